From an optimization exercise on the open Yosys and OpenROAD flow, aimed at small area, a short achievable clock period and few clock cycles per item; shortcuts taken in it are not production practice.
Where RTL was checked, it was by simulation tests only, not by an equivalence proof against the original.
Runs are listed by start time; runs that overlapped did not see each other's results, and the first one shown may already differ from the original design.
Some runs may be left out. An edit can pass the tests and still lose a function that they never use.
The RTL of run 2 was laid out without a check of its function.
Power is estimated from default activity; no workload was simulated.

## design/flow/run.sh

```bash
#!/bin/bash
# synth_recipe.tcl (not shown) runs the flow's synth.tcl, then flattens the netlist and writes it again
# the make line also repeats each setting of config.mk as NAME=value (left out here)
make -C /OpenROAD-flow-scripts/flow DESIGN_CONFIG=/design/flow/config.mk WORK_HOME=/design/flow/orfs CLKGATE_MAP_FILE= SYNTH_SCRIPT=/design/flow/synth_recipe.tcl finish
```

## design/flow/config.mk

```make
export PLATFORM = sky130hd
export DESIGN_NAME = filet_dec
export DESIGN_NICKNAME = filet_dec
export VERILOG_FILES = /design/flow/design.v
export SDC_FILE = /design/flow/constraint.sdc
export NUM_CORES = 4
export LEC_CHECK = 0
export CAP_MARGIN = 20
export CORE_MARGIN = 2
export CORE_UTILIZATION = 40
export SLEW_MARGIN = 20
```

## design/flow/constraint.sdc

```tcl
create_clock -name core_clock -period 24.0 [get_ports {clk}]
set_input_delay 4.8000 -clock core_clock [delete_from_list [all_inputs] [get_ports {clk}]]
set_output_delay 4.8000 -clock core_clock [all_outputs]
set_load 0.01 [all_outputs]
```

## design/flow/design.v

```verilog
module filet_dec (
    input  wire        clk,
    input  wire        rst,           
    input  wire        in_valid,
    output wire        in_ready,
    input  wire [31:0] in_data,
    input  wire        in_last,       
    input  wire [1:0]  cfg_depth,     
    input  wire [12:0] cfg_len0,      
    input  wire [12:0] cfg_len1,      
    input  wire [12:0] cfg_len2,      
    output reg         out_valid,
    input  wire        out_ready,
    output reg  [19:0] out_data,
    output reg         out_eos,       
    output reg         out_eol,       
    output reg         out_err        
);
    localparam S_IDLE  = 3'd0;        
    localparam S_HDR   = 3'd1;        
    localparam S_SMP   = 3'd2;        
    localparam S_END   = 3'd3;        
    localparam S_FLUSH = 3'd4;        
    localparam S_DRAIN = 3'd5;        
    reg  [2:0]  state;
    reg  [95:0] bb;                   
    reg  [6:0]  bcnt;                 
    reg         got_last;             
    reg  [4:0]  b;
    reg  [12:0] len1, len2;
    reg  [1:0]  seq;
    reg  [12:0] srem;                 
    reg  [5:0]  bn;                   
    reg  [4:0]  k;
    reg         verb;
    reg  [6:0]  step;
    reg  [19:0] pred;
    reg         err;
    reg  [19:0] lastval;
    wire [19:0] top = (20'd1 << b) - 20'd1;
    wire [19:0] init = 20'd1 << (b - 5'd1);
    wire       take_any = (state == S_DRAIN) && !got_last;
    wire       take_buf = (state == S_IDLE) ||
                          ((state == S_HDR || state == S_SMP || state == S_END) &&
                           !got_last && bcnt <= 7'd64);
    assign in_ready = take_any || take_buf;
    wire       in_fire = in_valid && in_ready;
    wire       slot  = !out_valid || out_ready;
    wire       avail = (bcnt >= 7'd45) || got_last;
    reg  [4:0] m;
    integer i;
    always @* begin
        m = 5'd24;
        for (i = 0; i <= 23; i = i + 1)
            if (!bb[72 + i]) m = 5'd23 - i;
    end
    wire [95:0] after_ones = bb << (m + 5'd1);
    wire [95:0] after_esc  = bb << 24;
    wire [20:0] rice_bits  = (k == 5'd0) ? 21'd0 : (after_ones[95:75] >> (5'd21 - k));
    wire [20:0] esc_bits   = after_esc[95:75] >> (5'd20 - b);
    wire [25:0] u   = (m < 5'd24) ? (({21'd0, m} << k) | {5'd0, rice_bits})
                                  : {5'd0, esc_bits};
    wire [6:0]  rlen = (m < 5'd24) ? ({2'd0, m} + 7'd1 + {2'd0, k})
                                   : (7'd25 + {2'd0, b});
    wire [6:0]  need = verb ? {2'd0, b} : rlen;
    wire [24:0] qm   = u[0] ? (u[25:1] + 25'd1) : u[25:1];
    wire [31:0] prod = qm * step;
    wire signed [33:0] ysum = u[0] ? ($signed({14'd0, pred}) - $signed({2'd0, prod}))
                                   : ($signed({14'd0, pred}) + $signed({2'd0, prod}));
    wire [19:0] yr = (ysum < 0) ? 20'd0 :
                     (ysum > $signed({14'd0, top})) ? top : ysum[19:0];
    wire [19:0] yv = bb[95:76] >> (5'd20 - b);
    wire [19:0] y  = verb ? yv : yr;
    wire [5:0]  h_e = bb[95:90];
    wire [4:0]  h_k = bb[89:85];
    wire        seq_end  = (srem == 13'd1);
    wire        has_next = (seq == 2'd0 && len1 != 13'd0) ||
                           (seq == 2'd1 && len2 != 13'd0);
    wire        line_end = seq_end && !has_next;
    wire [12:0] next_len = (seq == 2'd0) ? len1 : len2;
    wire [4:0]  padn = bcnt[4:0];
    wire [95:0] padmask = ~(96'hFFFF_FFFF_FFFF_FFFF_FFFF_FFFF >> padn);
    wire        pad_bad = |(bb & padmask);
    reg  [6:0]  use_n;
    reg         step_ok;              
    always @* begin
        use_n = 7'd0;
        step_ok = 1'b0;
        if (state == S_HDR && avail && bcnt >= 7'd11) begin
            use_n = 7'd11;
            step_ok = 1'b1;
        end else if (state == S_SMP && avail && slot && bcnt >= need) begin
            use_n = need;
            step_ok = 1'b1;
        end
    end
    wire        fail_hdr = (state == S_HDR) && got_last && bcnt < 7'd11;
    wire        fail_smp = (state == S_SMP) && got_last && slot && bcnt < need;
    wire [6:0]  bcnt_u = bcnt - use_n;
    wire [95:0] bb_u   = bb << use_n;
    always @(posedge clk) begin
        if (rst) begin
            state     <= S_IDLE;
            bcnt      <= 7'd0;
            bb        <= 96'd0;
            got_last  <= 1'b0;
            out_valid <= 1'b0;
        end else begin
            if (out_ready)
                out_valid <= 1'b0;
            if (in_fire && take_buf) begin
                bb   <= bb_u | ({in_data, 64'd0} >> bcnt_u);
                bcnt <= bcnt_u + 7'd32;
            end else begin
                bb   <= bb_u;
                bcnt <= bcnt_u;
            end
            if (in_fire && in_last)
                got_last <= 1'b1;
            case (state)
            S_IDLE: if (in_fire) begin
                b    <= (cfg_depth == 2'd0) ? 5'd10 :
                        (cfg_depth == 2'd1) ? 5'd12 : 5'd20;
                pred <= (cfg_depth == 2'd0) ? 20'd512 :
                        (cfg_depth == 2'd1) ? 20'd2048 : 20'd524288;
                len1 <= cfg_len1;
                len2 <= cfg_len2;
                seq  <= 2'd0;
                srem <= cfg_len0;
                err  <= 1'b0;
                state <= S_HDR;
            end
            S_HDR: if (fail_hdr) begin
                err   <= 1'b1;
                state <= S_FLUSH;
            end else if (step_ok) begin
                k    <= h_k;
                verb <= (h_k == 5'd31);
                step <= {h_e, 1'b1};
                bn   <= (srem >= 13'd32) ? 6'd32 : srem[5:0];
                if (h_k != 5'd31 && h_k > b) begin
                    err   <= 1'b1;
                    state <= S_FLUSH;
                end else begin
                    state <= S_SMP;
                end
            end
            S_SMP: if (fail_smp) begin
                err   <= 1'b1;
                state <= S_FLUSH;
            end else if (step_ok) begin
                pred <= y;
                srem <= srem - 13'd1;
                bn   <= bn - 6'd1;
                if (line_end) begin
                    lastval <= y;
                    state   <= S_END;
                end else begin
                    out_valid <= 1'b1;
                    out_data  <= y;
                    out_eos   <= seq_end;
                    out_eol   <= 1'b0;
                    out_err   <= 1'b0;
                    if (seq_end) begin
                        seq   <= seq + 2'd1;
                        srem  <= next_len;
                        pred  <= init;
                        state <= S_HDR;
                    end else if (bn == 6'd1) begin
                        state <= S_HDR;
                    end
                end
            end
            S_END: if (got_last) begin
                if (slot) begin
                    out_valid <= 1'b1;
                    out_data  <= lastval;
                    out_eos   <= 1'b1;
                    out_eol   <= 1'b1;
                    out_err   <= err || pad_bad || (bcnt > {2'd0, padn});
                    got_last  <= 1'b0;
                    bcnt      <= 7'd0;
                    bb        <= 96'd0;
                    state     <= S_IDLE;
                end
            end else begin
                err   <= 1'b1;
                state <= S_DRAIN;
            end
            S_FLUSH: if (slot) begin
                if (line_end) begin
                    lastval <= 20'd0;
                    state   <= S_DRAIN;
                end else begin
                    out_valid <= 1'b1;
                    out_data  <= 20'd0;
                    out_eos   <= seq_end;
                    out_eol   <= 1'b0;
                    out_err   <= 1'b0;
                    srem      <= seq_end ? next_len : srem - 13'd1;
                    if (seq_end) seq <= seq + 2'd1;
                end
            end
            default: if (got_last && slot) begin    
                out_valid <= 1'b1;
                out_data  <= lastval;
                out_eos   <= 1'b1;
                out_eol   <= 1'b1;
                out_err   <= 1'b1;
                got_last  <= 1'b0;
                bcnt      <= 7'd0;
                bb        <= 96'd0;
                state     <= S_IDLE;
            end
            endcase
        end
    end
endmodule
```

==> results.json, run 1 <==
{
  "dieWidth_microns": 301,
  "drtPass1Iterations": 6,
  "dpl.hpwl_mm": 106,
  "cts_tree": "built",
  "hold_ws_ns": 0.545,
  "cts.htree.levels": 1,
  "clk_latency_ns": 0.58,
  "synth_edf_count": 127,
  "synth-seq-area-share": 0.170,
  "regArea_sq_um": 5980,
  "antenna_found_initial": 2,
  "post-cts-setup-buffer-count": 0,
  "rsz0062_at_grt": "false",
  "fin_area_sq_um": 38100,
  "grt_pass1_wl_mm": 208,
  "synth.top_cell.area_share": 0.119,
  "finalSetupTns_ns": 0,
  "wirelength_mm": 138,
  "synth.cells.most_frequent": "521 x nor2_1, 468 x nand2_1, 418 x mux2i_1",
  "synthesis.area_sq_um": 35200,
  "rows": 108,
  "clk_path_buf_depth": 3,
  "routedWlPerCell_microns": 24.7,
  "post-route-min-period_ns": 17.86,
  "area_growth_pct": 8.19,
  "avgSynthCellArea_sq_um": 7.82,
  "synth-seq-cells": 235,
  "detail-route-antenna-nets": 0,
  "ys_warn_count": 1,
  "cts_root_buf": "clkbuf_16",
  "ios": 103,
  "die-area_sq_um": 90500,
  "place_area_sq_um": 37200,
  "start_util": 0.405,
  "vias_per_cell": 6.29,
  "period_share": 0.744,
  "syn-num-nets": 4861,
  "cts.reportedPaths.clkPinSlew_ns": 0.07,
  "crit_slowest_cell": "dfxtp_1",
  "path_max_fanout": 69,
  "max_stage_delay_ns": 0.78,
  "skew_ns": 0.0197,
  "timing.final.ws_setup_ns": 6.14,
  "syn_inst": 4507,
  "ys_types": 110,
  "clock_sinks": 235,
  "multi_input_area_sq_um": 27300,
  "async_reset_ff_frac": 0,
  "final-setup-viol-count": 0,
  "fmax_mhz": 56.0,
  "drive_above_1_share": 0.0904,
  "hp-class": "register to register",
  "end_kind": "register",
  "synth.largest_area_cell": "mux2i_1",
  "fp.dieH_microns": 301,
  "maxSlewHeadroom": 0.287,
  "final_nets": 4748,
  "cts_made_buffers": 25,
  "outcome": "no timing/DRC/antenna violations",
  "hold_viol": 0,
  "yosysMostFrequentCell": "nor2_1",
  "dp_slack_ns": 6.53,
  "slew_viol_final": 0,
  "io_buffers": 102,
  "crit_type": "register to register",
  "remaining_drc_errors": 0,
  "dr_total_vias": 35000,
  "track_usage": 0.295,
  "place_congestion": 1.02,
  "maxCapViolCount": 0,
  "num-fill-cells": 8840,
  "yosys-top-cells-area": "mux2i_1 12%, edfxtp_1 11%, fa_1 6.7%",
  "drt_iter0_drc": 4099,
  "tightest_slew_ns": 1.06,
  "core_sq_um": 87000,
  "worst_ep_arrival_time_ns": 18.29,
  "synthFlopType": "edfxtp_1",
  "crit_path_frequent_cell": "a21oi_1",
  "start_kind": "register",
  "cts_resized": 0,
  "grt_max_degree": 89,
  "grt_overflow": 0,
  "required_ns": 24.43,
  "hold_buffers": 0,
  "grt_pass1_vias": 33500
}
-- cell type report --
type,instances,share of cell area
diodes,1,0.0000656
clock buffers,30,0.0177
clock inverters,16,0.00561
inverters,224,0.0221
multi-input cells,3718,0.716
flip-flops and latches,235,0.157
well taps,1155,0.0379
repair buffers,190,0.0441
-- critical path, delay by kind of cell (launching register included) --
kind / cells / cell delay, ns
DFF: 1 / 0.78
muxes: 2 / 0.70
AOI/OAI and AO/OA: 22 / 6.02
xor gates and xnor gates: 2 / 0.70
buffers and inverters: 9 / 2.18
and+or+nand+nor: 13 / 3.49
adders and majority gates: 9 / 3.74
-- cells by family after synthesis --
logic type	synth area share
AOI/OAI and AO/OA	0.214
xor gates and xnor gates	0.0293
DFF	0.170
and+or+nand+nor	0.211
muxes	0.190
buffers and inverters	0.0627
adders and majority gates	0.123
-- through the flow --
step,instances,utilization
finish,5569,0.438
global route,5568,0.438
CTS,5568,0.438
floorplan,4507,-
global placement,5522,0.428
detailed placement,5522,0.428
-- placed cells by master (no fill, tap or decap), types with 101 or more instances in the layout --
cell / netlist / final
and2_1: 124 / 124
nor3_1: 117 / 114
mux2_2: 119 / 119
nand2_1: 468 / 467
fa_1: 118 / 118
mux2i_1: 418 / 418
clkdlybuf4s50_1: 0 / 102
dfxtp_1: 108 / 108
o21ai_0: 222 / 221
inv_1: 215 / 214
a21oi_1: 272 / 272
nand3_1: 101 / 101
nor2_1: 521 / 517
ha_1: 158 / 155
edfxtp_1: 127 / 127
-- sequential cells by signal, indices dropped and copies added (netlist names) --
register and flops:
b 4, bb 96, bcnt 7, bn 6, err 1, got_last 1, k 5, lastval 20
len1 13, len2 13, out_data 20, out_eol 1, out_eos 1, out_err 1, out_valid 1, pred 20
seq 2, srem 13, state 3, step 6, verb 1
-- path summary, 6_finish.rpt --
path / start / to / slack (ns) / cells past startpoint
worst min-delay path: lastval[14] / out_data[14] / 0.55 / 2
worst min register to register: lastval[14] / out_data[14] / 0.55 / 2
worst max register to register: bb[88] / lastval[4] / 6.14 / 57
worst max-delay path: bb[88] / lastval[4] / 6.14 / 57
-- per-layer routing --
layer  wire length [microns]  track usage
met1                   58400        0.403
met2                   63000        0.476
met3                    9950       0.0299
met4                    6220        0.119
met5                       7            0
Testbench counts, summed over its fixed seeds: cycles 114,239, samples 109,175.
Power of run 1 is not shown: the default activity estimate is doubtful for this run.
==> inputs of run 2 (changes only) <==
==> design/flow/design.v (replaced) <==
module filet_dec (
    input  wire        clk,
    input  wire        rst,           
    input  wire        in_valid,
    output wire        in_ready,
    input  wire [31:0] in_data,
    input  wire        in_last,       
    input  wire [1:0]  cfg_depth,     
    input  wire [12:0] cfg_len0,      
    input  wire [12:0] cfg_len1,      
    input  wire [12:0] cfg_len2,      
    output reg         out_valid,
    input  wire        out_ready,
    output reg  [19:0] out_data,
    output reg         out_eos,       
    output reg         out_eol,       
    output reg         out_err        
);
    localparam S_IDLE  = 3'd0;        
    localparam S_HDR   = 3'd1;        
    localparam S_SMP   = 3'd2;        
    localparam S_END   = 3'd3;        
    localparam S_FLUSH = 3'd4;        
    localparam S_DRAIN = 3'd5;        
    reg         kv;                   
    reg  [19:0] k_data;
    reg         k_eos, k_eol, k_err;
    wire        en = !kv;             
    reg  [2:0]  st;
    reg  [31:0] wa, wb, wc;           
    reg  [1:0]  nw;                   
    reg  [4:0]  p;                    
    reg         got_last;             
    reg         in_rdy;
    reg  [1:0]  dep;
    reg  [12:0] len1, len2;           
    reg  [12:0] srem;                 
    reg  [4:0]  blk;                  
    reg         first;                
    reg  [4:0]  k;
    reg  [5:0]  e;
    reg         verb;
    assign in_ready = in_rdy;
    wire        fire = in_valid && in_rdy;
    wire        d10 = (dep == 2'd0);
    wire        d12 = (dep == 2'd1);
    wire [4:0]  bval = d10 ? 5'd10 : d12 ? 5'd12 : 5'd20;
    wire [95:0] bufw = {wa, wb, wc} << p;
    wire [44:0] win  = bufw[95:51];
    reg  [4:0]  m;
    integer i;
    always @* begin
        m = 5'd24;
        for (i = 23; i >= 0; i = i - 1)
            if (!win[44 - i]) m = i;
    end
    wire        esc = (m == 5'd24);
    reg  [5:0]  clen;
    always @* begin
        if (st == S_HDR)  clen = 6'd11;
        else if (verb)    clen = {1'b0, bval};
        else if (esc)     clen = 6'd25 + {1'b0, bval};
        else              clen = {1'b0, m} + {1'b0, k} + 6'd1;
    end
    wire [6:0]  sum  = {2'b0, p} + {1'b0, clen};
    wire        fits = ({nw, 5'd0} >= sum);
    wire        parse    = (st == S_HDR || st == S_SMP) && en;
    wire        step     = parse && fits;
    wire        short    = parse && !fits && got_last;
    wire [4:0]  h_k      = win[38:34];
    wire        hdr_bad  = (h_k != 5'd31) && (h_k > bval);
    wire        seq_end  = (srem == 13'd1);
    wire        line_end = seq_end && (len1 == 13'd0);
    wire [31:0] rest    = wa << p;
    wire        pad_ok  = (nw == 2'd0) || (nw == 2'd1 && p != 5'd0 && rest == 32'd0);
    wire [1:0]  drop = step ? sum[6:5] : 2'd0;
    wire [1:0]  nw_d = nw - drop;
    wire        keep = (st == S_IDLE || st == S_HDR || st == S_SMP || st == S_END);
    wire        wr   = fire && keep;
    reg  [2:0]  st_n;
    reg         gl_n;
    reg  [1:0]  nw_n;
    always @* begin
        st_n = st;
        gl_n = got_last || (fire && in_last);
        nw_n = nw_d + {1'b0, wr};
        case (st)
        S_IDLE:  if (fire) st_n = S_HDR;
        S_HDR:   if (short || (step && hdr_bad)) st_n = S_FLUSH;
                 else if (step) st_n = S_SMP;
        S_SMP:   if (short) st_n = S_FLUSH;
                 else if (step) st_n = line_end ? S_END :
                                       (seq_end || blk == 5'd31) ? S_HDR : S_SMP;
        S_END:   if (en) st_n = got_last ? S_IDLE : S_DRAIN;
        S_FLUSH: if (en && line_end) st_n = S_DRAIN;
        default: if (got_last) st_n = S_IDLE;
        endcase
        if (st_n == S_IDLE && st != S_IDLE) begin
            gl_n = 1'b0;
            nw_n = 2'd0;
        end
    end
    always @(posedge clk) begin
        if (rst) begin
            st       <= S_IDLE;
            nw       <= 2'd0;
            got_last <= 1'b0;
            in_rdy   <= 1'b1;
        end else begin
            st       <= st_n;
            nw       <= nw_n;
            got_last <= gl_n;
            in_rdy   <= (st_n == S_IDLE) ||
                        (!gl_n && (st_n == S_FLUSH || st_n == S_DRAIN || nw_n != 2'd3));
        end
    end
    always @(posedge clk) begin
        case (drop)
        2'd0: ;
        2'd1: begin wa <= wb; wb <= wc; end
        default: wa <= wc;
        endcase
        if (wr) begin
            if (nw_d == 2'd0) wa <= in_data;
            if (nw_d == 2'd1) wb <= in_data;
            if (nw_d == 2'd2) wc <= in_data;
        end
    end
    always @(posedge clk) begin
        if (st == S_IDLE) begin
            p     <= 5'd0;
            dep   <= cfg_depth;
            len1  <= cfg_len1;
            len2  <= cfg_len2;
            srem  <= cfg_len0;
            blk   <= 5'd0;
            first <= 1'b1;
        end else begin
            if (step) p <= sum[4:0];
            if (step && st == S_HDR) begin
                e    <= win[44:39];
                k    <= h_k;
                verb <= (h_k == 5'd31);
            end
            if ((step && st == S_SMP) || (en && st == S_FLUSH)) begin
                first <= seq_end;
                blk   <= seq_end ? 5'd0 : blk + 5'd1;
                srem  <= seq_end ? len1 : srem - 13'd1;
                if (seq_end) begin
                    len1 <= len2;
                    len2 <= 13'd0;
                end
            end
        end
    end
    reg         r2v, r2eos, r2eol, r2err, r2ss, r2verb, r2esc;
    reg  [1:0]  r2dep;
    reg  [4:0]  r2m;
    reg  [21:0] r2x;
    wire [44:0] winm = win << ((verb || st != S_SMP) ? 5'd0 : m);
    always @(posedge clk) begin
        if (rst) begin
            r2v <= 1'b0;
        end else if (en) begin
            r2v    <= (step && st == S_SMP) || st == S_FLUSH;
            r2eos  <= seq_end;
            r2eol  <= line_end;
            r2err  <= (st == S_FLUSH);
            r2ss   <= first;
            r2verb <= verb || st == S_FLUSH;
            r2esc  <= esc;
            r2dep  <= dep;
            r2m    <= m;
            r2x    <= winm[44:23];
        end
    end
    wire        x10 = (r2dep == 2'd0);
    wire        x12 = (r2dep == 2'd1);
    wire [20:0] rem = (k == 5'd0) ? 21'd0 : (r2x[20:0] >> (5'd21 - k));
    wire [24:0] urice = ({20'd0, r2m} << k) | {4'd0, rem};
    wire [20:0] uesc  = x10 ? {10'd0, r2x[21:11]} : x12 ? {8'd0, r2x[21:9]} : r2x[21:1];
    wire [19:0] yverb = x10 ? {10'd0, r2x[21:12]} : x12 ? {8'd0, r2x[21:10]} : r2x[21:2];
    wire [24:0] u     = r2esc ? {4'd0, uesc} : urice;
    wire        endok = got_last && pad_ok;
    reg         r3v, r3eos, r3eol, r3err, r3ss, r3verb, r3s, r3big;
    reg  [1:0]  r3dep;
    reg  [19:0] r3h;
    reg  [5:0]  r3e;
    always @(posedge clk) begin
        if (rst) begin
            r3v <= 1'b0;
        end else if (en) begin
            r3v    <= r2v;
            r3eos  <= r2eos;
            r3eol  <= r2eol;
            r3err  <= r2err || (st == S_END && !endok);
            r3ss   <= r2ss;
            r3verb <= r2verb;
            r3dep  <= r2dep;
            r3e    <= e;
            r3h    <= r2verb ? yverb : u[20:1];
            r3s    <= !r2verb && u[0];
            r3big  <= !r2verb && (u[24:21] != 4'd0);
        end
    end
    wire [6:0]  stp  = {r3e, 1'b1};
    wire [26:0] prod = r3h * stp + (r3s ? {20'd0, stp} : 27'd0);
    wire        sat  = r3big || (prod[26:20] != 7'd0);
    reg         r4v, r4eos, r4eol, r4err, r4ss, r4verb, r4neg;
    reg  [1:0]  r4dep;
    reg  [20:0] r4d;
    always @(posedge clk) begin
        if (rst) begin
            r4v <= 1'b0;
        end else if (en) begin
            r4v    <= r3v;
            r4eos  <= r3eos;
            r4eol  <= r3eol;
            r4err  <= r3err;
            r4ss   <= r3ss;
            r4verb <= r3verb;
            r4neg  <= r3s;
            r4dep  <= r3dep;
            r4d    <= r3verb ? {1'b0, r3h} : sat ? 21'h100000 : {1'b0, prod[19:0]};
        end
    end
    wire        y10 = (r4dep == 2'd0);
    wire        y12 = (r4dep == 2'd1);
    wire [19:0] init = y10 ? 20'h00200 : y12 ? 20'h00800 : 20'h80000;
    wire [19:0] top  = y10 ? 20'h003FF : y12 ? 20'h00FFF : 20'hFFFFF;
    wire [19:0] base = r4ss ? init : out_data;
    wire [21:0] diff = {2'b0, base} - {1'b0, r4d};
    wire [20:0] plus = {1'b0, base} + r4d;
    wire        over = y10 ? (plus[20:10] != 11'd0) :
                       y12 ? (plus[20:12] != 9'd0) : plus[20];
    wire [19:0] y    = r4verb ? r4d[19:0] :
                       r4neg  ? (diff[21] ? 20'd0 : diff[19:0]) :
                                (over ? top : plus[19:0]);
    wire        push = en && r4v;
    wire        ofree = !out_valid || out_ready;
    always @(posedge clk) begin
        if (rst) begin
            out_valid <= 1'b0;
            kv        <= 1'b0;
        end else if (ofree) begin
            out_valid <= kv || push;
            kv        <= 1'b0;
        end else if (push) begin
            kv        <= 1'b1;
        end
    end
    always @(posedge clk) begin
        if (ofree) begin
            if (kv) begin
                out_data <= k_data;
                out_eos  <= k_eos;
                out_eol  <= k_eol;
                out_err  <= k_err;
            end else if (push) begin
                out_data <= y;
                out_eos  <= r4eos;
                out_eol  <= r4eol;
                out_err  <= r4err;
            end
        end
        if (push) begin
            k_data <= y;
            k_eos  <= r4eos;
            k_eol  <= r4eol;
            k_err  <= r4err;
        end
    end
endmodule
==> results.json, run 2 <==
{
  "outcome": "no timing/DRC/antenna violations",
  "dr_total_vias": 27300,
  "dieWidth_microns": 285,
  "cts_resized": 0,
  "fmax_mhz": 94.1,
  "ys_warn_count": 1,
  "detail-route-antenna-nets": 0,
  "synth_edf_count": 230,
  "ys_types": 105,
  "leakagePower_nw": 12.8,
  "start_util": 0.402,
  "maxCapViolCount": 0,
  "synth.cells.most_frequent": "405 x nand2_1, 282 x nor2_1, 230 x edfxtp_1",
  "grt_pass1_wl_mm": 158,
  "final_cell_mix": "405 x nand2_1, 278 x nor2_1, 230 x edfxtp_1",
  "hold_ws_ns": 0.413,
  "finalSetupTns_ns": 0,
  "synth.largest_area_cell": "edfxtp_1",
  "core_sq_um": 78600,
  "die-area_sq_um": 81200,
  "worst_ep_arrival_time_ns": 11.13,
  "fp.dieH_microns": 285,
  "grt_pass1_vias": 26400,
  "hold_buffers": 0,
  "wirelength_mm": 102,
  "track_usage": 0.245,
  "synth-seq-area-share": 0.274,
  "synthesis.area_sq_um": 31600,
  "slew_viol_final": 0,
  "start_kind": "register",
  "vdd_drop_max_v": 0.0000682,
  "rsz0062_at_grt": "false",
  "cts_made_buffers": 37,
  "routedWlPerCell_microns": 22.7,
  "maxSlewHeadroom": 0.267,
  "required_ns": 24.51,
  "synth.top_cell.area_share": 0.219,
  "synth-seq-cells": 317,
  "async_reset_ff_frac": 0,
  "power_frac_clock": 0.158,
  "swShare": 0.475,
  "drtPass1Iterations": 6,
  "final_common_cell": "nand2_1",
  "grt_max_degree": 74,
  "netSwitchingPower_w": 0.00179,
  "ios": 103,
  "post-route-min-period_ns": 10.62,
  "cts_root_buf": "clkbuf_16",
  "rows": 103,
  "period_share": 0.443,
  "seq_power_share": 0.276,
  "top_regs": "wa: 32 flops, wb: 32 flops, wc: 32 flops",
  "pwr-share-comb": 0.566,
  "crit_slowest_cell": "buf_4",
  "antenna_found_initial": 4,
  "place_congestion": 0.973,
  "max_stage_delay_ns": 0.75,
  "dpl.hpwl_mm": 75.9,
  "cts_tree": "built",
  "p_per_area_nw_per_um2": 110,
  "path_max_fanout": 58,
  "final_util": 0.436,
  "crit_type": "register to register",
  "place_area_sq_um": 33000,
  "clk_latency_ns": 0.57,
  "syn-num-nets": 3779,
  "yosys-top-cells-area": "edfxtp_1 22%, mux4_2 7.3%, mux2i_1 7.0%",
  "hold_viol": 0,
  "drt_iter0_drc": 2925,
  "crit_path_frequent_cell": "ha_1",
  "yosysMostFrequentCell": "nand2_1",
  "fin_area_sq_um": 34300,
  "skew_ns": 0.0387,
  "clk_path_buf_depth": 3,
  "cts.htree.levels": 2,
  "post-cts-setup-buffer-count": 0,
  "syn_inst": 3477,
  "end_kind": "register",
  "tightest_slew_ns": 1.10,
  "avgSynthCellArea_sq_um": 9.08,
  "cellInternalPower_w": 0.00198,
  "io_buffers": 102,
  "grt_overflow": 0,
  "drive_above_1_share": 0.103,
  "synthFlopType": "edfxtp_1",
  "power_w": 0.00377,
  "hp-class": "register to register",
  "cts.reportedPaths.clkPinSlew_ns": 0.06,
  "clock_sinks": 317,
  "final_nets": 3699,
  "remaining_drc_errors": 0,
  "vias_per_cell": 6.10,
  "area_growth_pct": 8.57,
  "final-setup-viol-count": 0
}
==> run 2: worst paths after layout <==
check / cells past startpoint / endpoint / slack, ns / start
setup / recovery: 35 / wa[12] / 13.38 / p[1]
hold reg to reg: 0 / r3e[5] / 0.41 / e[5]
setup reg to reg: 35 / wa[12] / 13.38 / p[1]
hold / removal: 0 / r3e[5] / 0.41 / e[5]
==> run 2: critical path: cells and delay by family, from the launching register on <==
| family | cells | cell delay [ns] |
|---|---|---|
| compound gates | 14 | 3.89 |
| buf+inv | 4 | 1.92 |
| simple gates | 8 | 1.45 |
| fa+ha+maj | 5 | 1.35 |
| xor+xnor | 3 | 0.72 |
| flops | 1 | 0.71 |
| mux | 1 | 0.42 |
==> run 2: area by class of cell <==
| type | instances | area, sq um |
|---|---|---|
| multi-input combinational | 2713 | 21000 |
| fill | 7750 | 44300 |
| sequential | 317 | 8660 |
| clock buffer | 43 | 980 |
| tap | 1050 | 1310 |
| timing repair buffer | 140 | 1310 |
| inverter | 188 | 706 |
| clock inverter | 24 | 302 |
| antenna | 3 | 7.51 |
==> run 2: cells by family (layout without fill, tap and decap cells) <==
| kind of cell | after synthesis | after routing | share of synthesized area |
|---|---|---|---|
| xor gates and xnor gates | 70 | 70 | 0.0200 |
| adders and majority gates | 224 | 224 | 0.113 |
| DFF | 317 | 317 | 0.274 |
| muxes | 410 | 410 | 0.175 |
| and+or+nand+nor | 1129 | 1129 | 0.167 |
| AOI/OAI and AO/OA | 880 | 880 | 0.190 |
| buffers and inverters | 447 | 395 | 0.0620 |
| other | 0 | 3 | 0 |
==> run 2: metrics by stage <==
step | instances | setup WS [ns]
floorplan | 3477 | 14.31
global placement | 4408 | 13.65
detailed placement | 4408 | 13.48
CTS | 4475 | 13.45
global route | 4477 | 12.51
finish | 4478 | 13.38
==> run 2: layer usage <==
layer | global-route usage | wire length [microns] | vias to the layer above
met1 | 0.328 | 42400 | 13100
met3 | 0.0376 | 7530 | 269
li1 | - | - | 12600
met5 | 0 | 0 | -
met2 | 0.390 | 46500 | 1275
met4 | 0.114 | 5280 | 0
==> run 2: power by group through the flow <==
stage	sequential [W]	combinational [W]	clock (W)
after floorplan	0.000837	0.00165	0
after global placement	0.00103	0.00209	0
after detailed placement	0.00103	0.00209	0
after CTS	0.00102	0.00210	0.000607
after global routing	0.00104	0.00235	0.000628
final	0.00104	0.00213	0.000595
==> inputs of run 3 (changes only) <==
--- a/design/flow/design.v
+++ b/design/flow/design.v
@@ -22,12 +22,25 @@
     localparam S_END   = 3'd3;        
     localparam S_FLUSH = 3'd4;        
     localparam S_DRAIN = 3'd5;        
+    function [2:0] ff8(input [7:0] x);
+        casez (x)
+        8'b???????1: ff8 = 3'd0;
+        8'b??????10: ff8 = 3'd1;
+        8'b?????100: ff8 = 3'd2;
+        8'b????1000: ff8 = 3'd3;
+        8'b???10000: ff8 = 3'd4;
+        8'b??100000: ff8 = 3'd5;
+        8'b?1000000: ff8 = 3'd6;
+        default:     ff8 = 3'd7;
+        endcase
+    endfunction
     reg         kv;                   
     reg  [19:0] k_data;
     reg         k_eos, k_eol, k_err;
     wire        en = !kv;             
     reg  [2:0]  st;
     reg  [31:0] wa, wb, wc;           
+    reg  [20:0] wp;                   
     reg  [1:0]  nw;                   
     reg  [4:0]  p;                    
     reg         got_last;             
@@ -38,6 +51,7 @@
     reg  [4:0]  blk;                  
     reg         first;                
     reg  [4:0]  k;
+    reg  [5:0]  k1;                   
     reg  [5:0]  e;
     reg         verb;
     assign in_ready = in_rdy;
@@ -45,35 +59,56 @@
     wire        d10 = (dep == 2'd0);
     wire        d12 = (dep == 2'd1);
     wire [4:0]  bval = d10 ? 5'd10 : d12 ? 5'd12 : 5'd20;
-    wire [95:0] bufw = {wa, wb, wc} << p;
-    wire [44:0] win  = bufw[95:51];
-    reg  [4:0]  m;
+    wire [95:0] bufw = {wa, wb, wc};
+    reg  [63:0] ge;                   
+    reg  [63:0] zc;                   
+    reg  [63:0] ec;                   
     integer i;
     always @* begin
-        m = 5'd24;
-        for (i = 23; i >= 0; i = i - 1)
-            if (!win[44 - i]) m = i;
-    end
-    wire        esc = (m == 5'd24);
-    reg  [5:0]  clen;
+        for (i = 0; i < 64; i = i + 1)
+            ge[i] = (i >= p);
+        for (i = 0; i < 64; i = i + 1) begin
+            zc[i] = (i < 55) && ge[i] && !bufw[95 - i];
+            if (i < 24) ec[i] = zc[i];
+            else        ec[i] = zc[i] && !ge[i - 24];
+        end
+    end
+    wire        esc = (ec == 64'd0);
+    wire [7:0]  gany;
+    wire [23:0] gidx;
+    genvar g;
+    generate
+        for (g = 0; g < 8; g = g + 1) begin : grp
+            assign gany[g] = |zc[8*g +: 8];
+            assign gidx[3*g +: 3] = ff8(zc[8*g +: 8]);
+        end
+    endgenerate
+    wire [2:0]  gsel = ff8(gany);
+    wire [5:0]  z = {gsel, gidx[3*gsel +: 3]};
+    reg  [6:0]  pn;                   
     always @* begin
-        if (st == S_HDR)  clen = 6'd11;
-        else if (verb)    clen = {1'b0, bval};
-        else if (esc)     clen = 6'd25 + {1'b0, bval};
-        else              clen = {1'b0, m} + {1'b0, k} + 6'd1;
-    end
-    wire [6:0]  sum  = {2'b0, p} + {1'b0, clen};
-    wire        fits = ({nw, 5'd0} >= sum);
+        if (st == S_HDR)  pn = {2'b0, p} + 7'd11;
+        else if (verb)    pn = {2'b0, p} + {2'b0, bval};
+        else if (esc)     pn = {2'b0, p} + {2'b0, bval} + 7'd25;
+        else              pn = {1'b0, z} + {1'b0, k1};
+    end
+    wire        fits = ({nw, 5'd0} >= pn);
     wire        parse    = (st == S_HDR || st == S_SMP) && en;
     wire        step     = parse && fits;
     wire        short    = parse && !fits && got_last;
-    wire [4:0]  h_k      = win[38:34];
+    wire [41:0] hwin = {wa, wb[31:22]} << p;
+    wire [5:0]  h_e  = hwin[41:36];
+    wire [4:0]  h_k  = hwin[35:31];
     wire        hdr_bad  = (h_k != 5'd31) && (h_k > bval);
     wire        seq_end  = (srem == 13'd1);
     wire        line_end = seq_end && (len1 == 13'd0);
-    wire [31:0] rest    = wa << p;
-    wire        pad_ok  = (nw == 2'd0) || (nw == 2'd1 && p != 5'd0 && rest == 32'd0);
-    wire [1:0]  drop = step ? sum[6:5] : 2'd0;
+    reg  [31:0] padb;                 
+    always @*
+        for (i = 0; i < 32; i = i + 1)
+            padb[i] = ge[i] && bufw[95 - i];
+    wire        pad_ok  = (nw == 2'd0) ||
+                          (nw == 2'd1 && p != 5'd0 && padb == 32'd0);
+    wire [1:0]  drop = step ? pn[6:5] : 2'd0;
     wire [1:0]  nw_d = nw - drop;
     wire        keep = (st == S_IDLE || st == S_HDR || st == S_SMP || st == S_END);
     wire        wr   = fire && keep;
@@ -117,8 +152,8 @@
     always @(posedge clk) begin
         case (drop)
         2'd0: ;
-        2'd1: begin wa <= wb; wb <= wc; end
-        default: wa <= wc;
+        2'd1: begin wp <= wa[20:0]; wa <= wb; wb <= wc; end
+        default: begin wp <= wb[20:0]; wa <= wc; end
         endcase
         if (wr) begin
             if (nw_d == 2'd0) wa <= in_data;
@@ -136,10 +171,11 @@
             blk   <= 5'd0;
             first <= 1'b1;
         end else begin
-            if (step) p <= sum[4:0];
+            if (step) p <= pn[4:0];
             if (step && st == S_HDR) begin
-                e    <= win[44:39];
+                e    <= h_e;
                 k    <= h_k;
+                k1   <= {1'b0, h_k} + 6'd1;
                 verb <= (h_k == 5'd31);
             end
             if ((step && st == S_SMP) || (en && st == S_FLUSH)) begin
@@ -156,8 +192,7 @@
     reg         r2v, r2eos, r2eol, r2err, r2ss, r2verb, r2esc;
     reg  [1:0]  r2dep;
     reg  [4:0]  r2m;
-    reg  [21:0] r2x;
-    wire [44:0] winm = win << ((verb || st != S_SMP) ? 5'd0 : m);
+    wire [5:0]  zm = z - {1'b0, p};
     always @(posedge clk) begin
         if (rst) begin
             r2v <= 1'b0;
@@ -170,21 +205,22 @@
             r2verb <= verb || st == S_FLUSH;
             r2esc  <= esc;
             r2dep  <= dep;
-            r2m    <= m;
-            r2x    <= winm[44:23];
-        end
-    end
-    wire        x10 = (r2dep == 2'd0);
-    wire        x12 = (r2dep == 2'd1);
-    wire [20:0] rem = (k == 5'd0) ? 21'd0 : (r2x[20:0] >> (5'd21 - k));
-    wire [24:0] urice = ({20'd0, r2m} << k) | {4'd0, rem};
-    wire [20:0] uesc  = x10 ? {10'd0, r2x[21:11]} : x12 ? {8'd0, r2x[21:9]} : r2x[21:1];
-    wire [19:0] yverb = x10 ? {10'd0, r2x[21:12]} : x12 ? {8'd0, r2x[21:10]} : r2x[21:2];
+            r2m    <= zm[4:0];
+        end
+    end
+    wire [52:0] xw   = {wp, wa} << p;
+    wire [20:0] ext  = xw[52:32];
+    wire        x10  = (r2dep == 2'd0);
+    wire        x12  = (r2dep == 2'd1);
+    wire [20:0] mk   = ~(21'h1FFFFF << k);
+    wire [20:0] uesc = x10 ? {10'd0, ext[10:0]} : x12 ? {8'd0, ext[12:0]} : ext;
+    wire [19:0] yverb = x10 ? {10'd0, ext[9:0]} : x12 ? {8'd0, ext[11:0]} : ext[19:0];
+    wire [24:0] urice = ({20'd0, r2m} << k) | {4'd0, ext & mk};
     wire [24:0] u     = r2esc ? {4'd0, uesc} : urice;
     wire        endok = got_last && pad_ok;
-    reg         r3v, r3eos, r3eol, r3err, r3ss, r3verb, r3s, r3big;
+    reg         r3v, r3eos, r3eol, r3err, r3ss, r3verb, r3big;
     reg  [1:0]  r3dep;
-    reg  [19:0] r3h;
+    reg  [20:0] r3q;
     reg  [5:0]  r3e;
     always @(posedge clk) begin
         if (rst) begin
@@ -198,45 +234,25 @@
             r3verb <= r2verb;
             r3dep  <= r2dep;
             r3e    <= e;
-            r3h    <= r2verb ? yverb : u[20:1];
-            r3s    <= !r2verb && u[0];
+            r3q    <= r2verb ? {1'b0, yverb} : ({1'b0, u[20:1]} ^ {21{u[0]}});
             r3big  <= !r2verb && (u[24:21] != 4'd0);
         end
     end
-    wire [6:0]  stp  = {r3e, 1'b1};
-    wire [26:0] prod = r3h * stp + (r3s ? {20'd0, stp} : 27'd0);
-    wire        sat  = r3big || (prod[26:20] != 7'd0);
-    reg         r4v, r4eos, r4eol, r4err, r4ss, r4verb, r4neg;
-    reg  [1:0]  r4dep;
-    reg  [20:0] r4d;
-    always @(posedge clk) begin
-        if (rst) begin
-            r4v <= 1'b0;
-        end else if (en) begin
-            r4v    <= r3v;
-            r4eos  <= r3eos;
-            r4eol  <= r3eol;
-            r4err  <= r3err;
-            r4ss   <= r3ss;
-            r4verb <= r3verb;
-            r4neg  <= r3s;
-            r4dep  <= r3dep;
-            r4d    <= r3verb ? {1'b0, r3h} : sat ? 21'h100000 : {1'b0, prod[19:0]};
-        end
-    end
-    wire        y10 = (r4dep == 2'd0);
-    wire        y12 = (r4dep == 2'd1);
+    wire        y10 = (r3dep == 2'd0);
+    wire        y12 = (r3dep == 2'd1);
     wire [19:0] init = y10 ? 20'h00200 : y12 ? 20'h00800 : 20'h80000;
     wire [19:0] top  = y10 ? 20'h003FF : y12 ? 20'h00FFF : 20'hFFFFF;
-    wire [19:0] base = r4ss ? init : out_data;
-    wire [21:0] diff = {2'b0, base} - {1'b0, r4d};
-    wire [20:0] plus = {1'b0, base} + r4d;
-    wire        over = y10 ? (plus[20:10] != 11'd0) :
-                       y12 ? (plus[20:12] != 9'd0) : plus[20];
-    wire [19:0] y    = r4verb ? r4d[19:0] :
-                       r4neg  ? (diff[21] ? 20'd0 : diff[19:0]) :
-                                (over ? top : plus[19:0]);
-    wire        push = en && r4v;
+    wire [19:0] base = r3ss ? init : out_data;
+    wire signed [7:0]  stp = {1'b0, r3e, 1'b1};
+    wire signed [28:0] t   = $signed({9'd0, base}) + $signed(r3q) * stp;
+    wire        neg  = t[28];
+    wire        over = y10 ? (t[27:10] != 18'd0) :
+                       y12 ? (t[27:12] != 16'd0) : (t[27:20] != 8'd0);
+    wire [19:0] y    = r3verb ? r3q[19:0] :
+                       r3big  ? (r3q[20] ? 20'd0 : top) :
+                       neg    ? 20'd0 :
+                       over   ? top : t[19:0];
+    wire        push = en && r3v;
     wire        ofree = !out_valid || out_ready;
     always @(posedge clk) begin
         if (rst) begin
@@ -258,16 +274,16 @@
                 out_err  <= k_err;
             end else if (push) begin
                 out_data <= y;
-                out_eos  <= r4eos;
-                out_eol  <= r4eol;
-                out_err  <= r4err;
+                out_eos  <= r3eos;
+                out_eol  <= r3eol;
+                out_err  <= r3err;
             end
         end
         if (push) begin
             k_data <= y;
-            k_eos  <= r4eos;
-            k_eol  <= r4eol;
-            k_err  <= r4err;
+            k_eos  <= r3eos;
+            k_eol  <= r3eol;
+            k_err  <= r3err;
         end
     end
 endmodule
--- a/design/flow/config.mk
+++ b/design/flow/config.mk
@@ -5,6 +5,7 @@
 export SDC_FILE = /design/flow/constraint.sdc
 export NUM_CORES = 4
 export LEC_CHECK = 0
+export ABC_AREA = 1
 export CAP_MARGIN = 20
 export CORE_MARGIN = 2
 export CORE_UTILIZATION = 40
==> results.json, run 3 <==
{
  "drt_iter0_drc": 1890,
  "crit_slowest_cell": "inv_1",
  "drtPass1Iterations": 6,
  "syn-num-nets": 3722,
  "hold_buffers": 0,
  "hp-class": "register to register",
  "syn_inst": 3418,
  "fin_area_sq_um": 27900,
  "dpl.hpwl_mm": 64.7,
  "vdd_drop_max_v": 0.0000679,
  "core_sq_um": 61800,
  "area_growth_pct": 11.2,
  "grtUsageMet2": 0.418,
  "required_ns": 24.17,
  "yosysMostFrequentCell": "nand2_1",
  "tightest_slew_ns": 1.08,
  "clk_latency_ns": 0.56,
  "post-cts-setup-buffer-count": 0,
  "clk_path_buf_depth": 3,
  "fmax_mhz": 106,
  "ios": 103,
  "ys_types": 65,
  "place_congestion": 0.984,
  "leakagePower_nw": 13.7,
  "synthFlopType": "edfxtp_1",
  "worst_ep_arrival_time_ns": 9.58,
  "path_max_fanout": 38,
  "dieWidth_microns": 254,
  "crit_path_frequent_cell": "nand2_1",
  "track_usage": 0.256,
  "antenna_cells": 0,
  "clock_sinks": 292,
  "post-route-min-period_ns": 9.40,
  "grt_pass1_wl_mm": 128,
  "rr_startpoint": "p[1]",
  "cts.reportedPaths.clkPinSlew_ns": 0.06,
  "slew_viol_final": 0,
  "busiest_layer": "met2",
  "end_kind": "register",
  "fp.dieH_microns": 254,
  "rsz0062_at_grt": "false",
  "wirelength_mm": 81.7,
  "maxSlewHeadroom": 0.275,
  "yosys-top-cells-area": "edfxtp_1 25%, nand2_1 13%, fa_1 11%",
  "p_per_area_nw_per_um2": 107,
  "critical_path.startpoint": "p[1]",
  "final-setup-viol-count": 0,
  "outcome": "no timing/DRC/antenna violations",
  "avgSynthCellArea_sq_um": 7.34,
  "synth-seq-cells": 292,
  "remaining_drc_errors": 0,
  "maxCapViolCount": 0,
  "regToRegSetupSlack_ns": 14.60,
  "use_met3": 0.0328,
  "rows": 91,
  "power_w": 0.00297,
  "synth.cells.most_frequent": "879 x nand2_1, 599 x inv_1, 279 x nor2_1",
  "period_share": 0.392,
  "synthesis.area_sq_um": 25100,
  "start_util": 0.406,
  "final_cell_mix": "879 x nand2_1, 599 x inv_1, 275 x nor2_1",
  "vias_per_cell": 5.24,
  "synth.largest_area_cell": "edfxtp_1",
  "detail-route-antenna-nets": 0,
  "min-delay-start": "e[3]",
  "final_nets": 3752,
  "final_common_cell": "nand2_1",
  "synth-seq-area-share": 0.315,
  "crit_type": "register to register",
  "antenna_found_initial": 0,
  "max_stage_delay_ns": 0.78,
  "die-area_sq_um": 64800,
  "synth_edf_count": 206,
  "start_kind": "register",
  "synth.top_cell.area_share": 0.247,
  "cts_root_buf": "clkbuf_16",
  "cts_made_buffers": 36,
  "use_met1": 0.347,
  "cts.htree.levels": 2,
  "ys_warn_count": 1,
  "async_reset_ff_frac": 0,
  "hold_viol": 0,
  "top_regs": "wa: 32 flops, wb: 32 flops, wc: 32 flops",
  "place_area_sq_um": 26800,
  "drive_above_1_share": 0.0429,
  "final_util": 0.451,
  "grt_max_degree": 81,
  "grt_pass1_vias": 22100,
  "routedWlPerCell_microns": 19.0,
  "dr_total_vias": 22600,
  "cts_resized": 0,
  "cts_tree": "built",
  "io_buffers": 102,
  "skew_ns": 0.0211,
  "finalSetupTns_ns": 0,
  "grt_overflow": 0
}
[run 3: final cells by class]
type | count | area (sq um)
clock inverters | 18 | 175
repair buffers | 129 | 1220
flip-flops and latches | 292 | 7910
multi-input cells | 2371 | 14200
well taps | 837 | 1050
inverters | 618 | 2320
fillers | 6316 | 33900
clock buffers | 46 | 968
[run 3: critical path, delay by kind of cell (launching register included)]
kind                     cells  cell delay (ns)
AO/OA/AOI/OAI                8             1.51
XOR/XNOR                     1             0.16
flip-flops                   1             0.30
adder cells (fa/ha/maj)      3             0.83
buffers and inverters       11             2.63
AND/OR/NAND/NOR             21             3.52
[run 3: through the flow]
stage | hold WS [ns] | setup slack, ns | std cells
6_report | 0.418 | 14.60 | 4311
5_1_grt | 0.428 | 13.73 | 4311
4_1_cts | 0.420 | 14.76 | 4311
3_5_place_dp | 0.405 | 14.82 | 4247
3_3_place_gp | 0.401 | 15.02 | 4247
2_1_floorplan | 0.400 | 13.81 | 3418
[run 3: worst paths after layout]
kind	cells past startpoint	to
setup / recovery	44	len2[3]
hold / removal	0	r3e[3]
setup reg to reg	44	len2[3]
hold reg to reg	0	r3e[3]
[run 3: routing by layer]
metal	part of all wire	vias up
li1	-	11100
met1	0.45	10600
met2	0.46	743
met3	0.056	163
met4	0.036	0
met5	0	-
[run 3: cell families (layout without fill, tap and decap cells)]
group / count (synthesis) / in the layout / share of synthesized area
and+or+nand+nor: 1418 / 1418 / 0.232
AOI/OAI and AO/OA: 628 / 628 / 0.145
DFF: 292 / 292 / 0.315
xor gates and xnor gates: 51 / 51 / 0.0178
muxes: 48 / 48 / 0.0191
buffers and inverters: 755 / 811 / 0.118
adders and majority gates: 226 / 226 / 0.152
[run 3: where the power goes]
group	leakage, nW	switching, W	total [W]	internal [W]
Combinational	10.5	0.00111	0.00167	0.000563
Sequential	2.66	0.000104	0.000763	0.000659
Clock	0.566	0.000228	0.000538	0.000310
Testbench counts for the RTL of run 3, summed over its fixed seeds: cycles 113,410, samples 109,175.
==> inputs of run 4 (changes only) <==
==> design/flow/flow/run.sh (new file) <==
#!/bin/bash
set -euo pipefail
bash standard.sh SETUP_SLACK_MARGIN=17 finish > standard_make.log 2>&1
==> design/flow/standard.sh (new file) <==
#!/bin/bash
# synth_recipe.tcl (not shown) runs the flow's synth.tcl, then flattens the netlist and writes it again
# the make line also repeats each setting of config.mk as NAME=value (left out here)
make -C /OpenROAD-flow-scripts/flow DESIGN_CONFIG=/design/flow/config.mk WORK_HOME=/design/flow/orfs CLKGATE_MAP_FILE= SYNTH_SCRIPT=/design/flow/synth_recipe.tcl "${@:-finish}"
removed: design/flow/run.sh
==> results.json, run 4 <==
{
  "synth.top_cell.area_share": 0.247,
  "rows": 91,
  "grt_pass1_vias": 22300,
  "drt_iter0_drc": 1876,
  "drtPass1Iterations": 6,
  "cts.reportedPaths.clkPinSlew_ns": 0.06,
  "die-area_sq_um": 64800,
  "crit_type": "register to register",
  "use_met3": 0.0305,
  "async_reset_ff_frac": 0,
  "hold_viol": 0,
  "drive_above_1_share": 0.0781,
  "critPathBufInv": 7,
  "synthFlopType": "edfxtp_1",
  "ys_types": 65,
  "clk_latency_ns": 0.57,
  "io_buffers": 102,
  "synth.largest_area_cell": "edfxtp_1",
  "grt_max_degree": 75,
  "slew_viol_final": 0,
  "syn-num-nets": 3722,
  "grt_pass1_wl_mm": 132,
  "tightest_slew_ns": 1.17,
  "rsz0062_at_grt": "true",
  "final_common_cell": "nand2_1",
  "crit_path_frequent_cell": "nand2_2",
  "dpl.hpwl_mm": 66.9,
  "hold_ws_ns": 0.416,
  "finalSetupTns_ns": 0,
  "required_ns": 24.49,
  "yosysMostFrequentCell": "nand2_1",
  "fp.dieH_microns": 254,
  "hold_buffers": 0,
  "top_regs": "wa: 32 flops, wb: 32 flops, wc: 32 flops",
  "dp.cells": 4246,
  "seq_power_share": 0.249,
  "final_nets": 3821,
  "netSwitchingPower_w": 0.00150,
  "final-setup-viol-count": 0,
  "fmax_mhz": 152,
  "cts.htree.levels": 2,
  "vias_per_cell": 5.33,
  "maxSlewHeadroom": 0.213,
  "place_congestion": 0.986,
  "synth_edf_count": 206,
  "start_kind": "register",
  "synthesis.area_sq_um": 25100,
  "dieWidth_microns": 254,
  "antenna_found_initial": 0,
  "use_met1": 0.354,
  "start_util": 0.406,
  "cellInternalPower_w": 0.00158,
  "worst_ep_arrival_time_ns": 7.06,
  "post-route-min-period_ns": 6.57,
  "path_max_fanout": 47,
  "grt_overflow": 0,
  "outcome": "no timing/DRC/antenna violations",
  "maxCapViolCount": 0,
  "busiest_layer": "met2",
  "fin_cells": 4383,
  "area_growth_pct": 16.5,
  "yosys-top-cells-area": "edfxtp_1 25%, nand2_1 13%, fa_1 11%",
  "wirelength_mm": 87.5,
  "path_delay_family": "simple AND/OR/NAND/NOR gates",
  "clock_sinks": 292,
  "final_cell_mix": "864 x nand2_1, 591 x inv_1, 263 x nor2_1",
  "track_usage": 0.266,
  "hp-class": "register to register",
  "crit_slowest_cell": "dfxtp_4",
  "vdd_drop_max_v": 0.0000570,
  "ys_warn_count": 1,
  "ios": 103,
  "swShare": 0.488,
  "cts_tree": "built",
  "cts_root_buf": "clkbuf_16",
  "p_per_area_nw_per_um2": 105,
  "syn_inst": 3418,
  "num-fill-cells": 6281,
  "final_util": 0.473,
  "pwr-share-comb": 0.577,
  "routedWlPerCell_microns": 20.0,
  "power_frac_clock": 0.174,
  "leakagePower_nw": 14.2,
  "remaining_drc_errors": 0,
  "power_w": 0.00308,
  "synth.cells.most_frequent": "879 x nand2_1, 599 x inv_1, 279 x nor2_1",
  "detail-route-antenna-nets": 0,
  "period_share": 0.274,
  "clk_path_buf_depth": 3,
  "avgSynthCellArea_sq_um": 7.34,
  "max_stage_delay_ns": 0.50,
  "grtUsageMet2": 0.444,
  "dr_total_vias": 23300,
  "end_kind": "register",
  "skew_ns": 0.0308,
  "cts_made_buffers": 37,
  "synth-seq-area-share": 0.315,
  "synth-seq-cells": 292,
  "antenna_cells": 0,
  "core_sq_um": 61800
}
## run 4: cell counts after synthesis
Identical to the previous run, type by type.
## run 4: stage by stage
stage               area [sq um]  worst slack, ns
global route               29200            16.96
global placement           26900            15.56
detailed placement         26900            15.32
CTS                        28400            17.02
finish                     29200            17.43
floorplan                  25300            16.84
## run 4: power by group through the flow
| stage | Combinational (W) | Clock, W | Sequential [W] |
|---|---|---|---|
| final | 0.00178 | 0.000536 | 0.000766 |
| after floorplan | 0.00123 | 0 | 0.000717 |
| after CTS | 0.00171 | 0.000549 | 0.000763 |
| after detailed placement | 0.00168 | 0 | 0.000775 |
| after global placement | 0.00168 | 0 | 0.000777 |
| after global routing | 0.00200 | 0.000567 | 0.000773 |
## run 4: worst paths after layout
kind | to | cells past startpoint | startpoint | slack, ns
worst min-delay path | r3e[3] | 0 | e[3] | 0.42
worst max-delay path | wa[2] | 40 | p[1] | 17.43
worst min register to register | r3e[3] | 0 | e[3] | 0.42
worst max register to register | wa[2] | 40 | p[1] | 17.43
## run 4: logic make-up after synthesis
| kind of cell | synth area share |
|---|---|
| compound gates | 0.145 |
| xor+xnor | 0.0178 |
| fa+ha+maj | 0.152 |
| buf+inv | 0.118 |
| flops | 0.315 |
| mux | 0.0191 |
| simple gates | 0.232 |
## run 4: repair_timing
| item | in CTS | in global routing |
|---|---|---|
| pin swaps | 4 | 24 |
| cloned | 2 | 10 |
| setup endpoints to repair | 226 | 224 |
| setup buffers | 11 | 46 |
| resized for setup | 57 | 66 |
## run 4: layout make-up
type / instances / area, sq um / area share
Sequential cell: 292 / 7930 / 0.271
Clock buffer: 50 / 1030 / 0.0351
Timing Repair Buffer: 194 / 2060 / 0.0706
Multi-Input combinational cell: 2371 / 14600 / 0.499
Clock inverter: 18 / 128 / 0.00436
Timing Repair inverter: 3 / 30.0 / 0.00103
Inverter: 618 / 2420 / 0.0827
Tap cell: 837 / 1050 / 0.0358
## run 4: layer usage
metal | vias to the layer above | share of wire | routed length, microns
li1 | 11300 | - | -
met1 | 11100 | 0.43 | 38000
met2 | 798 | 0.47 | 41200
met3 | 177 | 0.054 | 4760
met4 | 0 | 0.041 | 3580
met5 | - | 0 | 0
## run 4: worst register-to-register path, delay by kind of cell, from the launching register on
family | cells | cell delay, ns
flops | 1 | 0.50
compound gates | 9 | 1.49
fa+ha+maj | 4 | 0.93
simple gates | 20 | 2.56
buf+inv | 7 | 1.04
==> inputs of run 5 (changes only) <==
--- a/design/flow/design.v
+++ b/design/flow/design.v
@@ -34,10 +34,7 @@
         default:     ff8 = 3'd7;
         endcase
     endfunction
-    reg         kv;                   
-    reg  [19:0] k_data;
-    reg         k_eos, k_eol, k_err;
-    wire        en = !kv;             
+    wire        en = !out_valid || out_ready;     
     reg  [2:0]  st;
     reg  [31:0] wa, wb, wc;           
     reg  [20:0] wp;                   
@@ -51,7 +48,6 @@
     reg  [4:0]  blk;                  
     reg         first;                
     reg  [4:0]  k;
-    reg  [5:0]  k1;                   
     reg  [5:0]  e;
     reg         verb;
     assign in_ready = in_rdy;
@@ -90,7 +86,7 @@
         if (st == S_HDR)  pn = {2'b0, p} + 7'd11;
         else if (verb)    pn = {2'b0, p} + {2'b0, bval};
         else if (esc)     pn = {2'b0, p} + {2'b0, bval} + 7'd25;
-        else              pn = {1'b0, z} + {1'b0, k1};
+        else              pn = {1'b0, z} + {2'b0, k} + 7'd1;
     end
     wire        fits = ({nw, 5'd0} >= pn);
     wire        parse    = (st == S_HDR || st == S_SMP) && en;
@@ -175,7 +171,6 @@
             if (step && st == S_HDR) begin
                 e    <= h_e;
                 k    <= h_k;
-                k1   <= {1'b0, h_k} + 6'd1;
                 verb <= (h_k == 5'd31);
             end
             if ((step && st == S_SMP) || (en && st == S_FLUSH)) begin
@@ -234,7 +229,7 @@
             r3verb <= r2verb;
             r3dep  <= r2dep;
             r3e    <= e;
-            r3q    <= r2verb ? {1'b0, yverb} : ({1'b0, u[20:1]} ^ {21{u[0]}});
+            r3q    <= r2verb ? {1'b0, yverb} : {u[0], u[20:1]};    
             r3big  <= !r2verb && (u[24:21] != 4'd0);
         end
     end
@@ -243,8 +238,9 @@
     wire [19:0] init = y10 ? 20'h00200 : y12 ? 20'h00800 : 20'h80000;
     wire [19:0] top  = y10 ? 20'h003FF : y12 ? 20'h00FFF : 20'hFFFFF;
     wire [19:0] base = r3ss ? init : out_data;
-    wire signed [7:0]  stp = {1'b0, r3e, 1'b1};
-    wire signed [28:0] t   = $signed({9'd0, base}) + $signed(r3q) * stp;
+    wire [6:0]  stp = {r3e, 1'b1};
+    wire [26:0] mq  = r3q[19:0] * stp + (r3q[20] ? {20'd0, stp} : 27'd0);
+    wire [28:0] t   = {9'd0, base} + ({2'b0, mq} ^ {29{r3q[20]}}) + {28'd0, r3q[20]};
     wire        neg  = t[28];
     wire        over = y10 ? (t[27:10] != 18'd0) :
                        y12 ? (t[27:12] != 16'd0) : (t[27:20] != 8'd0);
@@ -252,38 +248,18 @@
                        r3big  ? (r3q[20] ? 20'd0 : top) :
                        neg    ? 20'd0 :
                        over   ? top : t[19:0];
-    wire        push = en && r3v;
-    wire        ofree = !out_valid || out_ready;
-    always @(posedge clk) begin
-        if (rst) begin
+    always @(posedge clk) begin
+        if (rst)
             out_valid <= 1'b0;
-            kv        <= 1'b0;
-        end else if (ofree) begin
-            out_valid <= kv || push;
-            kv        <= 1'b0;
-        end else if (push) begin
-            kv        <= 1'b1;
-        end
-    end
-    always @(posedge clk) begin
-        if (ofree) begin
-            if (kv) begin
-                out_data <= k_data;
-                out_eos  <= k_eos;
-                out_eol  <= k_eol;
-                out_err  <= k_err;
-            end else if (push) begin
-                out_data <= y;
-                out_eos  <= r3eos;
-                out_eol  <= r3eol;
-                out_err  <= r3err;
-            end
-        end
-        if (push) begin
-            k_data <= y;
-            k_eos  <= r3eos;
-            k_eol  <= r3eol;
-            k_err  <= r3err;
+        else if (en)
+            out_valid <= r3v;
+    end
+    always @(posedge clk) begin
+        if (en && r3v) begin
+            out_data <= y;
+            out_eos  <= r3eos;
+            out_eol  <= r3eol;
+            out_err  <= r3err;
         end
     end
 endmodule
==> results.json, run 5 <==
{
  "grt_overflow": 0,
  "hp-class": "register to register",
  "power_frac_clock": 0.127,
  "dieWidth_microns": 244,
  "hold_buffers": 0,
  "grt_max_degree": 66,
  "routedWlPerCell_microns": 19.3,
  "ys_types": 62,
  "synth.largest_area_cell": "edfxtp_1",
  "hold_viol": 0,
  "synth-seq-area-share": 0.304,
  "clk_latency_ns": 0.62,
  "vias_per_cell": 5.48,
  "synthFlopType": "edfxtp_1",
  "synth.cells.most_frequent": "862 x nand2_1, 447 x inv_1, 261 x o21ai_0",
  "multi_input_area_sq_um": 14800,
  "final-setup-viol-count": 0,
  "crit_type": "register to register",
  "start_util": 0.403,
  "synth.top_cell.area_share": 0.230,
  "ys_warn_count": 1,
  "final_nets": 3702,
  "track_usage": 0.260,
  "outcome": "no timing/DRC/antenna violations",
  "antenna_found_initial": 0,
  "rows": 88,
  "netSwitchingPower_w": 0.00189,
  "ios": 103,
  "final_cell_mix": "829 x nand2_1, 435 x inv_1, 246 x o21ai_0",
  "required_ns": 24.31,
  "syn-num-nets": 3490,
  "dpl.hpwl_mm": 55.6,
  "path_max_fanout": 30,
  "io_buffers": 102,
  "start_kind": "register",
  "top_regs": "wa: 32 flops, wb: 32 flops, wc: 32 flops",
  "num-fill-cells": 5597,
  "cts_root_buf": "clkbuf_16",
  "crit_path_frequent_cell": "buf_4",
  "rsz0062_at_grt": "true",
  "post-route-min-period_ns": 6.86,
  "synth-seq-cells": 262,
  "antenna_cells": 0,
  "die-area_sq_um": 59700,
  "clock_sinks": 262,
  "syn_inst": 3203,
  "drive_above_1_share": 0.139,
  "yosysMostFrequentCell": "nand2_1",
  "synth_edf_count": 177,
  "vdd_drop_max_v": 0.000132,
  "regArea_sq_um": 7030,
  "synthesis.area_sq_um": 23100,
  "dr_total_vias": 23000,
  "yosys-top-cells-area": "edfxtp_1 23%, nand2_1 14%, fa_1 8.7%",
  "cts.htree.levels": 1,
  "drtPass1Iterations": 5,
  "p_per_area_nw_per_um2": 134,
  "remaining_drc_errors": 0,
  "crit_slowest_cell": "dfxtp_4",
  "grt_pass1_wl_mm": 122,
  "fmax_mhz": 146,
  "period_share": 0.286,
  "maxCapViolCount": 0,
  "grt_pass1_vias": 21700,
  "final_common_cell": "nand2_1",
  "slew_viol_final": 0,
  "finalSetupTns_ns": 0,
  "cts_made_buffers": 31,
  "swShare": 0.490,
  "detail-route-antenna-nets": 0,
  "tightest_slew_ns": 0.986,
  "avgSynthCellArea_sq_um": 7.22,
  "area_growth_pct": 24.3,
  "final_util": 0.501,
  "cts_tree": "built",
  "seq_power_share": 0.183,
  "core_sq_um": 57400,
  "end_kind": "register",
  "cellInternalPower_w": 0.00197,
  "clk_path_buf_depth": 3,
  "cts.reportedPaths.clkPinSlew_ns": 0.06,
  "drt_iter0_drc": 2178,
  "place_congestion": 1.03,
  "max_stage_delay_ns": 0.37,
  "async_reset_ff_frac": 0,
  "skew_ns": 0.0294,
  "worst_ep_arrival_time_ns": 7.17,
  "wirelength_mm": 81.3,
  "leakagePower_nw": 13.4,
  "maxSlewHeadroom": 0.342,
  "fp.dieH_microns": 244,
  "pwr-share-comb": 0.691
}
==> run 5: cell types whose count changed in the layout (fill, tap and decap cells not counted), sizes merged, moves of 17 or more <==
cell | previous run | this run
xor2 | 30 | 63
a31oi | 41 | 64
o21ai | 270 | 287
edfxtp | 206 | 177
o22ai | 41 | 8
buf | 84 | 192
inv | 608 | 457
fa | 133 | 100
nand3 | 148 | 180
a21boi | 21 | 2
nand2 | 889 | 865
mux2i | 48 | 27
a22oi | 13 | 38
==> run 5: layout make-up <==
class / count / area share
Clock inverter: 16 / 0.00692
Timing Repair Buffer: 303 / 0.106
Tap cell: 765 / 0.0333
Clock buffer: 42 / 0.0284
Inverter: 465 / 0.0643
Sequential cell: 262 / 0.245
Timing Repair inverter: 3 / 0.000914
Multi-Input combinational cell: 2349 / 0.516
==> run 5: worst max-delay path, delay by kind of cell, from the launching register on <==
kind                       cells  cell delay [ns]
and+or+nand+nor               17             1.58
DFF                            1             0.37
AOI/OAI and AO/OA              9             1.17
xor gates and xnor gates       1             0.14
adders and majority gates      4             0.90
buffers and inverters         20             2.36
==> run 5: worst paths after layout <==
path	startpoint	end	slack, ns	depth (start not counted)
max	p[0]	wc[25]	17.14	51
min	r2eol	r3eol	0.42	0
max reg2reg	p[0]	wc[25]	17.14	51
min reg2reg	r2eol	r3eol	0.42	0
==> run 5: cells by family (layout without fill, tap and decap cells) <==
kind of cell             Yosys count  after routing  share of synthesized area
adder cells (fa/ha/maj)          209            209                      0.146
XOR/XNOR                          91             91                     0.0345
multiplexers                      27             27                     0.0117
flip-flops                       262            262                      0.304
buffers and inverters            599            829                      0.101
AND/OR/NAND/NOR                 1398           1405                      0.251
AO/OA/AOI/OAI                    617            617                      0.153
==> run 5: timing repair <==
action | 4_1_cts | 5_1_grt
pin swaps | 20 | 114
setup buffers | 88 | 80
cloned | 13 | 8
endpoints found under the hold margin | 0 | 0
resized for setup | 94 | 180
setup endpoints to repair | 222 | 205
==> run 5: metal layers <==
metal  vias up  track usage  wire length [microns]
li1      11000            -                      -
met1     10800        0.348                  34800
met2       967        0.419                  36500
met3       231       0.0442                   6310
met4         0       0.0992                   3660
met5         -            0                      0
==> run 5: power groups by stage <==
stage / registers (W) / clock network (W) / logic (W)
after floorplan: 0.000661 / 0 / 0.00149
after CTS: 0.000699 / 0.000494 / 0.00221
after detailed placement: 0.000715 / 0 / 0.00194
final: 0.000705 / 0.000488 / 0.00266
after global placement: 0.000715 / 0 / 0.00195
after global routing: 0.000714 / 0.000508 / 0.00291
==> run 5: stage by stage <==
step / power, W / hold WS (ns) / area (sq um) / setup slack [ns] / instances
2_1_floorplan: 0.00215 / 0.400 / 23300 / 16.55 / 3203
4_1_cts: 0.00341 / 0.419 / 27200 / 17.01 / 4117
5_1_grt: 0.00413 / 0.428 / 28700 / 16.78 / 4205
6_report: 0.00386 / 0.419 / 28700 / 17.14 / 4205
3_3_place_gp: 0.00267 / 0.402 / 24800 / 15.30 / 3958
3_5_place_dp: 0.00266 / 0.405 / 24800 / 15.21 / 3958
Testbench counts for the RTL of run 5, summed over its fixed seeds: cycles 113,410, samples 109,175.
==> inputs of run 6 (changes only) <==
--- a/design/flow/design.v
+++ b/design/flow/design.v
@@ -34,7 +34,9 @@
         default:     ff8 = 3'd7;
         endcase
     endfunction
-    wire        en = !out_valid || out_ready;     
+    wire        ofree = !out_valid || out_ready;  
+    wire        hold;                             
+    wire        en = ofree && !hold;              
     reg  [2:0]  st;
     reg  [31:0] wa, wb, wc;           
     reg  [20:0] wp;                   
@@ -50,6 +52,7 @@
     reg  [4:0]  k;
     reg  [5:0]  e;
     reg         verb;
+    reg         ovr;                  
     assign in_ready = in_rdy;
     wire        fire = in_valid && in_rdy;
     wire        d10 = (dep == 2'd0);
@@ -88,10 +91,12 @@
         else if (esc)     pn = {2'b0, p} + {2'b0, bval} + 7'd25;
         else              pn = {1'b0, z} + {2'b0, k} + 7'd1;
     end
-    wire        fits = ({nw, 5'd0} >= pn);
-    wire        parse    = (st == S_HDR || st == S_SMP) && en;
-    wire        step     = parse && fits;
-    wire        short    = parse && !fits && got_last;
+    wire [5:0]  pb    = {1'b0, p} + {1'b0, bval};
+    wire        fits  = got_last || nw[1] && (nw[0] || st == S_HDR || verb || pb <= 6'd39) ||
+                        nw[0] && (st == S_HDR ? p <= 5'd21 : verb && pb <= 6'd32);
+    wire        parse = (st == S_HDR || st == S_SMP) && en && !ovr;
+    wire        step  = parse && fits;
+    wire        past  = ({nw, 5'd0} < pn);
     wire [41:0] hwin = {wa, wb[31:22]} << p;
     wire [5:0]  h_e  = hwin[41:36];
     wire [4:0]  h_k  = hwin[35:31];
@@ -117,9 +122,9 @@
         nw_n = nw_d + {1'b0, wr};
         case (st)
         S_IDLE:  if (fire) st_n = S_HDR;
-        S_HDR:   if (short || (step && hdr_bad)) st_n = S_FLUSH;
+        S_HDR:   if (ovr || (step && hdr_bad)) st_n = S_FLUSH;
                  else if (step) st_n = S_SMP;
-        S_SMP:   if (short) st_n = S_FLUSH;
+        S_SMP:   if (ovr) st_n = S_FLUSH;
                  else if (step) st_n = line_end ? S_END :
                                        (seq_end || blk == 5'd31) ? S_HDR : S_SMP;
         S_END:   if (en) st_n = got_last ? S_IDLE : S_DRAIN;
@@ -134,11 +139,13 @@
     always @(posedge clk) begin
         if (rst) begin
             st       <= S_IDLE;
+            ovr      <= 1'b0;
             nw       <= 2'd0;
             got_last <= 1'b0;
             in_rdy   <= 1'b1;
         end else begin
             st       <= st_n;
+            if (en) ovr <= step && got_last && past;
             nw       <= nw_n;
             got_last <= gl_n;
             in_rdy   <= (st_n == S_IDLE) ||
@@ -213,7 +220,7 @@
     wire [24:0] urice = ({20'd0, r2m} << k) | {4'd0, ext & mk};
     wire [24:0] u     = r2esc ? {4'd0, uesc} : urice;
     wire        endok = got_last && pad_ok;
-    reg         r3v, r3eos, r3eol, r3err, r3ss, r3verb, r3big;
+    reg         r3v, r3eos, r3eol, r3err, r3ss, r3verb, r3big, r3two;
     reg  [1:0]  r3dep;
     reg  [20:0] r3q;
     reg  [5:0]  r3e;
@@ -224,12 +231,13 @@
             r3v    <= r2v;
             r3eos  <= r2eos;
             r3eol  <= r2eol;
-            r3err  <= r2err || (st == S_END && !endok);
+            r3err  <= r2err || (st == S_END && (ovr || !endok));
             r3ss   <= r2ss;
             r3verb <= r2verb;
             r3dep  <= r2dep;
             r3e    <= e;
-            r3q    <= r2verb ? {1'b0, yverb} : {u[0], u[20:1]};    
+            r3q    <= r2verb ? {1'b0, yverb} : ({1'b0, u[20:1]} ^ {21{u[0]}});
+            r3two  <= r2v && !r2verb && (u[24:21] == 4'd0) && (e[5:3] != 3'd0);
             r3big  <= !r2verb && (u[24:21] != 4'd0);
         end
     end
@@ -237,10 +245,12 @@
     wire        y12 = (r3dep == 2'd1);
     wire [19:0] init = y10 ? 20'h00200 : y12 ? 20'h00800 : 20'h80000;
     wire [19:0] top  = y10 ? 20'h003FF : y12 ? 20'h00FFF : 20'hFFFFF;
-    wire [19:0] base = r3ss ? init : out_data;
-    wire [6:0]  stp = {r3e, 1'b1};
-    wire [26:0] mq  = r3q[19:0] * stp + (r3q[20] ? {20'd0, stp} : 27'd0);
-    wire [28:0] t   = {9'd0, base} + ({2'b0, mq} ^ {29{r3q[20]}}) + {28'd0, r3q[20]};
+    reg         ph;                   
+    assign      hold = r3two && !ph;
+    wire [3:0]  dgt  = hold ? {r3e[5:3], 1'b0} : {r3e[2:0], 1'b1};
+    wire [19:0] base = (r3ss && !ph) ? init : out_data;
+    wire signed [23:0] qq = hold ? {r3q, 3'd0} : {{3{r3q[20]}}, r3q};
+    wire signed [28:0] t  = $signed({9'd0, base}) + qq * $signed({1'b0, dgt});
     wire        neg  = t[28];
     wire        over = y10 ? (t[27:10] != 18'd0) :
                        y12 ? (t[27:12] != 16'd0) : (t[27:20] != 8'd0);
@@ -249,13 +259,16 @@
                        neg    ? 20'd0 :
                        over   ? top : t[19:0];
     always @(posedge clk) begin
-        if (rst)
+        if (rst) begin
             out_valid <= 1'b0;
-        else if (en)
-            out_valid <= r3v;
-    end
-    always @(posedge clk) begin
-        if (en && r3v) begin
+            ph        <= 1'b0;
+        end else if (ofree) begin
+            out_valid <= r3v && !hold;
+            ph        <= hold;
+        end
+    end
+    always @(posedge clk) begin
+        if (ofree && r3v) begin
             out_data <= y;
             out_eos  <= r3eos;
             out_eol  <= r3eol;
==> design/flow/flow/run.sh (replaced) <==
#!/bin/bash
set -euo pipefail
bash standard.sh SETUP_SLACK_MARGIN=18 finish > standard_make.log 2>&1
==> results.json, run 6 <==
{
  "clk_latency_ns": 0.60,
  "synth.largest_area_cell": "edfxtp_1",
  "fp.dieH_microns": 242,
  "period_share": 0.274,
  "regArea_sq_um": 7100,
  "final_nets": 3686,
  "rows": 87,
  "critPathBufInv": 11,
  "antenna_cells": 0,
  "use_met3": 0.0372,
  "grt_overflow": 0,
  "yosys-top-cells-area": "edfxtp_1 24%, nand2_1 16%, nand3_1 7.8%",
  "grt_pass1_wl_mm": 126,
  "final_util": 0.486,
  "synthFlopType": "edfxtp_1",
  "synth_edf_count": 178,
  "path_delay_family": "simple AND/OR/NAND/NOR gates",
  "maxSlewHeadroom": 0.401,
  "async_reset_ff_frac": 0,
  "grt_pass1_vias": 21700,
  "cts_made_buffers": 29,
  "cts.reportedPaths.clkPinSlew_ns": 0.06,
  "path_cells": "buf_6 > nor2_4 > inv_2 > nand2_4 > inv_4 > nand3_4 > inv_4 > nand2_8 > inv_12 > nand3_4 > inv_4 > ha_4 > xor2_4 > inv_2 > nand3_4 > nand2_8 > inv_12 > nor3_4 > buf_6 > buf_8 > buf_16",
  "dieWidth_microns": 242,
  "antenna_found_initial": 1,
  "crit_type": "input port to register",
  "max_stage_delay_ns": 0.22,
  "slew_viol_final": 0,
  "clk_path_buf_depth": 3,
  "busiest_layer": "met2",
  "use_met1": 0.358,
  "core_sq_um": 56200,
  "synth.cells.most_frequent": "974 x nand2_1, 409 x inv_1, 353 x nand3_1",
  "synth-seq-area-share": 0.314,
  "syn-num-nets": 3544,
  "syn_inst": 3303,
  "cts_root_buf": "clkbuf_16",
  "routedWlPerCell_microns": 19.8,
  "drt_iter0_drc": 2266,
  "cts_tree": "built",
  "vdd_drop_max_v": 0.0000717,
  "dr_total_vias": 22700,
  "required_ns": 24.30,
  "rsz0062_at_grt": "true",
  "ys_types": 60,
  "hold_buffers": 0,
  "p_per_area_nw_per_um2": 75.5,
  "skew_ns": 0.0215,
  "avgSynthCellArea_sq_um": 6.84,
  "synthesis.area_sq_um": 22600,
  "grt_max_degree": 70,
  "track_usage": 0.273,
  "wirelength_mm": 83.7,
  "tightest_slew_ns": 0.890,
  "finalSetupTns_ns": 0,
  "area_growth_pct": 20.7,
  "final_cell_mix": "948 x nand2_1, 395 x inv_1, 341 x nand3_1",
  "synth-seq-cells": 265,
  "start_util": 0.402,
  "drive_above_1_share": 0.118,
  "ios": 103,
  "vias_per_cell": 5.38,
  "place_congestion": 1.09,
  "io_buffers": 102,
  "fmax_mhz": 152,
  "die-area_sq_um": 58400,
  "start_kind": "input port",
  "yosysMostFrequentCell": "nand2_1",
  "maxCapViolCount": 0,
  "num-fill-cells": 5730,
  "synth.top_cell.area_share": 0.236,
  "detail-route-antenna-nets": 0,
  "final_common_cell": "nand2_1",
  "clock_sinks": 265,
  "leakagePower_nw": 12.8,
  "post-route-min-period_ns": 6.57,
  "multi_input_area_sq_um": 14100,
  "dpl.hpwl_mm": 58.9,
  "ys_warn_count": 1,
  "crit_slowest_cell": "nor3_4",
  "worst_ep_arrival_time_ns": 6.86,
  "top_regs": "wa: 32 flops, wb: 32 flops, wc: 32 flops",
  "grtUsageMet2": 0.444,
  "hp-class": "register to register",
  "remaining_drc_errors": 0,
  "hold_viol": 0,
  "drtPass1Iterations": 8,
  "cts.htree.levels": 1,
  "outcome": "no timing/DRC/antenna violations",
  "end_kind": "register",
  "final-setup-viol-count": 0,
  "path_max_fanout": 8
}
-- run 6: logic make-up (layout without fill, tap and decap cells) --
family | after synthesis | after routing | share of synthesized area
and+or+nand+nor | 1771 | 1786 | 0.332
buffers and inverters | 567 | 717 | 0.0990
AOI/OAI and AO/OA | 478 | 478 | 0.118
DFF | 265 | 265 | 0.314
adders and majority gates | 163 | 163 | 0.114
xor gates and xnor gates | 42 | 42 | 0.0163
muxes | 17 | 17 | 0.00753
-- run 6: stage by stage --
| step | power (W) | cell area (sq um) | setup slack (ns) | hold WS [ns] | std cells |
|---|---|---|---|---|---|
| after floorplan | 0.00123 | 22800 | 16.44 | 0.400 | 3303 |
| after global placement | 0.00150 | 24300 | 14.60 | 0.401 | 4050 |
| after detailed placement | 0.00150 | 24300 | 14.48 | 0.405 | 4050 |
| after CTS | 0.00201 | 26500 | 17.56 | 0.420 | 4199 |
| after global routing | 0.00220 | 27300 | 17.36 | 0.425 | 4224 |
| final | 0.00206 | 27300 | 17.43 | 0.418 | 4224 |
-- run 6: layout make-up --
| class | count | share of cell area |
|---|---|---|
| repair buffers | 227 | 0.0879 |
| well taps | 756 | 0.0347 |
| repair inverters | 6 | 0.00252 |
| inverters | 430 | 0.0627 |
| multi-input cells | 2486 | 0.517 |
| clock inverters | 19 | 0.00628 |
| flip-flops and latches | 265 | 0.260 |
| clock buffers | 35 | 0.0285 |
-- run 6: routing by layer --
metal / wire (microns) / part of all wire / up-vias
li1: - / - / 11100
met1: 35000 / 0.42 / 10500
met4: 4620 / 0.055 / 0
met3: 6160 / 0.074 / 236
met5: 0 / 0 / -
met2: 37900 / 0.45 / 921
-- run 6: final timing paths --
kind	startpoint	end	slack (ns)	cells after the start
max	out_ready	wc[22]	17.43	21
min	r3err	out_err	0.42	0
max reg2reg	p[4]	wc[22]	17.73	39
min reg2reg	r3err	out_err	0.42	0
-- run 6: timing repair --
item | CTS | global route
gates resized for setup | 236 | 137
pin swaps | 27 | 24
setup endpoints to repair | 274 | 221
setup buffers | 70 | 18
gates cloned | 25 | 7
-- run 6: report_power, final --
| group | switching (W) | total, W | internal [W] |
|---|---|---|---|
| Sequential | 0.0000992 | 0.000673 | 0.000574 |
| Clock | 0.000197 | 0.000451 | 0.000254 |
| Combinational | 0.000606 | 0.000936 | 0.000330 |
| Total | 0.000903 | 0.00206 | 0.00116 |
-- run 6: worst reg2reg max path: cells and delay by family, from the launching register on --
kind                       cells  cell delay (ns)
AOI/OAI and AO/OA              7             1.03
xor gates and xnor gates       1             0.17
adders and majority gates      2             0.47
buffers and inverters         12             1.58
DFF                            1             0.32
and+or+nand+nor               17             2.44
Testbench counts for the RTL of run 6, summed over its fixed seeds: cycles 113,654, samples 109,175.
==> inputs of run 7 (changes only) <==
--- a/design/flow/design.v
+++ b/design/flow/design.v
@@ -38,7 +38,8 @@
     wire        hold;                             
     wire        en = ofree && !hold;              
     reg  [2:0]  st;
-    reg  [31:0] wa, wb, wc;           
+    reg  [31:0] w0, w1, w2;           
+    reg  [1:0]  rp;                   
     reg  [20:0] wp;                   
     reg  [1:0]  nw;                   
     reg  [4:0]  p;                    
@@ -58,6 +59,9 @@
     wire        d10 = (dep == 2'd0);
     wire        d12 = (dep == 2'd1);
     wire [4:0]  bval = d10 ? 5'd10 : d12 ? 5'd12 : 5'd20;
+    wire [31:0] wa = (rp == 2'd0) ? w0 : (rp == 2'd1) ? w1 : w2;
+    wire [31:0] wb = (rp == 2'd0) ? w1 : (rp == 2'd1) ? w2 : w0;
+    wire [31:0] wc = (rp == 2'd0) ? w2 : (rp == 2'd1) ? w0 : w1;
     wire [95:0] bufw = {wa, wb, wc};
     reg  [63:0] ge;                   
     reg  [63:0] zc;                   
@@ -152,16 +156,25 @@
                         (!gl_n && (st_n == S_FLUSH || st_n == S_DRAIN || nw_n != 2'd3));
         end
     end
+    wire [2:0]  wq = {1'b0, rp} + {1'b0, nw};
+    wire [1:0]  wi = (wq >= 3'd3) ? wq[1:0] - 2'd3 : wq[1:0];
+    wire [2:0]  rq = {1'b0, rp} + {1'b0, drop};
+    always @(posedge clk) begin
+        if (rst)
+            rp <= 2'd0;
+        else
+            rp <= (rq >= 3'd3) ? rq[1:0] - 2'd3 : rq[1:0];
+    end
     always @(posedge clk) begin
         case (drop)
         2'd0: ;
-        2'd1: begin wp <= wa[20:0]; wa <= wb; wb <= wc; end
-        default: begin wp <= wb[20:0]; wa <= wc; end
+        2'd1: wp <= wa[20:0];
+        default: wp <= wb[20:0];
         endcase
         if (wr) begin
-            if (nw_d == 2'd0) wa <= in_data;
-            if (nw_d == 2'd1) wb <= in_data;
-            if (nw_d == 2'd2) wc <= in_data;
+            if (wi == 2'd0) w0 <= in_data;
+            if (wi == 2'd1) w1 <= in_data;
+            if (wi == 2'd2) w2 <= in_data;
         end
     end
     always @(posedge clk) begin
==> results.json, run 7 <==
{
  "outcome": "no timing/DRC/antenna violations",
  "cts.htree.levels": 1,
  "grt_max_degree": 75,
  "synth-seq-area-share": 0.337,
  "min-delay-start": "e[0]",
  "yosys-top-cells-area": "edfxtp_1 32%, nand2_1 13%, fa_1 6.3%",
  "cts_tree": "built",
  "final_nets": 3504,
  "remaining_drc_errors": 0,
  "grt_overflow": 0,
  "syn-num-nets": 3352,
  "cellInternalPower_w": 0.00106,
  "r2r_end": "rp[1]",
  "crit_type": "input port to register",
  "final_cell_mix": "772 x nand2_1, 356 x inv_1, 276 x nand3_1",
  "rr_startpoint": "p[3]",
  "final_common_cell": "nand2_1",
  "skew_ns": 0.0154,
  "area_growth_pct": 20.0,
  "start_util": 0.406,
  "grt_pass1_wl_mm": 133,
  "top_regs": "w0: 32 flops, w1: 32 flops, w2: 32 flops",
  "clk_path_buf_depth": 3,
  "syn_inst": 3106,
  "path_max_fanout": 4,
  "leakagePower_nw": 12.2,
  "swShare": 0.386,
  "synth.top_cell.area_share": 0.316,
  "dp_slack_ns": 16.23,
  "rsz0062_at_grt": "true",
  "num-fill-cells": 5559,
  "required_ns": 24.52,
  "wirelength_mm": 90.3,
  "antenna_found_initial": 0,
  "p_per_area_nw_per_um2": 62.5,
  "m1WireLength_mm": 37.1,
  "dr_total_vias": 22700,
  "post-route-min-period_ns": 6.26,
  "place_congestion": 0.977,
  "period_share": 0.261,
  "fp.dieH_microns": 244,
  "cts_made_buffers": 31,
  "dpl.hpwl_mm": 67.5,
  "maxCapViolCount": 0,
  "regToRegSetupSlack_ns": 18.10,
  "hold_buffers": 0,
  "synth.cells.most_frequent": "789 x nand2_1, 371 x inv_1, 290 x nand3_1",
  "synth_edf_count": 242,
  "cts.reportedPaths.clkPinSlew_ns": 0.06,
  "synthFlopType": "edfxtp_1",
  "async_reset_ff_frac": 0,
  "drtPass1Iterations": 6,
  "maxSlewHeadroom": 0.375,
  "yosysMostFrequentCell": "nand2_1",
  "routedWlPerCell_microns": 22.4,
  "fmax_mhz": 160,
  "hold_viol": 0,
  "vdd_drop_max_v": 0.0000571,
  "tightest_slew_ns": 0.934,
  "grt_pass1_vias": 22100,
  "cts_root_buf": "clkbuf_16",
  "final-setup-viol-count": 0,
  "seq_power_share": 0.334,
  "detail-route-antenna-nets": 0,
  "end_kind": "register",
  "netSwitchingPower_w": 0.000668,
  "rows": 87,
  "ios": 103,
  "track_usage": 0.290,
  "drive_above_1_share": 0.148,
  "antenna_cells": 0,
  "dieWidth_microns": 244,
  "worstHoldPathCells": 0,
  "power_frac_clock": 0.264,
  "ff2ff_path_depth": 32,
  "dr_wl_met3_mm": 6.07,
  "final_util": 0.487,
  "synth-seq-cells": 267,
  "clock_sinks": 267,
  "synth.largest_area_cell": "edfxtp_1",
  "hold_ws_ns": 0.419,
  "drt_iter0_drc": 2266,
  "pwr-share-comb": 0.402,
  "hp-class": "register to register",
  "die-area_sq_um": 59500,
  "start_kind": "input port",
  "finalSetupTns_ns": 0,
  "met2WireLength_mm": 43.3,
  "worst_ep_arrival_time_ns": 6.78,
  "vias_per_cell": 5.62,
  "slew_viol_final": 0,
  "ys_warn_count": 1,
  "topRoutingLayerUsed": "met4",
  "clk_latency_ns": 0.59,
  "ys_types": 70,
  "io_buffers": 102,
  "core_sq_um": 56700,
  "avgSynthCellArea_sq_um": 7.42,
  "timing.final.ws_setup_ns": 17.74,
  "min_to": "r3e[0]",
  "synthesis.area_sq_um": 23000
}
## run 7: cell types whose count changed after synthesis, moves of 38 or more
cell and delta:
inv_1 -38, edfxtp_1 +64, nand3_1 -63, nand2_1 -185, dfxtp_1 -62, nand4_1 +53
## run 7: repair_timing
action                                  4_1_cts  5_1_grt
pin swaps                                    27       39
resized for setup                           205      146
gates cloned                                 11        9
setup buffers                                51       47
endpoints found under the setup margin      295      111
## run 7: area by class of cell
| cell class | instances | area [sq um] | share of cell area |
|---|---|---|---|
| timing repair buffer | 231 | 2260 | 0.0818 |
| timing repair inverter | 5 | 38.8 | 0.00140 |
| tap | 756 | 946 | 0.0342 |
| multi-input combinational | 2315 | 14000 | 0.507 |
| inverter | 407 | 1610 | 0.0582 |
| sequential | 267 | 7790 | 0.282 |
| clock inverter | 16 | 119 | 0.00430 |
| clock buffer | 42 | 858 | 0.0310 |
## run 7: critical path, cell delays in order
cell,delay (ns)
buf_6,0.07
nor2_4,0.03
inv_2,0.07
nand2_4,0.07
inv_2,0.05
nand3_2,0.06
o21bai_4,0.19
clkinv_4,0.07
nand2_4,0.06
inv_4,0.06
ha_4,0.11
inv_2,0.03
fa_2,0.56
inv_2,0.06
ha_4,0.16
nor2_4,0.11
o21ai_1,0.06
a21oi_1,0.13
## run 7: per-stage QoR
step / power, W / instances / area [sq um]
2_1_floorplan: 0.000988 / 3106 / 23200
3_3_place_gp: 0.00116 / 3863 / 24700
3_5_place_dp: 0.00117 / 3863 / 24700
4_1_cts: 0.00167 / 3983 / 26500
5_1_grt: 0.00183 / 4039 / 27600
6_report: 0.00173 / 4039 / 27600
## run 7: cells by family after synthesis
kind of cell,Yosys count,synth area share
AO/OA/AOI/OAI,525,0.134
flip-flops,267,0.337
multiplexers,12,0.00522
XOR/XNOR,49,0.0186
buffers and inverters,530,0.0933
adder cells (fa/ha/maj),168,0.115
AND/OR/NAND/NOR,1555,0.297
## run 7: worst max-delay path by stage
stage	slack [ns]	depth (start not counted)	to	start
floorplan	17.28	17	rp[1]	out_ready
CTS	17.76	18	rp[1]	out_ready
finish	17.74	18	rp[1]	out_ready
global placement	16.36	15	blk[2]	out_ready
detailed placement	16.23	15	blk[2]	out_ready
global route	17.61	24	in_rdy	out_ready
## run 7: power by group through the flow
stage          registers (W)  clock network, W  logic (W)
2_1_floorplan       0.000578                 0   0.000410
3_3_place_gp        0.000586                 0   0.000577
3_5_place_dp        0.000587                 0   0.000580
4_1_cts             0.000577          0.000468   0.000626
5_1_grt             0.000581          0.000484   0.000760
6_report            0.000578          0.000457   0.000694
## run 7: per-layer routing
layer / vias to the layer above / track usage
met5: - / 0
met4: 0 / 0.104
met2: 911 / 0.501
li1: 10700 / -
met3: 186 / 0.0346
met1: 10900 / 0.374
Testbench counts for the RTL of run 7, summed over its fixed seeds: cycles 113,654, samples 109,175.
==> inputs of run 8 (changes only) <==
--- a/design/flow/design.v
+++ b/design/flow/design.v
@@ -98,8 +98,8 @@
     wire [5:0]  pb    = {1'b0, p} + {1'b0, bval};
     wire        fits  = got_last || nw[1] && (nw[0] || st == S_HDR || verb || pb <= 6'd39) ||
                         nw[0] && (st == S_HDR ? p <= 5'd21 : verb && pb <= 6'd32);
-    wire        parse = (st == S_HDR || st == S_SMP) && en && !ovr;
-    wire        step  = parse && fits;
+    wire        step0 = (st == S_HDR || st == S_SMP) && !ovr && fits;
+    wire        step  = step0 && en;
     wire        past  = ({nw, 5'd0} < pn);
     wire [41:0] hwin = {wa, wb[31:22]} << p;
     wire [5:0]  h_e  = hwin[41:36];
@@ -113,33 +113,42 @@
             padb[i] = ge[i] && bufw[95 - i];
     wire        pad_ok  = (nw == 2'd0) ||
                           (nw == 2'd1 && p != 5'd0 && padb == 32'd0);
-    wire [1:0]  drop = step ? pn[6:5] : 2'd0;
-    wire [1:0]  nw_d = nw - drop;
+    wire [1:0]  pd   = pn[6:5];
+    wire [1:0]  drop = step ? pd : 2'd0;
     wire        keep = (st == S_IDLE || st == S_HDR || st == S_SMP || st == S_END);
     wire        wr   = fire && keep;
-    reg  [2:0]  st_n;
-    reg         gl_n;
-    reg  [1:0]  nw_n;
+    reg  [2:0]  st_x [0:1];
+    reg         gl_x [0:1];
+    reg  [1:0]  nw_x [0:1];
+    reg         rd_x [0:1];
+    integer     x;
     always @* begin
-        st_n = st;
-        gl_n = got_last || (fire && in_last);
-        nw_n = nw_d + {1'b0, wr};
-        case (st)
-        S_IDLE:  if (fire) st_n = S_HDR;
-        S_HDR:   if (ovr || (step && hdr_bad)) st_n = S_FLUSH;
-                 else if (step) st_n = S_SMP;
-        S_SMP:   if (ovr) st_n = S_FLUSH;
-                 else if (step) st_n = line_end ? S_END :
-                                       (seq_end || blk == 5'd31) ? S_HDR : S_SMP;
-        S_END:   if (en) st_n = got_last ? S_IDLE : S_DRAIN;
-        S_FLUSH: if (en && line_end) st_n = S_DRAIN;
-        default: if (got_last) st_n = S_IDLE;
-        endcase
-        if (st_n == S_IDLE && st != S_IDLE) begin
-            gl_n = 1'b0;
-            nw_n = 2'd0;
-        end
-    end
+        for (x = 0; x < 2; x = x + 1) begin
+            st_x[x] = st;
+            gl_x[x] = got_last || (fire && in_last);
+            nw_x[x] = nw - ((x == 1 && step0) ? pd : 2'd0) + {1'b0, wr};
+            case (st)
+            S_IDLE:  if (fire) st_x[x] = S_HDR;
+            S_HDR:   if (ovr || (x == 1 && step0 && hdr_bad)) st_x[x] = S_FLUSH;
+                     else if (x == 1 && step0) st_x[x] = S_SMP;
+            S_SMP:   if (ovr) st_x[x] = S_FLUSH;
+                     else if (x == 1 && step0) st_x[x] = line_end ? S_END :
+                                           (seq_end || blk == 5'd31) ? S_HDR : S_SMP;
+            S_END:   if (x == 1) st_x[x] = got_last ? S_IDLE : S_DRAIN;
+            S_FLUSH: if (x == 1 && line_end) st_x[x] = S_DRAIN;
+            default: if (got_last) st_x[x] = S_IDLE;
+            endcase
+            if (st_x[x] == S_IDLE && st != S_IDLE) begin
+                gl_x[x] = 1'b0;
+                nw_x[x] = 2'd0;
+            end
+            rd_x[x] = (st_x[x] == S_IDLE) ||
+                      (!gl_x[x] && (st_x[x] == S_FLUSH || st_x[x] == S_DRAIN || nw_x[x] != 2'd3));
+        end
+    end
+    wire [2:0]  st_n = en ? st_x[1] : st_x[0];
+    wire        gl_n = en ? gl_x[1] : gl_x[0];
+    wire [1:0]  nw_n = en ? nw_x[1] : nw_x[0];
     always @(posedge clk) begin
         if (rst) begin
             st       <= S_IDLE;
@@ -152,25 +161,25 @@
             if (en) ovr <= step && got_last && past;
             nw       <= nw_n;
             got_last <= gl_n;
-            in_rdy   <= (st_n == S_IDLE) ||
-                        (!gl_n && (st_n == S_FLUSH || st_n == S_DRAIN || nw_n != 2'd3));
+            in_rdy   <= en ? rd_x[1] : rd_x[0];
         end
     end
     wire [2:0]  wq = {1'b0, rp} + {1'b0, nw};
     wire [1:0]  wi = (wq >= 3'd3) ? wq[1:0] - 2'd3 : wq[1:0];
-    wire [2:0]  rq = {1'b0, rp} + {1'b0, drop};
+    wire [2:0]  rq = {1'b0, rp} + {1'b0, pd};
     always @(posedge clk) begin
         if (rst)
             rp <= 2'd0;
-        else
+        else if (en && step0)
             rp <= (rq >= 3'd3) ? rq[1:0] - 2'd3 : rq[1:0];
     end
     always @(posedge clk) begin
-        case (drop)
-        2'd0: ;
-        2'd1: wp <= wa[20:0];
-        default: wp <= wb[20:0];
-        endcase
+        if (en && step0)
+            case (pd)
+            2'd0: ;
+            2'd1: wp <= wa[20:0];
+            default: wp <= wb[20:0];
+            endcase
         if (wr) begin
             if (wi == 2'd0) w0 <= in_data;
             if (wi == 2'd1) w1 <= in_data;
==> design/flow/flow/run.sh (replaced) <==
#!/bin/bash
set -euo pipefail
bash standard.sh SETUP_SLACK_MARGIN=18 TNS_END_PERCENT=0 finish > standard_make.log 2>&1
==> results.json, run 8 <==
{
  "maxCapViolCount": 0,
  "syn_inst": 3070,
  "synth.largest_area_cell": "edfxtp_1",
  "avgSynthCellArea_sq_um": 7.41,
  "hold_buffers": 0,
  "grt_max_degree": 58,
  "cts_made_buffers": 29,
  "drive_above_1_share": 0.118,
  "io_buffers": 102,
  "hp-class": "register to register",
  "yosysMostFrequentCell": "nand2_1",
  "timing.final.ws_setup_ns": 17.85,
  "crit_type": "input port to register",
  "p_per_area_nw_per_um2": 70.9,
  "remaining_drc_errors": 0,
  "final_cell_mix": "750 x nand2_1, 399 x inv_1, 266 x nand3_1",
  "dp_slack_ns": 16.35,
  "grt_pass1_vias": 21700,
  "synth.top_cell.area_share": 0.320,
  "vdd_drop_max_v": 0.0000580,
  "skew_ns": 0.0218,
  "slew_viol_final": 0,
  "rows": 87,
  "fp.dieH_microns": 242,
  "final_common_cell": "nand2_1",
  "async_reset_ff_frac": 0,
  "tightest_slew_ns": 1.08,
  "synth-seq-cells": 267,
  "clock_sinks": 267,
  "grt_pass1_wl_mm": 131,
  "antenna_found_initial": 4,
  "yosys-top-cells-area": "edfxtp_1 32%, nand2_1 13%, inv_1 6.8%",
  "path_max_fanout": 14,
  "hold_viol": 0,
  "synth_edf_count": 242,
  "final_nets": 3461,
  "syn-num-nets": 3319,
  "dr_total_vias": 22400,
  "fin_cells": 3990,
  "outcome": "no timing/DRC/antenna violations",
  "detail-route-antenna-nets": 0,
  "hold_ws_ns": 0.422,
  "post-route-min-period_ns": 6.15,
  "drt_iter0_drc": 2403,
  "finalSetupTns_ns": 0,
  "fmax_mhz": 162,
  "routedWlPerCell_microns": 22.1,
  "power_w": 0.00195,
  "dieWidth_microns": 242,
  "ios": 103,
  "cts_tree": "built",
  "synth.cells.most_frequent": "769 x nand2_1, 412 x inv_1, 285 x nor2_1",
  "cts_root_buf": "clkbuf_16",
  "rsz0062_at_grt": "true",
  "place_congestion": 1.03,
  "dpl.hpwl_mm": 64.9,
  "multi_input_area_sq_um": 13500,
  "die-area_sq_um": 58800,
  "synth-seq-area-share": 0.342,
  "track_usage": 0.288,
  "cts.htree.levels": 1,
  "dp.cells": 3833,
  "num-fill-cells": 5566,
  "synthFlopType": "edfxtp_1",
  "worst_ep_arrival_time_ns": 6.44,
  "vias_per_cell": 5.62,
  "final-setup-viol-count": 0,
  "synthesis.area_sq_um": 22700,
  "core_sq_um": 56300,
  "end_kind": "register",
  "regArea_sq_um": 7790,
  "period_share": 0.256,
  "ys_types": 66,
  "top_regs": "w0: 32 flops, w1: 32 flops, w2: 32 flops",
  "start_kind": "input port",
  "maxSlewHeadroom": 0.280,
  "required_ns": 24.29,
  "leakagePower_nw": 12.1,
  "grt_overflow": 0,
  "clk_path_buf_depth": 3,
  "start_util": 0.404,
  "ys_warn_count": 5,
  "cts.reportedPaths.clkPinSlew_ns": 0.06,
  "wirelength_mm": 88.1,
  "area_growth_pct": 21.1,
  "drtPass1Iterations": 8,
  "clk_latency_ns": 0.60
}
[run 8: layer usage]
layer	GRT usage	up-vias	wire [microns]
met5	0	-	13
met4	0.130	2	4560
met3	0.0459	222	6430
met2	0.471	938	40500
met1	0.376	10700	36500
li1	-	10600	-
[run 8: kinds of logic (layout without fill, tap and decap cells)]
kind of cell / after synthesis / in the layout / synth area share
other: 0 / 1 / 0
AO/OA/AOI/OAI: 544 / 545 / 0.143
flip-flops: 267 / 267 / 0.342
AND/OR/NAND/NOR: 1472 / 1474 / 0.275
XOR/XNOR: 54 / 54 / 0.0208
adder cells (fa/ha/maj): 171 / 171 / 0.118
multiplexers: 10 / 10 / 0.00440
buffers and inverters: 552 / 712 / 0.0968
[run 8: power by group]
part | total (W) | internal, W | leakage [nW] | switching (W)
logic | 0.000885 | 0.000293 | 9.15 | 0.000592
clock network | 0.000462 | 0.000269 | 0.469 | 0.000193
registers | 0.000605 | 0.000576 | 2.49 | 0.0000293
[run 8: through the flow]
step           area, sq um   util
3_5_place_dp         24400  0.434
2_1_floorplan        22800      -
5_1_grt              27500  0.489
6_report             27500  0.489
3_3_place_gp         24400  0.434
4_1_cts              27000  0.480
[run 8: critical path, cell delays in order]
cell and delay (ns):
clkdlybuf4s50_1 0.52, nor2_4 0.07, inv_2 0.10, nand2_8 0.10, nor2_4 0.11, nand2_1 0.11, o21ai_4 0.12, inv_4 0.10
nand2_8 0.08, nand2_4 0.08, clkinvlp_4 0.09, buf_12 0.14
[run 8: repair_timing]
item,4_1_cts,5_1_grt
setup buffers,73,11
pin swaps,30,23
resized for setup,240,68
setup endpoints to repair,300,183
cloned,14,5
[run 8: path summary, 6_finish.rpt]
path	slack, ns	cells after the start	to	start
max reg2reg	17.88	32	rp[1]	rp[0]
min reg2reg	0.42	0	out_eol	r3eol
max	17.85	12	len2[1]	out_ready
min	0.42	0	out_eol	r3eol
[run 8: layout make-up]
class                           count  area share
Antenna cell                        1   0.0000909
Clock buffer                       35      0.0275
Clock inverter                     17     0.00773
Inverter                          430      0.0618
Multi-Input combinational cell   2254       0.492
Sequential cell                   267       0.283
Tap cell                          756      0.0344
Timing Repair Buffer              228      0.0932
Timing Repair inverter              2    0.000500
Testbench counts for the RTL of run 8, summed over its fixed seeds: cycles 113,654, samples 109,175.
==> inputs of run 9 (changes only) <==
--- a/design/flow/design.v
+++ b/design/flow/design.v
@@ -53,6 +53,7 @@
     reg  [4:0]  k;
     reg  [5:0]  e;
     reg         verb;
+    reg         r2h;                  
     reg         ovr;                  
     assign in_ready = in_rdy;
     wire        fire = in_valid && in_rdy;
@@ -88,23 +89,25 @@
     endgenerate
     wire [2:0]  gsel = ff8(gany);
     wire [5:0]  z = {gsel, gidx[3*gsel +: 3]};
+    wire [52:0] xw   = {wp, wa} << p;
+    wire [20:0] ext  = xw[52:32];
+    wire [4:0]  hk   = ext[4:0];
+    wire [4:0]  kk   = r2h ? hk : k;
+    wire        vv   = r2h ? (hk == 5'd31) : verb;
+    wire        hdr_bad = r2h && (hk != 5'd31) && (hk > bval);
     reg  [6:0]  pn;                   
     always @* begin
         if (st == S_HDR)  pn = {2'b0, p} + 7'd11;
-        else if (verb)    pn = {2'b0, p} + {2'b0, bval};
+        else if (vv)      pn = {2'b0, p} + {2'b0, bval};
         else if (esc)     pn = {2'b0, p} + {2'b0, bval} + 7'd25;
-        else              pn = {1'b0, z} + {2'b0, k} + 7'd1;
+        else              pn = {1'b0, z} + {2'b0, kk} + 7'd1;
     end
     wire [5:0]  pb    = {1'b0, p} + {1'b0, bval};
-    wire        fits  = got_last || nw[1] && (nw[0] || st == S_HDR || verb || pb <= 6'd39) ||
-                        nw[0] && (st == S_HDR ? p <= 5'd21 : verb && pb <= 6'd32);
-    wire        step0 = (st == S_HDR || st == S_SMP) && !ovr && fits;
+    wire        fits  = got_last || nw[1] && (nw[0] || st == S_HDR || vv || pb <= 6'd39) ||
+                        nw[0] && (st == S_HDR ? p <= 5'd21 : vv && pb <= 6'd32);
+    wire        step0 = (st == S_HDR || st == S_SMP) && !ovr && !hdr_bad && fits;
     wire        step  = step0 && en;
     wire        past  = ({nw, 5'd0} < pn);
-    wire [41:0] hwin = {wa, wb[31:22]} << p;
-    wire [5:0]  h_e  = hwin[41:36];
-    wire [4:0]  h_k  = hwin[35:31];
-    wire        hdr_bad  = (h_k != 5'd31) && (h_k > bval);
     wire        seq_end  = (srem == 13'd1);
     wire        line_end = seq_end && (len1 == 13'd0);
     reg  [31:0] padb;                 
@@ -129,9 +132,9 @@
             nw_x[x] = nw - ((x == 1 && step0) ? pd : 2'd0) + {1'b0, wr};
             case (st)
             S_IDLE:  if (fire) st_x[x] = S_HDR;
-            S_HDR:   if (ovr || (x == 1 && step0 && hdr_bad)) st_x[x] = S_FLUSH;
+            S_HDR:   if (ovr) st_x[x] = S_FLUSH;
                      else if (x == 1 && step0) st_x[x] = S_SMP;
-            S_SMP:   if (ovr) st_x[x] = S_FLUSH;
+            S_SMP:   if (ovr || hdr_bad) st_x[x] = S_FLUSH;
                      else if (x == 1 && step0) st_x[x] = line_end ? S_END :
                                            (seq_end || blk == 5'd31) ? S_HDR : S_SMP;
             S_END:   if (x == 1) st_x[x] = got_last ? S_IDLE : S_DRAIN;
@@ -197,11 +200,6 @@
             first <= 1'b1;
         end else begin
             if (step) p <= pn[4:0];
-            if (step && st == S_HDR) begin
-                e    <= h_e;
-                k    <= h_k;
-                verb <= (h_k == 5'd31);
-            end
             if ((step && st == S_SMP) || (en && st == S_FLUSH)) begin
                 first <= seq_end;
                 blk   <= seq_end ? 5'd0 : blk + 5'd1;
@@ -220,20 +218,20 @@
     always @(posedge clk) begin
         if (rst) begin
             r2v <= 1'b0;
+            r2h <= 1'b0;
         end else if (en) begin
             r2v    <= (step && st == S_SMP) || st == S_FLUSH;
             r2eos  <= seq_end;
             r2eol  <= line_end;
             r2err  <= (st == S_FLUSH);
             r2ss   <= first;
-            r2verb <= verb || st == S_FLUSH;
+            r2verb <= vv || st == S_FLUSH;
+            r2h    <= step && st == S_HDR;
             r2esc  <= esc;
             r2dep  <= dep;
             r2m    <= zm[4:0];
         end
     end
-    wire [52:0] xw   = {wp, wa} << p;
-    wire [20:0] ext  = xw[52:32];
     wire        x10  = (r2dep == 2'd0);
     wire        x12  = (r2dep == 2'd1);
     wire [20:0] mk   = ~(21'h1FFFFF << k);
@@ -242,10 +240,15 @@
     wire [24:0] urice = ({20'd0, r2m} << k) | {4'd0, ext & mk};
     wire [24:0] u     = r2esc ? {4'd0, uesc} : urice;
     wire        endok = got_last && pad_ok;
+    always @(posedge clk)
+        if (en && r2h) begin
+            e    <= ext[10:5];
+            k    <= hk;
+            verb <= (hk == 5'd31);
+        end
     reg         r3v, r3eos, r3eol, r3err, r3ss, r3verb, r3big, r3two;
     reg  [1:0]  r3dep;
     reg  [20:0] r3q;
-    reg  [5:0]  r3e;
     always @(posedge clk) begin
         if (rst) begin
             r3v <= 1'b0;
@@ -257,7 +260,6 @@
             r3ss   <= r2ss;
             r3verb <= r2verb;
             r3dep  <= r2dep;
-            r3e    <= e;
             r3q    <= r2verb ? {1'b0, yverb} : ({1'b0, u[20:1]} ^ {21{u[0]}});
             r3two  <= r2v && !r2verb && (u[24:21] == 4'd0) && (e[5:3] != 3'd0);
             r3big  <= !r2verb && (u[24:21] != 4'd0);
@@ -269,7 +271,7 @@
     wire [19:0] top  = y10 ? 20'h003FF : y12 ? 20'h00FFF : 20'hFFFFF;
     reg         ph;                   
     assign      hold = r3two && !ph;
-    wire [3:0]  dgt  = hold ? {r3e[5:3], 1'b0} : {r3e[2:0], 1'b1};
+    wire [3:0]  dgt  = hold ? {e[5:3], 1'b0} : {e[2:0], 1'b1};
     wire [19:0] base = (r3ss && !ph) ? init : out_data;
     wire signed [23:0] qq = hold ? {r3q, 3'd0} : {{3{r3q[20]}}, r3q};
     wire signed [28:0] t  = $signed({9'd0, base}) + qq * $signed({1'b0, dgt});
==> results.json, run 9 <==
{
  "ff2ff_path_depth": 38,
  "place_congestion": 0.966,
  "antenna_found_initial": 1,
  "grt_pass1_wl_mm": 120,
  "syn_inst": 2827,
  "path_cells": "dlygate4sd2_1",
  "synthFlopType": "edfxtp_1",
  "period_share": 0.257,
  "start_kind": "register",
  "rsz0062_at_grt": "true",
  "grt_pass1_vias": 20700,
  "final_common_cell": "nand2_1",
  "antenna_cells": 0,
  "cts_made_buffers": 30,
  "p_per_area_nw_per_um2": 69.0,
  "maxSlewHeadroom": 0.186,
  "routedWlPerCell_microns": 21.8,
  "path_max_fanout": 2,
  "rows": 85,
  "dieWidth_microns": 238,
  "clk_path_buf_depth": 3,
  "synth_edf_count": 236,
  "met2WireLength_mm": 38.4,
  "worst_ep_arrival_time_ns": 1.36,
  "synth_compound_area_frac": 0.149,
  "drive_above_1_share": 0.164,
  "regToRegSetupSlack_ns": 18.01,
  "power_w": 0.00187,
  "synthMuxAreaShare": 0.00594,
  "dp_slack_ns": 15.35,
  "async_reset_ff_frac": 0,
  "outcome": "no timing/DRC/antenna violations",
  "synth.cells.most_frequent": "647 x nand2_1, 321 x inv_1, 301 x nor2_1",
  "top_regs": "w0: 32 flops, w1: 32 flops, w2: 32 flops",
  "ys_types": 74,
  "synth.largest_area_cell": "edfxtp_1",
  "area_growth_pct": 23.7,
  "tightest_slew_ns": 1.21,
  "vias_per_cell": 5.73,
  "hp-class": "register to register",
  "worstSetupPathDepth": 1,
  "path_delay_family": "flip-flops",
  "yosysMostFrequentCell": "nand2_1",
  "track_usage": 0.273,
  "crit_slowest_cell": "edfxtp_1",
  "core_sq_um": 54000,
  "die-area_sq_um": 56700,
  "clock_sinks": 262,
  "critPathBufInv": 1,
  "yosys-top-cells-area": "edfxtp_1 32%, nand2_1 11%, fa_1 6.7%",
  "post-route-min-period_ns": 6.16,
  "drtPass1Iterations": 6,
  "m1WireLength_mm": 33.2,
  "cts_tree": "built",
  "wirelength_mm": 81.5,
  "ys_warn_count": 5,
  "cts.reportedPaths.clkPinSlew_ns": 0.07,
  "clk_latency_ns": 0.61,
  "syn-num-nets": 3076,
  "synth.top_cell.area_share": 0.323,
  "hold_buffers": 0,
  "end_kind": "primary output",
  "skew_ns": 0.0203,
  "crit_type": "register to primary output",
  "synthesis.area_sq_um": 21900,
  "cts.htree.levels": 1,
  "final_util": 0.502,
  "grt_max_degree": 51,
  "start_util": 0.406,
  "cts_root_buf": "clkbuf_16",
  "synth-xor-area-share": 0.0224,
  "r2r_end": "rp[1]",
  "io_buffers": 102,
  "synth-seq-cells": 262,
  "required_ns": 19.20,
  "slew_viol_final": 0,
  "drt_iter0_drc": 1932,
  "dr_wl_met3_mm": 5.52,
  "leakagePower_nw": 11.8,
  "synthSimpleGateAreaFrac": 0.269,
  "synth-seq-area-share": 0.347,
  "finalSetupTns_ns": 0,
  "timing.final.ws_setup_ns": 17.84,
  "detail-route-antenna-nets": 0,
  "final-setup-viol-count": 0,
  "vdd_drop_max_v": 0.0000603,
  "max_stage_delay_ns": 0.44,
  "dr_total_vias": 21500,
  "fmax_mhz": 162,
  "dpl.hpwl_mm": 58.8,
  "ios": 103,
  "maxCapViolCount": 0,
  "grt_overflow": 0,
  "critical_path.startpoint": "out_data[12]",
  "rr_startpoint": "p[1]",
  "final_cell_mix": "620 x nand2_1, 305 x inv_1, 272 x nor2_1",
  "fp.dieH_microns": 238,
  "hold_viol": 0,
  "synth_comb_area_leader": "simple AND/OR/NAND/NOR gates",
  "topRoutingLayerUsed": "met4",
  "endpoint": "out_data[12]",
  "remaining_drc_errors": 0,
  "avgSynthCellArea_sq_um": 7.75,
  "synthAdderAreaFrac": 0.123,
  "final_nets": 3275
}
[run 9: cell types whose count changed in the layout (fill, tap and decap cells not counted), moves of 10 or more]
cell and delta:
nand3_1 -66, inv_1 -94, dlygate4sd2_1 +20, nand3_2 +23, o21ai_1 -15, a21oi_2 +10, nand2_1 -130, nor2_2 +17
buf_4 +36, inv_2 +17, nand2_2 +15, o21ai_0 -21
[run 9: worst min path at each step]
stage	from	cells past startpoint	endpoint	slack, ns
floorplan	r3eol	0	out_eol	0.40
global placement	r2eos	0	r3eos	0.40
detailed placement	r3err	0	out_err	0.40
CTS	r2eos	0	r3eos	0.42
global route	r3eos	0	out_eos	0.43
finish	r3err	0	out_err	0.42
[run 9: layout make-up]
type	count	area (sq um)
fill	5073	26900
multi-input combinational	2114	13300
sequential	262	7630
timing repair buffer	262	2750
inverter	354	1460
tap	696	871
clock buffer	37	817
clock inverter	19	213
timing repair inverter	2	22.5
[run 9: through the flow]
stage	hold slack, ns	instances	cell area, sq um
finish	0.417	3746	27100
detailed placement	0.405	3542	23600
global placement	0.403	3542	23600
floorplan	0.400	2827	22000
global route	0.429	3746	27100
CTS	0.418	3653	25700
[run 9: power breakdown]
part | switching (W) | internal [W]
combinational | 0.000521 | 0.000283
clock | 0.000202 | 0.000276
sequential | 0.0000278 | 0.000561
[run 9: layer usage]
| metal | vias to the layer above | GRT usage |
|---|---|---|
| li1 | 10000 | - |
| met2 | 937 | 0.452 |
| met4 | 0 | 0.135 |
| met3 | 235 | 0.0327 |
| met1 | 10300 | 0.355 |
| met5 | - | 0 |
[run 9: timing repair]
action / 4_1_cts / 5_1_grt
cloned: 12 / 11
hold endpoints to repair: 0 / 0
pin swaps: 29 / 57
setup buffers: 43 / 82
gates resized for setup: 150 / 138
endpoints found under the setup margin: 241 / 135
[run 9: kinds of logic after synthesis]
kind of cell / Yosys count
XOR/XNOR: 56
flip-flops: 262
adder cells (fa/ha/maj): 171
AND/OR/NAND/NOR: 1333
multiplexers: 13
AO/OA/AOI/OAI: 534
buffers and inverters: 458
Testbench counts for the RTL of run 9, summed over its fixed seeds: cycles 113,654, samples 109,175.
==> inputs of run 10 (changes only) <==
--- a/design/flow/design.v
+++ b/design/flow/design.v
@@ -240,6 +240,7 @@
     wire [24:0] urice = ({20'd0, r2m} << k) | {4'd0, ext & mk};
     wire [24:0] u     = r2esc ? {4'd0, uesc} : urice;
     wire        endok = got_last && pad_ok;
+    wire        big   = (u[24:21] != 4'd0) || (e[5:3] != 3'd0 && u[20:18] != 3'd0);
     always @(posedge clk)
         if (en && r2h) begin
             e    <= ext[10:5];
@@ -261,8 +262,8 @@
             r3verb <= r2verb;
             r3dep  <= r2dep;
             r3q    <= r2verb ? {1'b0, yverb} : ({1'b0, u[20:1]} ^ {21{u[0]}});
-            r3two  <= r2v && !r2verb && (u[24:21] == 4'd0) && (e[5:3] != 3'd0);
-            r3big  <= !r2verb && (u[24:21] != 4'd0);
+            r3two  <= r2v && !r2verb && !big && (e[5:3] != 3'd0);
+            r3big  <= !r2verb && big;
         end
     end
     wire        y10 = (r3dep == 2'd0);
@@ -273,11 +274,11 @@
     assign      hold = r3two && !ph;
     wire [3:0]  dgt  = hold ? {e[5:3], 1'b0} : {e[2:0], 1'b1};
     wire [19:0] base = (r3ss && !ph) ? init : out_data;
-    wire signed [23:0] qq = hold ? {r3q, 3'd0} : {{3{r3q[20]}}, r3q};
-    wire signed [28:0] t  = $signed({9'd0, base}) + qq * $signed({1'b0, dgt});
-    wire        neg  = t[28];
-    wire        over = y10 ? (t[27:10] != 18'd0) :
-                       y12 ? (t[27:12] != 16'd0) : (t[27:20] != 8'd0);
+    wire signed [20:0] qq = hold ? {r3q[17:0], 3'd0} : r3q;
+    wire signed [25:0] t  = $signed({6'd0, base}) + qq * $signed({1'b0, dgt});
+    wire        neg  = t[25];
+    wire        over = y10 ? (t[24:10] != 15'd0) :
+                       y12 ? (t[24:12] != 13'd0) : (t[24:20] != 5'd0);
     wire [19:0] y    = r3verb ? r3q[19:0] :
                        r3big  ? (r3q[20] ? 20'd0 : top) :
                        neg    ? 20'd0 :
==> results.json, run 10 <==
{
  "outcome": "no timing/DRC/antenna violations",
  "final-setup-viol-count": 0,
  "die-area_sq_um": 55000,
  "antenna_found_initial": 1,
  "ys_warn_count": 5,
  "dr_total_vias": 21000,
  "use_met1": 0.381,
  "grt_pass1_vias": 20300,
  "dp_slack_ns": 15.42,
  "synth.largest_area_cell": "edfxtp_1",
  "hold_viol": 0,
  "dieWidth_microns": 235,
  "maxCapViolCount": 0,
  "critPathBufInv": 1,
  "synth.cells.most_frequent": "639 x nand2_1, 330 x inv_1, 297 x nor2_1",
  "start_kind": "register",
  "detail-route-antenna-nets": 0,
  "num-fill-cells": 5060,
  "drtPass1Iterations": 7,
  "fmax_mhz": 163,
  "power_frac_clock": 0.247,
  "dpl.hpwl_mm": 55.6,
  "grt_overflow": 0,
  "clk_path_buf_depth": 3,
  "path_max_fanout": 2,
  "remaining_drc_errors": 0,
  "pwr-share-comb": 0.426,
  "grt_max_degree": 45,
  "ys_types": 73,
  "end_kind": "primary output",
  "clock_sinks": 262,
  "cts.htree.levels": 1,
  "post-route-min-period_ns": 6.12,
  "async_reset_ff_frac": 0,
  "leakagePower_nw": 11.5,
  "area_growth_pct": 24.9,
  "track_usage": 0.280,
  "antenna_cells": 0,
  "p_per_area_nw_per_um2": 68.4,
  "clk_latency_ns": 0.60,
  "skew_ns": 0.0381,
  "busiest_layer": "met2",
  "avgSynthCellArea_sq_um": 7.65,
  "core_sq_um": 52600,
  "drive_above_1_share": 0.163,
  "yosysMostFrequentCell": "nand2_1",
  "drt_iter0_drc": 2372,
  "yosys-top-cells-area": "edfxtp_1 33%, nand2_1 11%, fa_1 6.3%",
  "cts_root_buf": "clkbuf_16",
  "synth_edf_count": 236,
  "grt_pass1_wl_mm": 118,
  "start_util": 0.405,
  "fp.dieH_microns": 235,
  "finalSetupTns_ns": 0,
  "vias_per_cell": 5.70,
  "io_buffers": 102,
  "tightest_slew_ns": 1.03,
  "routedWlPerCell_microns": 21.4,
  "synth-seq-area-share": 0.358,
  "crit_type": "register to primary output",
  "final_util": 0.505,
  "synth.top_cell.area_share": 0.333,
  "top_regs": "w0: 32 flops, w1: 32 flops, w2: 32 flops",
  "ios": 103,
  "swShare": 0.396,
  "rows": 84,
  "synthFlopType": "edfxtp_1",
  "final_cell_mix": "622 x nand2_1, 312 x inv_1, 264 x nor2_1",
  "cellInternalPower_w": 0.00110,
  "netSwitchingPower_w": 0.000720,
  "slew_viol_final": 0,
  "timing.final.ws_setup_ns": 17.88,
  "rsz0062_at_grt": "true",
  "power_w": 0.00182,
  "cts_tree": "built",
  "seq_power_share": 0.327,
  "syn_inst": 2777,
  "path_cells": "dlygate4sd2_1",
  "wirelength_mm": 79.0,
  "worst_ep_arrival_time_ns": 1.32,
  "synth-seq-cells": 262,
  "period_share": 0.255,
  "hp-class": "register to register",
  "hold_buffers": 0,
  "cts.reportedPaths.clkPinSlew_ns": 0.07,
  "max_stage_delay_ns": 0.42,
  "vdd_drop_max_v": 0.0000625,
  "required_ns": 19.20,
  "synthesis.area_sq_um": 21300,
  "cts_made_buffers": 29,
  "syn-num-nets": 3011,
  "path_delay_family": "flip-flops",
  "grtUsageMet2": 0.451,
  "crit_slowest_cell": "edfxtp_1",
  "place_congestion": 0.970,
  "maxSlewHeadroom": 0.308,
  "final_common_cell": "nand2_1",
  "final_nets": 3215,
  "use_met3": 0.0434
}
run 10: routing by layer:
metal	vias to the layer above	wire (microns)
li1	9837	-
met1	10000	33600
met2	985	36000
met3	180	6440
met4	0	3100
met5	-	0
run 10: final timing paths:
path	cells past startpoint	slack (ns)	endpoint	from
max	1	17.88	out_data[17]	out_data[17]
max reg2reg	36	17.94	rp[0]	rp[1]
min	0	0.42	r3ss	r2ss
min reg2reg	0	0.42	r3ss	r2ss
run 10: final cells by class:
| cell class | count | area (sq um) | area share |
|---|---|---|---|
| inverters | 354 | 1440 | 0.0544 |
| clock inverters | 19 | 186 | 0.00702 |
| repair inverters | 1 | 8.76 | 0.000330 |
| flip-flops and latches | 262 | 7630 | 0.287 |
| repair buffers | 275 | 2890 | 0.109 |
| well taps | 688 | 861 | 0.0324 |
| clock buffers | 35 | 758 | 0.0286 |
| multi-input cells | 2058 | 12800 | 0.481 |
run 10: power by group through the flow:
| stage | clock (W) | combinational (W) | sequential (W) |
|---|---|---|---|
| after floorplan | 0 | 0.000452 | 0.000589 |
| after global placement | 0 | 0.000629 | 0.000600 |
| after detailed placement | 0 | 0.000637 | 0.000602 |
| after CTS | 0.000458 | 0.000710 | 0.000593 |
| after global routing | 0.000475 | 0.000844 | 0.000598 |
| final | 0.000449 | 0.000774 | 0.000594 |
run 10: logic make-up (layout without fill, tap and decap cells):
logic type | Yosys count | in the layout | share of synthesized area
adders and majority gates | 156 | 156 | 0.115
DFF | 262 | 262 | 0.358
muxes | 10 | 10 | 0.00471
and+or+nand+nor | 1345 | 1353 | 0.276
buffers and inverters | 466 | 684 | 0.0889
AOI/OAI and AO/OA | 493 | 494 | 0.138
xor gates and xnor gates | 45 | 45 | 0.0185
run 10: worst reg2reg max path: cells and delay by family, from the launching register on:
family,cells,cell delay (ns)
compound gates,9,1.46
xor+xnor,1,0.21
fa+ha+maj,4,1.06
buf+inv,7,0.68
flops,1,0.38
simple gates,15,2.18
run 10: metrics by stage:
| step | std cells | instance area, sq um | hold WS, ns |
|---|---|---|---|
| after global placement | 3479 | 22900 | 0.406 |
| after floorplan | 2777 | 21300 | 0.400 |
| after global routing | 3692 | 26600 | 0.430 |
| after detailed placement | 3479 | 22900 | 0.409 |
| after CTS | 3646 | 25700 | 0.422 |
| final | 3692 | 26600 | 0.423 |
run 10: timing repair:
action | in CTS | in global routing
setup buffers | 92 | 42
pin swaps | 48 | 49
cloned | 21 | 4
setup endpoints to repair | 260 | 222
gates resized for setup | 215 | 92
Testbench counts for the RTL of run 10, summed over its fixed seeds: cycles 113,654, samples 109,175.
==> inputs of run 11 (changes only) <==
--- a/design/flow/design.v
+++ b/design/flow/design.v
@@ -103,9 +103,10 @@
         else              pn = {1'b0, z} + {2'b0, kk} + 7'd1;
     end
     wire [5:0]  pb    = {1'b0, p} + {1'b0, bval};
-    wire        fits  = got_last || nw[1] && (nw[0] || st == S_HDR || vv || pb <= 6'd39) ||
-                        nw[0] && (st == S_HDR ? p <= 5'd21 : vv && pb <= 6'd32);
-    wire        step0 = (st == S_HDR || st == S_SMP) && !ovr && !hdr_bad && fits;
+    wire        vvf   = !r2h && verb;
+    wire        fits  = got_last || nw[1] && (nw[0] || st == S_HDR || vvf || pb <= 6'd39) ||
+                        nw[0] && (st == S_HDR ? p <= 5'd21 : vvf && pb <= 6'd32);
+    wire        step0 = (st == S_HDR || st == S_SMP) && !ovr && fits;
     wire        step  = step0 && en;
     wire        past  = ({nw, 5'd0} < pn);
     wire        seq_end  = (srem == 13'd1);
@@ -134,7 +135,7 @@
             S_IDLE:  if (fire) st_x[x] = S_HDR;
             S_HDR:   if (ovr) st_x[x] = S_FLUSH;
                      else if (x == 1 && step0) st_x[x] = S_SMP;
-            S_SMP:   if (ovr || hdr_bad) st_x[x] = S_FLUSH;
+            S_SMP:   if (ovr) st_x[x] = S_FLUSH;
                      else if (x == 1 && step0) st_x[x] = line_end ? S_END :
                                            (seq_end || blk == 5'd31) ? S_HDR : S_SMP;
             S_END:   if (x == 1) st_x[x] = got_last ? S_IDLE : S_DRAIN;
@@ -161,7 +162,7 @@
             in_rdy   <= 1'b1;
         end else begin
             st       <= st_n;
-            if (en) ovr <= step && got_last && past;
+            if (en) ovr <= step && got_last && past || hdr_bad;
             nw       <= nw_n;
             got_last <= gl_n;
             in_rdy   <= en ? rd_x[1] : rd_x[0];
@@ -169,12 +170,13 @@
     end
     wire [2:0]  wq = {1'b0, rp} + {1'b0, nw};
     wire [1:0]  wi = (wq >= 3'd3) ? wq[1:0] - 2'd3 : wq[1:0];
-    wire [2:0]  rq = {1'b0, rp} + {1'b0, pd};
+    wire [1:0]  rp1 = (rp == 2'd2) ? 2'd0 : rp + 2'd1;
+    wire [1:0]  rp2 = (rp == 2'd0) ? 2'd2 : rp - 2'd1;
     always @(posedge clk) begin
         if (rst)
             rp <= 2'd0;
         else if (en && step0)
-            rp <= (rq >= 3'd3) ? rq[1:0] - 2'd3 : rq[1:0];
+            rp <= (pd == 2'd0) ? rp : (pd == 2'd1) ? rp1 : rp2;
     end
     always @(posedge clk) begin
         if (en && step0)
==> results.json, run 11 <==
{
  "dp_slack_ns": 16.33,
  "synth.largest_area_cell": "edfxtp_1",
  "num-fill-cells": 5402,
  "critPathBufInv": 1,
  "dieWidth_microns": 239,
  "post-route-min-period_ns": 6.28,
  "vias_per_cell": 5.66,
  "drt_iter0_drc": 2402,
  "max_stage_delay_ns": 0.54,
  "drive_above_1_share": 0.131,
  "crit_slowest_cell": "clkdlybuf4s50_1",
  "core_sq_um": 54900,
  "clk_path_buf_depth": 3,
  "path_cells": "clkdlybuf4s50_1",
  "end_kind": "primary output",
  "multi_input_area_sq_um": 13000,
  "crit_type": "register to primary output",
  "clock_sinks": 262,
  "finalSetupTns_ns": 0,
  "yosysMostFrequentCell": "nand2_1",
  "grt_pass1_vias": 20100,
  "maxCapViolCount": 0,
  "antenna_found_initial": 1,
  "ys_types": 72,
  "wirelength_mm": 82.3,
  "regArea_sq_um": 7620,
  "skew_ns": 0.0141,
  "cts.reportedPaths.clkPinSlew_ns": 0.06,
  "syn-num-nets": 3166,
  "maxSlewHeadroom": 0.302,
  "cts.htree.levels": 1,
  "synthesis.area_sq_um": 22100,
  "dr_total_vias": 21400,
  "cts_made_buffers": 31,
  "track_usage": 0.274,
  "antenna_cells": 0,
  "path_delay_family": "buffers and inverters",
  "worst_ep_arrival_time_ns": 1.48,
  "io_buffers": 102,
  "synth.top_cell.area_share": 0.321,
  "drtPass1Iterations": 8,
  "ios": 103,
  "slew_viol_final": 0,
  "start_kind": "register",
  "final_nets": 3283,
  "synth-seq-area-share": 0.344,
  "grt_overflow": 0,
  "final-setup-viol-count": 0,
  "start_util": 0.402,
  "synth.cells.most_frequent": "713 x nand2_1, 335 x inv_1, 320 x nand3_1",
  "min-delay-start": "r2eol",
  "hold_buffers": 0,
  "leakagePower_nw": 11.7,
  "required_ns": 19.20,
  "async_reset_ff_frac": 0,
  "final_cell_mix": "687 x nand2_1, 325 x inv_1, 314 x nand3_1",
  "place_congestion": 0.975,
  "vdd_drop_max_v": 0.0000542,
  "clk_latency_ns": 0.61,
  "routedWlPerCell_microns": 21.8,
  "rows": 86,
  "final_common_cell": "nand2_1",
  "fp.dieH_microns": 239,
  "dpl.hpwl_mm": 59.7,
  "path_max_fanout": 2,
  "grt_max_degree": 57,
  "synth-seq-cells": 262,
  "die-area_sq_um": 57100,
  "remaining_drc_errors": 0,
  "area_growth_pct": 19.7,
  "cts_root_buf": "clkbuf_16",
  "rsz0062_at_grt": "true",
  "synthFlopType": "edfxtp_1",
  "hold_viol": 0,
  "p_per_area_nw_per_um2": 64.2,
  "grt_pass1_wl_mm": 120,
  "hp-class": "register to register",
  "avgSynthCellArea_sq_um": 7.53,
  "synth_edf_count": 236,
  "regToRegSetupSlack_ns": 18.00,
  "ys_warn_count": 5,
  "top_regs": "w0: 32 flops, w1: 32 flops, w2: 32 flops",
  "critical_path.startpoint": "out_data[19]",
  "yosys-top-cells-area": "edfxtp_1 32%, nand2_1 12%, nand3_1 7.3%",
  "final_util": 0.482,
  "fmax_mhz": 159,
  "syn_inst": 2932,
  "tightest_slew_ns": 1.04,
  "rr_startpoint": "ph",
  "cts_tree": "built",
  "outcome": "no timing/DRC/antenna violations",
  "period_share": 0.262,
  "timing.final.ws_setup_ns": 17.72,
  "detail-route-antenna-nets": 0
}
[run 11: changes by cell type after synthesis, moves of 10 or more]
cell / previous run / this run
nand3_1: 245 / 320
nand2_1: 639 / 713
nand4_1: 49 / 17
nor2_1: 297 / 270
o21ai_1: 19 / 46
inv_2: 18 / 31
a221oi_1: 12 / 2
nand2_2: 9 / 19
[run 11: final timing paths]
| path | endpoint | cells past startpoint |
|---|---|---|
| min | r3eol | 0 |
| max reg2reg | out_data[0] | 24 |
| min reg2reg | r3eol | 0 |
| max | out_data[19] | 1 |
[run 11: final cells by class]
type,instances,share of cell area
multi-input combinational,2186,0.492
sequential,262,0.288
timing repair buffer,191,0.0871
inverter,374,0.0564
tap,704,0.0333
clock buffer,32,0.0295
clock inverter,25,0.0124
timing repair inverter,3,0.00104
[run 11: repair_timing]
item | CTS | global route
pin swaps | 7 | 28
cloned | 12 | 11
endpoints found under the setup margin | 284 | 258
setup buffers | 11 | 42
gates resized for setup | 85 | 131
[run 11: routing by layer]
| metal | up-vias | track usage | share of wire |
|---|---|---|---|
| li1 | 10100 | - | - |
| met1 | 10200 | 0.384 | 0.44 |
| met2 | 905 | 0.440 | 0.45 |
| met3 | 167 | 0.0336 | 0.074 |
| met4 | 0 | 0.0900 | 0.037 |
| met5 | - | 0 | 0 |
[run 11: cell families after synthesis]
| group | count (synthesis) | share of synthesized area |
|---|---|---|
| buffers and inverters | 487 | 0.0929 |
| muxes | 7 | 0.00317 |
| and+or+nand+nor | 1452 | 0.288 |
| AOI/OAI and AO/OA | 519 | 0.141 |
| adders and majority gates | 156 | 0.111 |
| DFF | 262 | 0.344 |
| xor gates and xnor gates | 49 | 0.0194 |
[run 11: power breakdown]
part           switching (W)  internal [W]  leakage (nW)
clock               0.000206      0.000312         0.543
sequential         0.0000257      0.000552          2.44
combinational       0.000394      0.000210          8.72
total               0.000625       0.00107          11.7
[run 11: stage by stage]
step | total power, W | hold WS [ns] | instances | instance area [sq um]
2_1_floorplan | 0.000978 | 0.400 | 2932 | 22200
3_3_place_gp | 0.00113 | 0.401 | 3644 | 23600
3_5_place_dp | 0.00114 | 0.405 | 3644 | 23600
4_1_cts | 0.00168 | 0.418 | 3724 | 25400
5_1_grt | 0.00180 | 0.427 | 3777 | 26400
6_report | 0.00170 | 0.417 | 3777 | 26400
Testbench counts for the RTL of run 11, summed over its fixed seeds: cycles 113,654, samples 109,175.
==> inputs of run 12 (changes only) <==
--- a/design/flow/design.v
+++ b/design/flow/design.v
@@ -103,10 +103,9 @@
         else              pn = {1'b0, z} + {2'b0, kk} + 7'd1;
     end
     wire [5:0]  pb    = {1'b0, p} + {1'b0, bval};
-    wire        vvf   = !r2h && verb;
-    wire        fits  = got_last || nw[1] && (nw[0] || st == S_HDR || vvf || pb <= 6'd39) ||
-                        nw[0] && (st == S_HDR ? p <= 5'd21 : vvf && pb <= 6'd32);
-    wire        step0 = (st == S_HDR || st == S_SMP) && !ovr && fits;
+    wire        fits  = got_last || nw[1] && (nw[0] || st == S_HDR || vv || pb <= 6'd39) ||
+                        nw[0] && (st == S_HDR ? p <= 5'd21 : vv && pb <= 6'd32);
+    wire        step0 = (st == S_HDR || st == S_SMP) && !ovr && !hdr_bad && fits;
     wire        step  = step0 && en;
     wire        past  = ({nw, 5'd0} < pn);
     wire        seq_end  = (srem == 13'd1);
@@ -135,7 +134,7 @@
             S_IDLE:  if (fire) st_x[x] = S_HDR;
             S_HDR:   if (ovr) st_x[x] = S_FLUSH;
                      else if (x == 1 && step0) st_x[x] = S_SMP;
-            S_SMP:   if (ovr) st_x[x] = S_FLUSH;
+            S_SMP:   if (ovr || hdr_bad) st_x[x] = S_FLUSH;
                      else if (x == 1 && step0) st_x[x] = line_end ? S_END :
                                            (seq_end || blk == 5'd31) ? S_HDR : S_SMP;
             S_END:   if (x == 1) st_x[x] = got_last ? S_IDLE : S_DRAIN;
@@ -162,7 +161,7 @@
             in_rdy   <= 1'b1;
         end else begin
             st       <= st_n;
-            if (en) ovr <= step && got_last && past || hdr_bad;
+            if (en) ovr <= step && got_last && past;
             nw       <= nw_n;
             got_last <= gl_n;
             in_rdy   <= en ? rd_x[1] : rd_x[0];
@@ -170,13 +169,12 @@
     end
     wire [2:0]  wq = {1'b0, rp} + {1'b0, nw};
     wire [1:0]  wi = (wq >= 3'd3) ? wq[1:0] - 2'd3 : wq[1:0];
-    wire [1:0]  rp1 = (rp == 2'd2) ? 2'd0 : rp + 2'd1;
-    wire [1:0]  rp2 = (rp == 2'd0) ? 2'd2 : rp - 2'd1;
+    wire [2:0]  rq = {1'b0, rp} + {1'b0, pd};
     always @(posedge clk) begin
         if (rst)
             rp <= 2'd0;
         else if (en && step0)
-            rp <= (pd == 2'd0) ? rp : (pd == 2'd1) ? rp1 : rp2;
+            rp <= (rq >= 3'd3) ? rq[1:0] - 2'd3 : rq[1:0];
     end
     always @(posedge clk) begin
         if (en && step0)
==> design/flow/flow/run.sh (replaced) <==
#!/bin/bash
set -euo pipefail
bash standard.sh SETUP_SLACK_MARGIN=18 TNS_END_PERCENT=0 \
    "BUFFER_PORTS_ARGS=-buffer_cell sky130_fd_sc_hd__buf_2" finish > standard_make.log 2>&1
==> results.json, run 12 <==
{
  "outcome": "no timing/DRC/antenna violations",
  "async_reset_ff_frac": 0,
  "fp.dieH_microns": 235,
  "synth.largest_area_cell": "edfxtp_1",
  "track_usage": 0.261,
  "die-area_sq_um": 55000,
  "syn_inst": 2777,
  "antenna_cells": 0,
  "dp_slack_ns": 15.30,
  "final_nets": 3204,
  "clock_sinks": 262,
  "start_util": 0.405,
  "yosys-top-cells-area": "edfxtp_1 33%, nand2_1 11%, fa_1 6.3%",
  "hp-class": "register to register",
  "crit_type": "register to register",
  "dpl.hpwl_mm": 52.8,
  "top_regs": "w0: 32 flops, w1: 32 flops, w2: 32 flops",
  "maxCapViolCount": 0,
  "finalSetupTns_ns": 0,
  "final_common_cell": "nand2_1",
  "place_congestion": 1.01,
  "routedWlPerCell_microns": 20.9,
  "hold_viol": 0,
  "post-route-min-period_ns": 6.07,
  "drtPass1Iterations": 9,
  "drive_above_1_share": 0.191,
  "synthesis.area_sq_um": 21300,
  "max_stage_delay_ns": 0.52,
  "worstHoldPathCells": 0,
  "dr_total_vias": 21100,
  "crit_slowest_cell": "fa_1",
  "antenna_found_initial": 0,
  "area_growth_pct": 22.4,
  "synth-xor-area-share": 0.0185,
  "end_kind": "register",
  "tightest_slew_ns": 1.02,
  "synth-seq-area-share": 0.358,
  "period_share": 0.253,
  "place_area_sq_um": 22400,
  "vias_per_cell": 5.73,
  "cts_root_buf": "clkbuf_16",
  "p_per_area_nw_per_um2": 69.9,
  "path_max_fanout": 8,
  "yosysMostFrequentCell": "nand2_1",
  "cts.htree.levels": 1,
  "cts.reportedPaths.clkPinSlew_ns": 0.06,
  "synth_edf_count": 236,
  "clk_path_buf_depth": 3,
  "avgSynthCellArea_sq_um": 7.65,
  "grt_pass1_vias": 19600,
  "grt_pass1_wl_mm": 111,
  "fin_area_sq_um": 26000,
  "synth_compound_area_frac": 0.138,
  "maxSlewHeadroom": 0.309,
  "core_sq_um": 52600,
  "cts_made_buffers": 30,
  "drt_iter0_drc": 2343,
  "rr_startpoint": "rp[1]",
  "ios": 103,
  "synth-seq-cells": 262,
  "ys_warn_count": 5,
  "vdd_drop_max_v": 0.0000615,
  "remaining_drc_errors": 0,
  "ff2ff_path_depth": 38,
  "detail-route-antenna-nets": 0,
  "required_ns": 24.50,
  "synthFlopType": "edfxtp_1",
  "crit_path_frequent_cell": "inv_2",
  "rows": 84,
  "wirelength_mm": 77.1,
  "synth.cells.most_frequent": "639 x nand2_1, 330 x inv_1, 297 x nor2_1",
  "rsz0062_at_grt": "true",
  "final_cell_mix": "618 x nand2_1, 311 x inv_1, 264 x nor2_1",
  "grt_max_degree": 59,
  "synth_comb_area_leader": "simple AND/OR/NAND/NOR gates",
  "worst_ep_arrival_time_ns": 6.57,
  "regToRegSetupSlack_ns": 17.93,
  "clk_latency_ns": 0.59,
  "skew_ns": 0.0174,
  "grt_overflow": 0,
  "slew_viol_final": 0,
  "synthSimpleGateAreaFrac": 0.276,
  "fmax_mhz": 165,
  "leakagePower_nw": 11.5,
  "min-delay-start": "r3eos",
  "r2r_end": "rp[0]",
  "synthAdderAreaFrac": 0.115,
  "min_to": "out_eos",
  "final-setup-viol-count": 0,
  "io_buffers": 102,
  "dieWidth_microns": 235,
  "synth.top_cell.area_share": 0.333,
  "ys_types": 73,
  "timing.final.ws_setup_ns": 17.93,
  "synthMuxAreaShare": 0.00471,
  "syn-num-nets": 3011,
  "start_kind": "register",
  "cts_tree": "built"
}
run 12: cell count changes after synthesis, moves of 10 or more:
cell	change
nand2_2	-10
nand4_1	+32
o21ai_1	-27
a221oi_1	+10
inv_2	-13
nor2_1	+27
nand2_1	-74
nand3_1	-75
run 12: how the worst max path moves through the flow:
stage / to / cells past startpoint / startpoint
finish: rp[0] / 38 / rp[1]
floorplan: w0[0] / 4 / in_valid
global route: rp[0] / 38 / rp[1]
global placement: out_data[13] / 31 / r3two
detailed placement: out_data[16] / 31 / r3two
CTS: len2[3] / 7 / out_ready
run 12: where the power goes:
| group | leakage, nW | switching, W | internal, W |
|---|---|---|---|
| combinational | 8.55 | 0.000497 | 0.000274 |
| clock | 0.478 | 0.000198 | 0.000258 |
| sequential | 2.43 | 0.0000283 | 0.000563 |
| total | 11.5 | 0.000723 | 0.00109 |
run 12: stage by stage:
stage          total power (W)   util  hold slack (ns)  std cells
5_1_grt                0.00192  0.495            0.438       3682
3_3_place_gp           0.00121  0.425            0.404       3478
2_1_floorplan          0.00104      -            0.400       2777
3_5_place_dp           0.00122  0.425            0.411       3478
6_report               0.00182  0.495            0.423       3682
4_1_cts                0.00172  0.463            0.425       3577
run 12: final cells by class:
class                      instances  area, sq um
clock buffer                      35          790
clock inverter                    21          181
fill                            5129        26500
inverter                         354         1430
multi-input combinational       2057        12800
sequential                       262         7630
tap                              688          861
timing repair buffer             265         2350
run 12: kinds of logic after synthesis:
group	after synthesis
simple gates	1345
compound gates	493
buf+inv	466
flops	262
fa+ha+maj	156
xor+xnor	45
mux	10
run 12: worst max-delay path: cells and delay by family (launching register included):
kind                       cells  cell delay, ns
adders and majority gates      4            1.02
buffers and inverters          9            0.98
AOI/OAI and AO/OA             11            2.10
and+or+nand+nor               13            1.31
DFF                            1            0.36
xor gates and xnor gates       1            0.20
run 12: routing by layer:
| metal | global-route usage | share of wire | vias to the layer above |
|---|---|---|---|
| li1 | - | - | 9813 |
| met1 | 0.357 | 0.42 | 10000 |
| met2 | 0.413 | 0.44 | 1043 |
| met3 | 0.0403 | 0.087 | 228 |
| met4 | 0.104 | 0.048 | 0 |
| met5 | 0 | 0 | - |
run 12: what timing repair did:
item / in CTS / in global routing
gates resized for setup: 110 / 166
pin swaps: 14 / 67
hold endpoints to repair: 0 / 0
gates cloned: 15 / 14
setup buffers: 28 / 89
setup endpoints to repair: 162 / 195
hold buffers: 0 / 0
Testbench counts for the RTL of run 12, summed over its fixed seeds: cycles 113,654, samples 109,175.
==> inputs of run 13 (changes only) <==
--- a/design/flow/design.v
+++ b/design/flow/design.v
@@ -39,7 +39,7 @@
     wire        en = ofree && !hold;              
     reg  [2:0]  st;
     reg  [31:0] w0, w1, w2;           
-    reg  [1:0]  rp;                   
+    reg  [2:0]  rh;                   
     reg  [20:0] wp;                   
     reg  [1:0]  nw;                   
     reg  [4:0]  p;                    
@@ -60,9 +60,9 @@
     wire        d10 = (dep == 2'd0);
     wire        d12 = (dep == 2'd1);
     wire [4:0]  bval = d10 ? 5'd10 : d12 ? 5'd12 : 5'd20;
-    wire [31:0] wa = (rp == 2'd0) ? w0 : (rp == 2'd1) ? w1 : w2;
-    wire [31:0] wb = (rp == 2'd0) ? w1 : (rp == 2'd1) ? w2 : w0;
-    wire [31:0] wc = (rp == 2'd0) ? w2 : (rp == 2'd1) ? w0 : w1;
+    wire [31:0] wa = {32{rh[0]}} & w0 | {32{rh[1]}} & w1 | {32{rh[2]}} & w2;
+    wire [31:0] wb = {32{rh[0]}} & w1 | {32{rh[1]}} & w2 | {32{rh[2]}} & w0;
+    wire [31:0] wc = {32{rh[0]}} & w2 | {32{rh[1]}} & w0 | {32{rh[2]}} & w1;
     wire [95:0] bufw = {wa, wb, wc};
     reg  [63:0] ge;                   
     reg  [63:0] zc;                   
@@ -167,14 +167,12 @@
             in_rdy   <= en ? rd_x[1] : rd_x[0];
         end
     end
-    wire [2:0]  wq = {1'b0, rp} + {1'b0, nw};
-    wire [1:0]  wi = (wq >= 3'd3) ? wq[1:0] - 2'd3 : wq[1:0];
-    wire [2:0]  rq = {1'b0, rp} + {1'b0, pd};
+    wire [2:0]  wh = (nw == 2'd0) ? rh : (nw == 2'd1) ? {rh[1:0], rh[2]} : {rh[0], rh[2:1]};
     always @(posedge clk) begin
         if (rst)
-            rp <= 2'd0;
+            rh <= 3'd1;
         else if (en && step0)
-            rp <= (rq >= 3'd3) ? rq[1:0] - 2'd3 : rq[1:0];
+            rh <= (pd == 2'd0) ? rh : (pd == 2'd1) ? {rh[1:0], rh[2]} : {rh[0], rh[2:1]};
     end
     always @(posedge clk) begin
         if (en && step0)
@@ -184,9 +182,9 @@
             default: wp <= wb[20:0];
             endcase
         if (wr) begin
-            if (wi == 2'd0) w0 <= in_data;
-            if (wi == 2'd1) w1 <= in_data;
-            if (wi == 2'd2) w2 <= in_data;
+            if (wh[0]) w0 <= in_data;
+            if (wh[1]) w1 <= in_data;
+            if (wh[2]) w2 <= in_data;
         end
     end
     always @(posedge clk) begin
==> results.json, run 13 <==
{
  "maxCapViolCount": 0,
  "synthFlopType": "edfxtp_1",
  "synth.largest_area_cell": "edfxtp_1",
  "io_buffers": 102,
  "min-delay-start": "r3eos",
  "drive_above_1_share": 0.178,
  "timing.final.ws_setup_ns": 17.97,
  "dp_slack_ns": 15.12,
  "crit_type": "register to primary output",
  "antenna_cells": 0,
  "synth-seq-area-share": 0.359,
  "core_sq_um": 52600,
  "grtUsageMet2": 0.428,
  "start_kind": "register",
  "dieWidth_microns": 234,
  "synthSimpleGateAreaFrac": 0.278,
  "swShare": 0.376,
  "required_ns": 19.20,
  "yosys-top-cells-area": "edfxtp_1 33%, nand2_1 13%, fa_1 6.1%",
  "path_delay_family": "flip-flops",
  "rsz0062_at_grt": "true",
  "rows": 84,
  "worst_ep_arrival_time_ns": 1.23,
  "place_congestion": 0.989,
  "busiest_layer": "met2",
  "synthMuxAreaShare": 0.00483,
  "maxSlewHeadroom": 0.304,
  "synth.top_cell.area_share": 0.333,
  "power_frac_clock": 0.269,
  "finalSetupTns_ns": 0,
  "netSwitchingPower_w": 0.000624,
  "synth_edf_count": 236,
  "dr_total_vias": 21200,
  "wirelength_mm": 78.8,
  "detail-route-antenna-nets": 0,
  "syn-num-nets": 3028,
  "period_share": 0.251,
  "slew_viol_final": 0,
  "drtPass1Iterations": 6,
  "ys_types": 71,
  "fmax_mhz": 166,
  "path_max_fanout": 3,
  "routedWlPerCell_microns": 21.3,
  "die-area_sq_um": 55000,
  "dpl.hpwl_mm": 54.7,
  "grt_pass1_wl_mm": 113,
  "hold_viol": 0,
  "top_regs": "w0: 32 flops, w1: 32 flops, w2: 32 flops",
  "post-route-min-period_ns": 6.03,
  "use_met3": 0.0367,
  "ios": 103,
  "path_cells": "buf_2",
  "tightest_slew_ns": 1.04,
  "use_met1": 0.365,
  "grt_pass1_vias": 19500,
  "synth-seq-cells": 263,
  "synth_compound_area_frac": 0.139,
  "end_kind": "primary output",
  "skew_ns": 0.0177,
  "cts_made_buffers": 30,
  "drt_iter0_drc": 2151,
  "start_util": 0.404,
  "num-fill-cells": 5110,
  "leakagePower_nw": 11.3,
  "vias_per_cell": 5.70,
  "clock_sinks": 263,
  "grt_max_degree": 69,
  "synthesis.area_sq_um": 21300,
  "final-setup-viol-count": 0,
  "outcome": "no timing/DRC/antenna violations",
  "ys_warn_count": 5,
  "clk_latency_ns": 0.60,
  "final_nets": 3226,
  "critical_path.startpoint": "in_rdy",
  "crit_slowest_cell": "dfxtp_1",
  "final_common_cell": "nand2_1",
  "max_stage_delay_ns": 0.45,
  "hold_buffers": 0,
  "vdd_drop_max_v": 0.0000613,
  "critPathBufInv": 1,
  "cts_tree": "built",
  "hp-class": "register to register",
  "pwr-share-comb": 0.381,
  "cts.htree.levels": 1,
  "antenna_found_initial": 1,
  "synthAdderAreaFrac": 0.111,
  "area_growth_pct": 21.9,
  "synth_comb_area_leader": "simple AND/OR/NAND/NOR gates",
  "avgSynthCellArea_sq_um": 7.59,
  "cellInternalPower_w": 0.00103,
  "cts.reportedPaths.clkPinSlew_ns": 0.06,
  "final_cell_mix": "693 x nand2_1, 309 x inv_1, 255 x nor2_1",
  "seq_power_share": 0.350,
  "async_reset_ff_frac": 0,
  "synth-xor-area-share": 0.0214,
  "grt_overflow": 0,
  "yosysMostFrequentCell": "nand2_1",
  "p_per_area_nw_per_um2": 64.0,
  "rr_startpoint": "ph",
  "remaining_drc_errors": 0,
  "syn_inst": 2800,
  "clk_path_buf_depth": 3,
  "track_usage": 0.267,
  "fp.dieH_microns": 234,
  "synth.cells.most_frequent": "716 x nand2_1, 328 x inv_1, 276 x nor2_1",
  "cts_root_buf": "clkbuf_16"
}
run 13: cell type report:
| type | instances | area (sq um) | share of cell area |
|---|---|---|---|
| clock inverters | 20 | 183 | 0.00705 |
| repair buffers | 266 | 2240 | 0.0864 |
| repair inverters | 3 | 25.0 | 0.000966 |
| well taps | 688 | 861 | 0.0332 |
| inverters | 342 | 1380 | 0.0531 |
| multi-input cells | 2092 | 12800 | 0.494 |
| clock buffers | 35 | 769 | 0.0297 |
| flip-flops and latches | 263 | 7660 | 0.296 |
run 13: cells by family after synthesis:
group                      after synthesis
buffers and inverters                  453
and+or+nand+nor                       1381
AOI/OAI and AO/OA                      491
muxes                                   10
xor gates and xnor gates                52
adders and majority gates              150
DFF                                    263
run 13: timing repair:
| action | in CTS | in global routing |
|---|---|---|
| pin swaps | 26 | 60 |
| cloned | 12 | 13 |
| setup endpoints to repair | 165 | 177 |
| resized for setup | 137 | 120 |
| setup buffers | 50 | 78 |
run 13: stage by stage:
step           power, W  instance area [sq um]  std cells  utilization  hold slack [ns]
6_report        0.00166                  25900       3709        0.493            0.418
5_1_grt         0.00175                  25900       3709        0.493            0.424
4_1_cts         0.00158                  24500       3618        0.467            0.420
3_5_place_dp    0.00110                  22400       3501        0.425            0.406
3_3_place_gp    0.00109                  22400       3501        0.425            0.403
2_1_floorplan  0.000956                  21400       2800            -            0.400
run 13: path summary, 6_finish.rpt:
| path | endpoint | slack, ns | depth (start not counted) |
|---|---|---|---|
| worst max-delay path | in_ready | 17.97 | 1 |
| worst min-delay path | out_eos | 0.42 | 0 |
| worst max register to register | out_data[2] | 18.05 | 30 |
| worst min register to register | out_eos | 0.42 | 0 |
run 13: per-layer routing:
layer	wire length (microns)	share of wire
met2	35900	0.46
met1	33300	0.42
met5	11	0.00014
met4	3590	0.046
met3	6000	0.076
run 13: power groups by stage:
stage / logic (W) / clock network, W / registers (W)
final: 0.000632 / 0.000446 / 0.000580
after global routing: 0.000689 / 0.000473 / 0.000584
after CTS: 0.000552 / 0.000453 / 0.000579
after detailed placement: 0.000513 / 0 / 0.000589
after global placement: 0.000504 / 0 / 0.000587
after floorplan: 0.000377 / 0 / 0.000580
Testbench counts for the RTL of run 13, summed over its fixed seeds: cycles 113,654, samples 109,175.
==> inputs of run 14 (changes only) <==
--- a/design/flow/design.v
+++ b/design/flow/design.v
@@ -38,8 +38,9 @@
     wire        hold;                             
     wire        en = ofree && !hold;              
     reg  [2:0]  st;
-    reg  [31:0] w0, w1, w2;           
-    reg  [2:0]  rh;                   
+    reg  [31:0] wa;                   
+    reg  [31:0] r0, r1;               
+    reg         hh;                   
     reg  [20:0] wp;                   
     reg  [1:0]  nw;                   
     reg  [4:0]  p;                    
@@ -60,9 +61,8 @@
     wire        d10 = (dep == 2'd0);
     wire        d12 = (dep == 2'd1);
     wire [4:0]  bval = d10 ? 5'd10 : d12 ? 5'd12 : 5'd20;
-    wire [31:0] wa = {32{rh[0]}} & w0 | {32{rh[1]}} & w1 | {32{rh[2]}} & w2;
-    wire [31:0] wb = {32{rh[0]}} & w1 | {32{rh[1]}} & w2 | {32{rh[2]}} & w0;
-    wire [31:0] wc = {32{rh[0]}} & w2 | {32{rh[1]}} & w0 | {32{rh[2]}} & w1;
+    wire [31:0] wb = hh ? r1 : r0;
+    wire [31:0] wc = hh ? r0 : r1;
     wire [95:0] bufw = {wa, wb, wc};
     reg  [63:0] ge;                   
     reg  [63:0] zc;                   
@@ -167,24 +167,27 @@
             in_rdy   <= en ? rd_x[1] : rd_x[0];
         end
     end
-    wire [2:0]  wh = (nw == 2'd0) ? rh : (nw == 2'd1) ? {rh[1:0], rh[2]} : {rh[0], rh[2:1]};
+    wire [31:0] wa1 = nw[1] ? wb : in_data;           
+    wire [31:0] wa2 = (nw == 2'd3) ? wc : in_data;    
+    wire        tl  = hh ^ nw[1];                     
     always @(posedge clk) begin
         if (rst)
-            rh <= 3'd1;
-        else if (en && step0)
-            rh <= (pd == 2'd0) ? rh : (pd == 2'd1) ? {rh[1:0], rh[2]} : {rh[0], rh[2:1]};
+            hh <= 1'b0;
+        else if (en && step0 && pd == 2'd1)
+            hh <= !hh;
     end
     always @(posedge clk) begin
         if (en && step0)
             case (pd)
             2'd0: ;
-            2'd1: wp <= wa[20:0];
-            default: wp <= wb[20:0];
+            2'd1: begin wp <= wa[20:0]; wa <= wa1; end
+            default: begin wp <= wb[20:0]; wa <= wa2; end
             endcase
-        if (wr) begin
-            if (wh[0]) w0 <= in_data;
-            if (wh[1]) w1 <= in_data;
-            if (wh[2]) w2 <= in_data;
+        if (wr && nw == 2'd0)
+            wa <= in_data;
+        if (wr && nw != 2'd0) begin
+            if (!tl) r0 <= in_data;
+            if (tl)  r1 <= in_data;
         end
     end
     always @(posedge clk) begin
==> results.json, run 14 <==
{
  "cts.htree.levels": 2,
  "synth-seq-area-share": 0.349,
  "maxSlewHeadroom": 0.336,
  "syn_inst": 2824,
  "grt_overflow": 0,
  "dr_total_vias": 21000,
  "cts.reportedPaths.clkPinSlew_ns": 0.05,
  "hold_buffers": 0,
  "ys_types": 74,
  "final_util": 0.466,
  "cts_tree": "built",
  "synth.largest_area_cell": "edfxtp_1",
  "hold_viol": 0,
  "async_reset_ff_frac": 0,
  "die-area_sq_um": 56300,
  "grt_max_degree": 101,
  "final_nets": 3147,
  "fin_area_sq_um": 25100,
  "drt_iter0_drc": 2212,
  "cts_made_buffers": 35,
  "vdd_drop_max_v": 0.0000516,
  "detail-route-antenna-nets": 0,
  "yosys-top-cells-area": "edfxtp_1 33%, nand2_1 11%, inv_1 6.2%",
  "place_area_sq_um": 22800,
  "leakagePower_nw": 10.7,
  "avgSynthCellArea_sq_um": 7.70,
  "rsz0062_at_grt": "true",
  "final_cell_mix": "615 x nand2_1, 353 x inv_1, 246 x nor2_1, 246 x o21ai_0, 236 x edfxtp_1",
  "final-setup-viol-count": 0,
  "place_congestion": 1.02,
  "wirelength_mm": 75.3,
  "final_common_cell": "nand2_1",
  "fin_cells": 3641,
  "start_kind": "input port",
  "track_usage": 0.263,
  "synth.cells.most_frequent": "630 x nand2_1, 362 x inv_1, 262 x nor2_1",
  "syn-num-nets": 3052,
  "slew_viol_final": 0,
  "dpl.hpwl_mm": 54.7,
  "grtUsageMet2": 0.408,
  "fmax_mhz": 164,
  "synth-seq-cells": 261,
  "tightest_slew_ns": 0.985,
  "clk_path_buf_depth": 3,
  "maxCapViolCount": 0,
  "end_kind": "register",
  "cts_root_buf": "clkbuf_16",
  "grt_pass1_vias": 20100,
  "ios": 103,
  "yosysMostFrequentCell": "nand2_1",
  "use_met1": 0.364,
  "path_max_fanout": 7,
  "antenna_found_initial": 1,
  "hp-class": "register to register",
  "fp.dieH_microns": 237,
  "top_regs": "r0: 32 flops, r1: 32 flops, wa: 32 flops",
  "core_sq_um": 53800,
  "rows": 85,
  "grt_pass1_wl_mm": 116,
  "routedWlPerCell_microns": 20.7,
  "post-route-min-period_ns": 6.10,
  "drtPass1Iterations": 6,
  "area_growth_pct": 15.4,
  "finalSetupTns_ns": 0,
  "remaining_drc_errors": 0,
  "dieWidth_microns": 237,
  "synthesis.area_sq_um": 21800,
  "synth_edf_count": 236,
  "clk_latency_ns": 0.56,
  "worst_ep_arrival_time_ns": 6.36,
  "vias_per_cell": 5.77,
  "busiest_layer": "met2",
  "required_ns": 24.26,
  "io_buffers": 102,
  "dp.cells": 3523,
  "ys_warn_count": 5,
  "p_per_area_nw_per_um2": 69.0,
  "crit_type": "input port to register",
  "synth.top_cell.area_share": 0.326,
  "outcome": "no timing/DRC/antenna violations",
  "period_share": 0.254,
  "skew_ns": 0.0291,
  "start_util": 0.404,
  "drive_above_1_share": 0.147,
  "synthFlopType": "edfxtp_1",
  "use_met3": 0.0415,
  "num-fill-cells": 5308,
  "clock_sinks": 261
}
run 14: cell types whose count changed in the layout (fill, tap and decap cells not counted), moves of 29 or more:
cell      change
nand2_1      -78
buf_4        -77
inv_1        +44
o21ai_0      +43
o211ai_1     +40
nand3_1      -35
o211ai_2     +30
o21ai_1      +29
run 14: critical path, stage by stage:
cell,delay (ns)
buf_2,0.08
nor2_1,0.09
inv_1,0.09
nand2_1,0.22
nor2_2,0.30
clkinvlp_4,0.23
buf_4,0.21
nor2_4,0.17
buf_12,0.17
run 14: kinds of logic after synthesis:
family	count (synthesis)	share of synthesized area
AND/OR/NAND/NOR	1208	0.236
multiplexers	9	0.00414
flip-flops	261	0.349
XOR/XNOR	52	0.0209
buffers and inverters	501	0.0974
adder cells (fa/ha/maj)	150	0.109
AO/OA/AOI/OAI	643	0.184
run 14: metal layers:
metal,part of all wire,routed length (microns)
met1,0.43,32500
met2,0.44,33100
met3,0.082,6210
met4,0.046,3500
met5,0,0
run 14: where the power goes:
group | leakage, nW | switching, W | internal, W
logic | 7.72 | 0.000405 | 0.000210
registers | 2.43 | 0.0000447 | 0.000554
clock network | 0.538 | 0.000212 | 0.000307
run 14: per-stage QoR:
step	setup slack, ns	hold WS, ns	power [W]
2_1_floorplan	17.55	0.400	0.000985
5_1_grt	17.75	0.442	0.00183
3_3_place_gp	15.63	0.403	0.00114
3_5_place_dp	15.47	0.413	0.00115
4_1_cts	17.90	0.421	0.00170
6_report	17.90	0.419	0.00173
run 14: path summary, 6_finish.rpt:
check	slack [ns]	cells past startpoint	from	to
worst min-delay path	0.42	0	r3eol	out_eol
worst max-delay path	17.90	9	out_ready	wp[10]
worst min register to register	0.42	0	r3eol	out_eol
worst max register to register	18.08	27	r3two	out_data[2]
run 14: area by class of cell:
cell class,count,area (sq um),share of cell area
multi-input cells,2066,12600,0.501
flip-flops and latches,261,7610,0.303
inverters,375,1480,0.0590
repair buffers,179,1450,0.0579
clock buffers,45,933,0.0372
well taps,696,871,0.0347
clock inverters,17,168,0.00668
repair inverters,1,5.00,0.000199
diodes,1,2.50,0.0000997
run 14: what timing repair did:
| item | 4_1_cts | 5_1_grt |
|---|---|---|
| gates resized for setup | 86 | 72 |
| setup buffers | 26 | 16 |
| pin swaps | 24 | 28 |
| cloned | 5 | 8 |
| setup endpoints to repair | 186 | 216 |
Testbench counts for the RTL of run 14, summed over its fixed seeds: cycles 113,654, samples 109,175.
==> inputs of run 15 (changes only) <==
--- a/design/flow/design.v
+++ b/design/flow/design.v
@@ -38,9 +38,8 @@
     wire        hold;                             
     wire        en = ofree && !hold;              
     reg  [2:0]  st;
-    reg  [31:0] wa;                   
-    reg  [31:0] r0, r1;               
-    reg         hh;                   
+    reg  [31:0] w0, w1, w2;           
+    reg  [2:0]  rh;                   
     reg  [20:0] wp;                   
     reg  [1:0]  nw;                   
     reg  [4:0]  p;                    
@@ -61,8 +60,9 @@
     wire        d10 = (dep == 2'd0);
     wire        d12 = (dep == 2'd1);
     wire [4:0]  bval = d10 ? 5'd10 : d12 ? 5'd12 : 5'd20;
-    wire [31:0] wb = hh ? r1 : r0;
-    wire [31:0] wc = hh ? r0 : r1;
+    wire [31:0] wa = {32{rh[0]}} & w0 | {32{rh[1]}} & w1 | {32{rh[2]}} & w2;
+    wire [31:0] wb = {32{rh[0]}} & w1 | {32{rh[1]}} & w2 | {32{rh[2]}} & w0;
+    wire [31:0] wc = {32{rh[0]}} & w2 | {32{rh[1]}} & w0 | {32{rh[2]}} & w1;
     wire [95:0] bufw = {wa, wb, wc};
     reg  [63:0] ge;                   
     reg  [63:0] zc;                   
@@ -167,27 +167,24 @@
             in_rdy   <= en ? rd_x[1] : rd_x[0];
         end
     end
-    wire [31:0] wa1 = nw[1] ? wb : in_data;           
-    wire [31:0] wa2 = (nw == 2'd3) ? wc : in_data;    
-    wire        tl  = hh ^ nw[1];                     
+    wire [2:0]  wh = (nw == 2'd0) ? rh : (nw == 2'd1) ? {rh[1:0], rh[2]} : {rh[0], rh[2:1]};
     always @(posedge clk) begin
         if (rst)
-            hh <= 1'b0;
-        else if (en && step0 && pd == 2'd1)
-            hh <= !hh;
+            rh <= 3'd1;
+        else if (en && step0)
+            rh <= (pd == 2'd0) ? rh : (pd == 2'd1) ? {rh[1:0], rh[2]} : {rh[0], rh[2:1]};
     end
     always @(posedge clk) begin
         if (en && step0)
             case (pd)
             2'd0: ;
-            2'd1: begin wp <= wa[20:0]; wa <= wa1; end
-            default: begin wp <= wb[20:0]; wa <= wa2; end
+            2'd1: wp <= wa[20:0];
+            default: wp <= wb[20:0];
             endcase
-        if (wr && nw == 2'd0)
-            wa <= in_data;
-        if (wr && nw != 2'd0) begin
-            if (!tl) r0 <= in_data;
-            if (tl)  r1 <= in_data;
+        if (wr) begin
+            if (wh[0]) w0 <= in_data;
+            if (wh[1]) w1 <= in_data;
+            if (wh[2]) w2 <= in_data;
         end
     end
     always @(posedge clk) begin
==> design/flow/run.sh (new file) <==
#!/bin/bash
# synth_recipe.tcl (not shown) runs the flow's synth.tcl, then flattens the netlist and writes it again
# the make line also repeats each setting of config.mk as NAME=value (left out here)
make -C /OpenROAD-flow-scripts/flow DESIGN_CONFIG=/design/flow/config.mk WORK_HOME=/design/flow/orfs CLKGATE_MAP_FILE= SYNTH_SCRIPT=/design/flow/synth_recipe.tcl finish
--- a/design/flow/config.mk
+++ b/design/flow/config.mk
@@ -9,4 +9,5 @@
 export CAP_MARGIN = 20
 export CORE_MARGIN = 2
 export CORE_UTILIZATION = 40
+export SETUP_SLACK_MARGIN = 5
 export SLEW_MARGIN = 20
removed: design/flow/flow/run.sh
removed: design/flow/standard.sh
==> results.json, run 15 <==
{
  "critical_path.startpoint": "p[3]",
  "die-area_sq_um": 55000,
  "slew_viol_final": 0,
  "rr_startpoint": "p[3]",
  "ys_warn_count": 5,
  "async_reset_ff_frac": 0,
  "core_sq_um": 52600,
  "min-delay-start": "r3eos",
  "drt_iter0_drc": 2012,
  "final_nets": 3077,
  "grt_overflow": 0,
  "path_max_fanout": 16,
  "synth.cells.most_frequent": "716 x nand2_1, 328 x inv_1, 276 x nor2_1",
  "remaining_drc_errors": 0,
  "hold_ws_ns": 0.417,
  "crit_slowest_cell": "dfxtp_1",
  "drive_above_1_share": 0.0557,
  "rsz0062_at_grt": "false",
  "ys_types": 71,
  "cts_tree": "built",
  "dieWidth_microns": 234,
  "ios": 103,
  "area_growth_pct": 11.9,
  "clk_path_buf_depth": 3,
  "place_congestion": 1.02,
  "synth_edf_count": 236,
  "synth-seq-cells": 263,
  "synth-seq-area-share": 0.359,
  "start_util": 0.404,
  "required_ns": 24.48,
  "dr_total_vias": 19900,
  "final-setup-viol-count": 0,
  "fmax_mhz": 117,
  "crit_type": "register to register",
  "io_buffers": 102,
  "post-cts-setup-buffer-count": 0,
  "ff2ff_path_depth": 41,
  "synth.top_cell.area_share": 0.333,
  "routedWlPerCell_microns": 19.8,
  "clk_latency_ns": 0.59,
  "track_usage": 0.255,
  "final_common_cell": "nand2_1",
  "synth.largest_area_cell": "edfxtp_1",
  "detail-route-antenna-nets": 0,
  "skew_ns": 0.0141,
  "drtPass1Iterations": 6,
  "hp-class": "register to register",
  "syn-num-nets": 3028,
  "endpoint": "in_rdy",
  "finalSetupTns_ns": 0,
  "vias_per_cell": 5.59,
  "crit_path_frequent_cell": "nand2_1",
  "maxCapViolCount": 0,
  "grt_max_degree": 65,
  "grt_pass1_wl_mm": 108,
  "dp.cells": 3505,
  "fin_cells": 3559,
  "cts.reportedPaths.clkPinSlew_ns": 0.06,
  "max_stage_delay_ns": 0.82,
  "final_cell_mix": "716 x nand2_1, 328 x inv_1, 272 x nor2_1",
  "outcome": "no timing/DRC/antenna violations",
  "avgSynthCellArea_sq_um": 7.59,
  "synthFlopType": "edfxtp_1",
  "synthesis.area_sq_um": 21300,
  "maxSlewHeadroom": 0.268,
  "post-route-min-period_ns": 8.52,
  "hold_buffers": 0,
  "cts_root_buf": "clkbuf_16",
  "end_kind": "register",
  "syn_inst": 2800,
  "fp.dieH_microns": 234,
  "clock_sinks": 263,
  "tightest_slew_ns": 1.08,
  "wirelength_mm": 70.4,
  "rows": 84,
  "regToRegSetupSlack_ns": 15.48,
  "worst_ep_arrival_time_ns": 9.00,
  "dpl.hpwl_mm": 55.3,
  "yosys-top-cells-area": "edfxtp_1 33%, nand2_1 13%, fa_1 6.1%",
  "antenna_cells": 0,
  "r2r_end": "in_rdy",
  "top_regs": "w0: 32 flops, w1: 32 flops, w2: 32 flops",
  "vdd_drop_max_v": 0.0000705,
  "antenna_found_initial": 0,
  "leakagePower_nw": 10.2,
  "start_kind": "register",
  "cts_made_buffers": 29,
  "cts_resized": 0,
  "period_share": 0.355,
  "hold_viol": 0,
  "p_per_area_nw_per_um2": 65.0,
  "yosysMostFrequentCell": "nand2_1",
  "grt_pass1_vias": 19100,
  "cts.htree.levels": 1
}
==> run 15: cell count changes in the layout (fill, tap and decap cells not counted), sizes merged, moves of 12 or more <==
cell	previous run	this run
o21ai	310	234
clkbuf	50	38
nand4	33	59
o211ai	86	16
inv	372	340
a21oi	122	99
clkdlybuf4s50	0	102
nand3	199	239
nor2	277	290
nand2	642	730
buf	171	27
==> run 15: critical path, delay by kind of cell, from the launching register on <==
family	cells	cell delay, ns
AOI/OAI and AO/OA	6	1.65
xor gates and xnor gates	4	0.79
adders and majority gates	3	0.78
buffers and inverters	5	0.94
DFF	1	0.82
and+or+nand+nor	23	3.42
==> run 15: cells by family (layout without fill, tap and decap cells) <==
| group | count (synthesis) | after routing | share of synthesized area |
|---|---|---|---|
| buffers and inverters | 453 | 524 | 0.0869 |
| XOR/XNOR | 52 | 52 | 0.0214 |
| AND/OR/NAND/NOR | 1381 | 1381 | 0.278 |
| adder cells (fa/ha/maj) | 150 | 150 | 0.111 |
| AO/OA/AOI/OAI | 491 | 491 | 0.139 |
| flip-flops | 263 | 263 | 0.359 |
| multiplexers | 10 | 10 | 0.00483 |
==> run 15: how the worst min path moves through the flow <==
stage | to | slack (ns) | cells past startpoint
after floorplan | out_eol | 0.40 | 0
after global placement | out_eol | 0.40 | 0
after detailed placement | r3ss | 0.40 | 0
after CTS | r3ss | 0.42 | 0
after global routing | out_eos | 0.42 | 0
final | out_eos | 0.42 | 0
==> run 15: routing by layer <==
metal / global-route usage / wire (microns)
met1: 0.347 / 30800
met2: 0.420 / 32600
met3: 0.0285 / 4290
met4: 0.0914 / 2690
met5: 0 / 0
==> run 15: where the power goes <==
part           internal (W)  switching [W]  total (W)
registers          0.000555      0.0000244   0.000580
clock network      0.000251       0.000187   0.000437
logic              0.000179       0.000349   0.000528
==> run 15: final cells by class <==
type                       count  area, sq um
tap                          688          861
inverter                     342         1280
clock buffer                  38          779
sequential                   263         7630
timing repair buffer         129         1230
fill                        5293        28800
clock inverter                15          145
multi-input combinational   2084        11800
==> run 15: metrics by stage <==
stage | util | setup slack [ns] | total power (W) | area [sq um]
6_report | 0.453 | 15.48 | 0.00154 | 23800
5_1_grt | 0.453 | 14.91 | 0.00164 | 23800
4_1_cts | 0.452 | 15.51 | 0.00155 | 23800
3_5_place_dp | 0.435 | 15.59 | 0.00111 | 22800
3_3_place_gp | 0.435 | 15.56 | 0.00110 | 22800
2_1_floorplan | - | 15.95 | 0.000953 | 21300
Testbench counts for the RTL of run 15, summed over its fixed seeds: cycles 113,654, samples 109,175.

what the ideal ports hide:
No port has a modelled driver above. Below, the same layouts with a new extraction and two added sets of constraints.
Step 1 assumes that a clkbuf_16 drives the clock port and a buf_2 every other input.
Step 2 moves the port delays by t, midway between the first and last clock arrival at a register: inputs arrive t later, outputs are due t later. That takes back most of the time a late clock gives input paths.
a / b / c = ideal / step 1 / step 2; a / b = the first two.
| run | t (ns) | setup WS [ns] | worst setup path after step 2 | cell pins on the clock port's net |
|---|---|---|---|---|
| run 1 | 0.633 | 6.139 / 6.139 / 6.139 | register to register | 1 |
| run 2 | 0.616 | 13.376 / 13.376 / 13.376 | register to register | 1 |
| run 3 | 0.617 | 14.599 / 14.599 / 14.599 | register to register | 1 |
| run 4 | 0.616 | 17.426 / 17.426 / 17.215 | input to register | 1 |
| run 5 | 0.659 | 17.139 / 17.139 / 16.536 | input to register | 1 |
| run 6 | 0.647 | 17.431 / 17.454 / 16.807 | input to register | 1 |
| run 7 | 0.647 | 17.736 / 17.758 / 17.111 | input to register | 1 |
| run 8 | 0.646 | 17.846 / 17.872 / 17.226 | input to register | 1 |
| run 9 | 0.660 | 17.838 / 17.780 / 17.297 | input to register | 1 |
| run 10 | 0.635 | 17.880 / 17.823 / 17.320 | input to register | 1 |
| run 11 | 0.658 | 17.723 / 17.666 / 17.186 | input to register | 1 |
| run 12 | 0.647 | 17.933 / 17.918 / 17.323 | input to register | 1 |
| run 13 | 0.649 | 17.968 / 17.911 / 17.348 | input to register | 1 |
| run 14 | 0.607 | 17.897 / 17.930 / 17.324 | input to register | 1 |
| run 15 | 0.641 | 15.482 / 15.482 / 15.482 | register to register | 1 |
After both steps setup and hold are still met in every run listed. The setup slack of run 7, which loses most, moves by +0.022 ns with the drivers and by -0.625 ns with both steps.
